This is an optimization exercise on Yosys and OpenROAD, whose aim is small area, a short achievable clock period and few clock cycles per item, not a production implementation.
At most, simulation tests tie the RTL to the original design; equivalence was not proved.
The runs stand in the order in which they began. Some may have run side by side, so a run need not build on the results above it, and the first need not be the original design.
The series may have gaps, and a smaller design here may also do less where the tests do not look.
Function not checked in runs 1 to 3: the RTL went through the layout flow alone.
Power figures rest on the tool's default switching activity, not on a simulated workload.

<file path="run.sh">
#!/bin/bash
# synth_recipe.tcl (not shown) runs the flow's synth.tcl, then flattens the netlist and writes it again
# the make line also repeats each setting of config.mk as NAME=value (left out here)
make -C /OpenROAD-flow-scripts/flow DESIGN_CONFIG=/design/flow/config.mk WORK_HOME=/design/flow/orfs CLKGATE_MAP_FILE= SYNTH_SCRIPT=/design/flow/synth_recipe.tcl finish
</file>
<file path="config.mk">
export PLATFORM = sky130hd
export DESIGN_NAME = dge_sha256
export DESIGN_NICKNAME = dge_sha256
export VERILOG_FILES = /design/flow/design.v
export SDC_FILE = /design/flow/constraint.sdc
export NUM_CORES = 4
export LEC_CHECK = 0
export CAP_MARGIN = 20
export CORE_MARGIN = 2
export CORE_UTILIZATION = 40
export SLEW_MARGIN = 20
</file>
<file path="constraint.sdc">
create_clock -name core_clock -period 10.0 [get_ports {clk}]
set_input_delay 2.0000 -clock core_clock [delete_from_list [all_inputs] [get_ports {clk}]]
set_output_delay 2.0000 -clock core_clock [all_outputs]
set_load 0.01 [all_outputs]
</file>
<file path="design.v">
module dge_sha256 (
    input  wire         clk,
    input  wire         rst,             
    input  wire         start,
    input  wire         resume,
    input  wire [255:0] resume_h,        
    input  wire [63:0]  resume_count,    
    input  wire         abort,
    input  wire         in_valid,
    output wire         in_ready,
    input  wire [63:0]  in_data,
    input  wire         in_last,
    input  wire [3:0]   in_nbytes,
    output wire         busy,
    output reg          done,
    output reg          err,
    output wire [255:0] digest
);
    localparam [2:0] S_IDLE = 3'd0,
                     S_LOAD = 3'd1,
                     S_COMP = 3'd2,
                     S_ADD  = 3'd3,
                     S_PAD  = 3'd4;
    reg [2:0]  state;
    reg [2:0]  beat;         
    reg [63:0] count;        
    reg        fin;          
    reg        pad_blk;      
    reg        pad_80;       
    reg [5:0]  rnd;
    reg [31:0] h0, h1, h2, h3, h4, h5, h6, h7;
    reg [31:0] a, b, c, d, e, f, g, h;
    reg [31:0] w [0:15];
    integer i;
    reg [31:0] k;
    always @(*) begin
        case (rnd)
            6'd0:  k = 32'h428a2f98; 6'd1:  k = 32'h71374491; 6'd2:  k = 32'hb5c0fbcf; 6'd3:  k = 32'he9b5dba5;
            6'd4:  k = 32'h3956c25b; 6'd5:  k = 32'h59f111f1; 6'd6:  k = 32'h923f82a4; 6'd7:  k = 32'hab1c5ed5;
            6'd8:  k = 32'hd807aa98; 6'd9:  k = 32'h12835b01; 6'd10: k = 32'h243185be; 6'd11: k = 32'h550c7dc3;
            6'd12: k = 32'h72be5d74; 6'd13: k = 32'h80deb1fe; 6'd14: k = 32'h9bdc06a7; 6'd15: k = 32'hc19bf174;
            6'd16: k = 32'he49b69c1; 6'd17: k = 32'hefbe4786; 6'd18: k = 32'h0fc19dc6; 6'd19: k = 32'h240ca1cc;
            6'd20: k = 32'h2de92c6f; 6'd21: k = 32'h4a7484aa; 6'd22: k = 32'h5cb0a9dc; 6'd23: k = 32'h76f988da;
            6'd24: k = 32'h983e5152; 6'd25: k = 32'ha831c66d; 6'd26: k = 32'hb00327c8; 6'd27: k = 32'hbf597fc7;
            6'd28: k = 32'hc6e00bf3; 6'd29: k = 32'hd5a79147; 6'd30: k = 32'h06ca6351; 6'd31: k = 32'h14292967;
            6'd32: k = 32'h27b70a85; 6'd33: k = 32'h2e1b2138; 6'd34: k = 32'h4d2c6dfc; 6'd35: k = 32'h53380d13;
            6'd36: k = 32'h650a7354; 6'd37: k = 32'h766a0abb; 6'd38: k = 32'h81c2c92e; 6'd39: k = 32'h92722c85;
            6'd40: k = 32'ha2bfe8a1; 6'd41: k = 32'ha81a664b; 6'd42: k = 32'hc24b8b70; 6'd43: k = 32'hc76c51a3;
            6'd44: k = 32'hd192e819; 6'd45: k = 32'hd6990624; 6'd46: k = 32'hf40e3585; 6'd47: k = 32'h106aa070;
            6'd48: k = 32'h19a4c116; 6'd49: k = 32'h1e376c08; 6'd50: k = 32'h2748774c; 6'd51: k = 32'h34b0bcb5;
            6'd52: k = 32'h391c0cb3; 6'd53: k = 32'h4ed8aa4a; 6'd54: k = 32'h5b9cca4f; 6'd55: k = 32'h682e6ff3;
            6'd56: k = 32'h748f82ee; 6'd57: k = 32'h78a5636f; 6'd58: k = 32'h84c87814; 6'd59: k = 32'h8cc70208;
            6'd60: k = 32'h90befffa; 6'd61: k = 32'ha4506ceb; 6'd62: k = 32'hbef9a3f7; default: k = 32'hc67178f2;
        endcase
    end
    wire [31:0] big_s0 = {a[1:0], a[31:2]} ^ {a[12:0], a[31:13]} ^ {a[21:0], a[31:22]};
    wire [31:0] big_s1 = {e[5:0], e[31:6]} ^ {e[10:0], e[31:11]} ^ {e[24:0], e[31:25]};
    wire [31:0] ch     = (e & f) ^ (~e & g);
    wire [31:0] maj    = (a & b) ^ (a & c) ^ (b & c);
    wire [31:0] t1     = h + big_s1 + ch + k + w[0];
    wire [31:0] t2     = big_s0 + maj;
    wire [31:0] w1 = w[1];
    wire [31:0] w14 = w[14];
    wire [31:0] sm_s0 = {w1[6:0], w1[31:7]} ^ {w1[17:0], w1[31:18]} ^ {3'b000, w1[31:3]};
    wire [31:0] sm_s1 = {w14[16:0], w14[31:17]} ^ {w14[18:0], w14[31:19]} ^ {10'b0, w14[31:10]};
    wire [31:0] w_new = sm_s1 + w[9] + sm_s0 + w[0];
    function [63:0] bswap64;
        input [63:0] x;
        integer j;
        begin
            for (j = 0; j < 8; j = j + 1)
                bswap64[63-8*j -: 8] = x[8*j +: 8];
        end
    endfunction
    wire        last_ok   = (in_nbytes <= 4'd8);
    wire [63:0] total     = count + {60'd0, in_nbytes};
    wire [63:0] bit_len   = {total[60:0], 3'b000};
    wire [63:0] bit_len_c = {count[60:0], 3'b000};
    wire [6:0]  mark_pos  = {1'b0, beat, 3'b000} + {3'd0, in_nbytes};
    wire        len_fits  = (mark_pos <= 7'd55);
    reg [63:0] last_beat;    
    always @(*) begin
        last_beat = 64'd0;
        for (i = 0; i < 8; i = i + 1) begin
            if (i < in_nbytes)
                last_beat[8*i +: 8] = in_data[8*i +: 8];
            else if (i == in_nbytes)
                last_beat[8*i +: 8] = 8'h80;
        end
    end
    assign busy     = (state != S_IDLE);
    assign in_ready = (state == S_LOAD);
    wire [255:0] h_cat = {h0, h1, h2, h3, h4, h5, h6, h7};
    genvar gi;
    generate
        for (gi = 0; gi < 32; gi = gi + 1) begin : g_dig
            assign digest[8*gi +: 8] = (done && !err) ? h_cat[255-8*gi -: 8] : 8'd0;
        end
    endgenerate
    wire [255:0] rh;         
    generate
        for (gi = 0; gi < 32; gi = gi + 1) begin : g_rh
            assign rh[255-8*gi -: 8] = resume_h[8*gi +: 8];
        end
    endgenerate
    always @(posedge clk) begin
        if (rst) begin
            state   <= S_IDLE;
            done    <= 1'b0;
            err     <= 1'b0;
            beat    <= 3'd0;
            fin     <= 1'b0;
            pad_blk <= 1'b0;
            pad_80  <= 1'b0;
            rnd     <= 6'd0;
        end else if (abort) begin
            state   <= S_IDLE;
            done    <= 1'b0;
            err     <= 1'b0;
        end else begin
            case (state)
            S_IDLE: begin
                if (start) begin
                    done <= 1'b0;
                    err  <= 1'b0;
                    if (resume && resume_count[5:0] != 6'd0) begin
                        done <= 1'b1;
                        err  <= 1'b1;
                    end else begin
                        if (resume) begin
                            {h0, h1, h2, h3, h4, h5, h6, h7} <= rh;
                            count <= resume_count;
                        end else begin
                            h0 <= 32'h6a09e667; h1 <= 32'hbb67ae85;
                            h2 <= 32'h3c6ef372; h3 <= 32'ha54ff53a;
                            h4 <= 32'h510e527f; h5 <= 32'h9b05688c;
                            h6 <= 32'h1f83d9ab; h7 <= 32'h5be0cd19;
                            count <= 64'd0;
                        end
                        beat    <= 3'd0;
                        fin     <= 1'b0;
                        pad_blk <= 1'b0;
                        pad_80  <= 1'b0;
                        state   <= S_LOAD;
                    end
                end
            end
            S_LOAD: begin
                if (in_valid) begin
                    if (!in_last) begin
                        for (i = 0; i < 8; i = i + 1)
                            if (i == beat)
                                {w[2*i], w[2*i+1]} <= bswap64(in_data);
                        count <= count + 64'd8;
                        beat  <= beat + 3'd1;
                        if (beat == 3'd7) begin
                            state <= S_COMP;
                            rnd   <= 6'd0;
                            {a, b, c, d, e, f, g, h} <= {h0, h1, h2, h3, h4, h5, h6, h7};
                        end
                    end else if (!last_ok) begin
                        state <= S_IDLE;
                        done  <= 1'b1;
                        err   <= 1'b1;
                    end else begin
                        for (i = 0; i < 8; i = i + 1) begin
                            if (i == beat)
                                {w[2*i], w[2*i+1]} <= bswap64(last_beat);
                            else if (i > beat)
                                {w[2*i], w[2*i+1]} <= (in_nbytes == 4'd8 && i == beat + 1) ?
                                                      {8'h80, 56'd0} : 64'd0;
                        end
                        if (len_fits)
                            {w[14], w[15]} <= bit_len;
                        count   <= total;
                        fin     <= 1'b1;
                        pad_blk <= !len_fits;
                        pad_80  <= (mark_pos == 7'd64);
                        state   <= S_COMP;
                        rnd     <= 6'd0;
                        {a, b, c, d, e, f, g, h} <= {h0, h1, h2, h3, h4, h5, h6, h7};
                    end
                end
            end
            S_COMP: begin
                h <= g;
                g <= f;
                f <= e;
                e <= d + t1;
                d <= c;
                c <= b;
                b <= a;
                a <= t1 + t2;
                for (i = 0; i < 15; i = i + 1)
                    w[i] <= w[i+1];
                w[15] <= w_new;
                rnd <= rnd + 6'd1;
                if (rnd == 6'd63)
                    state <= S_ADD;
            end
            S_ADD: begin
                h0 <= h0 + a; h1 <= h1 + b; h2 <= h2 + c; h3 <= h3 + d;
                h4 <= h4 + e; h5 <= h5 + f; h6 <= h6 + g; h7 <= h7 + h;
                if (!fin) begin
                    beat  <= 3'd0;
                    state <= S_LOAD;
                end else if (pad_blk) begin
                    state <= S_PAD;
                end else begin
                    state <= S_IDLE;
                    done  <= 1'b1;
                end
            end
            S_PAD: begin
                for (i = 0; i < 14; i = i + 1)
                    w[i] <= 32'd0;
                if (pad_80)
                    w[0] <= 32'h80000000;
                {w[14], w[15]} <= bit_len_c;
                pad_blk <= 1'b0;
                fin     <= 1'b1;
                state   <= S_COMP;
                rnd     <= 6'd0;
                {a, b, c, d, e, f, g, h} <= {h0, h1, h2, h3, h4, h5, h6, h7};
            end
            default: state <= S_IDLE;
            endcase
        end
    end
endmodule
</file>
==> results of run 1 <==
per-stage QoR:
stage               area (um^2)  total power, mW
floorplan                 82900             6.72
global placement          91700             7.57
detailed placement        91700             7.60
CTS                       96400             12.9
global route              96500             13.2
finish                    96500             12.9
final timing paths:
check / startpoint / end / depth (start not counted)
setup / recovery: e[26]$_DFFE_PP_ / a[29]$_DFFE_PP_ / 29
hold / removal: pad_blk$_SDFFE_PP0P_ / pad_blk$_SDFFE_PP0P_ / 2
setup reg to reg: e[26]$_DFFE_PP_ / a[29]$_DFFE_PP_ / 29
hold reg to reg: pad_blk$_SDFFE_PP0P_ / pad_blk$_SDFFE_PP0P_ / 2
sequential cells by signal, indices dropped and copies added, names as in the netlist, 3 cells and up:
signal and cells:
c 32, w 512, count 61, h6 32
h2 32, h1 32, f 32, h3 32
h0 32, h4 32, b 32, h 32
h7 32, state 3, h5 32, k 32
beat 3, g 32, e 32, a 32
d 32, rnd 6
cells by family after synthesis:
family	count (synthesis)	synth area share
AOI/OAI and AO/OA	2806	0.209
and+or+nand+nor	2719	0.151
DFF	1134	0.405
buffers and inverters	1000	0.0458
xor gates and xnor gates	687	0.0728
adders and majority gates	621	0.111
muxes	44	0.00578
synthesized netlist by cell type (60+ instances only):
cell type / count / area, um^2
nand2b_1: 68 / 425
xor2_1: 256 / 2240
clkbuf_1: 513 / 1930
a31oi_1: 81 / 507
nor2_1: 335 / 1260
o21a_1: 60 / 450
and2_1: 281 / 1760
buf_1: 67 / 251
a21oi_1: 705 / 3530
a22o_1: 262 / 2290
fa_1: 196 / 3920
edfxtp_1: 1085 / 32600
xnor2_1: 429 / 3760
nor2b_1: 93 / 582
nand3_1: 266 / 1330
nand2_1: 1272 / 4770
o21ai_0: 995 / 4980
a21o_1: 191 / 1430
a211oi_1: 60 / 450
ha_1: 402 / 5030
inv_1: 381 / 1430
nor3_1: 190 / 951
critical path, delay by kind of cell (launching register included):
family | cells | cell delay, ps
AOI/OAI and AO/OA | 13 | 2950
adders and majority gates | 6 | 2620
xor gates and xnor gates | 4 | 1100
and+or+nand+nor | 5 | 940
DFF | 1 | 620
buffers and inverters | 1 | 50
metal layers:
metal / vias to the layer above / routed length (um) / global-route usage
li1: 33100 / - / -
met1: 37100 / 147000 / 0.453
met2: 4550 / 168000 / 0.537
met3: 825 / 37000 / 0.0687
met4: 22 / 24600 / 0.195
met5: - / 179 / 0
layout make-up:
| type | instances | area [um^2] | share of cell area |
|---|---|---|---|
| multi-input cells | 6877 | 45800 | 0.475 |
| diodes | 13 | 32.5 | 0.000337 |
| flip-flops and latches | 1134 | 33600 | 0.348 |
| well taps | 2704 | 3380 | 0.0351 |
| clock buffers | 176 | 3700 | 0.0383 |
| repair buffers | 766 | 7540 | 0.0782 |
| inverters | 388 | 1460 | 0.0151 |
| clock inverters | 79 | 1010 | 0.0104 |
power by group:
group | switching (mW) | internal [mW] | total (mW)
logic | 1.33 | 0.881 | 2.21
clock network | 2.33 | 2.99 | 5.32
registers | 0.0806 | 5.26 | 5.34
==> impl_metrics.ini, run 1 <==
[yosys]
yosysWarningCount = 2
synth-main-ff-cell = edfxtp_1
synthCells = 9011
ys_ff_latch = 1134
syn_area_um2 = 82900
synth_edf_count = 1085
ys_async_sr_fraction = 0
ys_seq_area_frac = 0.405
synth.avg_cell_area_um2 = 9.20
ys_types = 96
synth_nets = 10000

[place]
portBuffers = 651
dp_cells = 11900
hpwl_um = 282000
place_ws_ps = 1520
place.gp.congestion = 1.02

[layout]
area_delta_synth_final_pct = 16.4
mostFrequentLayoutCells = 1267 x nand2_1, 1085 x edfxtp_1, 995 x o21ai_0
layoutNonFillerInstCount = 12100
fillers = 19800
drive_above_1_share = 0.0468
post-route-util = 0.467
nets = 10300
final_common_cell = nand2_1

[sta]
setup-violations-final = 0
rsz0062_at_grt = false
holdWs_ps = 468
tightest_slew_ps = 1250
fmax_mhz = 117
worst_slack_ps = 1420
setup_tns_ps = 0
relSlewSlack = 0.159
slew_violations = 0
fin_crit_ps = 8580
finalCritPeriodShare = 0.858
skew_ps = 40.1
hold_violations = 0

[cts]
clock_sinks = 1134
post-cts-setup-buffer-count = 0
ctsHoldBuffers = 0
cts_tree = built
clk_pin_slew_ps = 60
clockBufferDepth = 3
ctsRootBufferMaster = clkbuf_16
cts_buffers = 140
clock_latency_ps = 860
cts_resized = 0
htreeDepth = 4

[worst_setup_path]
cpMostUsedCell = fa_1
ff2ff_setup_slack_ps = 1420
cp_slowest_cell = edfxtp_1
endpoint_kind = flip-flop
cp_max_fo = 6
critPathArrivalTime_ps = 9130
crit_required_ps = 10550
crit_path_start_kind = flip-flop
critPathKind = reg -> reg
cpPeakStageDelay_ps = 620

[power_and_ir_drop]
power_density_nw_per_um2 = 133
cellLeakagePower_nw = 36.4
ir_drop_mv = 0.171

[grt]
grt_pass1_vias = 71600
gr-total-overflow = 0
antenna_found_initial = 30
grt_use_total = 0.347
grt_first_pass_wirelength_um = 530000
grt_max_degree = 257

[routing]
post-route-drc-count = 0
postRouteAntennaNets = 0
dr.pass1.iters = 7
route.detailed.wl_per_inst_um = 31.0
routed_wl_um = 376000
dr_total_vias = 75600
drtIter0Drc = 10000
avgViaCountPerCell = 6.23

[hold_path]
min_path_type = reg -> reg

[flow_run]
cap_violations = 0

[run_status]
outcome = finished clean

[floorplanning]
die_h_um = 459
die_w_um = 459
die_area_um2 = 211000
core_um2 = 207000
io_pins = 655
start_util = 0.401
rows = 167
==> run 2: changes to the inputs <==
==> design.v (replaced) <==
module dge_sha256 (
    input  wire         clk,
    input  wire         rst,             
    input  wire         start,
    input  wire         resume,
    input  wire [255:0] resume_h,        
    input  wire [63:0]  resume_count,    
    input  wire         abort,
    input  wire         in_valid,
    output wire         in_ready,
    input  wire [63:0]  in_data,
    input  wire         in_last,
    input  wire [3:0]   in_nbytes,
    output wire         busy,
    output reg          done,
    output reg          err,
    output wire [255:0] digest
);
    integer i;
    reg         busy_r;
    reg         addc;        
    reg         init;        
    reg         kv;          
    reg  [4:0]  q;           
    reg  [2:0]  sp;          
    reg         ended;       
    reg         m80;         
    reg         lenhere;     
    reg         lastblk;     
    reg  [5:0]  off;         
    reg  [54:0] blk;         
    reg  [31:0] H [0:7];
    reg  [31:0] a, b, c, d, e, f, g, h;
    reg  [31:0] w [0:15];    
    reg  [63:0] kk;          
    reg [63:0] kpair;
    always @(*) begin
        case (q)
            5'd0:  kpair = {32'h428a2f98, 32'h71374491}; 5'd1:  kpair = {32'hb5c0fbcf, 32'he9b5dba5};
            5'd2:  kpair = {32'h3956c25b, 32'h59f111f1}; 5'd3:  kpair = {32'h923f82a4, 32'hab1c5ed5};
            5'd4:  kpair = {32'hd807aa98, 32'h12835b01}; 5'd5:  kpair = {32'h243185be, 32'h550c7dc3};
            5'd6:  kpair = {32'h72be5d74, 32'h80deb1fe}; 5'd7:  kpair = {32'h9bdc06a7, 32'hc19bf174};
            5'd8:  kpair = {32'he49b69c1, 32'hefbe4786}; 5'd9:  kpair = {32'h0fc19dc6, 32'h240ca1cc};
            5'd10: kpair = {32'h2de92c6f, 32'h4a7484aa}; 5'd11: kpair = {32'h5cb0a9dc, 32'h76f988da};
            5'd12: kpair = {32'h983e5152, 32'ha831c66d}; 5'd13: kpair = {32'hb00327c8, 32'hbf597fc7};
            5'd14: kpair = {32'hc6e00bf3, 32'hd5a79147}; 5'd15: kpair = {32'h06ca6351, 32'h14292967};
            5'd16: kpair = {32'h27b70a85, 32'h2e1b2138}; 5'd17: kpair = {32'h4d2c6dfc, 32'h53380d13};
            5'd18: kpair = {32'h650a7354, 32'h766a0abb}; 5'd19: kpair = {32'h81c2c92e, 32'h92722c85};
            5'd20: kpair = {32'ha2bfe8a1, 32'ha81a664b}; 5'd21: kpair = {32'hc24b8b70, 32'hc76c51a3};
            5'd22: kpair = {32'hd192e819, 32'hd6990624}; 5'd23: kpair = {32'hf40e3585, 32'h106aa070};
            5'd24: kpair = {32'h19a4c116, 32'h1e376c08}; 5'd25: kpair = {32'h2748774c, 32'h34b0bcb5};
            5'd26: kpair = {32'h391c0cb3, 32'h4ed8aa4a}; 5'd27: kpair = {32'h5b9cca4f, 32'h682e6ff3};
            5'd28: kpair = {32'h748f82ee, 32'h78a5636f}; 5'd29: kpair = {32'h84c87814, 32'h8cc70208};
            5'd30: kpair = {32'h90befffa, 32'ha4506ceb}; default: kpair = {32'hbef9a3f7, 32'hc67178f2};
        endcase
    end
    function [31:0] bs0(input [31:0] x);
        bs0 = {x[1:0], x[31:2]} ^ {x[12:0], x[31:13]} ^ {x[21:0], x[31:22]};
    endfunction
    function [31:0] bs1(input [31:0] x);
        bs1 = {x[5:0], x[31:6]} ^ {x[10:0], x[31:11]} ^ {x[24:0], x[31:25]};
    endfunction
    function [31:0] ss0(input [31:0] x);
        ss0 = {x[6:0], x[31:7]} ^ {x[17:0], x[31:18]} ^ {3'b000, x[31:3]};
    endfunction
    function [31:0] ss1(input [31:0] x);
        ss1 = {x[16:0], x[31:17]} ^ {x[18:0], x[31:19]} ^ {10'b0, x[31:10]};
    endfunction
    function [63:0] csa(input [31:0] x, input [31:0] y, input [31:0] z);
        csa = {((x & y) | (x & z) | (y & z)) << 1, x ^ y ^ z};
    endfunction
    wire [31:0] k0 = kk[63:32];
    wire [31:0] k1 = kk[31:0];
    wire [31:0] w0 = w[14];
    wire [31:0] w1 = w[15];
    wire [63:0] xa  = csa(h, k0, w0);
    wire [63:0] ya  = csa(xa[31:0], xa[63:32], bs1(e));
    wire [63:0] t1a = csa(ya[31:0], ya[63:32], (e & f) ^ (~e & g));
    wire [63:0] ea  = csa(t1a[31:0], t1a[63:32], d);
    wire [63:0] za  = csa(t1a[31:0], t1a[63:32], bs0(a));
    wire [63:0] aa  = csa(za[31:0], za[63:32], (a & b) ^ (a & c) ^ (b & c));
    wire [31:0] e1  = ea[31:0] + ea[63:32];
    wire [31:0] a1  = aa[31:0] + aa[63:32];
    wire [63:0] xb  = csa(g, k1, w1);
    wire [63:0] yb  = csa(xb[31:0], xb[63:32], bs1(e1));
    wire [63:0] t1b = csa(yb[31:0], yb[63:32], (e1 & e) ^ (~e1 & f));
    wire [63:0] eb  = csa(t1b[31:0], t1b[63:32], c);
    wire [63:0] zb  = csa(t1b[31:0], t1b[63:32], bs0(a1));
    wire [63:0] ab  = csa(zb[31:0], zb[63:32], (a1 & a) ^ (a1 & b) ^ (a & b));
    wire [31:0] e2  = eb[31:0] + eb[63:32];
    wire [31:0] a2  = ab[31:0] + ab[63:32];
    wire [63:0] s0a = csa(ss1(w[14]), w[9], ss0(w[1]));
    wire [63:0] s0b = csa(s0a[31:0], s0a[63:32], w[0]);
    wire [63:0] s1a = csa(ss1(w[15]), w[10], ss0(w[2]));
    wire [63:0] s1b = csa(s1a[31:0], s1a[63:32], w[1]);
    wire [63:0] sched = {s0b[31:0] + s0b[63:32], s1b[31:0] + s1b[63:32]};
    wire feed_slot = busy_r & (addc | (q != 5'd0) | ~kv);
    wire from_in   = ~q[4] & ~q[3] & ~ended;
    assign in_ready = feed_slot & from_in & (sp == 3'd0);
    wire take      = in_ready & in_valid;
    wire feed_ok   = feed_slot & (~from_in | (take & ~(in_last & in_nbytes > 4'd8)));
    wire bad_last  = take & in_last & (in_nbytes > 4'd8);
    reg [63:0] beat;
    always @(*) begin
        for (i = 0; i < 8; i = i + 1) begin
            if (!in_last || i < in_nbytes)
                beat[63-8*i -: 8] = in_data[8*i +: 8];
            else if (i == in_nbytes)
                beat[63-8*i -: 8] = 8'h80;
            else
                beat[63-8*i -: 8] = 8'h00;
        end
    end
    wire [63:0] gen = (q[2:0] == 3'd7 && lenhere) ? {blk, off, 3'b000} :
                      m80 ? {32'h80000000, 32'd0} : 64'd0;
    wire [63:0] newpair = (q[4] | q[3]) ? sched : (ended ? gen : beat);
    wire [31:0] sum0 = H[0] + (init ? 32'd0 : a);
    wire [31:0] sum1 = H[1] + (init ? 32'd0 : b);
    wire [31:0] sum2 = H[2] + (init ? 32'd0 : c);
    wire [31:0] sum3 = H[3] + (init ? 32'd0 : d);
    wire [31:0] sum4 = H[4] + (init ? 32'd0 : e);
    wire [31:0] sum5 = H[5] + (init ? 32'd0 : f);
    wire [31:0] sum6 = H[6] + (init ? 32'd0 : g);
    wire [31:0] sum7 = H[7] + (init ? 32'd0 : h);
    wire [255:0] iv = {32'h6a09e667, 32'hbb67ae85, 32'h3c6ef372, 32'ha54ff53a,
                       32'h510e527f, 32'h9b05688c, 32'h1f83d9ab, 32'h5be0cd19};
    wire [255:0] rh;         
    genvar gi;
    generate
        for (gi = 0; gi < 32; gi = gi + 1) begin : g_rh
            assign rh[255-8*gi -: 8] = resume_h[8*gi +: 8];
        end
    endgenerate
    wire [255:0] sv = resume ? rh : iv;
    wire [255:0] h_cat = {H[0], H[1], H[2], H[3], H[4], H[5], H[6], H[7]};
    generate
        for (gi = 0; gi < 32; gi = gi + 1) begin : g_dig
            assign digest[8*gi +: 8] = h_cat[255-8*gi -: 8];
        end
    endgenerate
    assign busy = busy_r;
    wire go = ~busy_r & start & ~abort & ~rst;
    always @(posedge clk) begin
        kk <= kpair;
        for (i = 0; i < 14; i = i + 1)
            w[i] <= w[i+2];
        if (feed_ok) begin
            w[14] <= newpair[63:32];
            w[15] <= newpair[31:0];
        end else begin
            w[14] <= w[0];
            w[15] <= w[1];
        end
        c <= a; d <= b; g <= e; h <= f;
        if (addc) begin
            a <= sum0; b <= sum1; c <= sum2; d <= sum3;
            e <= sum4; f <= sum5; g <= sum6; h <= sum7;
        end else if (kv) begin
            a <= a2; b <= a1; e <= e2; f <= e1;
        end else begin
            a <= c; b <= d; e <= g; f <= h;
        end
    end
    always @(posedge clk) begin
        if (go) begin
            {H[0], H[1], H[2], H[3], H[4], H[5], H[6], H[7]} <= sv;
        end else if (addc) begin
            H[0] <= sum0; H[1] <= sum1; H[2] <= sum2; H[3] <= sum3;
            H[4] <= sum4; H[5] <= sum5; H[6] <= sum6; H[7] <= sum7;
        end
    end
    always @(posedge clk) begin
        if (rst) begin
            busy_r <= 1'b0;
            done   <= 1'b0;
            err    <= 1'b0;
            addc   <= 1'b0;
            kv     <= 1'b0;
            sp     <= 3'd0;
        end else if (abort) begin
            busy_r <= 1'b0;
            done   <= 1'b0;
            err    <= 1'b0;
            addc   <= 1'b0;
            kv     <= 1'b0;
            sp     <= 3'd0;
        end else if (!busy_r) begin
            addc <= 1'b0;
            kv   <= 1'b0;
            sp   <= 3'd0;
            if (start) begin
                done <= 1'b0;
                err  <= 1'b0;
                if (resume && resume_count[5:0] != 6'd0) begin
                    done <= 1'b1;
                    err  <= 1'b1;
                end else begin
                    busy_r <= 1'b1;
                    addc   <= 1'b1;
                end
            end
        end else if (bad_last) begin
            busy_r <= 1'b0;
            done   <= 1'b1;
            err    <= 1'b1;
            addc   <= 1'b0;
            kv     <= 1'b0;
        end else begin
            kv   <= feed_ok;
            addc <= kv & (q == 5'd0) & ~addc;
            if (feed_slot && !feed_ok)
                sp <= sp + 3'd1;
            if (addc && lastblk) begin
                busy_r <= 1'b0;
                done   <= 1'b1;
                addc   <= 1'b0;
                kv     <= 1'b0;
            end
        end
    end
    always @(posedge clk) begin
        if (go) begin
            init    <= 1'b1;
            q       <= 5'd0;
            ended   <= 1'b0;
            m80     <= 1'b0;
            lenhere <= 1'b0;
            lastblk <= 1'b0;
            blk     <= resume ? resume_count[60:6] : 55'd0;
        end else begin
            if (addc)
                init <= 1'b0;
            if (feed_ok) begin
                q <= q + 5'd1;
                if (from_in) begin
                    if (q[2:0] == 3'd7 && (!in_last || in_nbytes[3]))
                        blk <= blk + 55'd1;
                    if (in_last) begin
                        ended   <= 1'b1;
                        off     <= {q[2:0], 3'b000} + {2'b00, in_nbytes};
                        m80     <= in_nbytes[3];
                        lenhere <= !(q[2:0] == 3'd6 && in_nbytes[3]);
                    end
                end else if (~q[4] & ~q[3]) begin
                    m80 <= 1'b0;
                    if (q[2:0] == 3'd7) begin
                        lenhere <= 1'b1;
                        if (lenhere)
                            lastblk <= 1'b1;
                    end
                end
            end
        end
    end
endmodule
==> impl_metrics.ini, run 2 <==
[run_status]
outcome = failed layout checks
violations = negative setup slack

[floorplanning]
start_util = 0.401
rows = 163
core_um2 = 197000
die_h_um = 448
die_w_um = 448
die_area_um2 = 201000
io_pins = 655

[worst_setup_path]
critPathArrivalTime_ps = 10710
endpoint_kind = flip-flop
ff2ff_setup_slack_ps = -60
critPathKind = reg -> reg
cpMostUsedCell = fa_2
cpPeakStageDelay_ps = 650
crit_required_ps = 10650
crit_path_start_kind = flip-flop
cp_slowest_cell = fa_2
cp_max_fo = 3

[cts]
ctsHoldBuffers = 0
clock_latency_ps = 830
clock_sinks = 1167
clockBufferDepth = 3
htreeDepth = 4
cts_buffers = 138
clk_pin_slew_ps = 60
ctsRootBufferMaster = clkbuf_16
cts_tree = built

[yosys]
synth_edf_count = 317
ys_seq_area_frac = 0.336
synthTopCellsByCount = 850 x dfxtp_1, 744 x xnor2_1, 707 x nand2_1
synthCells = 8250
synth_top_area_frac = 0.215
yosys.area.top_type = dfxtp_1
synth-main-ff-cell = dfxtp_1
ys_async_sr_fraction = 0
synth.avg_cell_area_um2 = 9.58
synth_area_leaders = dfxtp_1 22%, fa_1 13%, edfxtp_1 12%
ys_types = 91
post-synth-top-count-cell = dfxtp_1
ys_ff_latch = 1167
syn_area_um2 = 79000
synth_nets = 9610
yosysWarningCount = 3

[routing]
dr.pass1.iters = 7
routed_wl_um = 400000
dr_total_vias = 71100
post-route-drc-count = 0
route.detailed.wl_per_inst_um = 32.6
drtIter0Drc = 9160
postRouteAntennaNets = 0
avgViaCountPerCell = 5.78

[place]
place.gp.congestion = 1.15
portBuffers = 651
hpwl_um = 333000
place_ws_ps = -1050

[layout]
largest_registers = w x512, H x256, kk x64
top_register = w
area_delta_synth_final_pct = 26.9
nets = 10900
fillers = 18200
mostFrequentLayoutCells = 839 x dfxtp_1, 817 x buf_4, 716 x xnor2_1
drive_above_1_share = 0.155
final_common_cell = dfxtp_1
largest_register_ffs = 512

[sta]
rsz0062_at_grt = true
relSlewSlack = 0.203
slew_violations = 0
setup-violations-final = 8
worst_slack_ps = -60.8
fin_crit_ps = 10060
tightest_slew_ps = 1200
finalCritPeriodShare = 1.01
skew_ps = 62.9
hold_violations = 0
fmax_mhz = 99.4

[grt]
gr-total-overflow = 0
grt_pass1_vias = 68300
grt_use_total = 0.390
grt_max_degree = 121
antenna_found_initial = 39
grt_first_pass_wirelength_um = 541000

[flow_run]
cap_violations = 0

[hold_path]
min_path_type = reg -> reg
## run 2: changes by cell type after synthesis, moves of 264 or more
cell	change
edfxtp_1	-768
nand2_1	-565
o21ai_0	-446
and2_1	-264
dfxtp_1	+801
fa_1	+302
xnor2_1	+315
## run 2: cell families after synthesis
group / after synthesis / share of synthesized area
multiplexers: 235 / 0.0327
adder cells (fa/ha/maj): 1022 / 0.207
buffers and inverters: 872 / 0.0415
AO/OA/AOI/OAI: 1966 / 0.155
AND/OR/NAND/NOR: 2025 / 0.120
XOR/XNOR: 963 / 0.107
flip-flops: 1167 / 0.336
## run 2: worst paths after layout
kind / start / to / cells after the start
min: w[6][14]$_DFF_P_ / w[4][14]$_DFF_P_ / 0
max: w[14][1]$_DFF_P_ / e[28]$_DFF_P_ / 42
min reg2reg: w[6][14]$_DFF_P_ / w[4][14]$_DFF_P_ / 0
max reg2reg: w[14][1]$_DFF_P_ / e[28]$_DFF_P_ / 42
## run 2: routing by layer
metal  share of wire  vias up  global-route usage
met5         0.00034        -                   0
li1                -    31100                   -
met2            0.42     3928               0.562
met1            0.42    35300               0.537
met4           0.055       22               0.182
met3            0.11      725               0.109
## run 2: worst max-delay path, delay by kind of cell (launching register included)
kind / cells / cell delay (ps)
XOR/XNOR: 3 / 510
adder cells (fa/ha/maj): 10 / 4630
AO/OA/AOI/OAI: 13 / 2490
AND/OR/NAND/NOR: 5 / 580
buffers and inverters: 11 / 1310
flip-flops: 1 / 350
## run 2: repair_timing
| item | CTS | global route |
|---|---|---|
| pin swaps | 81 | 110 |
| resized for setup | 160 | 102 |
| setup endpoints to repair | 30 | 34 |
| endpoints found under the hold margin | 0 | 0 |
| setup buffers | 33 | 24 |
## run 2: stage by stage
step	hold WS [ps]	instances	instance area (um^2)	setup TNS, ps	util
after CTS	310	12300	99600	-961	0.506
after floorplan	310	8250	79000	0	-
after global placement	310	12000	94000	-13390	0.478
after global routing	307	12300	100000	-3540	0.509
after detailed placement	312	12000	94000	-12950	0.478
final	308	12300	100000	-301	0.509
## run 2: area by class of cell
| type | instances | area (um^2) | area share |
|---|---|---|---|
| clock inverters | 55 | 631 | 0.00629 |
| clock buffers | 200 | 4100 | 0.0409 |
| multi-input cells | 6211 | 50400 | 0.502 |
| well taps | 2640 | 3300 | 0.0329 |
| diodes | 17 | 42.5 | 0.000424 |
| repair buffers | 1514 | 13400 | 0.134 |
| flip-flops and latches | 1167 | 26600 | 0.265 |
| inverters | 494 | 1860 | 0.0186 |
Power of run 2 is not shown: default switching activity piles up to over one toggle a cycle in this logic, so the estimate is an artifact.
==> run 3: changes to the inputs <==
==> design.v (replaced) <==
module dge_sha256 (
    input  wire         clk,
    input  wire         rst,             
    input  wire         start,
    input  wire         resume,
    input  wire [255:0] resume_h,        
    input  wire [63:0]  resume_count,    
    input  wire         abort,
    input  wire         in_valid,
    output wire         in_ready,
    input  wire [63:0]  in_data,
    input  wire         in_last,
    input  wire [3:0]   in_nbytes,
    output wire         busy,
    output reg          done,
    output reg          err,
    output wire [255:0] digest
);
    integer i;
    reg         busy_r;
    reg         addc;        
    reg         init;        
    reg         kv;          
    reg  [5:0]  q;           
    reg  [3:0]  sp;          
    reg         ended;       
    reg         m80;         
    reg         lenhere;     
    reg         lastblk;     
    reg  [5:0]  off;         
    reg  [54:0] blk;         
    reg  [31:0] H [0:7];
    reg  [31:0] a, b, c, d, e, f, g, h;
    reg  [31:0] w [0:15];    
    reg  [31:0] kk;          
    reg [31:0] kq;
    always @(*) begin
        case (q)
            6'd0:  kq = 32'h428a2f98; 6'd1:  kq = 32'h71374491; 6'd2:  kq = 32'hb5c0fbcf; 6'd3:  kq = 32'he9b5dba5;
            6'd4:  kq = 32'h3956c25b; 6'd5:  kq = 32'h59f111f1; 6'd6:  kq = 32'h923f82a4; 6'd7:  kq = 32'hab1c5ed5;
            6'd8:  kq = 32'hd807aa98; 6'd9:  kq = 32'h12835b01; 6'd10: kq = 32'h243185be; 6'd11: kq = 32'h550c7dc3;
            6'd12: kq = 32'h72be5d74; 6'd13: kq = 32'h80deb1fe; 6'd14: kq = 32'h9bdc06a7; 6'd15: kq = 32'hc19bf174;
            6'd16: kq = 32'he49b69c1; 6'd17: kq = 32'hefbe4786; 6'd18: kq = 32'h0fc19dc6; 6'd19: kq = 32'h240ca1cc;
            6'd20: kq = 32'h2de92c6f; 6'd21: kq = 32'h4a7484aa; 6'd22: kq = 32'h5cb0a9dc; 6'd23: kq = 32'h76f988da;
            6'd24: kq = 32'h983e5152; 6'd25: kq = 32'ha831c66d; 6'd26: kq = 32'hb00327c8; 6'd27: kq = 32'hbf597fc7;
            6'd28: kq = 32'hc6e00bf3; 6'd29: kq = 32'hd5a79147; 6'd30: kq = 32'h06ca6351; 6'd31: kq = 32'h14292967;
            6'd32: kq = 32'h27b70a85; 6'd33: kq = 32'h2e1b2138; 6'd34: kq = 32'h4d2c6dfc; 6'd35: kq = 32'h53380d13;
            6'd36: kq = 32'h650a7354; 6'd37: kq = 32'h766a0abb; 6'd38: kq = 32'h81c2c92e; 6'd39: kq = 32'h92722c85;
            6'd40: kq = 32'ha2bfe8a1; 6'd41: kq = 32'ha81a664b; 6'd42: kq = 32'hc24b8b70; 6'd43: kq = 32'hc76c51a3;
            6'd44: kq = 32'hd192e819; 6'd45: kq = 32'hd6990624; 6'd46: kq = 32'hf40e3585; 6'd47: kq = 32'h106aa070;
            6'd48: kq = 32'h19a4c116; 6'd49: kq = 32'h1e376c08; 6'd50: kq = 32'h2748774c; 6'd51: kq = 32'h34b0bcb5;
            6'd52: kq = 32'h391c0cb3; 6'd53: kq = 32'h4ed8aa4a; 6'd54: kq = 32'h5b9cca4f; 6'd55: kq = 32'h682e6ff3;
            6'd56: kq = 32'h748f82ee; 6'd57: kq = 32'h78a5636f; 6'd58: kq = 32'h84c87814; 6'd59: kq = 32'h8cc70208;
            6'd60: kq = 32'h90befffa; 6'd61: kq = 32'ha4506ceb; 6'd62: kq = 32'hbef9a3f7; default: kq = 32'hc67178f2;
        endcase
    end
    function [31:0] bs0(input [31:0] x);
        bs0 = {x[1:0], x[31:2]} ^ {x[12:0], x[31:13]} ^ {x[21:0], x[31:22]};
    endfunction
    function [31:0] bs1(input [31:0] x);
        bs1 = {x[5:0], x[31:6]} ^ {x[10:0], x[31:11]} ^ {x[24:0], x[31:25]};
    endfunction
    function [31:0] ss0(input [31:0] x);
        ss0 = {x[6:0], x[31:7]} ^ {x[17:0], x[31:18]} ^ {3'b000, x[31:3]};
    endfunction
    function [31:0] ss1(input [31:0] x);
        ss1 = {x[16:0], x[31:17]} ^ {x[18:0], x[31:19]} ^ {10'b0, x[31:10]};
    endfunction
    function [63:0] csa(input [31:0] x, input [31:0] y, input [31:0] z);
        csa = {((x & y) | (x & z) | (y & z)) << 1, x ^ y ^ z};
    endfunction
    wire [31:0] s1 = bs1(e);
    wire [31:0] ch = (e & f) ^ (~e & g);
    wire [31:0] s0 = bs0(a);
    wire [31:0] mj = (a & b) ^ (a & c) ^ (b & c);
    wire [63:0] p  = csa(h, kk, w[15]);                  
    wire [63:0] pv = csa(p[31:0], p[63:32], d);          
    wire [63:0] ex = csa(pv[31:0], pv[63:32], s1);
    wire [63:0] ey = csa(ex[31:0], ex[63:32], ch);
    wire [63:0] at = csa(s1, ch, s0);
    wire [63:0] au = csa(p[31:0], p[63:32], mj);
    wire [63:0] ax = csa(at[31:0], at[63:32], au[31:0]);
    wire [63:0] ay = csa(ax[31:0], ax[63:32], au[63:32]);
    wire [31:0] e_n = ey[31:0] + ey[63:32];
    wire [31:0] a_n = ay[31:0] + ay[63:32];
    wire [63:0] sa = csa(ss1(w[14]), w[9], ss0(w[1]));
    wire [63:0] sb = csa(sa[31:0], sa[63:32], w[0]);
    wire [31:0] sched = sb[31:0] + sb[63:32];
    wire feed_slot = busy_r & (addc | (q != 6'd0) | ~kv);
    wire from_in   = ~q[5] & ~q[4] & ~ended;
    wire turn0     = (sp == 4'd0);
    assign in_ready = feed_slot & from_in & q[0] & turn0;
    wire bad_last  = in_ready & in_valid & in_last & (in_nbytes > 4'd8);
    wire feed_ok   = feed_slot & (~from_in | (turn0 & in_valid & ~bad_last));
    reg [31:0] bword;
    always @(*) begin
        for (i = 0; i < 4; i = i + 1) begin
            if (!in_last || ({q[0], 2'(i)} < in_nbytes))
                bword[31-8*i -: 8] = in_data[32*q[0] + 8*i +: 8];
            else if ({q[0], 2'(i)} == in_nbytes)
                bword[31-8*i -: 8] = 8'h80;
            else
                bword[31-8*i -: 8] = 8'h00;
        end
    end
    wire [63:0] len = {blk, off, 3'b000};
    wire [31:0] gen = (q[3:1] == 3'd7 && lenhere) ? (q[0] ? len[31:0] : len[63:32]) :
                      m80 ? 32'h80000000 : 32'd0;
    wire [31:0] newword = (q[5] | q[4]) ? sched : (ended ? gen : bword);
    wire [31:0] sum0 = H[0] + (init ? 32'd0 : a);
    wire [31:0] sum1 = H[1] + (init ? 32'd0 : b);
    wire [31:0] sum2 = H[2] + (init ? 32'd0 : c);
    wire [31:0] sum3 = H[3] + (init ? 32'd0 : d);
    wire [31:0] sum4 = H[4] + (init ? 32'd0 : e);
    wire [31:0] sum5 = H[5] + (init ? 32'd0 : f);
    wire [31:0] sum6 = H[6] + (init ? 32'd0 : g);
    wire [31:0] sum7 = H[7] + (init ? 32'd0 : h);
    wire [255:0] iv = {32'h6a09e667, 32'hbb67ae85, 32'h3c6ef372, 32'ha54ff53a,
                       32'h510e527f, 32'h9b05688c, 32'h1f83d9ab, 32'h5be0cd19};
    wire [255:0] rh;         
    genvar gi;
    generate
        for (gi = 0; gi < 32; gi = gi + 1) begin : g_rh
            assign rh[255-8*gi -: 8] = resume_h[8*gi +: 8];
        end
    endgenerate
    wire [255:0] sv = resume ? rh : iv;
    wire [255:0] h_cat = {H[0], H[1], H[2], H[3], H[4], H[5], H[6], H[7]};
    generate
        for (gi = 0; gi < 32; gi = gi + 1) begin : g_dig
            assign digest[8*gi +: 8] = h_cat[255-8*gi -: 8];
        end
    endgenerate
    assign busy = busy_r;
    wire go = ~busy_r & start & ~abort & ~rst;
    always @(posedge clk) begin
        kk <= kq;
        for (i = 0; i < 15; i = i + 1)
            w[i] <= w[i+1];
        w[15] <= feed_ok ? newword : w[0];
        if (addc) begin
            a <= sum0; b <= sum1; c <= sum2; d <= sum3;
            e <= sum4; f <= sum5; g <= sum6; h <= sum7;
        end else begin
            b <= a; c <= b; d <= c;
            f <= e; g <= f; h <= g;
            if (kv) begin
                a <= a_n; e <= e_n;
            end else begin
                a <= d; e <= h;
            end
        end
    end
    always @(posedge clk) begin
        if (go) begin
            {H[0], H[1], H[2], H[3], H[4], H[5], H[6], H[7]} <= sv;
        end else if (addc) begin
            H[0] <= sum0; H[1] <= sum1; H[2] <= sum2; H[3] <= sum3;
            H[4] <= sum4; H[5] <= sum5; H[6] <= sum6; H[7] <= sum7;
        end
    end
    always @(posedge clk) begin
        if (rst) begin
            busy_r <= 1'b0;
            done   <= 1'b0;
            err    <= 1'b0;
            addc   <= 1'b0;
            kv     <= 1'b0;
            sp     <= 4'd0;
        end else if (abort) begin
            busy_r <= 1'b0;
            done   <= 1'b0;
            err    <= 1'b0;
            addc   <= 1'b0;
            kv     <= 1'b0;
            sp     <= 4'd0;
        end else if (!busy_r) begin
            addc <= 1'b0;
            kv   <= 1'b0;
            sp   <= 4'd0;
            if (start) begin
                done <= 1'b0;
                err  <= 1'b0;
                if (resume && resume_count[5:0] != 6'd0) begin
                    done <= 1'b1;
                    err  <= 1'b1;
                end else begin
                    busy_r <= 1'b1;
                    addc   <= 1'b1;
                end
            end
        end else if (bad_last) begin
            busy_r <= 1'b0;
            done   <= 1'b1;
            err    <= 1'b1;
            addc   <= 1'b0;
            kv     <= 1'b0;
        end else begin
            kv   <= feed_ok;
            addc <= kv & (q == 6'd0) & ~addc;
            if (feed_slot && !feed_ok)
                sp <= sp + 4'd1;
            if (addc && lastblk) begin
                busy_r <= 1'b0;
                done   <= 1'b1;
                addc   <= 1'b0;
                kv     <= 1'b0;
            end
        end
    end
    always @(posedge clk) begin
        if (go) begin
            init    <= 1'b1;
            q       <= 6'd0;
            ended   <= 1'b0;
            m80     <= 1'b0;
            lenhere <= 1'b0;
            lastblk <= 1'b0;
            blk     <= resume ? resume_count[60:6] : 55'd0;
        end else begin
            if (addc)
                init <= 1'b0;
            if (feed_ok) begin
                q <= q + 6'd1;
                if (from_in) begin
                    if (q[0]) begin
                        if (q[3:1] == 3'd7 && (!in_last || in_nbytes[3]))
                            blk <= blk + 55'd1;
                        if (in_last) begin
                            ended   <= 1'b1;
                            off     <= {q[3:1], 3'b000} + {2'b00, in_nbytes};
                            m80     <= in_nbytes[3];
                            lenhere <= !(q[3:1] == 3'd6 && in_nbytes[3]);
                        end
                    end
                end else if (~q[5] & ~q[4]) begin
                    m80 <= 1'b0;
                    if (q[3:0] == 4'd15) begin
                        lenhere <= 1'b1;
                        if (lenhere)
                            lastblk <= 1'b1;
                    end
                end
            end
        end
    end
endmodule
==> impl_metrics.ini, run 3 <==
[run_status]
outcome = failed layout checks
violations = antenna violations

[yosys]
ys_async_sr_fraction = 0
synth-main-ff-cell = dfxtp_1
yosys.area.top_type = dfxtp_1
synth.avg_cell_area_um2 = 9.72
post-synth-top-count-cell = dfxtp_1
synth_nets = 7996
synth_area_leaders = dfxtp_1 24%, edfxtp_1 14%, fa_1 9.4%
synth_top_area_frac = 0.244
yosysWarningCount = 3
syn_area_um2 = 67200
ys_types = 91
synth_edf_count = 317
ys_seq_area_frac = 0.386
synthTopCellsByCount = 820 x dfxtp_1, 501 x nand2_1, 471 x a21oi_1
ys_ff_latch = 1137
synthCells = 6916

[cts]
cts_buffers = 131
clockBufferDepth = 3
ctsRootBufferMaster = clkbuf_16
ctsHoldBuffers = 0
cts_tree = built
clk_pin_slew_ps = 60
cts_resized = 0
clock_latency_ps = 810
post-cts-setup-buffer-count = 0
clock_sinks = 1137
htreeDepth = 4

[sta]
hold_violations = 0
holdWs_ps = 300
setup_tns_ps = 0
tightest_slew_ps = 1290
relSlewSlack = 0.126
slew_violations = 0
rsz0062_at_grt = false
setup-violations-final = 0
fmax_mhz = 162
finalCritPeriodShare = 0.619
fin_crit_ps = 6190
skew_ps = 83.6

[floorplanning]
die_area_um2 = 171000
io_pins = 655
die_h_um = 414
rows = 150
die_w_um = 414
start_util = 0.402
core_um2 = 167000

[layout]
largest_registers = w x512, H x256, blk x55
mostFrequentLayoutCells = 813 x dfxtp_1, 650 x clkdlybuf4s50_1, 500 x nand2_1
top_register = w
final_common_cell = dfxtp_1
layoutNonFillerInstCount = 9739
largest_register_ffs = 512
nets = 8492
area_delta_synth_final_pct = 19.5
drive_above_1_share = 0.0662

[routing]
route.detailed.wl_per_inst_um = 27.2
avgViaCountPerCell = 5.61
dr_total_vias = 54600
post-route-drc-count = 0
dr.pass1.iters = 6
routed_wl_um = 265000
drtIter0Drc = 5521
postRouteAntennaNets = 1

[grt]
antenna_found_initial = 20
grt_first_pass_wirelength_um = 374000
gr-total-overflow = 0
grt_pass1_vias = 52800
grt_max_degree = 134
grt_use_total = 0.303

[worst_setup_path]
regToRegStartpoint = a[1]$_DFF_P_
critPathArrivalTime_ps = 6850
cp_max_fo = 6
cp-startpoint = a[1]$_DFF_P_
endpoint_kind = flip-flop
crit_path_start_kind = flip-flop
crit_required_ps = 10660
critPathKind = reg -> reg

[hold_path]
min_path_type = reg -> reg
min_from = w[12][4]$_DFF_P_

[place]
dp_cells = 9483
place.gp.congestion = 1.01
hpwl_um = 211000
portBuffers = 651

[flow_run]
cap_violations = 0
==> run 3: cell types whose count changed in the layout (fill, tap and decap cells not counted), sizes merged, moves of 51 or more <==
| cell | before | now |
|---|---|---|
| maj3 | 57 | 2 |
| fa | 498 | 314 |
| ha | 467 | 371 |
| nand2 | 707 | 502 |
| a21oi | 554 | 471 |
| xnor2 | 745 | 446 |
| a31oi | 53 | 126 |
| buf | 864 | 57 |
| o21ai | 584 | 374 |
| nor2 | 431 | 380 |
==> run 3: cell families (layout without fill, tap and decap cells) <==
group / Yosys count / after routing / synth area share
AOI/OAI and AO/OA: 1630 / 1630 / 0.152
xor gates and xnor gates: 626 / 626 / 0.0816
adders and majority gates: 687 / 687 / 0.163
buffers and inverters: 813 / 1417 / 0.0455
DFF: 1137 / 1137 / 0.386
muxes: 283 / 283 / 0.0463
other: 0 / 15 / 0
and+or+nand+nor: 1740 / 1740 / 0.126
==> run 3: per-layer routing <==
metal	global-route usage	part of all wire	vias up
li1	-	-	25000
met1	0.419	0.44	26900
met2	0.472	0.45	2278
met3	0.0428	0.070	389
met4	0.127	0.045	2
met5	0	0.000053	-
==> run 3: final timing paths <==
path	to	slack (ps)	depth (start not counted)
setup reg to reg	a[30]$_DFF_P_	3810	22
hold reg to reg	w[11][4]$_DFF_P_	300	0
setup / recovery	a[30]$_DFF_P_	3810	22
hold / removal	w[11][4]$_DFF_P_	300	0
==> run 3: area by class of cell <==
type	count	area [um^2]
clock buffers	183	3740
diodes	15	37.5
fillers	15700	86700
inverters	469	1760
flip-flops and latches	1137	26000
clock inverters	58	817
multi-input cells	4966	38200
repair buffers	707	7000
well taps	2204	2760
==> run 3: worst max-delay path: stages (launching register included) <==
cell and delay [ps]:
dfxtp_1 750, a21o_1 140, o21ai_0 350, fa_1 670, inv_1 60, fa_1 550
inv_1 60, fa_1 350, inv_1 60, ha_1 200, inv_1 80, fa_1 430
nand2b_1 180, a21oi_1 320, a221o_1 320, a21oi_1 110, o21ai_0 680, nand4_1 170
nand2_1 140, o31ai_1 90, xnor2_1 140, mux2i_1 120, o21ai_0 80
==> run 3: stage by stage <==
step / worst slack (ps) / instance area, um^2 / util
3_3_place_gp: 3900 / 75700 / 0.453
3_5_place_dp: 3890 / 75700 / 0.453
2_1_floorplan: 808 / 67200 / -
6_report: 3810 / 80300 / 0.481
4_1_cts: 3870 / 80300 / 0.481
5_1_grt: 3360 / 80300 / 0.481
Power of run 3 is left out for the same reason.
==> run 4: changes to the inputs <==
--- a/design.v
+++ b/design.v
@@ -21,6 +21,7 @@
     reg         addc;        
     reg         init;        
     reg         kv;          
+    reg         ring;        
     reg  [5:0]  q;           
     reg  [3:0]  sp;          
     reg         ended;       
@@ -29,6 +30,7 @@
     reg         lastblk;     
     reg  [5:0]  off;         
     reg  [54:0] blk;         
+    reg         full;        
     reg  [31:0] H [0:7];
     reg  [31:0] a, b, c, d, e, f, g, h;
     reg  [31:0] w [0:15];    
@@ -107,14 +109,8 @@
     wire [31:0] gen = (q[3:1] == 3'd7 && lenhere) ? (q[0] ? len[31:0] : len[63:32]) :
                       m80 ? 32'h80000000 : 32'd0;
     wire [31:0] newword = (q[5] | q[4]) ? sched : (ended ? gen : bword);
-    wire [31:0] sum0 = H[0] + (init ? 32'd0 : a);
-    wire [31:0] sum1 = H[1] + (init ? 32'd0 : b);
-    wire [31:0] sum2 = H[2] + (init ? 32'd0 : c);
-    wire [31:0] sum3 = H[3] + (init ? 32'd0 : d);
-    wire [31:0] sum4 = H[4] + (init ? 32'd0 : e);
-    wire [31:0] sum5 = H[5] + (init ? 32'd0 : f);
-    wire [31:0] sum6 = H[6] + (init ? 32'd0 : g);
-    wire [31:0] sum7 = H[7] + (init ? 32'd0 : h);
+    wire [31:0] suma = H[3] + (init ? 32'd0 : a);
+    wire [31:0] sume = H[7] + (init ? 32'd0 : e);
     wire [255:0] iv = {32'h6a09e667, 32'hbb67ae85, 32'h3c6ef372, 32'ha54ff53a,
                        32'h510e527f, 32'h9b05688c, 32'h1f83d9ab, 32'h5be0cd19};
     wire [255:0] rh;         
@@ -139,8 +135,8 @@
             w[i] <= w[i+1];
         w[15] <= feed_ok ? newword : w[0];
         if (addc) begin
-            a <= sum0; b <= sum1; c <= sum2; d <= sum3;
-            e <= sum4; f <= sum5; g <= sum6; h <= sum7;
+            a <= suma; b <= H[0]; c <= H[1]; d <= H[2];
+            e <= sume; f <= H[4]; g <= H[5]; h <= H[6];
         end else begin
             b <= a; c <= b; d <= c;
             f <= e; g <= f; h <= g;
@@ -153,10 +149,10 @@
     end
     always @(posedge clk) begin
         if (go) begin
-            {H[0], H[1], H[2], H[3], H[4], H[5], H[6], H[7]} <= sv;
-        end else if (addc) begin
-            H[0] <= sum0; H[1] <= sum1; H[2] <= sum2; H[3] <= sum3;
-            H[4] <= sum4; H[5] <= sum5; H[6] <= sum6; H[7] <= sum7;
+            {H[3], H[0], H[1], H[2], H[7], H[4], H[5], H[6]} <= sv;
+        end else if (ring) begin
+            H[0] <= suma; H[1] <= H[0]; H[2] <= H[1]; H[3] <= H[2];
+            H[4] <= sume; H[5] <= H[4]; H[6] <= H[5]; H[7] <= H[6];
         end
     end
     always @(posedge clk) begin
@@ -165,6 +161,7 @@
             done   <= 1'b0;
             err    <= 1'b0;
             addc   <= 1'b0;
+            ring   <= 1'b0;
             kv     <= 1'b0;
             sp     <= 4'd0;
         end else if (abort) begin
@@ -172,10 +169,12 @@
             done   <= 1'b0;
             err    <= 1'b0;
             addc   <= 1'b0;
+            ring   <= 1'b0;
             kv     <= 1'b0;
             sp     <= 4'd0;
         end else if (!busy_r) begin
             addc <= 1'b0;
+            ring <= 1'b0;
             kv   <= 1'b0;
             sp   <= 4'd0;
             if (start) begin
@@ -187,6 +186,7 @@
                 end else begin
                     busy_r <= 1'b1;
                     addc   <= 1'b1;
+                    ring   <= 1'b1;
                 end
             end
         end else if (bad_last) begin
@@ -194,9 +194,11 @@
             done   <= 1'b1;
             err    <= 1'b1;
             addc   <= 1'b0;
+            ring   <= 1'b0;
             kv     <= 1'b0;
         end else begin
             kv   <= feed_ok;
+            ring <= (ring & ~addc) | (feed_ok & (q == 6'd61));
             addc <= kv & (q == 6'd0) & ~addc;
             if (feed_slot && !feed_ok)
                 sp <= sp + 4'd1;
@@ -204,9 +206,16 @@
                 busy_r <= 1'b0;
                 done   <= 1'b1;
                 addc   <= 1'b0;
+                ring   <= 1'b0;
                 kv     <= 1'b0;
             end
         end
+    end
+    always @(posedge clk) begin
+        if (go)
+            blk <= resume ? resume_count[60:6] : 55'd0;
+        else
+            blk <= blk + {54'd0, full};
     end
     always @(posedge clk) begin
         if (go) begin
@@ -216,16 +225,15 @@
             m80     <= 1'b0;
             lenhere <= 1'b0;
             lastblk <= 1'b0;
-            blk     <= resume ? resume_count[60:6] : 55'd0;
+            full    <= 1'b0;
         end else begin
             if (addc)
                 init <= 1'b0;
+            full <= feed_ok & from_in & q[0] & (q[3:1] == 3'd7) & (~in_last | in_nbytes[3]);
             if (feed_ok) begin
                 q <= q + 6'd1;
                 if (from_in) begin
                     if (q[0]) begin
-                        if (q[3:1] == 3'd7 && (!in_last || in_nbytes[3]))
-                            blk <= blk + 55'd1;
                         if (in_last) begin
                             ended   <= 1'b1;
                             off     <= {q[3:1], 3'b000} + {2'b00, in_nbytes};
--- a/config.mk
+++ b/config.mk
@@ -5,7 +5,9 @@
 export SDC_FILE = /design/flow/constraint.sdc
 export NUM_CORES = 4
 export LEC_CHECK = 0
+export ABC_AREA = 1
 export CAP_MARGIN = 20
 export CORE_MARGIN = 2
 export CORE_UTILIZATION = 40
+export SETUP_SLACK_MARGIN = 5
 export SLEW_MARGIN = 20
==> impl_metrics.ini, run 4 <==
[hold_path]
hold_path_depth = 0
min_from = w[11][4]$_DFF_P_
hold_end = w[10][4]$_DFF_P_
min_path_type = reg -> reg

[worst_setup_path]
cp_num_buf_inv = 2
cp_top_family = adder cells
regToRegStartpoint = w[15][18]$_DFF_P_
reg2reg_depth = 16
crit_path_start_kind = flip-flop
crit_path_cell_trace = fa_1 -> fa_1 -> inv_1 -> fa_1 -> inv_1 -> fa_1 -> ha_1 -> nand2_1 -> nor3_1 -> nand4_1 -> nand3_1 -> nand2_1 -> nand3_1 -> nand3_1 -> nand3_1 -> nand2_1
r2r_end = e[24]$_DFF_P_
crit_required_ps = 10670
critPathKind = reg -> reg
ff2ff_setup_slack_ps = 5080
endpoint_kind = flip-flop
cp_max_fo = 5
cp_slowest_cell = nor3_1
cpPeakStageDelay_ps = 550
cp-startpoint = w[15][18]$_DFF_P_
critPathArrivalTime_ps = 5590

[yosys]
ys_ff_latch = 1139
synth_nets = 7649
synth.avg_cell_area_um2 = 8.77
synth_area_leaders = dfxtp_1 30%, edfxtp_1 13%, fa_1 10%
post-synth-top-count-cell = nand2_1
synthTopCellsByCount = 1160 x nand2_1, 906 x inv_1, 877 x dfxtp_1
synth-main-ff-cell = dfxtp_1
ys_types = 73
synth_edf_count = 262
ys_seq_area_frac = 0.429
synth_top_area_frac = 0.296
ys_async_sr_fraction = 0
synthCells = 6764
yosysWarningCount = 3
yosys.area.top_type = dfxtp_1
syn_area_um2 = 59300

[floorplanning]
die_area_um2 = 151000
die_h_um = 389
die_w_um = 389
io_pins = 655
core_um2 = 147000
rows = 141
start_util = 0.402

[grt]
gr-total-overflow = 0
grt_use_total = 0.345
grt_first_pass_wirelength_um = 371000
antenna_found_initial = 13
grt_max_degree = 123
grt_pass1_vias = 50700

[layout]
largest_registers = w x512, H x256, blk x55
largest_register_ffs = 512
finish.instance_area_um2 = 72700
mostFrequentLayoutCells = 1156 x nand2_1, 903 x inv_1, 844 x dfxtp_1
area_delta_synth_final_pct = 22.6
top_register = w
post-route-util = 0.493
final_common_cell = nand2_1
drive_above_1_share = 0.0592
nets = 8272

[place]
portBuffers = 651
placed_area_um2 = 67700
place.gp.congestion = 1.03
place_ws_ps = 4340
hpwl_um = 219000

[sta]
worst_slack_ps = 5080
skew_ps = 93.3
finalCritPeriodShare = 0.492
tightest_slew_ps = 1190
rsz0062_at_grt = true
hold_violations = 0
fin_crit_ps = 4920
slew_violations = 0
fmax_mhz = 203
setup_tns_ps = 0
setup-violations-final = 0
relSlewSlack = 0.203

[routing]
dr.pass1.iters = 6
avgViaCountPerCell = 5.40
dr_total_vias = 51000
post-route-drc-count = 0
route.detailed.wl_per_inst_um = 28.4
postRouteAntennaNets = 0
routed_wl_um = 268000
drtIter0Drc = 4917

[cts]
htreeDepth = 3
cts_buffers = 121
ctsRootBufferMaster = clkbuf_16
clock_latency_ps = 800
cts_tree = built
clockBufferDepth = 3
clock_sinks = 1139
clk_pin_slew_ps = 60

[run_status]
outcome = finished clean

[flow_run]
cap_violations = 0
[run 4: cell count changes in the layout (fill, tap and decap cells not counted), sizes merged, moves of 79 or more]
cell,previous run,this run
mux2,184,0
o22a,18,99
a22o,16,110
a31oi,126,37
nor2,380,611
o21ai,374,568
inv,474,927
nand2,502,1172
a21o,200,15
ha,371,182
a21oi,471,304
xnor2,446,156
nand3,224,303
nor2b,313,0
[run 4: repair_timing]
| item | 4_1_cts | 5_1_grt |
|---|---|---|
| setup buffers | 4 | 9 |
| endpoints found under the hold margin | 0 | 0 |
| hold buffers | 0 | 0 |
| pin swaps | 2 | 5 |
| gates cloned | 2 | 1 |
| resized for setup | 54 | 71 |
| endpoints found under the setup margin | 29 | 49 |
[run 4: how the worst max path moves through the flow]
stage | to | slack [ps] | depth (start not counted)
4_1_cts | a[30]$_DFF_P_ | 4940 | 19
3_5_place_dp | a[30]$_DFF_P_ | 4340 | 18
5_1_grt | a[28]$_DFF_P_ | 4970 | 21
3_3_place_gp | a[30]$_DFF_P_ | 4360 | 18
2_1_floorplan | H[0][0]$_DFFE_PP_ | 5070 | 5
6_report | e[24]$_DFF_P_ | 5080 | 16
[run 4: cell type report]
type,instances,area (um^2)
Timing Repair inverter,1,8.76
Timing Repair Buffer,719,7090
Inverter,916,3500
Clock inverter,73,1040
Sequential cell,1139,25500
Clock buffer,159,3370
Tap cell,1930,2410
Antenna cell,10,25.0
Multi-Input combinational cell,4489,29800
Fill cell,14200,74800
[run 4: metal layers]
layer / vias to the layer above / routed length [um] / global-route usage
met5: - / 19 / 0
met4: 2 / 12900 / 0.144
met3: 430 / 17500 / 0.0528
met2: 2072 / 128000 / 0.584
met1: 25100 / 109000 / 0.438
li1: 23400 / - / -
[run 4: cells by family (layout without fill, tap and decap cells)]
group                      after synthesis  count (layout)  synth area share
adders and majority gates              491             491             0.143
DFF                                   1139            1139             0.429
buffers and inverters                 1138            1868            0.0744
and+or+nand+nor                       2309            2311             0.163
xor gates and xnor gates               367             367            0.0542
AOI/OAI and AO/OA                     1291            1291             0.132
muxes                                   29              29           0.00490
other                                    0              10                 0
[run 4: through the flow]
stage | std cells | hold WS [ps]
after floorplan | 6764 | 310
after global placement | 9177 | 310
after detailed placement | 9178 | 312
after CTS | 9416 | 282
after global routing | 9432 | 285
final | 9436 | 294
Testbench counts for the RTL of run 4, summed over its fixed seeds: cycles 81,368, bytes 61,945.
Power of run 4 is left out for the same reason.
==> run 5: changes to the inputs <==
--- a/config.mk
+++ b/config.mk
@@ -5,9 +5,7 @@
 export SDC_FILE = /design/flow/constraint.sdc
 export NUM_CORES = 4
 export LEC_CHECK = 0
-export ABC_AREA = 1
 export CAP_MARGIN = 20
 export CORE_MARGIN = 2
 export CORE_UTILIZATION = 40
-export SETUP_SLACK_MARGIN = 5
 export SLEW_MARGIN = 20
==> impl_metrics.ini, run 5 <==
[sta]
setup_tns_ps = 0
hold_violations = 0
tightest_slew_ps = 1130
relSlewSlack = 0.242
setup-violations-final = 0
finalCritPeriodShare = 0.628
rsz0062_at_grt = false
fin_crit_ps = 6280
worst_slack_ps = 3720
fmax_mhz = 159
skew_ps = 61.7
slew_violations = 0

[layout]
largest_register_ffs = 512
nets = 7017
layoutNonFillerInstCount = 8130
fillers = 13200
top_register = w
area_delta_synth_final_pct = 21.3
final_common_cell = dfxtp_1
mostFrequentLayoutCells = 869 x dfxtp_1, 650 x clkdlybuf4s50_1, 468 x nand2_1
drive_above_1_share = 0.0794
largest_registers = w x512, H x256, blk x55

[grt]
antenna_found_initial = 12
gr-total-overflow = 0
grt_first_pass_wirelength_um = 300000
grt_max_degree = 211
grt_use_total = 0.281
grt_pass1_vias = 42700

[routing]
dr_total_vias = 43800
post-route-drc-count = 0
route.detailed.wl_per_inst_um = 25.8
routed_wl_um = 210000
dr.pass1.iters = 6
postRouteAntennaNets = 0
drtIter0Drc = 4200
avgViaCountPerCell = 5.38

[yosys]
ys_seq_area_frac = 0.444
synth.avg_cell_area_um2 = 10.1
yosysWarningCount = 3
synthTopCellsByCount = 877 x dfxtp_1, 469 x nand2_1, 456 x inv_1
synth_edf_count = 262
synth_top_area_frac = 0.307
synth_area_leaders = dfxtp_1 31%, edfxtp_1 14%, fa_1 11%
post-synth-top-count-cell = dfxtp_1
synth-main-ff-cell = dfxtp_1
synthCells = 5643
yosys.area.top_type = dfxtp_1
syn_area_um2 = 57300
ys_ff_latch = 1139
ys_types = 82
ys_async_sr_fraction = 0
synth_nets = 6528

[worst_setup_path]
critPathKind = reg -> out
endpoint_kind = primary output
crit_required_ps = 8000
critPathArrivalTime_ps = 4280
cp_max_fo = 35
crit_path_start_kind = flip-flop

[cts]
clock_sinks = 1139
cts_resized = 0
htreeDepth = 3
clk_pin_slew_ps = 60
clockBufferDepth = 3
ctsRootBufferMaster = clkbuf_16
ctsHoldBuffers = 0
cts_buffers = 117
cts_tree = built
clock_latency_ps = 770
post-cts-setup-buffer-count = 0

[place]
place.gp.congestion = 0.985
portBuffers = 651
hpwl_um = 165000
dp_cells = 7902
place_ws_ps = 3870

[floorplanning]
rows = 138
io_pins = 655
die_h_um = 382
core_um2 = 142000
die_area_um2 = 146000
start_util = 0.404
die_w_um = 382

[flow_run]
cap_violations = 0

[run_status]
outcome = finished clean

[hold_path]
min_path_type = reg -> reg
## run 5: cell count changes after synthesis, sizes merged, moves of 101 or more
cell,before,now
o21ai,568,319
nand2,1171,469
a21o,15,116
xnor2,156,302
mux2,0,212
clkbuf,137,292
nor2,611,327
a31oi,37,157
a22o,110,1
inv,916,456
## run 5: path summary, 6_finish.rpt
kind	from	endpoint	slack [ps]	cells after the start
max	kv$_SDFF_PP0_	in_ready	3720	8
min	w[13][9]$_DFF_P_	w[12][9]$_DFF_P_	310	0
max reg2reg	b[2]$_DFF_P_	a[30]$_DFF_P_	3840	18
min reg2reg	w[13][9]$_DFF_P_	w[12][9]$_DFF_P_	310	0
## run 5: stage by stage
stage | hold slack [ps] | instance area (um^2) | utilization
after CTS | 294 | 69400 | 0.490
final | 312 | 69400 | 0.490
after global routing | 314 | 69400 | 0.490
after floorplan | 310 | 57300 | -
after global placement | 310 | 65300 | 0.461
after detailed placement | 312 | 65300 | 0.461
## run 5: layer usage
layer | routed length [um] | global-route usage | share of wire
met1 | 89500 | 0.374 | 0.43
met3 | 12900 | 0.0454 | 0.062
met5 | 49 | 0 | 0.00023
met4 | 6870 | 0.0879 | 0.033
met2 | 100000 | 0.467 | 0.48
## run 5: kinds of logic (layout without fill, tap and decap cells)
kind of cell	after synthesis	in the layout	synth area share
and+or+nand+nor	1339	1339	0.106
AOI/OAI and AO/OA	1150	1150	0.125
DFF	1139	1139	0.444
buffers and inverters	784	1374	0.0515
adders and majority gates	492	492	0.148
xor gates and xnor gates	448	448	0.0685
muxes	291	291	0.0566
other	0	7	0
## run 5: worst max-delay path: stages, from the launching register on
cell and delay, ps:
dfxtp_4 330, buf_4 400, clkinv_1 120, buf_4 330, nor2_1 920, nand4_1 550, nand3_1 270, nor2_1 90
clkdlybuf4s50_1 490
## run 5: cell type report
| cell class | count | area (um^2) | area share |
|---|---|---|---|
| sequential | 1139 | 25400 | 0.366 |
| clock buffer | 161 | 3410 | 0.0492 |
| inverter | 458 | 1720 | 0.0248 |
| tap | 1890 | 2360 | 0.0341 |
| multi-input combinational | 3720 | 28900 | 0.416 |
| antenna | 7 | 17.5 | 0.000252 |
| timing repair buffer | 696 | 6910 | 0.0995 |
| clock inverter | 59 | 662 | 0.00953 |
Power of run 5 is left out for the same reason.
==> run 6: changes to the inputs <==
--- a/design.v
+++ b/design.v
@@ -76,9 +76,9 @@
     wire [31:0] s0 = bs0(a);
     wire [31:0] mj = (a & b) ^ (a & c) ^ (b & c);
     wire [63:0] p  = csa(h, kk, w[15]);                  
-    wire [63:0] pv = csa(p[31:0], p[63:32], d);          
-    wire [63:0] ex = csa(pv[31:0], pv[63:32], s1);
-    wire [63:0] ey = csa(ex[31:0], ex[63:32], ch);
+    wire [63:0] ex = csa(d, s1, ch);
+    wire [63:0] ey0 = csa(p[31:0], p[63:32], ex[31:0]);
+    wire [63:0] ey = csa(ey0[31:0], ey0[63:32], ex[63:32]);
     wire [63:0] at = csa(s1, ch, s0);
     wire [63:0] au = csa(p[31:0], p[63:32], mj);
     wire [63:0] ax = csa(at[31:0], at[63:32], au[31:0]);
==> flow/run.sh (new file) <==
#!/bin/bash
set -euo pipefail
bash standard.sh SETUP_SLACK_MARGIN=6 finish > layout.log 2>&1
==> standard.sh (new file) <==
#!/bin/bash
# synth_recipe.tcl (not shown) runs the flow's synth.tcl, then flattens the netlist and writes it again
# the make line also repeats each setting of config.mk as NAME=value (left out here)
make -C /OpenROAD-flow-scripts/flow DESIGN_CONFIG=/design/flow/config.mk WORK_HOME=/design/flow/orfs CLKGATE_MAP_FILE= SYNTH_SCRIPT=/design/flow/synth_recipe.tcl "${@:-finish}"
--- a/config.mk
+++ b/config.mk
@@ -5,6 +5,7 @@
 export SDC_FILE = /design/flow/constraint.sdc
 export NUM_CORES = 4
 export LEC_CHECK = 0
+export ABC_AREA = 1
 export CAP_MARGIN = 20
 export CORE_MARGIN = 2
 export CORE_UTILIZATION = 40
removed: run.sh
==> impl_metrics.ini, run 6 <==
[hold_path]
hold_end = w[10][12]$_DFF_P_
min_from = w[11][12]$_DFF_P_
min_path_type = reg -> reg
hold_path_depth = 0

[cts]
clockBufferDepth = 3
htreeDepth = 3
cts_tree = built
cts_buffers = 119
ctsRootBufferMaster = clkbuf_16
ctsHoldBuffers = 0
clock_latency_ps = 800
clk_pin_slew_ps = 60
clock_sinks = 1139

[flow_run]
cap_violations = 0

[yosys]
synthCells = 7033
synthTopCellsByCount = 1297 x nand2_1, 1026 x inv_1, 877 x dfxtp_1
synth_edf_count = 262
yosys.area.top_type = dfxtp_1
synth_nets = 7894
ys_seq_area_frac = 0.426
synth_top_area_frac = 0.294
ys_ff_latch = 1139
ys_types = 61
synth_area_leaders = dfxtp_1 29%, edfxtp_1 13%, fa_1 9.2%
synth-main-ff-cell = dfxtp_1
syn_area_um2 = 59700
synth.avg_cell_area_um2 = 8.49
ys_async_sr_fraction = 0
post-synth-top-count-cell = nand2_1
yosysWarningCount = 3

[sta]
holdWs_ps = 291
fin_crit_ps = 4400
skew_ps = 101
setup-violations-final = 0
tightest_slew_ps = 1200
finalCritPeriodShare = 0.440
relSlewSlack = 0.197
setup_tns_ps = 0
fmax_mhz = 227
slew_violations = 0
rsz0062_at_grt = true
hold_violations = 0

[routing]
dr_total_vias = 53200
routed_wl_um = 264000
dr.pass1.iters = 8
post-route-drc-count = 0
postRouteAntennaNets = 0
avgViaCountPerCell = 5.39
route.detailed.wl_per_inst_um = 26.7
drtIter0Drc = 4738

[floorplanning]
start_util = 0.403
die_w_um = 390
core_um2 = 148000
rows = 141
die_h_um = 390
io_pins = 655
die_area_um2 = 152000

[grt]
grt_use_met2 = 0.552
grt_first_pass_wirelength_um = 371000
grt_pass1_vias = 52500
top_usage_layer = met2
grt_use_total = 0.337
use_met3 = 0.0507
gr-total-overflow = 0
use_met1 = 0.444
antenna_found_initial = 5
grt_max_degree = 188

[layout]
mostFrequentLayoutCells = 1192 x nand2_1, 909 x inv_1, 766 x dfxtp_1
layoutNonFillerInstCount = 9872
finish.instance_area_um2 = 78800
largest_register_ffs = 512
nets = 8696
largest_registers = w x512, H x256, blk x55
drive_above_1_share = 0.164
top_register = w
final_common_cell = nand2_1
area_delta_synth_final_pct = 31.9

[worst_setup_path]
endpoint_kind = flip-flop
crit_path_start_kind = flip-flop
critPathArrivalTime_ps = 5040
crit_path_cell_trace = inv_4 -> fa_2 -> inv_2 -> fa_1 -> inv_2 -> fa_1 -> inv_1 -> fa_1 -> ha_4 -> fa_2 -> nand3_4 -> nand2_4 -> nand2_4 -> a21oi_1 -> o21ai_2 -> nand3_1 -> nand2_1 -> nand3_1 -> nand3_1 -> nand2_1
cp_slowest_cell = fa_2
reg2reg_depth = 20
r2r_end = a[28]$_DFF_P_
regToRegStartpoint = h[2]$_DFF_P_
crit_required_ps = 10640
critPathKind = reg -> reg
ff2ff_setup_slack_ps = 5600
cpPeakStageDelay_ps = 650
cp_max_fo = 4

[place]
hpwl_um = 207000
dp_cells = 9414
portBuffers = 651
place.gp.congestion = 1.01
placed_area_um2 = 68200

[run_status]
outcome = finished clean
[run 6: cell count changes in the layout (fill, tap and decap cells not counted), moves of 89 or more]
cell | before | now
a21o_1 | 116 | 14
inv_2 | 0 | 89
buf_4 | 40 | 215
dfxtp_1 | 869 | 766
a22o_1 | 1 | 94
o21ai_0 | 310 | 460
nand2_1 | 468 | 1192
xnor2_1 | 302 | 123
nor2_1 | 325 | 525
inv_1 | 456 | 909
nor2b_1 | 99 | 0
a31oi_1 | 157 | 21
mux2_2 | 212 | 0
[run 6: cells by family (layout without fill, tap and decap cells)]
logic type,Yosys count,after routing,share of synthesized area
buffers and inverters,1282,2187,0.0810
multiplexers,24,24,0.00402
XOR/XNOR,389,389,0.0571
adder cells (fa/ha/maj),491,491,0.136
other,0,2,0
flip-flops,1139,1139,0.426
AND/OR/NAND/NOR,2414,2416,0.168
AO/OA/AOI/OAI,1294,1294,0.128
[run 6: worst max-delay path, delay by kind of cell (launching register included)]
kind	cells	cell delay [ps]
AO/OA/AOI/OAI	2	350
adder cells (fa/ha/maj)	6	2670
buffers and inverters	4	210
flip-flops	1	330
AND/OR/NAND/NOR	8	730
[run 6: layer usage]
layer	part of all wire	wire length, um
met5	0.000045	12
met4	0.048	12700
met3	0.065	17200
met2	0.47	123000
met1	0.42	111000
[run 6: worst max-delay path by stage]
stage | start | to | cells past startpoint
CTS | w[15][23]$_DFF_P_ | a[27]$_DFF_P_ | 18
global route | w[15][23]$_DFF_P_ | a[30]$_DFF_P_ | 19
floorplan | abort | H[0][0]$_DFFE_PP_ | 5
global placement | start | H[7][20]$_DFFE_PP_ | 7
finish | h[2]$_DFF_P_ | a[28]$_DFF_P_ | 20
detailed placement | start | H[4][22]$_DFFE_PP_ | 7
[run 6: repair_timing]
| action | CTS | global route |
|---|---|---|
| pin swaps | 237 | 243 |
| gates cloned | 6 | 0 |
| setup buffers | 162 | 62 |
| endpoints found under the setup margin | 466 | 121 |
| resized for setup | 808 | 374 |
[run 6: area by class of cell]
class                   count  area, um^2
diodes                      2        5.00
clock buffers             173        3560
clock inverters            53         602
fillers                 13800       69300
inverters                1034        4020
multi-input cells        4614       33500
flip-flops and latches   1139       25700
well taps                1930        2410
repair buffers            925        8990
repair inverters            2        17.5
[run 6: through the flow]
step           utilization  worst slack (ps)
3_5_place_dp         0.461              4110
3_3_place_gp         0.461              4100
4_1_cts              0.519              5600
5_1_grt              0.532              5470
6_report             0.532              5600
2_1_floorplan            -              5260
Testbench counts for the RTL of run 6, summed over its fixed seeds: cycles 81,368, bytes 61,945.
Power of run 6 is left out for the same reason.
==> run 7: changes to the inputs <==
==> run.sh (new file) <==
#!/bin/bash
# synth_recipe.tcl (not shown) runs the flow's synth.tcl, then flattens the netlist and writes it again
# the make line also repeats each setting of config.mk as NAME=value (left out here)
make -C /OpenROAD-flow-scripts/flow DESIGN_CONFIG=/design/flow/config.mk WORK_HOME=/design/flow/orfs CLKGATE_MAP_FILE= SYNTH_SCRIPT=/design/flow/synth_recipe.tcl finish
--- a/config.mk
+++ b/config.mk
@@ -9,4 +9,5 @@
 export CAP_MARGIN = 20
 export CORE_MARGIN = 2
 export CORE_UTILIZATION = 40
+export SETUP_SLACK_MARGIN = 5
 export SLEW_MARGIN = 20
removed: flow/run.sh
removed: standard.sh
==> impl_metrics.ini, run 7 <==
[cts]
htreeDepth = 3
clk_pin_slew_ps = 70
cts_buffers = 117
clockBufferDepth = 3
clock_sinks = 1139
cts_tree = built
clock_latency_ps = 780
ctsRootBufferMaster = clkbuf_16
ctsHoldBuffers = 0

[sta]
setup_tns_ps = 0
setup-violations-final = 0
finalCritPeriodShare = 0.499
hold_violations = 0
skew_ps = 89.8
tightest_slew_ps = 1130
fmax_mhz = 200
slew_violations = 0
fin_crit_ps = 4990
rsz0062_at_grt = true
relSlewSlack = 0.237

[worst_setup_path]
critPathKind = reg -> reg
critPathArrivalTime_ps = 5620
crit_path_start_kind = flip-flop
crit_required_ps = 10630
endpoint_kind = flip-flop
cp_max_fo = 4

[yosys]
synth_area_leaders = dfxtp_1 29%, edfxtp_1 13%, fa_1 9.2%
yosysWarningCount = 3
ys_async_sr_fraction = 0
yosys.area.top_type = dfxtp_1
synth.avg_cell_area_um2 = 8.49
synth-main-ff-cell = dfxtp_1
synthTopCellsByCount = 1297 x nand2_1, 1026 x inv_1, 877 x dfxtp_1
ys_ff_latch = 1139
synth_edf_count = 262
synth_nets = 7894
synthCells = 7033
syn_area_um2 = 59700
synth_top_area_frac = 0.294
post-synth-top-count-cell = nand2_1
ys_types = 61
ys_seq_area_frac = 0.426

[grt]
grt_use_total = 0.330
grt_use_met2 = 0.555
grt_max_degree = 170
use_met1 = 0.429
antenna_found_initial = 8
use_met3 = 0.0465
grt_pass1_vias = 50700
grt_first_pass_wirelength_um = 361000
gr-total-overflow = 0
top_usage_layer = met2

[layout]
mostFrequentLayoutCells = 1291 x nand2_1, 1018 x inv_1, 857 x dfxtp_1
area_delta_synth_final_pct = 21.7
top_register = w
final_common_cell = nand2_1
largest_registers = w x512, H x256, blk x55
drive_above_1_share = 0.0497
largest_register_ffs = 512
nets = 8471

[place]
place.gp.congestion = 0.982
portBuffers = 651
hpwl_um = 209000

[floorplanning]
die_w_um = 390
die_h_um = 390
io_pins = 655
rows = 141
die_area_um2 = 152000
core_um2 = 148000
start_util = 0.403

[run_status]
outcome = finished clean

[routing]
route.detailed.wl_per_inst_um = 26.7
drtIter0Drc = 4538
postRouteAntennaNets = 0
routed_wl_um = 257000
post-route-drc-count = 0
dr_total_vias = 51300
dr.pass1.iters = 6
avgViaCountPerCell = 5.32

[flow_run]
cap_violations = 0

[hold_path]
min_path_type = reg -> reg
==> run 7: stage by stage <==
stage | cells | cell area, um^2 | util | hold WS (ps) | worst slack, ps
6_report | 9645 | 72700 | 0.491 | 276 | 5010
5_1_grt | 9642 | 72700 | 0.491 | 280 | 4860
4_1_cts | 9638 | 72400 | 0.489 | 263 | 4910
3_5_place_dp | 9410 | 68100 | 0.460 | 312 | 4620
3_3_place_gp | 9410 | 68100 | 0.460 | 310 | 4640
2_1_floorplan | 7033 | 59700 | - | 310 | 5050
==> run 7: critical path, stage by stage (launching register included) <==
cell and delay, ps:
dfxtp_1 350, clkinvlp_4 240, fa_2 680, inv_1 80, fa_1 480, inv_1 50
fa_1 540, inv_1 50, fa_1 440, ha_2 230, fa_2 430, nand3_1 110
nand2_2 110, nand2_1 110, a21oi_1 70, o21ai_1 420, nand3_1 140, nand2_1 80
nand3_1 120, nand3_1 130, nand2_1 60
==> run 7: routing by layer <==
layer	wire, um	vias up	share of wire
met3	15500	405	0.060
li1	-	24000	-
met4	11200	4	0.043
met2	123000	1871	0.48
met5	27	-	0.00010
met1	108000	25000	0.42
==> run 7: final timing paths <==
path | startpoint | end | slack [ps] | depth (start not counted)
hold reg to reg | w[4][9]$_DFF_P_ | w[3][9]$_DFF_P_ | 280 | 0
hold / removal | w[4][9]$_DFF_P_ | w[3][9]$_DFF_P_ | 280 | 0
setup reg to reg | h[2]$_DFF_P_ | a[28]$_DFF_P_ | 5010 | 20
setup / recovery | h[2]$_DFF_P_ | a[28]$_DFF_P_ | 5010 | 20
==> run 7: area by class of cell <==
class	instances	area (um^2)
fill	14400	75300
multi-input combinational	4612	29700
sequential	1139	25500
timing repair buffer	706	7030
inverter	1034	3910
clock buffer	161	3400
tap	1930	2410
clock inverter	60	742
antenna	3	7.51
==> run 7: cells by family after synthesis <==
group / Yosys count / share of synthesized area
buffers and inverters: 1282 / 0.0810
and+or+nand+nor: 2414 / 0.168
AOI/OAI and AO/OA: 1294 / 0.128
adders and majority gates: 491 / 0.136
DFF: 1139 / 0.426
xor gates and xnor gates: 389 / 0.0571
muxes: 24 / 0.00402
==> run 7: repair_timing <==
action,in CTS,in global routing
setup buffers,6,4
endpoints found under the setup margin,24,36
pin swaps,3,5
gates resized for setup,29,62
gates cloned,1,0
Power of run 7 is left out for the same reason.
==> run 8: changes to the inputs <==
==> flow/run.sh (new file) <==
#!/bin/bash
set -euo pipefail
bash standard.sh SETUP_SLACK_MARGIN=6 "BUFFER_PORTS_ARGS=-buffer_cell sky130_fd_sc_hd__buf_1" finish > layout.log 2>&1
==> standard.sh (new file) <==
#!/bin/bash
# synth_recipe.tcl (not shown) runs the flow's synth.tcl, then flattens the netlist and writes it again
# the make line also repeats each setting of config.mk as NAME=value (left out here)
make -C /OpenROAD-flow-scripts/flow DESIGN_CONFIG=/design/flow/config.mk WORK_HOME=/design/flow/orfs CLKGATE_MAP_FILE= SYNTH_SCRIPT=/design/flow/synth_recipe.tcl "${@:-finish}"
--- a/config.mk
+++ b/config.mk
@@ -8,6 +8,7 @@
 export ABC_AREA = 1
 export CAP_MARGIN = 20
 export CORE_MARGIN = 2
-export CORE_UTILIZATION = 40
-export SETUP_SLACK_MARGIN = 5
+export CORE_UTILIZATION = 50
+export CTS_BUF_LIST = sky130_fd_sc_hd__clkbuf_4 sky130_fd_sc_hd__clkbuf_8
+export CTS_CLUSTER_SIZE = 20
 export SLEW_MARGIN = 20
removed: run.sh
==> impl_metrics.ini, run 8 <==
[layout]
multi_input_area_um2 = 33100
layoutNonFillerInstCount = 9574
largest_register_ffs = 512
top_register = w
area_delta_synth_final_pct = 23.7
drive_above_1_share = 0.162
post-route-util = 0.625
fillers = 10100
regArea_um2 = 25700
final_common_cell = nand2_1
largest_registers = w x512, H x256, blk x55
nets = 8746
mostFrequentLayoutCells = 1200 x nand2_1, 929 x inv_1, 776 x dfxtp_1

[grt]
use_met3 = 0.0809
grt_max_degree = 145
grt_first_pass_wirelength_um = 354000
grt_use_met2 = 0.655
top_usage_layer = met2
grt_use_total = 0.400
antenna_found_initial = 13
use_met1 = 0.488
gr-total-overflow = 0
grt_pass1_vias = 53600

[routing]
dr.pass1.iters = 6
route.detailed.wl_per_inst_um = 26.4
drtIter0Drc = 5819
routed_wl_um = 253000
dr_total_vias = 54800
avgViaCountPerCell = 5.72
postRouteAntennaNets = 0
post-route-drc-count = 0

[sta]
fin_crit_ps = 4440
setup-violations-final = 0
fmax_mhz = 225
finalCritPeriodShare = 0.444
skew_ps = 63.2
hold_violations = 0
relSlewSlack = 0.306
tightest_slew_ps = 1040
rsz0062_at_grt = true
setup_tns_ps = 0
slew_violations = 0

[cts]
clock_latency_ps = 960
htreeDepth = 4
cts_tree = built
cts_buffers = 178
clk_pin_slew_ps = 70
ctsHoldBuffers = 0
ctsRootBufferMaster = clkbuf_8
clockBufferDepth = 3
clock_sinks = 1139

[yosys]
synthTopCellsByCount = 1297 x nand2_1, 1026 x inv_1, 877 x dfxtp_1
syn_area_um2 = 59700
synth.avg_cell_area_um2 = 8.49
synth_top_area_frac = 0.294
ys_ff_latch = 1139
yosysWarningCount = 3
ys_types = 61
synth_edf_count = 262
ys_seq_area_frac = 0.426
synth_area_leaders = dfxtp_1 29%, edfxtp_1 13%, fa_1 9.2%
yosys.area.top_type = dfxtp_1
post-synth-top-count-cell = nand2_1
synthCells = 7033
synth-main-ff-cell = dfxtp_1
ys_async_sr_fraction = 0
synth_nets = 7894

[worst_setup_path]
critPathKind = reg -> reg
critPathArrivalTime_ps = 5220
crit_required_ps = 10780
crit_path_start_kind = flip-flop
cp_max_fo = 4
endpoint_kind = flip-flop

[place]
portBuffers = 651
hpwl_um = 194000
place.gp.congestion = 1.05
dp_cells = 9028

[floorplanning]
start_util = 0.505
io_pins = 655
rows = 126
die_h_um = 350
core_um2 = 118000
die_w_um = 350
die_area_um2 = 122000

[flow_run]
cap_violations = 0

[run_status]
outcome = finished clean

[hold_path]
min_path_type = reg -> reg
-- run 8: path summary, 6_finish.rpt --
path	startpoint	end	slack, ps	cells past startpoint
worst min-delay path	w[7][2]$_DFF_P_	w[6][2]$_DFF_P_	300	0
worst min register to register	w[7][2]$_DFF_P_	w[6][2]$_DFF_P_	300	0
worst max-delay path	h[1]$_DFF_P_	a[18]$_DFF_P_	5560	20
worst max register to register	h[1]$_DFF_P_	a[18]$_DFF_P_	5560	20
-- run 8: per-stage QoR --
step	setup WS (ps)	instance area [um^2]	hold WS, ps
2_1_floorplan	5260	59800	310
3_3_place_gp	4820	63600	310
3_5_place_dp	4800	63700	312
4_1_cts	5640	72200	297
5_1_grt	5410	73900	311
6_report	5560	73900	300
-- run 8: layout make-up --
class                           count  share of cell area
Clock inverter                     55              0.0109
Inverter                         1034              0.0540
Sequential cell                  1139               0.347
Clock buffer                      271              0.0459
Antenna cell                        7            0.000237
Tap cell                         1536              0.0260
Timing Repair Buffer              919              0.0676
Multi-Input combinational cell   4613               0.448
-- run 8: critical path, cell delays in order (launching register included) --
cell and delay (ps):
dfxtp_2 400, inv_1 120, fa_1 560, inv_1 90, fa_1 470, fa_1 520, fa_1 450, ha_4 210
fa_2 390, nand3_4 120, nand2_8 90, nand2_4 100, nand2_4 70, nand2_4 90, nand2_8 70, nand3_2 100
nand2_1 50, nand2_1 60, nand3_1 90, nand3_1 120, o21ai_1 80
-- run 8: logic make-up (layout without fill, tap and decap cells) --
| kind of cell | count (synthesis) | in the layout | synth area share |
|---|---|---|---|
| AO/OA/AOI/OAI | 1294 | 1294 | 0.128 |
| adder cells (fa/ha/maj) | 491 | 491 | 0.136 |
| multiplexers | 24 | 24 | 0.00402 |
| other | 0 | 7 | 0 |
| buffers and inverters | 1282 | 2279 | 0.0810 |
| flip-flops | 1139 | 1139 | 0.426 |
| XOR/XNOR | 389 | 389 | 0.0571 |
| AND/OR/NAND/NOR | 2414 | 2415 | 0.168 |
-- run 8: layer usage --
| metal | up-vias | wire length [um] |
|---|---|---|
| met5 | - | 56 |
| met4 | 8 | 17700 |
| met3 | 765 | 21500 |
| met2 | 2947 | 118000 |
| met1 | 26500 | 95700 |
| li1 | 24600 | - |
-- run 8: timing repair --
item / in CTS / in global routing
endpoints found under the hold margin: 0 / 0
setup endpoints to repair: 226 / 249
setup buffers: 155 / 49
cloned: 8 / 1
gates resized for setup: 704 / 329
pin swaps: 177 / 187
Power of run 8 is left out for the same reason.
==> run 9: changes to the inputs <==
==> flow/run.sh (replaced) <==
#!/bin/bash
set -euo pipefail
bash standard.sh SETUP_SLACK_MARGIN=6.5 "BUFFER_PORTS_ARGS=-buffer_cell sky130_fd_sc_hd__buf_1" finish > layout.log 2>&1
--- a/config.mk
+++ b/config.mk
@@ -8,7 +8,5 @@
 export ABC_AREA = 1
 export CAP_MARGIN = 20
 export CORE_MARGIN = 2
-export CORE_UTILIZATION = 50
-export CTS_BUF_LIST = sky130_fd_sc_hd__clkbuf_4 sky130_fd_sc_hd__clkbuf_8
-export CTS_CLUSTER_SIZE = 20
+export CORE_UTILIZATION = 40
 export SLEW_MARGIN = 20
==> impl_metrics.ini, run 9 <==
[yosys]
ys_ff_latch = 1139
yosys.area.top_type = dfxtp_1
synth_nets = 7894
synth_area_leaders = dfxtp_1 29%, edfxtp_1 13%, fa_1 9.2%
synth_edf_count = 262
synthTopCellsByCount = 1297 x nand2_1, 1026 x inv_1, 877 x dfxtp_1
ys_types = 61
synth_top_area_frac = 0.294
post-synth-top-count-cell = nand2_1
synth-main-ff-cell = dfxtp_1
ys_async_sr_fraction = 0
ys_seq_area_frac = 0.426
syn_area_um2 = 59700
synth.avg_cell_area_um2 = 8.49
yosysWarningCount = 3
synthCells = 7033

[routing]
met1_length_um = 106000
dr.pass1.iters = 6
wl_met2_um = 119000
routed_wl_um = 259000
dr_total_vias = 54000
met3WireLength_um = 18000
post-route-drc-count = 0
highest_layer = met5
postRouteAntennaNets = 0
drtIter0Drc = 4818
route.detailed.wl_per_inst_um = 26.1
avgViaCountPerCell = 5.44

[cts]
clock_latency_ps = 810
clk_pin_slew_ps = 70
cts_tree = built
clock_sinks = 1139
ctsRootBufferMaster = clkbuf_16
htreeDepth = 3
cts_buffers = 118
clockBufferDepth = 3
ctsHoldBuffers = 0

[sta]
relSlewSlack = 0.302
rsz0062_at_grt = true
finalCritPeriodShare = 0.436
tightest_slew_ps = 1050
skew_ps = 83.6
setup-violations-final = 0
fin_crit_ps = 4360
setup_tns_ps = 0
slew_violations = 0
fmax_mhz = 229
hold_violations = 0

[worst_setup_path]
cp-startpoint = a[16]$_DFF_P_
endpoint_kind = flip-flop
critPathArrivalTime_ps = 5050
critPathKind = reg -> reg
crit_required_ps = 10690
cp_max_fo = 5
regToRegStartpoint = a[16]$_DFF_P_
crit_path_start_kind = flip-flop
ff2ff_setup_slack_ps = 5640

[layout]
finish.instance_area_um2 = 76600
multi_input_area_um2 = 34800
top_register = w
drive_above_1_share = 0.192
post-route-util = 0.518
mostFrequentLayoutCells = 1171 x nand2_1, 915 x inv_1, 755 x dfxtp_1
final_common_cell = nand2_1
regArea_um2 = 25700
largest_registers = w x512, H x256, blk x55
area_delta_synth_final_pct = 28.3
largest_register_ffs = 512
fillers = 13900
nets = 8747

[place]
hpwl_um = 200000
placed_area_um2 = 65400
portBuffers = 651
place.gp.congestion = 1.01

[floorplanning]
io_pins = 655
die_w_um = 390
die_area_um2 = 152000
die_h_um = 390
core_um2 = 148000
start_util = 0.403
rows = 141

[hold_path]
min_from = w[13][4]$_DFF_P_
min_path_type = reg -> reg

[grt]
grt_first_pass_wirelength_um = 361000
grt_max_degree = 90
grt_pass1_vias = 52400
gr-total-overflow = 0
antenna_found_initial = 12
grt_use_total = 0.327

[flow_run]
cap_violations = 0

[run_status]
outcome = finished clean
[run 9: cell counts after synthesis]
Identical to the previous run, type by type.
[run 9: layer usage]
metal | up-vias | track usage
li1 | 24500 | -
met1 | 26500 | 0.429
met2 | 2373 | 0.529
met3 | 553 | 0.0501
met4 | 6 | 0.156
met5 | - | 0
[run 9: cell families after synthesis]
kind of cell | after synthesis | synth area share
XOR/XNOR | 389 | 0.0571
AO/OA/AOI/OAI | 1294 | 0.128
buffers and inverters | 1282 | 0.0810
adder cells (fa/ha/maj) | 491 | 0.136
flip-flops | 1139 | 0.426
multiplexers | 24 | 0.00402
AND/OR/NAND/NOR | 2414 | 0.168
[run 9: layout make-up]
type | instances | area share
Clock inverter | 57 | 0.00849
Multi-Input combinational cell | 4618 | 0.455
Antenna cell | 6 | 0.000196
Sequential cell | 1139 | 0.336
Timing Repair Buffer | 974 | 0.0710
Inverter | 1034 | 0.0524
Tap cell | 1930 | 0.0315
Clock buffer | 165 | 0.0456
Timing Repair inverter | 1 | 0.000114
[run 9: worst paths after layout]
kind,depth (start not counted),to
worst min-delay path,0,w[12][4]$_DFF_P_
worst max-delay path,20,a[29]$_DFF_P_
worst max register to register,20,a[29]$_DFF_P_
worst min register to register,0,w[12][4]$_DFF_P_
[run 9: through the flow]
stage,hold WS (ps),cells,setup WS [ps]
finish,281,9924,5640
global route,286,9923,5530
CTS,283,9824,5670
detailed placement,312,9408,4430
global placement,310,9408,4480
floorplan,310,7033,5260
[run 9: what timing repair did]
item	4_1_cts	5_1_grt
cloned	9	2
pin swaps	278	299
endpoints found under the setup margin	632	189
resized for setup	797	361
setup buffers	185	92
[run 9: critical path: stages, from the launching register on]
cell and delay, ps:
dfxtp_1 610, xnor2_1 190, xor2_1 480, inv_1 140, xor2_1 210, fa_1 540
inv_1 50, fa_1 520, ha_4 240, nand2_2 80, nand2_1 80, a21oi_4 150
nor2_1 70, nor2_2 170, nor2_2 80, nor2_2 170, nand2_1 90, nand2_2 90
nand3_4 100, nand3_2 130, nand2_1 50
Power of run 9 is left out for the same reason.
==> run 10: changes to the inputs <==
==> flow/run.sh (replaced) <==
#!/bin/bash
set -euo pipefail
bash standard.sh SETUP_SLACK_MARGIN=6 "BUFFER_PORTS_ARGS=-buffer_cell sky130_fd_sc_hd__buf_1" finish > layout.log 2>&1
==> impl_metrics.ini, run 10 <==
[yosys]
ys_seq_area_frac = 0.426
yosys.area.top_type = dfxtp_1
synth-main-ff-cell = dfxtp_1
synthCells = 7033
synth_edf_count = 262
synth_top_area_frac = 0.294
synth_nets = 7894
synthTopCellsByCount = 1297 x nand2_1, 1026 x inv_1, 877 x dfxtp_1
syn_area_um2 = 59700
yosysWarningCount = 3
synth.avg_cell_area_um2 = 8.49
post-synth-top-count-cell = nand2_1
ys_async_sr_fraction = 0
ys_ff_latch = 1139
ys_types = 61
synth_area_leaders = dfxtp_1 29%, edfxtp_1 13%, fa_1 9.2%

[layout]
top_register = w
final_common_cell = nand2_1
area_delta_synth_final_pct = 25.7
finish.instance_area_um2 = 75100
mostFrequentLayoutCells = 1191 x nand2_1, 925 x inv_1, 769 x dfxtp_1
nets = 8725
largest_register_ffs = 512
largest_registers = w x512, H x256, blk x55
drive_above_1_share = 0.161

[grt]
gr-total-overflow = 0
grt_max_degree = 94
use_met3 = 0.0497
use_met1 = 0.421
grt_pass1_vias = 52200
grt_first_pass_wirelength_um = 363000
top_usage_layer = met2
grt_use_total = 0.330
antenna_found_initial = 5
grt_use_met2 = 0.553

[routing]
drtIter0Drc = 4660
post-route-drc-count = 0
postRouteAntennaNets = 0
route.detailed.wl_per_inst_um = 26.2
dr.pass1.iters = 6
avgViaCountPerCell = 5.37
dr_total_vias = 53200
routed_wl_um = 259000

[worst_setup_path]
critPathArrivalTime_ps = 5010
critPathKind = reg -> reg
crit_path_start_kind = flip-flop
cp_max_fo = 3
endpoint_kind = flip-flop
crit_required_ps = 10550

[floorplanning]
core_um2 = 148000
io_pins = 655
start_util = 0.403
rows = 141
die_area_um2 = 152000
die_h_um = 390
die_w_um = 390

[sta]
setup_tns_ps = 0
relSlewSlack = 0.257
fmax_mhz = 224
rsz0062_at_grt = true
skew_ps = 116
setup-violations-final = 0
finalCritPeriodShare = 0.447
fin_crit_ps = 4470
tightest_slew_ps = 1110
hold_violations = 0
slew_violations = 0

[cts]
clockBufferDepth = 3
ctsRootBufferMaster = clkbuf_16
cts_tree = built
clock_latency_ps = 810
clk_pin_slew_ps = 60
cts_buffers = 118
clock_sinks = 1139
ctsHoldBuffers = 0
htreeDepth = 3

[run_status]
outcome = finished clean

[hold_path]
min_path_type = reg -> reg

[place]
portBuffers = 651
place.gp.congestion = 1.00
placed_area_um2 = 64200
hpwl_um = 203000

[flow_run]
cap_violations = 0
[run 10: changes by cell type in the layout (fill, tap and decap cells not counted), sizes merged, moves of 3 or more]
cell      before   now
buf          970   950
bufinv         5     9
clkinvlp      20    16
diode          6     1
nand2       1304  1300
clkinv        32    37
bufbuf         2     6
inv         1035  1032
[run 10: repair_timing]
| item | CTS | global route |
|---|---|---|
| setup buffers | 166 | 74 |
| cloned | 8 | 1 |
| pin swaps | 234 | 213 |
| hold endpoints to repair | 0 | 0 |
| resized for setup | 836 | 321 |
| setup endpoints to repair | 303 | 225 |
[run 10: path summary, 6_finish.rpt]
check                                startpoint         endpoint  slack (ps)  cells after the start
worst min register to register  w[2][2]$_DFF_P_  w[1][2]$_DFF_P_         260                      0
worst max-delay path               h[3]$_DFF_P_    a[21]$_DFF_P_        5530                     18
worst max register to register     h[3]$_DFF_P_    a[21]$_DFF_P_        5530                     18
worst min-delay path            w[2][2]$_DFF_P_  w[1][2]$_DFF_P_         260                      0
[run 10: metal layers]
metal | routed length [um] | vias to the layer above
met4 | 13900 | 2
met5 | 10 | -
li1 | - | 24500
met3 | 16200 | 498
met2 | 123000 | 1996
met1 | 106000 | 26200
[run 10: final cells by class]
class / count / area, um^2
diodes: 1 / 2.50
clock buffers: 165 / 3410
clock inverters: 59 / 757
fillers: 14100 / 73000
inverters: 1034 / 4030
multi-input cells: 4614 / 33500
flip-flops and latches: 1139 / 25700
well taps: 1930 / 2410
repair buffers: 956 / 5260
repair inverters: 1 / 6.26
[run 10: kinds of logic after synthesis]
logic type / count (synthesis) / synth area share
adder cells (fa/ha/maj): 491 / 0.136
multiplexers: 24 / 0.00402
buffers and inverters: 1282 / 0.0810
AND/OR/NAND/NOR: 2414 / 0.168
AO/OA/AOI/OAI: 1294 / 0.128
XOR/XNOR: 389 / 0.0571
flip-flops: 1139 / 0.426
[run 10: metrics by stage]
stage | utilization | cells | setup WS, ps | hold WS [ps]
finish | 0.507 | 9899 | 5530 | 262
global route | 0.507 | 9898 | 5420 | 272
CTS | 0.495 | 9823 | 5530 | 254
detailed placement | 0.433 | 9425 | 4630 | 312
global placement | 0.433 | 9425 | 4660 | 310
floorplan | - | 7033 | 5260 | 310
[run 10: critical path, stage by stage, from the launching register on]
cell and delay, ps:
dfxtp_4 370, clkinvlp_4 210, fa_2 620, inv_2 40, fa_1 480, inv_1 50
fa_1 450, fa_1 510, inv_2 60, ha_4 280, nand2_4 50, nand2_4 70
buf_4 100, and2_4 180, nand4_1 200, nand4_1 160, nand3_1 120, o21ai_0 150
o21ai_0 100
Power of run 10 is left out for the same reason.
==> run 11: changes to the inputs <==
--- a/config.mk
+++ b/config.mk
@@ -8,5 +8,6 @@
 export ABC_AREA = 1
 export CAP_MARGIN = 20
 export CORE_MARGIN = 2
-export CORE_UTILIZATION = 40
+export CORE_UTILIZATION = 50
 export SLEW_MARGIN = 20
+export TNS_END_PERCENT = 20
==> impl_metrics.ini, run 11 <==
[yosys]
synth_area_leaders = dfxtp_1 29%, edfxtp_1 13%, fa_1 9.2%
ys_async_sr_fraction = 0
synth_edf_count = 262
ys_seq_area_frac = 0.426
synthTopCellsByCount = 1297 x nand2_1, 1026 x inv_1, 877 x dfxtp_1
synthCells = 7033
synth_nets = 7894
synth_top_area_frac = 0.294
synth-main-ff-cell = dfxtp_1
synth.avg_cell_area_um2 = 8.49
yosysWarningCount = 3
post-synth-top-count-cell = nand2_1
ys_ff_latch = 1139
yosys.area.top_type = dfxtp_1
ys_types = 61
syn_area_um2 = 59700

[routing]
dr_total_vias = 54200
route.detailed.wl_per_inst_um = 26.6
routed_wl_um = 251000
post-route-drc-count = 0
dr.pass1.iters = 9
postRouteAntennaNets = 0
avgViaCountPerCell = 5.74
drtIter0Drc = 6249

[floorplanning]
io_pins = 655
die_area_um2 = 122000
start_util = 0.505
core_um2 = 118000
die_h_um = 350
die_w_um = 350
rows = 126

[sta]
setup_tns_ps = 0
skew_ps = 104
setup-violations-final = 0
relSlewSlack = 0.261
tightest_slew_ps = 1100
fmax_mhz = 224
finalCritPeriodShare = 0.447
rsz0062_at_grt = true
slew_violations = 0
fin_crit_ps = 4470
hold_violations = 0

[worst_setup_path]
endpoint_kind = flip-flop
critPathKind = reg -> reg
critPathArrivalTime_ps = 5030
cp_max_fo = 4
crit_path_start_kind = flip-flop
crit_required_ps = 10560

[cts]
clock_sinks = 1139
clock_latency_ps = 770
clockBufferDepth = 3
cts_buffers = 113
clk_pin_slew_ps = 70
htreeDepth = 3
cts_tree = built
ctsHoldBuffers = 0
ctsRootBufferMaster = clkbuf_16

[run_status]
outcome = finished clean

[grt]
grt_first_pass_wirelength_um = 349000
grt_pass1_vias = 51700
grt_use_total = 0.395
antenna_found_initial = 11
gr-total-overflow = 0
grt_max_degree = 146

[place]
place.gp.congestion = 1.07
hpwl_um = 194000
portBuffers = 651

[layout]
nets = 8662
top_register = w
largest_registers = w x512, H x256, blk x55
final_common_cell = nand2_1
drive_above_1_share = 0.145
area_delta_synth_final_pct = 22.6
mostFrequentLayoutCells = 1206 x nand2_1, 943 x inv_1, 775 x dfxtp_1
largest_register_ffs = 512

[hold_path]
min_path_type = reg -> reg

[flow_run]
cap_violations = 0
## run 11: changes by cell type in the layout (fill, tap and decap cells not counted), moves of 8 or more
cell     previous run  this run
buf_6              47        20
inv_1             925       943
buf_4             235       205
maj3_2              4        12
nand2_1          1191      1206
maj3_1             21        13
dfxtp_4            47        35
nor2_4             37        28
inv_4              28        16
a21oi_2            35        43
nor2_1            530       542
## run 11: area by class of cell
class / instances / area, um^2
fillers: 10300 / 45000
clock buffers: 161 / 3220
diodes: 8 / 20.0
repair inverters: 1 / 8.76
inverters: 1034 / 3980
clock inverters: 52 / 687
multi-input cells: 4613 / 33000
repair buffers: 899 / 4730
flip-flops and latches: 1139 / 25600
well taps: 1536 / 1920
## run 11: metrics by stage
stage	cells	utilization	hold WS [ps]	area, um^2	setup slack [ps]
floorplan	7033	-	310	59700	5260
global placement	9021	0.538	310	63600	4780
detailed placement	9021	0.538	312	63600	4740
CTS	9364	0.603	291	71200	5510
global route	9438	0.619	296	73200	5450
finish	9443	0.619	300	73200	5530
## run 11: logic make-up after synthesis
group | synth area share
AND/OR/NAND/NOR | 0.168
AO/OA/AOI/OAI | 0.128
buffers and inverters | 0.0810
flip-flops | 0.426
adder cells (fa/ha/maj) | 0.136
XOR/XNOR | 0.0571
multiplexers | 0.00402
## run 11: final timing paths
kind / slack (ps) / cells after the start / to / startpoint
setup / recovery: 5530 / 19 / a[22]$_DFF_P_ / kk[2]$_DFF_P_
hold / removal: 300 / 0 / w[1][0]$_DFF_P_ / w[2][0]$_DFF_P_
setup reg to reg: 5530 / 19 / a[22]$_DFF_P_ / kk[2]$_DFF_P_
hold reg to reg: 300 / 0 / w[1][0]$_DFF_P_ / w[2][0]$_DFF_P_
## run 11: worst max-delay path, stage by stage (launching register included)
cell and delay [ps]:
dfxtp_2 330, inv_2 50, fa_2 670, inv_2 50, fa_1 490, inv_2 50, fa_2 560, inv_2 40
fa_2 440, ha_4 210, fa_2 400, nand3_2 90, nand2_4 90, buf_4 140, nand4_1 140, nand3_1 100
nand2_1 60, nand3_1 120, o211ai_1 170, nand2_1 70
## run 11: per-layer routing
| metal | track usage | routed length [um] | up-vias |
|---|---|---|---|
| met2 | 0.619 | 113000 | 2883 |
| met4 | 0.230 | 17300 | 8 |
| met1 | 0.516 | 98500 | 26300 |
| li1 | - | - | 24400 |
| met5 | 0 | 51 | - |
| met3 | 0.0658 | 21800 | 695 |
## run 11: what timing repair did
action | 4_1_cts | 5_1_grt
pin swaps | 206 | 200
endpoints found under the setup margin | 187 | 392
gates cloned | 4 | 4
setup buffers | 126 | 67
resized for setup | 658 | 335
Power of run 11 is left out for the same reason.
==> run 12: changes to the inputs <==
--- a/config.mk
+++ b/config.mk
@@ -5,9 +5,7 @@
 export SDC_FILE = /design/flow/constraint.sdc
 export NUM_CORES = 4
 export LEC_CHECK = 0
-export ABC_AREA = 1
 export CAP_MARGIN = 20
 export CORE_MARGIN = 2
 export CORE_UTILIZATION = 50
 export SLEW_MARGIN = 20
-export TNS_END_PERCENT = 20
==> impl_metrics.ini, run 12 <==
[layout]
fillers = 9724
final_common_cell = dfxtp_1
nets = 7317
largest_registers = w x512, H x256, blk x55
largest_register_ffs = 512
post-route-util = 0.617
mostFrequentLayoutCells = 795 x dfxtp_1, 649 x buf_1, 498 x inv_1
area_delta_synth_final_pct = 22.1
top_register = w
drive_above_1_share = 0.173

[yosys]
ys_ff_latch = 1139
ys_types = 81
synthTopCellsByCount = 877 x dfxtp_1, 524 x inv_1, 423 x nand2_1
post_synth_and_or_nand_nor_area_fraction = 0.104
synth_nets = 6636
synth_top_area_frac = 0.303
synth.avg_cell_area_um2 = 10.0
synth_comb_area_leader = adder cells
ys_seq_area_frac = 0.439
synth-adder-area-share = 0.145
synthCells = 5775
syn_area_um2 = 57900
post-synth-top-count-cell = dfxtp_1
synth_edf_count = 262
muxShareOfSynthArea = 0.0598
synth-compound-area-share = 0.121
yosys.area.top_type = dfxtp_1
synth_area_leaders = dfxtp_1 30%, edfxtp_1 14%, fa_1 9.4%
synth_xor_area_frac = 0.0756
yosysWarningCount = 3
synth-main-ff-cell = dfxtp_1
ys_async_sr_fraction = 0

[floorplanning]
core_um2 = 115000
die_h_um = 344
die_w_um = 344
start_util = 0.505
rows = 124
io_pins = 655
die_area_um2 = 119000

[hold_path]
min_path_type = reg -> reg
min_from = w[10][6]$_DFF_P_
hold_path_depth = 0
hold_end = w[9][6]$_DFF_P_

[place]
portBuffers = 651
place.gp.congestion = 0.974
hpwl_um = 155000

[sta]
fin_crit_ps = 5180
rsz0062_at_grt = true
tightest_slew_ps = 1220
fmax_mhz = 193
setup-violations-final = 0
hold_violations = 0
slew_violations = 0
finalCritPeriodShare = 0.518
setup_tns_ps = 0
relSlewSlack = 0.185
skew_ps = 128

[worst_setup_path]
crit_required_ps = 10640
critPathKind = reg -> reg
regToRegStartpoint = h[4]$_DFF_P_
reg2reg_depth = 19
r2r_end = a[30]$_DFF_P_
cp_max_fo = 4
critPathArrivalTime_ps = 5830
crit_path_start_kind = flip-flop
endpoint_kind = flip-flop
ff2ff_setup_slack_ps = 4820

[cts]
ctsRootBufferMaster = clkbuf_16
clockBufferDepth = 3
ctsHoldBuffers = 0
clk_pin_slew_ps = 70
clock_sinks = 1139
clock_latency_ps = 770
cts_buffers = 114
cts_tree = built
htreeDepth = 3

[routing]
postRouteAntennaNets = 0
route.detailed.wl_per_inst_um = 25.8
drtIter0Drc = 3810
dr.pass1.iters = 6
avgViaCountPerCell = 5.67
routed_wl_um = 209000
post-route-drc-count = 0
dr_total_vias = 45800

[grt]
grt_pass1_vias = 44700
grt_max_degree = 182
gr-total-overflow = 0
antenna_found_initial = 3
grt_first_pass_wirelength_um = 295000
grt_use_total = 0.341

[run_status]
outcome = finished clean

[flow_run]
cap_violations = 0
==> run 12: logic make-up (layout without fill, tap and decap cells) <==
logic type                 after synthesis  after routing
and+or+nand+nor                       1330           1331
DFF                                   1139           1139
AOI/OAI and AO/OA                     1121           1121
buffers and inverters                  850           1630
adders and majority gates              517            517
xor gates and xnor gates               500            500
muxes                                  318            318
other                                    0              4
==> run 12: worst max-delay path by stage <==
| stage | end | start | cells past startpoint | slack [ps] |
|---|---|---|---|---|
| finish | a[30]$_DFF_P_ | h[4]$_DFF_P_ | 19 | 4820 |
| global route | a[24]$_DFF_P_ | w[15][2]$_DFF_P_ | 20 | 4690 |
| CTS | a[29]$_DFF_P_ | h[4]$_DFF_P_ | 19 | 4840 |
| detailed placement | a[31]$_DFF_P_ | e[8]$_DFF_P_ | 17 | 4410 |
| global placement | a[31]$_DFF_P_ | e[8]$_DFF_P_ | 17 | 4470 |
| floorplan | a[24]$_DFF_P_ | w[15][2]$_DFF_P_ | 20 | 5350 |
==> run 12: timing repair <==
action | CTS | global route
gates cloned | 7 | 3
pin swaps | 162 | 155
setup buffers | 107 | 69
gates resized for setup | 409 | 212
endpoints found under the setup margin | 239 | 100
==> run 12: worst max-delay path, cell delays in order, from the launching register on <==
cell and delay (ps):
dfxtp_2 340, clkinvlp_4 250, fa_2 680, inv_2 50, fa_1 510, inv_2 50, fa_1 510, inv_1 50
fa_2 440, ha_4 330, a211oi_4 70, o21ai_2 170, a21oi_2 110, o31a_1 320, a211oi_2 350, o21ai_2 120
a21bo_2 250, nor4b_2 240, a21oi_1 70, a22oi_1 130
==> run 12: area by class of cell <==
cell class / instances / area [um^2] / share of cell area
Antenna cell: 4 / 10.0 / 0.000142
Clock buffer: 155 / 3300 / 0.0466
Clock inverter: 61 / 796 / 0.0113
Inverter: 529 / 2010 / 0.0284
Multi-Input combinational cell: 3787 / 32300 / 0.456
Sequential cell: 1139 / 25600 / 0.362
Tap cell: 1512 / 1890 / 0.0267
Timing Repair Buffer: 885 / 4800 / 0.0679
==> run 12: per-stage QoR <==
stage / hold slack, ps / instances / cell area [um^2] / setup slack (ps)
after detailed placement: 312 / 7665 / 62100 / 4410
after global routing: 278 / 8070 / 70700 / 4690
after global placement: 310 / 7665 / 62100 / 4470
after floorplan: 310 / 5775 / 58600 / 5350
final: 280 / 8072 / 70700 / 4820
after CTS: 265 / 7995 / 69000 / 4840
==> run 12: metal layers <==
layer,track usage,share of wire
met1,0.406,0.38
met2,0.594,0.50
met3,0.0604,0.064
met4,0.164,0.060
met5,0,0
Power of run 12 is left out for the same reason.
==> run 13: changes to the inputs <==
--- a/config.mk
+++ b/config.mk
@@ -5,7 +5,11 @@
 export SDC_FILE = /design/flow/constraint.sdc
 export NUM_CORES = 4
 export LEC_CHECK = 0
+export ABC_AREA = 1
 export CAP_MARGIN = 20
 export CORE_MARGIN = 2
 export CORE_UTILIZATION = 50
+export CTS_CLUSTER_DIAMETER = 90
+export CTS_CLUSTER_SIZE = 22
 export SLEW_MARGIN = 20
+export TNS_END_PERCENT = 20
==> impl_metrics.ini, run 13 <==
[grt]
grt_first_pass_wirelength_um = 348000
grt_pass1_vias = 51300
antenna_found_initial = 6
grt_use_total = 0.393
grt_max_degree = 146
gr-total-overflow = 0

[yosys]
ys_ff_latch = 1139
synth_nets = 7894
synth_comb_area_leader = simple AND/OR/NAND/NOR gates
synthCells = 7033
syn_area_um2 = 59700
synth-adder-area-share = 0.136
synth.avg_cell_area_um2 = 8.49
synthTopCellsByCount = 1297 x nand2_1, 1026 x inv_1, 877 x dfxtp_1
synth-compound-area-share = 0.128
synth_area_leaders = dfxtp_1 29%, edfxtp_1 13%, fa_1 9.2%
yosys.area.top_type = dfxtp_1
synth_top_area_frac = 0.294
synth_xor_area_frac = 0.0571
post-synth-top-count-cell = nand2_1
post_synth_and_or_nand_nor_area_fraction = 0.168
ys_async_sr_fraction = 0
synth_edf_count = 262
ys_types = 61
muxShareOfSynthArea = 0.00402
ys_seq_area_frac = 0.426
synth-main-ff-cell = dfxtp_1
yosysWarningCount = 3

[worst_setup_path]
cpPeakStageDelay_ps = 580
critPathKind = reg -> reg
crit_path_cell_trace = xnor2_1 -> xor2_2 -> inv_1 -> o21ai_0 -> fa_1 -> inv_2 -> fa_1 -> ha_4 -> nand2_4 -> buf_4 -> nor2_4 -> nand2_2 -> nand3_4 -> nand4_1 -> nand3_1 -> nand3_2 -> nand3_2 -> nand2_1
crit_required_ps = 10610
critPathArrivalTime_ps = 5060
cp_top_family = adder cells
cp_num_buf_inv = 3
cp_max_fo = 5
cp_slowest_cell = dfxtp_1
crit_path_start_kind = flip-flop
endpoint_kind = flip-flop

[layout]
largest_registers = w x512, H x256, blk x55
nets = 8620
post-route-util = 0.602
largest_register_ffs = 512
top_register = w
fillers = 10500
final_common_cell = nand2_1
drive_above_1_share = 0.133
mostFrequentLayoutCells = 1214 x nand2_1, 940 x inv_1, 779 x dfxtp_1
area_delta_synth_final_pct = 19.3

[sta]
slew_violations = 0
setup-violations-final = 0
fmax_mhz = 225
hold_violations = 0
finalCritPeriodShare = 0.445
fin_crit_ps = 4450
rsz0062_at_grt = true
setup_tns_ps = 0
tightest_slew_ps = 1090
relSlewSlack = 0.271
skew_ps = 60.8

[routing]
postRouteAntennaNets = 0
post-route-drc-count = 0
avgViaCountPerCell = 5.78
dr.pass1.iters = 6
routed_wl_um = 249000
dr_total_vias = 54000
drtIter0Drc = 6419
route.detailed.wl_per_inst_um = 26.7

[flow_run]
cap_violations = 0

[floorplanning]
die_w_um = 350
die_area_um2 = 122000
rows = 126
core_um2 = 118000
die_h_um = 350
io_pins = 655
start_util = 0.505

[cts]
ctsRootBufferMaster = clkbuf_16
htreeDepth = 3
cts_buffers = 68
clock_latency_ps = 740
clock_sinks = 1139
clk_pin_slew_ps = 90
clockBufferDepth = 3
cts_tree = built

[hold_path]
min_path_type = reg -> reg

[place]
hpwl_um = 194000
place.gp.congestion = 1.07
portBuffers = 651

[run_status]
outcome = finished clean
run 13: changes by cell type in the layout (fill, tap and decap cells not counted), sizes merged, moves of 93 or more:
cell,change
mux2i,-95
o21ai,+271
nor2b,-94
mux2,-196
nand2,+878
a22o,+93
xnor2,-180
inv,+490
nor2,+222
a31oi,-127
run 13: layout make-up:
type | count | area, um^2 | share of cell area
repair buffers | 901 | 4790 | 0.0673
diodes | 7 | 17.5 | 0.000246
flip-flops and latches | 1139 | 25600 | 0.360
inverters | 1034 | 3980 | 0.0558
well taps | 1536 | 1920 | 0.0270
repair inverters | 1 | 8.76 | 0.000123
clock buffers | 84 | 1760 | 0.0247
multi-input cells | 4614 | 32700 | 0.459
clock inverters | 23 | 434 | 0.00610
run 13: layer usage:
| layer | part of all wire | track usage |
|---|---|---|
| met2 | 0.45 | 0.619 |
| met5 | 0 | 0 |
| met1 | 0.39 | 0.512 |
| met4 | 0.069 | 0.219 |
| met3 | 0.087 | 0.0705 |
run 13: what timing repair did:
action | 4_1_cts | 5_1_grt
endpoints found under the hold margin | 0 | 0
gates resized for setup | 691 | 254
endpoints found under the setup margin | 212 | 385
hold buffers | 0 | 0
gates cloned | 3 | 6
setup buffers | 144 | 51
pin swaps | 188 | 150
run 13: final timing paths:
check                                      from              end  slack, ps  cells after the start
worst min-delay path            w[2][1]$_DFF_P_  w[1][1]$_DFF_P_        310                      0
worst max register to register    a[10]$_DFF_P_    a[29]$_DFF_P_       5550                     18
worst max-delay path              a[10]$_DFF_P_    a[29]$_DFF_P_       5550                     18
worst min register to register  w[2][1]$_DFF_P_  w[1][1]$_DFF_P_        310                      0
run 13: metrics by stage:
stage,std cells,area [um^2],setup WS (ps),hold slack [ps]
2_1_floorplan,7033,59700,5260,310
3_3_place_gp,9021,63600,4780,310
3_5_place_dp,9021,63600,4740,312
4_1_cts,9275,69900,5560,315
5_1_grt,9335,71200,5430,321
6_report,9339,71200,5550,315
run 13: logic make-up (layout without fill, tap and decap cells):
family,after synthesis,in the layout
AOI/OAI and AO/OA,1294,1294
DFF,1139,1139
and+or+nand+nor,2414,2416
other,0,7
xor gates and xnor gates,389,389
buffers and inverters,1282,2043
muxes,24,24
adders and majority gates,491,491
run 13: worst register-to-register path, delay by kind of cell (launching register included):
kind                       cells  cell delay (ps)
buffers and inverters          3              360
AOI/OAI and AO/OA              1              300
adders and majority gates      3             1320
xor gates and xnor gates       2              610
and+or+nand+nor                9             1180
DFF                            1              580
Power of run 13 is left out for the same reason.
==> run 14: changes to the inputs <==
==> flow/run.sh (replaced) <==
#!/bin/bash
set -euo pipefail
bash standard.sh SETUP_SLACK_MARGIN=5.5 "BUFFER_PORTS_ARGS=-buffer_cell sky130_fd_sc_hd__buf_1" finish > layout.log 2>&1
--- a/config.mk
+++ b/config.mk
@@ -9,7 +9,5 @@
 export CAP_MARGIN = 20
 export CORE_MARGIN = 2
 export CORE_UTILIZATION = 50
-export CTS_CLUSTER_DIAMETER = 90
-export CTS_CLUSTER_SIZE = 22
 export SLEW_MARGIN = 20
 export TNS_END_PERCENT = 20
==> impl_metrics.ini, run 14 <==
[run_status]
outcome = finished clean

[place]
placed_area_um2 = 63600
portBuffers = 651
place_ws_ps = 4740
place.gp.congestion = 1.07
hpwl_um = 194000

[layout]
top_register = w
drive_above_1_share = 0.0849
nets = 8527
largest_registers = w x512, H x256, blk x55
largest_register_ffs = 512
final_common_cell = nand2_1
area_delta_synth_final_pct = 16.8
mostFrequentLayoutCells = 1268 x nand2_1, 991 x inv_1, 823 x dfxtp_1
multi_input_area_um2 = 30900
finish.instance_area_um2 = 69700
regArea_um2 = 25500
fillers = 10700

[yosys]
synth.avg_cell_area_um2 = 8.49
yosys.area.top_type = dfxtp_1
yosysWarningCount = 3
synth_nets = 7894
synthCells = 7033
synth_area_leaders = dfxtp_1 29%, edfxtp_1 13%, fa_1 9.2%
synth_top_area_frac = 0.294
synth-main-ff-cell = dfxtp_1
synthTopCellsByCount = 1297 x nand2_1, 1026 x inv_1, 877 x dfxtp_1
ys_ff_latch = 1139
syn_area_um2 = 59700
ys_types = 61
synth_edf_count = 262
ys_seq_area_frac = 0.426
ys_async_sr_fraction = 0
post-synth-top-count-cell = nand2_1

[worst_setup_path]
crit_required_ps = 10570
cp_slowest_cell = fa_1
crit_path_cell_trace = maj3_1 -> fa_1 -> inv_1 -> fa_1 -> inv_1 -> fa_1 -> ha_4 -> nand2_2 -> o21bai_1 -> nand2_1 -> nand3_4 -> nand4_1 -> nand3_2 -> nand3_2 -> nand3_2 -> nand2_1
cpPeakStageDelay_ps = 590
crit_path_start_kind = flip-flop
ff2ff_setup_slack_ps = 5440
critPathKind = reg -> reg
cp_max_fo = 5
cp_top_family = adder cells
cp_num_buf_inv = 2
endpoint_kind = flip-flop
critPathArrivalTime_ps = 5130

[cts]
cts_tree = built
cts_buffers = 113
clk_pin_slew_ps = 70
clock_sinks = 1139
ctsHoldBuffers = 0
clock_latency_ps = 770
htreeDepth = 3
ctsRootBufferMaster = clkbuf_16
clockBufferDepth = 3

[floorplanning]
core_um2 = 118000
die_h_um = 350
die_w_um = 350
io_pins = 655
start_util = 0.505
die_area_um2 = 122000
rows = 126

[sta]
rsz0062_at_grt = true
hold_violations = 0
setup_tns_ps = 0
holdWs_ps = 300
setup-violations-final = 0
relSlewSlack = 0.215
finalCritPeriodShare = 0.456
worst_slack_ps = 5440
slew_violations = 0
tightest_slew_ps = 1170
fmax_mhz = 219
skew_ps = 99.5
fin_crit_ps = 4560

[routing]
dr.pass1.iters = 7
drtIter0Drc = 6204
avgViaCountPerCell = 5.71
routed_wl_um = 245000
postRouteAntennaNets = 0
post-route-drc-count = 0
route.detailed.wl_per_inst_um = 26.3
dr_total_vias = 53100

[grt]
grt_use_total = 0.389
grt_pass1_vias = 50600
antenna_found_initial = 12
gr-total-overflow = 0
grt_max_degree = 146
grt_first_pass_wirelength_um = 344000

[flow_run]
cap_violations = 0

[hold_path]
min_path_type = reg -> reg
==> run 14: path summary, 6_finish.rpt <==
kind / start / to / depth (start not counted)
setup reg to reg: a[7]$_DFF_P_ / a[29]$_DFF_P_ / 16
hold reg to reg: w[13][27]$_DFF_P_ / w[12][27]$_DFF_P_ / 0
hold / removal: w[13][27]$_DFF_P_ / w[12][27]$_DFF_P_ / 0
setup / recovery: a[7]$_DFF_P_ / a[29]$_DFF_P_ / 16
==> run 14: layout make-up <==
type,instances,share of cell area
clock inverter,52,0.00985
tap,1536,0.0276
antenna,3,0.000108
sequential,1139,0.366
multi-input combinational,4612,0.443
timing repair buffer,766,0.0505
inverter,1034,0.0563
clock buffer,161,0.0462
==> run 14: repair_timing <==
item	4_1_cts	5_1_grt
setup buffers	27	36
cloned	3	0
setup endpoints to repair	54	55
pin swaps	22	69
gates resized for setup	195	230
==> run 14: layer usage <==
| metal | wire [um] | up-vias | track usage |
|---|---|---|---|
| met4 | 14900 | 8 | 0.205 |
| li1 | - | 24100 | - |
| met2 | 112000 | 2757 | 0.616 |
| met3 | 20500 | 559 | 0.0632 |
| met1 | 98100 | 25700 | 0.512 |
| met5 | 55 | - | 0 |
==> run 14: logic make-up (layout without fill, tap and decap cells) <==
kind of cell,count (synthesis),after routing,share of synthesized area
muxes,24,24,0.00402
buffers and inverters,1282,2013,0.0810
AOI/OAI and AO/OA,1294,1294,0.128
adders and majority gates,491,491,0.136
and+or+nand+nor,2414,2414,0.168
other,0,3,0
DFF,1139,1139,0.426
xor gates and xnor gates,389,389,0.0571
==> run 14: through the flow <==
step                      utilization  cells
after floorplan                     -   7033
after global placement          0.538   9021
after detailed placement        0.538   9021
after CTS                       0.580   9264
after global routing            0.590   9303
final                           0.590   9303
Power of run 14 is left out for the same reason.
==> run 15: changes to the inputs <==
==> flow/run.sh (replaced) <==
#!/bin/bash
set -euo pipefail
bash standard.sh SETUP_SLACK_MARGIN=5.2 "BUFFER_PORTS_ARGS=-buffer_cell sky130_fd_sc_hd__buf_1" finish > layout.log 2>&1
--- a/config.mk
+++ b/config.mk
@@ -9,5 +9,7 @@
 export CAP_MARGIN = 20
 export CORE_MARGIN = 2
 export CORE_UTILIZATION = 50
+export CTS_CLUSTER_DIAMETER = 90
+export CTS_CLUSTER_SIZE = 22
 export SLEW_MARGIN = 20
 export TNS_END_PERCENT = 20
==> impl_metrics.ini, run 15 <==
[grt]
grt_max_degree = 143
gr-total-overflow = 0
grt_pass1_vias = 50500
grt_use_total = 0.386
grt_first_pass_wirelength_um = 342000
antenna_found_initial = 7

[layout]
largest_registers = w x512, H x256, blk x55
largest_register_ffs = 512
nets = 8428
mostFrequentLayoutCells = 1288 x nand2_1, 1017 x inv_1, 838 x dfxtp_1
final_common_cell = nand2_1
area_delta_synth_final_pct = 11.1
top_register = w
drive_above_1_share = 0.0426

[worst_setup_path]
crit_required_ps = 10560
cpMostUsedCell = nand2_1
cp_num_buf_inv = 1
crit_path_cell_trace = o21ai_0 -> nor2_1 -> o21ai_1 -> fa_1 -> fa_1 -> inv_1 -> ha_1 -> nand2_1 -> nand2_1 -> nand2_1 -> o21ai_2 -> nand2_1 -> nand2_2 -> a21oi_1 -> xor2_1 -> nand2_1 -> nand3_1 -> nand2_1
cp_max_fo = 5
critPathKind = reg -> reg
cpPeakStageDelay_ps = 720
ff2ff_setup_slack_ps = 5190
regToRegStartpoint = e[2]$_DFF_P_
crit_path_start_kind = flip-flop
critPathArrivalTime_ps = 5370
reg2reg_depth = 18
cp_top_family = compound AO/OA/AOI/OAI gates
cp_slowest_cell = o21ai_0
r2r_end = a[19]$_DFF_P_
endpoint_kind = flip-flop

[sta]
fmax_mhz = 208
rsz0062_at_grt = true
setup_tns_ps = 0
hold_violations = 0
fin_crit_ps = 4810
skew_ps = 70.3
finalCritPeriodShare = 0.481
slew_violations = 0
tightest_slew_ps = 1260
setup-violations-final = 0
relSlewSlack = 0.151

[yosys]
syn_area_um2 = 59700
synth-main-ff-cell = dfxtp_1
ys_seq_area_frac = 0.426
yosysWarningCount = 3
synthCells = 7033
synth_nets = 7894
synth_edf_count = 262
ys_async_sr_fraction = 0
yosys.area.top_type = dfxtp_1
synth_area_leaders = dfxtp_1 29%, edfxtp_1 13%, fa_1 9.2%
synth_top_area_frac = 0.294
ys_types = 61
ys_ff_latch = 1139
synth.avg_cell_area_um2 = 8.49
post-synth-top-count-cell = nand2_1
synthTopCellsByCount = 1297 x nand2_1, 1026 x inv_1, 877 x dfxtp_1

[place]
hpwl_um = 197000
portBuffers = 651
place.gp.congestion = 1.05

[cts]
clock_latency_ps = 720
ctsHoldBuffers = 0
clock_sinks = 1139
ctsRootBufferMaster = clkbuf_16
clk_pin_slew_ps = 90
cts_tree = built
htreeDepth = 3
cts_buffers = 68
clockBufferDepth = 3

[routing]
avgViaCountPerCell = 5.72
dr_total_vias = 52300
drtIter0Drc = 5774
postRouteAntennaNets = 0
dr.pass1.iters = 6
route.detailed.wl_per_inst_um = 26.4
routed_wl_um = 241000
post-route-drc-count = 0

[floorplanning]
rows = 126
io_pins = 655
core_um2 = 118000
die_h_um = 350
die_area_um2 = 122000
die_w_um = 350
start_util = 0.505

[hold_path]
min_path_type = reg -> reg
hold_end = w[3][4]$_DFF_P_
hold_path_depth = 0
min_from = w[4][4]$_DFF_P_

[run_status]
outcome = finished clean

[flow_run]
cap_violations = 0
==> run 15: cell counts after synthesis <==
No cell type changed its count.
==> run 15: kinds of logic after synthesis <==
group | synth area share
simple gates | 0.168
compound gates | 0.128
buf+inv | 0.0810
flops | 0.426
fa+ha+maj | 0.136
xor+xnor | 0.0571
mux | 0.00402
==> run 15: through the flow <==
step / utilization / cells / hold WS, ps / worst slack (ps) / area, um^2
2_1_floorplan: - / 7033 / 310 / 5210 / 59700
3_3_place_gp: 0.538 / 9026 / 310 / 4740 / 63600
3_5_place_dp: 0.538 / 9026 / 312 / 4740 / 63600
4_1_cts: 0.557 / 9138 / 290 / 5120 / 65900
5_1_grt: 0.561 / 9144 / 289 / 5090 / 66300
6_report: 0.561 / 9145 / 289 / 5190 / 66300
==> run 15: layout make-up <==
class / instances / area [um^2]
Antenna cell: 3 / 7.51
Clock inverter: 23 / 419
Timing Repair Buffer: 712 / 2940
Clock buffer: 86 / 1770
Sequential cell: 1139 / 25500
Tap cell: 1536 / 1920
Fill cell: 11000 / 51900
Multi-Input combinational cell: 4612 / 29900
Inverter: 1034 / 3900
==> run 15: metal layers <==
layer | global-route usage | part of all wire | wire, um
met4 | 0.184 | 0.056 | 13400
met3 | 0.0786 | 0.090 | 21600
met5 | 0 | 0.00010 | 24
met2 | 0.609 | 0.45 | 109000
met1 | 0.507 | 0.40 | 97600
==> run 15: how the worst max path moves through the flow <==
stage,start,cells past startpoint,to,slack (ps)
global route,h[2]$_DFF_P_,20,a[19]$_DFF_P_,5090
finish,e[2]$_DFF_P_,18,a[19]$_DFF_P_,5190
floorplan,abort,5,H[0][0]$_DFFE_PP_,5210
CTS,e[10]$_DFF_P_,19,e[15]$_DFF_P_,5120
detailed placement,h[2]$_DFF_P_,20,a[28]$_DFF_P_,4740
global placement,h[2]$_DFF_P_,20,a[28]$_DFF_P_,4740
==> run 15: timing repair <==
| item | 4_1_cts | 5_1_grt |
|---|---|---|
| resized for setup | 25 | 112 |
| endpoints found under the setup margin | 37 | 47 |
| cloned | 0 | 0 |
| pin swaps | 2 | 10 |
| setup buffers | 3 | 4 |
Power of run 15 is left out for the same reason.
==> run 16: changes to the inputs <==
==> flow/run.sh (replaced) <==
#!/bin/bash
set -euo pipefail
bash standard.sh SETUP_SLACK_MARGIN=5.5 "BUFFER_PORTS_ARGS=-buffer_cell sky130_fd_sc_hd__buf_1" finish > layout.log 2>&1
==> impl_metrics.ini, run 16 <==
[sta]
slew_violations = 0
skew_ps = 57.4
fmax_mhz = 219
rsz0062_at_grt = true
setup_tns_ps = 0
setup-violations-final = 0
relSlewSlack = 0.214
fin_crit_ps = 4580
tightest_slew_ps = 1170
hold_violations = 0
finalCritPeriodShare = 0.458

[worst_setup_path]
cp-startpoint = e[14]$_DFF_P_
critPathArrivalTime_ps = 5180
endpoint_kind = flip-flop
cp_max_fo = 5
regToRegStartpoint = e[14]$_DFF_P_
crit_required_ps = 10600
critPathKind = reg -> reg
crit_path_start_kind = flip-flop

[cts]
cts_tree = built
clock_latency_ps = 730
ctsRootBufferMaster = clkbuf_16
clk_pin_slew_ps = 90
clock_sinks = 1139
htreeDepth = 3
clockBufferDepth = 3
cts_buffers = 68
ctsHoldBuffers = 0

[floorplanning]
rows = 126
start_util = 0.505
io_pins = 655
die_h_um = 350
die_w_um = 350
die_area_um2 = 122000
core_um2 = 118000

[yosys]
synth.avg_cell_area_um2 = 8.49
ys_types = 61
ys_ff_latch = 1139
synth_area_leaders = dfxtp_1 29%, edfxtp_1 13%, fa_1 9.2%
post-synth-top-count-cell = nand2_1
ys_async_sr_fraction = 0
synth_nets = 7894
ys_seq_area_frac = 0.426
synth_edf_count = 262
synthCells = 7033
synth_top_area_frac = 0.294
yosysWarningCount = 3
syn_area_um2 = 59700
synthTopCellsByCount = 1297 x nand2_1, 1026 x inv_1, 877 x dfxtp_1
yosys.area.top_type = dfxtp_1
synth-main-ff-cell = dfxtp_1

[routing]
routed_wl_um = 242000
route.detailed.wl_per_inst_um = 26.3
avgViaCountPerCell = 5.72
post-route-drc-count = 0
dr_total_vias = 52600
postRouteAntennaNets = 0
dr.pass1.iters = 6
drtIter0Drc = 6230

[run_status]
outcome = finished clean

[flow_run]
cap_violations = 0

[grt]
grt_use_total = 0.385
grt_max_degree = 146
gr-total-overflow = 0
grt_first_pass_wirelength_um = 340000
grt_pass1_vias = 50000
antenna_found_initial = 6

[place]
portBuffers = 651
place.gp.congestion = 1.07
hpwl_um = 194000

[layout]
drive_above_1_share = 0.0738
nets = 8482
largest_register_ffs = 512
final_common_cell = nand2_1
mostFrequentLayoutCells = 1270 x nand2_1, 991 x inv_1, 822 x dfxtp_1
top_register = w
area_delta_synth_final_pct = 13.9
largest_registers = w x512, H x256, blk x55

[hold_path]
min_from = w[2][1]$_DFF_P_
min_path_type = reg -> reg
run 16: what timing repair did:
item,4_1_cts,5_1_grt
gates resized for setup,203,223
setup buffers,25,39
endpoints found under the setup margin,54,55
gates cloned,2,0
pin swaps,21,71
run 16: layer usage:
layer  global-route usage  share of wire  vias to the layer above
met5                    0       0.000054                        -
li1                     -              -                    24000
met4                0.196          0.061                        2
met2                0.612           0.45                     2653
met3               0.0645          0.083                      530
met1                0.508           0.40                    25500
run 16: layout make-up:
cell class / instances / area, um^2
flip-flops and latches: 1139 / 25500
inverters: 1034 / 3930
well taps: 1536 / 1920
multi-input cells: 4612 / 30900
clock buffers: 84 / 1760
clock inverters: 23 / 434
diodes: 7 / 17.5
repair buffers: 766 / 3460
fillers: 10900 / 50200
run 16: worst paths after layout:
path / to / slack (ps) / depth (start not counted)
hold / removal: w[1][1]$_DFF_P_ / 310 / 0
setup / recovery: e[26]$_DFF_P_ / 5420 / 18
hold reg to reg: w[1][1]$_DFF_P_ / 310 / 0
setup reg to reg: e[26]$_DFF_P_ / 5420 / 18
run 16: worst max-delay path, stage by stage (launching register included):
cell	delay, ps
dfxtp_2	480
inv_1	230
xor2_2	240
inv_1	100
fa_1	480
fa_1	550
inv_1	50
fa_1	430
ha_1	400
a21oi_1	270
o21ai_0	160
a21oi_2	220
nand3_1	250
nand2_1	160
nand2_1	70
nand2_1	60
nand3_1	90
nand3_1	130
nand2_1	80
run 16: per-stage QoR:
step / setup WS (ps) / utilization / hold WS (ps) / instance area [um^2] / cells
2_1_floorplan: 5260 / - / 310 / 59700 / 7033
3_3_place_gp: 4780 / 0.538 / 310 / 63600 / 9021
3_5_place_dp: 4740 / 0.538 / 312 / 63600 / 9021
4_1_cts: 5460 / 0.565 / 315 / 66900 / 9155
5_1_grt: 5290 / 0.575 / 320 / 68000 / 9197
6_report: 5420 / 0.575 / 314 / 68000 / 9201
run 16: kinds of logic after synthesis:
kind of cell,after synthesis,share of synthesized area
AND/OR/NAND/NOR,2414,0.168
AO/OA/AOI/OAI,1294,0.128
flip-flops,1139,0.426
multiplexers,24,0.00402
buffers and inverters,1282,0.0810
XOR/XNOR,389,0.0571
adder cells (fa/ha/maj),491,0.136
Power of run 16 is left out for the same reason.
==> run 17: changes to the inputs <==
==> flow/run.sh (replaced) <==
#!/bin/bash
set -euo pipefail
bash standard.sh SETUP_SLACK_MARGIN=5.7 "BUFFER_PORTS_ARGS=-buffer_cell sky130_fd_sc_hd__buf_1" finish > layout.log 2>&1
==> impl_metrics.ini, run 17 <==
[run_status]
outcome = finished clean

[floorplanning]
die_area_um2 = 122000
die_h_um = 350
core_um2 = 118000
io_pins = 655
rows = 126
die_w_um = 350
start_util = 0.505

[sta]
hold_violations = 0
setup-violations-final = 0
slew_violations = 0
fmax_mhz = 223
fin_crit_ps = 4480
rsz0062_at_grt = true
finalCritPeriodShare = 0.448
skew_ps = 56.0
tightest_slew_ps = 1130
relSlewSlack = 0.240
setup_tns_ps = 0

[yosys]
synth_edf_count = 262
synth_nets = 7894
yosys.area.top_type = dfxtp_1
yosysWarningCount = 3
ys_types = 61
ys_async_sr_fraction = 0
ys_ff_latch = 1139
post-synth-top-count-cell = nand2_1
synth-main-ff-cell = dfxtp_1
synth.avg_cell_area_um2 = 8.49
synth_top_area_frac = 0.294
ys_seq_area_frac = 0.426
synthTopCellsByCount = 1297 x nand2_1, 1026 x inv_1, 877 x dfxtp_1
syn_area_um2 = 59700
synthCells = 7033
synth_area_leaders = dfxtp_1 29%, edfxtp_1 13%, fa_1 9.2%

[grt]
antenna_found_initial = 7
grt_first_pass_wirelength_um = 342000
grt_use_total = 0.387
gr-total-overflow = 0
grt_max_degree = 146
grt_pass1_vias = 50100

[layout]
regArea_um2 = 25600
area_delta_synth_final_pct = 16.4
largest_register_ffs = 512
nets = 8543
multi_input_area_um2 = 31800
mostFrequentLayoutCells = 1246 x nand2_1, 961 x inv_1, 797 x dfxtp_1
drive_above_1_share = 0.102
final_common_cell = nand2_1
top_register = w
fillers = 10700
largest_registers = w x512, H x256, blk x55

[worst_setup_path]
critPathKind = reg -> reg
endpoint_kind = flip-flop
worstSetupEndpoint = a[29]$_DFF_P_
cp-startpoint = a[5]$_DFF_P_
cp_max_fo = 5
regToRegStartpoint = a[5]$_DFF_P_
reg2reg_depth = 16
r2r_end = a[29]$_DFF_P_
critPathArrivalTime_ps = 5100
crit_path_start_kind = flip-flop
crit_required_ps = 10610
ff2ff_setup_slack_ps = 5520

[place]
place.gp.congestion = 1.07
hpwl_um = 194000
portBuffers = 651

[routing]
routed_wl_um = 244000
postRouteAntennaNets = 0
post-route-drc-count = 0
dr.pass1.iters = 7
drtIter0Drc = 6073
dr_total_vias = 53100
route.detailed.wl_per_inst_um = 26.4
avgViaCountPerCell = 5.74

[cts]
htreeDepth = 3
clock_sinks = 1139
cts_buffers = 68
clk_pin_slew_ps = 90
clockBufferDepth = 3
clock_latency_ps = 730
ctsRootBufferMaster = clkbuf_16
cts_tree = built

[hold_path]
min_path_type = reg -> reg

[flow_run]
cap_violations = 0
==> run 17: kinds of logic after synthesis <==
kind of cell    count (synthesis)  synth area share
simple gates                 2414             0.168
compound gates               1294             0.128
fa+ha+maj                     491             0.136
buf+inv                      1282            0.0810
xor+xnor                      389            0.0571
mux                            24           0.00402
flops                        1139             0.426
==> run 17: how the worst min path moves through the flow <==
stage                            from           endpoint  slack (ps)  cells after the start
CTS                 w[12][23]$_DFF_P_  w[11][23]$_DFF_P_         310                      0
global route          w[2][0]$_DFF_P_    w[1][0]$_DFF_P_         320                      0
global placement     w[4][13]$_DFF_P_   w[3][13]$_DFF_P_         310                      0
finish                w[2][1]$_DFF_P_    w[1][1]$_DFF_P_         320                      0
floorplan            w[11][0]$_DFF_P_   w[10][0]$_DFF_P_         310                      0
detailed placement  w[11][13]$_DFF_P_  w[10][13]$_DFF_P_         310                      0
==> run 17: through the flow <==
step | worst slack (ps) | cells | hold slack [ps] | utilization | cell area [um^2]
detailed placement | 4740 | 9021 | 312 | 0.538 | 63600
floorplan | 5260 | 7033 | 310 | - | 59700
CTS | 5560 | 9181 | 315 | 0.572 | 67600
finish | 5520 | 9260 | 316 | 0.588 | 69500
global route | 5390 | 9257 | 320 | 0.588 | 69500
global placement | 4780 | 9021 | 310 | 0.538 | 63600
==> run 17: metal layers <==
layer | part of all wire | GRT usage | up-vias
met2 | 0.46 | 0.616 | 2747
met1 | 0.40 | 0.511 | 25700
met5 | 0.00011 | 0 | -
li1 | - | - | 24100
met4 | 0.062 | 0.194 | 4
met3 | 0.083 | 0.0663 | 558
==> run 17: final cells by class <==
class | count | share of cell area
multi-input combinational | 4612 | 0.457
sequential | 1139 | 0.368
timing repair buffer | 827 | 0.0578
inverter | 1034 | 0.0569
tap | 1536 | 0.0277
clock buffer | 84 | 0.0253
clock inverter | 23 | 0.00625
antenna | 5 | 0.000180
==> run 17: worst max-delay path, stage by stage, from the launching register on <==
cell	delay [ps]
dfxtp_1	490
maj3_1	580
fa_1	600
inv_1	60
fa_1	540
inv_1	50
fa_1	480
ha_4	340
nand2_2	120
nor2_2	190
nand3_1	130
nand3_2	140
nand4_1	210
nand3_2	160
nand3_4	110
nand3_2	110
nand2_1	50
==> run 17: repair_timing <==
action	CTS	global route
gates resized for setup	347	321
setup buffers	50	74
hold buffers	0	0
cloned	3	0
setup endpoints to repair	68	106
pin swaps	61	130
Power of run 17 is left out for the same reason.
==> run 18: changes to the inputs <==
==> flow/run.sh (replaced) <==
#!/bin/bash
set -euo pipefail
bash standard.sh SETUP_SLACK_MARGIN=5.6 "BUFFER_PORTS_ARGS=-buffer_cell sky130_fd_sc_hd__buf_1" finish > layout.log 2>&1
--- a/config.mk
+++ b/config.mk
@@ -8,7 +8,7 @@
 export ABC_AREA = 1
 export CAP_MARGIN = 20
 export CORE_MARGIN = 2
-export CORE_UTILIZATION = 50
+export CORE_UTILIZATION = 55
 export CTS_CLUSTER_DIAMETER = 90
 export CTS_CLUSTER_SIZE = 22
 export SLEW_MARGIN = 20
==> impl_metrics.ini, run 18 <==
[cts]
cts_tree = built
clock_latency_ps = 720
clk_pin_slew_ps = 90
clock_sinks = 1139
ctsRootBufferMaster = clkbuf_16
htreeDepth = 3
cts_buffers = 69
clockBufferDepth = 3

[sta]
tightest_slew_ps = 1280
rsz0062_at_grt = true
fmax_mhz = 212
slew_violations = 0
setup_tns_ps = 0
fin_crit_ps = 4720
setup-violations-final = 0
finalCritPeriodShare = 0.472
hold_violations = 0
skew_ps = 28.5
relSlewSlack = 0.141

[layout]
final_common_cell = nand2_1
fillers = 8787
largest_register_ffs = 512
top_register = w
area_delta_synth_final_pct = 15.5
mostFrequentLayoutCells = 1240 x nand2_1, 970 x inv_1, 807 x dfxtp_1
finish.instance_area_um2 = 69000
nets = 8508
drive_above_1_share = 0.101
largest_registers = w x512, H x256, blk x55
layoutNonFillerInstCount = 9095

[yosys]
yosysWarningCount = 3
ys_ff_latch = 1139
synth_nets = 7894
ys_types = 61
syn_area_um2 = 59700
synth_edf_count = 262
synth_area_leaders = dfxtp_1 29%, edfxtp_1 13%, fa_1 9.2%
synth-main-ff-cell = dfxtp_1
synth_top_area_frac = 0.294
synth.avg_cell_area_um2 = 8.49
yosys.area.top_type = dfxtp_1
ys_seq_area_frac = 0.426
post-synth-top-count-cell = nand2_1
synthCells = 7033
synthTopCellsByCount = 1297 x nand2_1, 1026 x inv_1, 877 x dfxtp_1
ys_async_sr_fraction = 0

[grt]
grt_pass1_vias = 52500
gr-total-overflow = 0
grt_use_total = 0.449
antenna_found_initial = 7
grt_max_degree = 138
grt_first_pass_wirelength_um = 360000

[flow_run]
cap_violations = 0

[worst_setup_path]
endpoint_kind = flip-flop
cpPeakStageDelay_ps = 600
critPathArrivalTime_ps = 5330
cp_slowest_cell = fa_2
cp_max_fo = 5
reg2reg_depth = 20
ff2ff_setup_slack_ps = 5280
cpMostUsedCell = inv_1
regToRegStartpoint = h[10]$_DFF_P_
crit_required_ps = 10610
r2r_end = a[25]$_DFF_P_
critPathKind = reg -> reg
crit_path_cell_trace = inv_1 -> fa_2 -> inv_1 -> fa_1 -> inv_1 -> fa_1 -> inv_1 -> fa_2 -> ha_4 -> a21oi_4 -> inv_1 -> a21oi_4 -> buf_4 -> o21ai_0 -> nand2_1 -> nand3_1 -> nand2_1 -> nand3_4 -> nand3_1 -> nand2_1
crit_path_start_kind = flip-flop

[run_status]
outcome = finished clean

[place]
hpwl_um = 203000
place.gp.congestion = 1.08
portBuffers = 651
placed_area_um2 = 63400
dp_cells = 8882

[floorplanning]
die_w_um = 333
start_util = 0.556
rows = 120
io_pins = 655
core_um2 = 107000
die_area_um2 = 111000
die_h_um = 333

[hold_path]
hold_end = w[4][4]$_DFF_P_
min_path_type = reg -> reg
min_from = w[5][4]$_DFF_P_
hold_path_depth = 0

[routing]
avgViaCountPerCell = 6.10
routed_wl_um = 260000
route.detailed.wl_per_inst_um = 28.5
dr.pass1.iters = 6
drtIter0Drc = 8056
post-route-drc-count = 0
dr_total_vias = 55500
postRouteAntennaNets = 0
run 18: area by class of cell:
cell class,count,area [um^2],share of cell area
Timing Repair Buffer,791,3600,0.0521
Inverter,1034,3940,0.0571
Clock buffer,85,1810,0.0262
Sequential cell,1139,25600,0.371
Clock inverter,24,305,0.00443
Antenna cell,7,17.5,0.000254
Multi-Input combinational cell,4612,32000,0.464
Tap cell,1403,1760,0.0254
run 18: kinds of logic (layout without fill, tap and decap cells):
kind of cell,after synthesis,after routing,synth area share
buffers and inverters,1282,1934,0.0810
other,0,7,0
AOI/OAI and AO/OA,1294,1294,0.128
muxes,24,24,0.00402
xor gates and xnor gates,389,389,0.0571
and+or+nand+nor,2414,2414,0.168
adders and majority gates,491,491,0.136
DFF,1139,1139,0.426
run 18: how the worst max path moves through the flow:
stage / slack [ps] / startpoint / end
after global routing: 5250 / h[3]$_DFF_P_ / a[17]$_DFF_P_
after CTS: 5500 / w[15][13]$_DFF_P_ / a[22]$_DFF_P_
after detailed placement: 4450 / e[16]$_DFF_P_ / a[31]$_DFF_P_
after global placement: 4560 / e[16]$_DFF_P_ / a[31]$_DFF_P_
final: 5280 / h[10]$_DFF_P_ / a[25]$_DFF_P_
after floorplan: 5260 / abort / H[0][0]$_DFFE_PP_
run 18: metal layers:
layer / vias to the layer above / global-route usage / wire, um
met2: 3992 / 0.673 / 112000
met3: 753 / 0.129 / 34100
li1: 24000 / - / -
met5: - / 0 / 42
met4: 6 / 0.213 / 15400
met1: 26800 / 0.599 / 98100
run 18: timing repair:
item | CTS | global route
gates resized for setup | 428 | 256
setup buffers | 58 | 38
gates cloned | 1 | 0
hold buffers | 0 | 0
setup endpoints to repair | 60 | 88
pin swaps | 106 | 91
run 18: through the flow:
| stage | util | hold WS [ps] | setup slack [ps] |
|---|---|---|---|
| 6_report | 0.643 | 312 | 5280 |
| 5_1_grt | 0.642 | 325 | 5250 |
| 4_1_cts | 0.630 | 329 | 5500 |
| 3_5_place_dp | 0.590 | 312 | 4450 |
| 3_3_place_gp | 0.590 | 309 | 4560 |
| 2_1_floorplan | - | 310 | 5260 |
run 18: critical path, delay by kind of cell (launching register included):
| kind | cells | cell delay, ps |
|---|---|---|
| adders and majority gates | 5 | 2460 |
| and+or+nand+nor | 6 | 740 |
| buffers and inverters | 6 | 570 |
| AOI/OAI and AO/OA | 3 | 500 |
| DFF | 1 | 320 |
Power of run 18 is left out for the same reason.

==> separate check: timing with driven ports <==
In the flow no input, the clock included, has a driving cell. The finished layouts below were timed again as built, in two steps.
Step 1: set_driving_cell puts a clkbuf_16 on clk and a buf_2 on each other input, an assumption about the parent block.
Step 2 times the ports against the registers' clock, not the clock port: input delays grow and output delays shrink by t, the midpoint of the rising clock arrivals with the driver on.
Three values: no drivers, after step 1, after step 2; two values: the first two.
run | t, ns | setup slack, ns | worst setup path after step 2 | latest minus earliest clock arrival (ns) | worst slew at a driven data input, ns
run 1 | 0.927 | 1.424 / 1.424 / 1.424 | register to register | 0.046 / 0.046 | 0.12
run 2 | 0.893 | -0.061 / -0.061 / -0.061 | register to register | 0.070 / 0.069 | 0.21
run 3 | 0.859 | 3.809 / 3.809 / 3.809 | register to register | 0.084 / 0.083 | 0.14
run 4 | 0.850 | 5.082 / 5.007 / 4.585 | input to register | 0.097 / 0.097 | 0.13
run 5 | 0.829 | 3.721 / 3.639 / 3.836 | register to register | 0.066 / 0.067 | 0.11
run 6 | 0.852 | 5.597 / 5.597 / 5.209 | input to register | 0.111 / 0.111 | 0.12
run 7 | 0.833 | 5.010 / 5.010 / 4.615 | input to register | 0.100 / 0.100 | 0.13
run 8 | 1.021 | 5.563 / 5.563 / 5.023 | input to register | 0.078 / 0.078 | 0.12
run 9 | 0.856 | 5.641 / 5.641 / 5.562 | input to register | 0.088 / 0.088 | 0.11
run 10 | 0.847 | 5.532 / 5.532 / 5.403 | input to register | 0.124 / 0.125 | 0.12
run 11 | 0.811 | 5.531 / 5.478 / 5.049 | input to register | 0.115 / 0.116 | 0.09
run 12 | 0.797 | 4.815 / 4.815 / 4.815 | register to register | 0.142 / 0.141 | 0.19
run 13 | 0.794 | 5.551 / 5.551 / 5.062 | input to register | 0.061 / 0.061 | 0.09
run 14 | 0.808 | 5.443 / 5.366 / 4.851 | input to register | 0.111 / 0.111 | 0.09
run 15 | 0.764 | 5.192 / 5.134 / 4.740 | input to register | 0.071 / 0.071 | 0.09
run 16 | 0.791 | 5.425 / 5.395 / 4.808 | input to register | 0.058 / 0.058 | 0.09
run 17 | 0.795 | 5.515 / 5.468 / 4.916 | input to register | 0.056 / 0.056 | 0.09
run 18 | 0.786 | 5.277 / 5.277 / 4.794 | input to register | 0.029 / 0.029 | 0.11
The setup slack of run 16, which loses most, moves by -0.030 ns with the drivers and by -0.617 ns with both steps.
